What follows belongs to an exercise in optimizing a design on an open flow for small area; a production flow would make more cautious choices. RTL that was checked went through simulation tests only; none was proved equivalent to the original. The runs stand in the order in which they began. Some may have run side by side, so a run need not build on the results above it, and the first need not be the original design. Not every run is shown, and edits may drop behaviour that the tests do not exercise. Function not checked in runs 3 to 6, 9 to 12 and 15: the RTL went through the layout flow alone.

`design.v`:
```
module sdm_div #(
    parameter SW = 25,               
    parameter DW = 25                
) (
    input  wire          clk,
    input  wire          rst,
    input  wire          start,
    input  wire [SW-1:0] s,
    input  wire [DW-1:0] d,
    output reg           done,
    output wire [15:0]   code
);
    localparam RW = DW + 2;
    reg [RW-1:0] rem;
    reg [RW-1:0] div2;               
    reg [16:0]   low;                
    reg [16:0]   q;
    reg [4:0]    cnt;
    reg          busy;
    wire [RW-1:0] d_ext  = {{(RW-DW){1'b0}}, d};
    wire [RW-1:0] s_ext  = {{(RW-SW){1'b0}}, s};
    wire [RW-1:0] top    = s_ext + (d_ext >> 17);
    wire [16:0]   low0   = d_ext[16:0];
    wire [RW:0]   trial  = {rem, low[16]};
    wire          ge     = trial >= {1'b0, div2};
    always @(posedge clk) begin
        if (rst) begin
            busy <= 1'b0;
            done <= 1'b0;
            cnt  <= 5'd0;
            q    <= 17'd0;
            rem  <= {RW{1'b0}};
            div2 <= {RW{1'b0}};
            low  <= 17'd0;
        end else begin
            done <= 1'b0;
            if (start) begin
                busy <= 1'b1;
                cnt  <= 5'd17;
                rem  <= top;
                low  <= low0;
                div2 <= d_ext << 1;
                q    <= 17'd0;
            end else if (busy) begin
                rem  <= ge ? trial[RW-1:0] - div2 : trial[RW-1:0];
                low  <= {low[15:0], 1'b0};
                q    <= {q[15:0], ge};
                cnt  <= cnt - 5'd1;
                if (cnt == 5'd1) begin
                    busy <= 1'b0;
                    done <= 1'b1;
                end
            end
        end
    end
    assign code = q[16] ? 16'h7FFF : {~q[15], q[14:0]};
endmodule
module sdm_channel #(
    parameter [4:0] CH = 5'd0
) (
    input  wire        clk,
    input  wire        rst,
    input  wire        stb,           
    input  wire        dat,           
    input  wire        we,            
    input  wire [1:0]  addr,
    input  wire [31:0] wdata,
    output reg         dat_valid,
    output reg  [31:0] dat_word,
    output reg         cmp_valid,
    output reg  [15:0] cmp_value,
    output reg         cmp_above,
    output reg         cmp_below,
    output wire        ovr,
    output wire        active
);
    reg        en;
    reg        cmp_en;
    reg [1:0]  cmp_ord;
    reg [5:0]  cmp_osr;
    reg [8:0]  dec;
    reg [5:0]  sat_n;
    reg [15:0] lim_lo;
    reg [15:0] lim_hi;
    reg        ovr_sticky;
    wire wr_ctrl = we && addr == 2'd0;
    wire wr_ovr  = we && addr == 2'd1;
    wire wr_lim  = we && addr == 2'd2;
    wire enabling = wr_ctrl && !en && wdata[0];
    wire [8:0] dec_eff   = (dec < 9'd32) ? 9'd32 : (dec > 9'd256) ? 9'd256 : dec;
    wire [5:0] osr_eff   = (cmp_osr < 6'd4) ? 6'd4 : (cmp_osr > 6'd32) ? 6'd32 : cmp_osr;
    wire [1:0] ord_eff   = (cmp_ord == 2'd0) ? 2'd1 : cmp_ord;
    wire [5:0] satn_eff  = (sat_n < 6'd8) ? 6'd8 : sat_n;
    wire [24:0] dat_full = dec_eff * dec_eff * dec_eff;
    wire [15:0] osr_sq   = osr_eff * osr_eff;
    wire [15:0] osr_cu   = osr_sq * osr_eff;
    wire [15:0] cmp_full = (ord_eff == 2'd1) ? {10'd0, osr_eff} :
                           (ord_eff == 2'd2) ? osr_sq : osr_cu;
    wire smp = stb && en;
    reg       first;                
    reg       last;
    reg [5:0] run;
    reg       last_sat;
    wire [5:0] run_nx = (!first && dat == last) ? ((run == 6'd63) ? 6'd63 : run + 6'd1) : 6'd1;
    wire       sat_nx = run_nx >= satn_eff;
    reg [24:0] di1, di2, di3;
    reg [24:0] dc1, dc2, dc3;
    reg [8:0]  dphase;
    reg [1:0]  dcount;              
    reg        sat_cur;             
    reg        sat_lvl;             
    reg        sat_h1, sat_h2;      
    wire [24:0] di1_nx = di1 + {24'd0, dat};
    wire [24:0] di2_nx = di2 + di1_nx;
    wire [24:0] di3_nx = di3 + di2_nx;
    wire [24:0] dd1    = di3_nx - dc1;
    wire [24:0] dd2    = dd1 - dc2;
    wire [24:0] dd3    = dd2 - dc3;
    wire        dout   = dphase == dec_eff - 9'd1;
    wire        sat_cur_nx = sat_cur | sat_nx;
    wire        sat_lvl_nx = sat_nx ? dat : sat_lvl;
    reg [15:0] ci1, ci2, ci3;
    reg [15:0] cc1, cc2, cc3;
    reg [5:0]  cphase;
    wire [15:0] ci1_nx = ci1 + {15'd0, dat};
    wire [15:0] ci2_nx = ci2 + ci1_nx;
    wire [15:0] ci3_nx = ci3 + ci2_nx;
    wire [15:0] csel   = (ord_eff == 2'd1) ? ci1_nx : (ord_eff == 2'd2) ? ci2_nx : ci3_nx;
    wire [15:0] cd1    = csel - cc1;
    wire [15:0] cd2    = cd1 - cc2;
    wire [15:0] cd3    = cd2 - cc3;
    wire [15:0] csum   = (ord_eff == 2'd1) ? cd1 : (ord_eff == 2'd2) ? cd2 : cd3;
    wire        cout   = cmp_en && cphase == osr_eff - 6'd1;
    reg        d_ovr, d_susp, d_lvl;
    reg [15:0] c_lo, c_hi;
    always @(posedge clk) begin
        if (rst) begin
            en         <= 1'b0;
            cmp_en     <= 1'b0;
            cmp_ord    <= 2'd2;
            cmp_osr    <= 6'd16;
            dec        <= 9'd64;
            sat_n      <= 6'd24;
            lim_lo     <= 16'h8000;
            lim_hi     <= 16'h7FFF;
            ovr_sticky <= 1'b0;
            first      <= 1'b1;
            last       <= 1'b0;
            run        <= 6'd0;
            last_sat   <= 1'b0;
            di1 <= 25'd0; di2 <= 25'd0; di3 <= 25'd0;
            dc1 <= 25'd0; dc2 <= 25'd0; dc3 <= 25'd0;
            dphase     <= 9'd0;
            dcount     <= 2'd0;
            sat_cur    <= 1'b0;
            sat_lvl    <= 1'b0;
            sat_h1     <= 1'b0;
            sat_h2     <= 1'b0;
            ci1 <= 16'd0; ci2 <= 16'd0; ci3 <= 16'd0;
            cc1 <= 16'd0; cc2 <= 16'd0; cc3 <= 16'd0;
            cphase     <= 6'd0;
            d_ovr      <= 1'b0;
            d_susp     <= 1'b0;
            d_lvl      <= 1'b0;
            c_lo       <= 16'd0;
            c_hi       <= 16'd0;
        end else begin
            if (smp) begin
                first    <= 1'b0;
                last     <= dat;
                run      <= run_nx;
                last_sat <= sat_nx;
                di1 <= di1_nx; di2 <= di2_nx; di3 <= di3_nx;
                if (dout) begin
                    dphase  <= 9'd0;
                    dc1 <= di3_nx; dc2 <= dd1; dc3 <= dd2;
                    if (dcount != 2'd2) dcount <= dcount + 2'd1;
                    d_ovr   <= sat_cur_nx;
                    d_susp  <= (dcount != 2'd2) | sat_cur_nx | sat_h1 | sat_h2;
                    d_lvl   <= sat_lvl_nx;
                    sat_h2  <= sat_h1;
                    sat_h1  <= sat_cur_nx;
                    sat_cur <= 1'b0;
                end else begin
                    dphase  <= dphase + 9'd1;
                    sat_cur <= sat_cur_nx;
                end
                sat_lvl <= sat_lvl_nx;
                if (cmp_en) begin
                    ci1 <= ci1_nx; ci2 <= ci2_nx; ci3 <= ci3_nx;
                    if (cout) begin
                        cphase <= 6'd0;
                        cc1 <= csel; cc2 <= cd1; cc3 <= cd2;
                        c_lo <= lim_lo;
                        c_hi <= lim_hi;
                    end else begin
                        cphase <= cphase + 6'd1;
                    end
                end
            end
            if (smp && sat_nx)
                ovr_sticky <= 1'b1;
            else if (wr_ovr && wdata[0])
                ovr_sticky <= 1'b0;
            if (wr_ctrl) begin
                en <= wdata[0];
                if (!en) begin
                    cmp_en  <= wdata[2];
                    cmp_ord <= wdata[4:3];
                    cmp_osr <= wdata[13:8];
                    dec     <= wdata[24:16];
                end
            end
            if (wr_ovr)
                sat_n <= wdata[13:8];
            if (wr_lim) begin
                lim_lo <= wdata[15:0];
                lim_hi <= wdata[31:16];
            end
            if (enabling) begin
                first    <= 1'b1;
                run      <= 6'd0;
                last_sat <= 1'b0;
                di1 <= 25'd0; di2 <= 25'd0; di3 <= 25'd0;
                dc1 <= 25'd0; dc2 <= 25'd0; dc3 <= 25'd0;
                dphase   <= 9'd0;
                dcount   <= 2'd0;
                sat_cur  <= 1'b0;
                sat_lvl  <= 1'b0;
                sat_h1   <= 1'b0;
                sat_h2   <= 1'b0;
                ci1 <= 16'd0; ci2 <= 16'd0; ci3 <= 16'd0;
                cc1 <= 16'd0; cc2 <= 16'd0; cc3 <= 16'd0;
                cphase   <= 6'd0;
            end
        end
    end
    wire        ddone, cdone;
    wire [15:0] dcode, ccode;
    sdm_div #(.SW(25), .DW(25)) u_ddiv (
        .clk(clk), .rst(rst), .start(smp && dout),
        .s(dd3), .d(dat_full), .done(ddone), .code(dcode)
    );
    sdm_div #(.SW(16), .DW(16)) u_cdiv (
        .clk(clk), .rst(rst), .start(smp && cmp_en && cout),
        .s(csum), .d(cmp_full), .done(cdone), .code(ccode)
    );
    wire [15:0] dfinal = d_ovr ? (d_lvl ? 16'h7FFF : 16'h8000) : dcode;
    always @(posedge clk) begin
        if (rst) begin
            dat_valid <= 1'b0;
            dat_word  <= 32'd0;
            cmp_valid <= 1'b0;
            cmp_value <= 16'd0;
            cmp_above <= 1'b0;
            cmp_below <= 1'b0;
        end else begin
            dat_valid <= ddone;
            if (ddone)
                dat_word <= {8'b0000_0000, 1'b1, d_susp, d_ovr, CH, dfinal};
            cmp_valid <= cdone;
            if (cdone) begin
                cmp_value <= ccode;
                cmp_above <= $signed(ccode) > $signed(c_hi);
                cmp_below <= $signed(ccode) < $signed(c_lo);
            end
        end
    end
    assign ovr    = ovr_sticky;
    assign active = en & last_sat;
endmodule
module sdm_bank #(
    parameter NCH = 4
) (
    input  wire              clk,
    input  wire              rst,
    input  wire              sdm_stb,
    input  wire [NCH-1:0]    sdm_dat,
    input  wire              cfg_we,
    input  wire [1:0]        cfg_ch,
    input  wire [1:0]        cfg_addr,
    input  wire [31:0]       cfg_wdata,
    output wire [NCH-1:0]    dat_valid,
    output wire [32*NCH-1:0] dat_word,
    output wire [NCH-1:0]    cmp_valid,
    output wire [16*NCH-1:0] cmp_value,
    output wire [NCH-1:0]    cmp_above,
    output wire [NCH-1:0]    cmp_below,
    output wire [NCH-1:0]    ovr,
    output wire [NCH-1:0]    active
);
    genvar n;
    generate
        for (n = 0; n < NCH; n = n + 1) begin : g_ch
            sdm_channel #(.CH(n)) u_ch (
                .clk       (clk),
                .rst       (rst),
                .stb       (sdm_stb),
                .dat       (sdm_dat[n]),
                .we        (cfg_we && cfg_ch == n),
                .addr      (cfg_addr),
                .wdata     (cfg_wdata),
                .dat_valid (dat_valid[n]),
                .dat_word  (dat_word[32*n +: 32]),
                .cmp_valid (cmp_valid[n]),
                .cmp_value (cmp_value[16*n +: 16]),
                .cmp_above (cmp_above[n]),
                .cmp_below (cmp_below[n]),
                .ovr       (ovr[n]),
                .active    (active[n])
            );
        end
    endgenerate
endmodule
```
`run.sh`:
```
#!/bin/bash
# synth_recipe.tcl (not shown) runs the flow's synth.tcl, then flattens the netlist and writes it again
# the make line also repeats each setting of config.mk as NAME=value (left out here)
make -C /OpenROAD-flow-scripts/flow DESIGN_CONFIG=/design/flow/config.mk WORK_HOME=/design/flow/orfs CLKGATE_MAP_FILE= SYNTH_SCRIPT=/design/flow/synth_recipe.tcl finish
```
`config.mk`:
```
export PLATFORM = sky130hd
export DESIGN_NAME = sdm_bank
export DESIGN_NICKNAME = sdm_bank
export VERILOG_FILES = /design/flow/design.v
export SDC_FILE = /design/flow/constraint.sdc
export NUM_CORES = 4
export LEC_CHECK = 0
export CAP_MARGIN = 20
export CORE_MARGIN = 2
export CORE_UTILIZATION = 40
export PLACE_DENSITY = 0.6
export SLEW_MARGIN = 20
```
`constraint.sdc`:
```
create_clock -name core_clock -period 12.0 [get_ports {clk}]
set_input_delay 2.4000 -clock core_clock [delete_from_list [all_inputs] [get_ports {clk}]]
set_output_delay 2.4000 -clock core_clock [all_outputs]
set_load 0.01 [all_outputs]
```
==> results of run 1 <==
## metrics by stage
| stage | TNS (ns) | hold slack [ns] | std cells |
|---|---|---|---|
| finish | 0 | 0.428 | 28400 |
| global placement | -0.272 | 0.431 | 27900 |
| detailed placement | -0.131 | 0.435 | 27900 |
| global route | -0.00918 | 0.461 | 28400 |
| CTS | 0 | 0.443 | 28400 |
| floorplan | 0 | 0.415 | 22500 |
## final cells by class
type / instances / area, um^2
Inverter: 2187 / 8210
Antenna cell: 5 / 12.5
Sequential cell: 2304 / 46200
Fill cell: 43900 / 243000
Tap cell: 5880 / 7360
Timing Repair Buffer: 611 / 5070
Clock buffer: 392 / 8200
Multi-Input combinational cell: 16900 / 119000
Clock inverter: 128 / 1860
## synth_stat cells, types with 33 or more instances
cell type	number
a211o_1	40
a211oi_1	255
a21boi_0	140
a21o_1	284
a21oi_1	2039
a22o_1	33
a31oi_1	109
and2_1	208
and3_1	204
buf_1	115
buf_4	77
clkbuf_1	795
dfxtp_1	2304
fa_1	780
ha_1	1637
inv_1	2177
mux2_2	112
mux2i_1	405
nand2_1	3528
nand2b_1	244
nand3_1	280
nand3b_1	89
nand4_1	99
nor2_1	1930
nor2b_1	233
nor3_1	346
o211ai_1	200
o21a_1	173
o21ai_0	853
o21bai_1	138
o22ai_1	82
o31ai_1	46
or2_2	117
or3_1	122
xnor2_1	894
xor2_1	589
## cell families after synthesis
group                      synth area share, %
and+or+nand+nor                           19.0
AOI/OAI and AO/OA                         16.7
buffers and inverters                     7.04
adders and majority gates                 20.5
DFF                                       26.2
xor gates and xnor gates                  7.57
muxes                                     3.01
other                                  0.00426
## registers in the layout (all words and copies together), names as in the netlist, 72 cells and up
register               cells
g_ch.u_ch.u_ddiv.rem     108
g_ch.u_ch.dc1            100
g_ch.u_ch.dc2            100
g_ch.u_ch.dc3            100
g_ch.u_ch.di1            100
g_ch.u_ch.di2            100
g_ch.u_ch.di3            100
g_ch.u_ch.u_ddiv.div2    100
g_ch.u_ch.dat_word        76
g_ch.u_ch.u_cdiv.rem      72
## worst max-delay path: cells and delay by family (launching register included)
family	cells	cell delay (ns)
buffers and inverters	8	0.67
and+or+nand+nor	11	1.65
xor gates and xnor gates	3	0.71
adders and majority gates	11	5.00
DFF	1	0.49
AOI/OAI and AO/OA	13	2.64
## timing repair
action                     CTS  global route
setup buffers                0             5
resized for setup            0            32
setup endpoints to repair    0            62
## worst min-delay path by stage
| stage | slack, ns | cells after the start | endpoint | startpoint |
|---|---|---|---|---|
| finish | 0.43 | 2 | g_ch[2].u_ch.c_hi[5] | g_ch[2].u_ch.lim_hi[5] |
| global route | 0.46 | 2 | g_ch[1].u_ch.c_lo[5] | g_ch[1].u_ch.lim_lo[5] |
| CTS | 0.44 | 2 | g_ch[3].u_ch.first | g_ch[3].u_ch.first |
| detailed placement | 0.44 | 2 | g_ch[3].u_ch.first | g_ch[3].u_ch.first |
| global placement | 0.43 | 2 | g_ch[3].u_ch.first | g_ch[3].u_ch.first |
| floorplan | 0.41 | 2 | g_ch[3].u_ch.first | g_ch[3].u_ch.first |
## layer usage
layer | vias up | wire (um)
met4 | 0 | 16000
li1 | 74600 | -
met5 | - | 0
met3 | 677 | 17700
met2 | 2198 | 218000
met1 | 69300 | 213000
==> summary.md, run 1 <==
| Metric | Value |
|---|---|
| CTS sink count | `between 2000 and 2500` |
| Initial antenna violation count | `18` |
| Area after DPL | `0.185 mm^2` |
| Area delta synth->final | `10.9%` |
| Ports | `260` |
| Clock skew | `between 0.06 and 0.07 ns` |
| Max_cap viols | `0` |
| Unrepaired setup endpoints after global routing | `true` |
| Final WL | `about 460000 um` |
| DR vias | `147000` |
| Worst-Margin Slew | `1.11 ns` |
| Post-Syn Area per Cell | `approximately 8 um^2` |
| Reg2reg end | `g_ch[1].u_ch.u_ddiv.rem[9]` |
| Worst setup SP type | `register` |
| Final core occ | `~45%` |
| Setup ws final | `0.684 ns` |
| Sequential area share after synthesis | `between 20% and 30%` |
| Dpl hpwl | `roughly 340000 um` |
| Largest net degree at the start of global routing | `around 180` |
| Synth top area share | `26.2%` |
| Die Wd | `668 um` |
| Final Cycle Share | `94.3%` |
| Yosys cell types | `roughly 120` |
| Post-CTS Hold Buffers | `0` |
| Clock latency on the worst-skew pair | `between 0.9 and 1 ns` |
| Critical Path Sink | `g_ch[1].u_ch.u_ddiv.rem[9]` |
| Crit Path Category | `register to register` |
| Root Buffer | `clkbuf_16` |
| Nets@finish | `~25000` |
| Reg-to-reg critical path startpoint | `g_ch[1].u_ch.dec[6]` |
| GRT Resource Usage Total | `just over 20%` |
| CTS Buffer Depth | `4` |
| Critical-path maximum fanout | `19` |
| Slew HR | `between 20% and 30%` |
| Status | `no timing/DRC/antenna violations` |
| Flop2flop setup slack | `a little under 0.7 ns` |
| Fmax | `between 0.08 and 0.09 GHz` |
| # rows | `around 240` |
| Setup violators final | `0` |
| H-tree Lvls | `5` |
| Critical Path AT | `approximately 12 ns` |
| Crit-path slowest cell | `fa_1` |
| Top_reg_cell synth | `dfxtp_1` |
| CP Data Required Time | `roughly 13 ns` |
| Worst Setup SP | `g_ch[1].u_ch.dec[6]` |
| Share of cells above drive strength 1 | `5.86%` |
| Core box area | `approximately 0.44 mm^2` |
| Antenna-violating nets left | `0` |
| Synthesized cell area | `around 0.18 mm^2` |
| Routed WL per cell | `approximately 16 um` |
| Met2 usage | `around a third` |
| Final Cell Area | `roughly 0.2 mm^2` |
| Worst R2R Path Depth | `46` |
| EDFF count, synth | `0` |
| Place WS | `-0.0810 ns` |
| Port bufs | `around 210` |
| GRT overflow | `0` |
| # DRC | `0` |
| Yosys reg bits | `around 2300` |
| Critical Path End Type | `register` |
| Reg clk slew, reported paths | `approximately 0.060 ns` |
| Slew Viols, Final | `0` |
| Grt peak-use layer | `met2` |
| First-pass GRT wire length | `between 700000 and 800000 um` |
| Final critical-path required period | `around 11 ns` |
| Met1 usage | `26.5%` |
| Vias in the first global route | `~140k` |
| Slowest Stage Delay on Critical Path | `about 0.57 ns` |
| CTS tree | `done` |
| Most common cell after layout, fill and taps aside | `nand2_1` |
| Cts bufs inserted | `between 200 and 300` |
| Synth warn | `6` |
| Die ar. | `0.446 mm^2` |
| Initial Util | `40.2%` |
| Largest cells by area after synthesis | `dfxtp_1 (26%), ha_1 (12%), fa_1 (8.9%), nand2_1 (7.5%), a21oi_1 (5.8%)` |
| GP Congestion | `approximately 0.86` |
| Most used cell, CP | `fa_1` |
| Most frequent cells in the layout | `nand2_1 (3512), dfxtp_1 (2287), inv_1 (2174)` |
| Worst min path class | `register to register` |
| Vias/cell | `a little over 5` |
| DRT Pass-1 Iters | `6` |
| Area leader, netlist | `dfxtp_1` |
| DRT iter0 DRCs | `a little over 8000` |
| Hold Fails Final Rpt | `0` |
| Post-Syn Instances | `between 20000 and 25000` |
| Die height | `668 um` |
| Async set or reset register ratio after synthesis | `0%` |
| GRT met3 Usage | `2.02%` |
Power of run 1 is not shown: the default activity estimate is doubtful for this run.
==> inputs of run 2 (changes only) <==
==> design.v (replaced) <==
module sdm_scale #(
    parameter SW  = 24,              
    parameter P   = 5,               
    parameter RW  = 8,               
    parameter ST  = 4,               
    parameter C   = 9,               
    parameter OVL = 0                
) (
    input  wire          clk,
    input  wire          rst,
    input  wire [3:0]    pend,        
    output wire [1:0]    sel,         
    input  wire [SW-1:0] s_in,        
    output wire [3:0]    load,        
    output reg  [1:0]    ch1,         
    output reg  [1:0]    ch2,
    output reg  [1:0]    ch3,
    input  wire [RW:0]   dv1,         
    input  wire [RW:0]   dv2,
    input  wire [RW:0]   dv3,
    output reg           done,        
    output reg  [1:0]    dch,
    output wire [15:0]   code
);
    localparam E  = ST * C - (SW - P + 17);
    localparam XW = E + 18;
    localparam SR = SW - P;
    reg          a1, a2, a3;         
    reg          f2, f3;             
    reg          l2, l3;             
    reg [3:0]    cnt;
    reg [SR-1:0] sreg;
    reg [RW-1:0] r1, r2, r3;
    reg [ST-1:0] qq1, qq2;
    reg [XW-1:0] x;
    wire l1   = cnt == C - 1;
    wire free = OVL ? (!a1 || l1) : (!a1 && !a2 && (!a3 || l3));
    wire any  = |pend;
    assign sel  = pend[0] ? 2'd0 : pend[1] ? 2'd1 : pend[2] ? 2'd2 : 2'd3;
    wire   take = free && any;
    assign load = take ? (4'b0001 << sel) : 4'b0000;
    reg [RW-1:0] n1, n2, n3;
    reg [ST-1:0] q1, q2, q3;
    reg [RW:0]   t;
    integer i;
    wire [ST-1:0] in1 = sreg[SR-1 -: ST];
    always @* begin
        n1 = r1;
        for (i = ST - 1; i >= 0; i = i - 1) begin
            t = {n1, in1[i]};
            q1[i] = t >= dv1;
            if (q1[i]) t = t - dv1;
            n1 = t[RW-1:0];
        end
        n2 = f2 ? {RW{1'b0}} : r2;
        for (i = ST - 1; i >= 0; i = i - 1) begin
            t = {n2, qq1[i]};
            q2[i] = t >= dv2;
            if (q2[i]) t = t - dv2;
            n2 = t[RW-1:0];
        end
        n3 = f3 ? {RW{1'b0}} : r3;
        for (i = ST - 1; i >= 0; i = i - 1) begin
            t = {n3, qq2[i]};
            q3[i] = t >= dv3;
            if (q3[i]) t = t - dv3;
            n3 = t[RW-1:0];
        end
    end
    always @(posedge clk) begin
        if (rst) begin
            a1   <= 1'b0;
            a2   <= 1'b0;
            a3   <= 1'b0;
            done <= 1'b0;
        end else begin
            if (a1) begin
                sreg <= sreg << ST;
                r1   <= n1;
                qq1  <= q1;
                cnt  <= cnt + 4'd1;
                if (l1) a1 <= 1'b0;
            end
            if (take) begin
                a1   <= 1'b1;
                cnt  <= 4'd0;
                ch1  <= sel;
                r1   <= s_in[SW-1 -: P];
                sreg <= s_in[SR-1:0];
            end
            a2 <= a1;
            f2 <= a1 && cnt == 4'd0;
            l2 <= a1 && l1;
            if (a1 && cnt == 4'd0) ch2 <= ch1;
            if (a2) begin
                r2  <= n2;
                qq2 <= q2;
            end
            a3 <= a2;
            f3 <= f2;
            l3 <= l2;
            if (f2) ch3 <= ch2;
            if (a3) begin
                r3 <= n3;
                x  <= {x[XW-ST-1:0], q3};
            end
            done <= a3 && l3;
            if (a3 && l3) dch <= ch3;
        end
    end
    wire [17:0] xs = x[XW-1:E];
    wire [18:0] xr = {1'b0, xs} + 19'd1;
    wire [16:0] q  = xr[17:1];
    assign code = q[16] ? 16'h7FFF : {~q[15], q[14:0]};
endmodule
module sdm_channel (
    input  wire        clk,
    input  wire        rst,
    input  wire        stb,           
    input  wire        dat,           
    input  wire        we,            
    input  wire [1:0]  addr,
    input  wire [31:0] wdata,
    input  wire        head,          
    input  wire        dload,         
    input  wire        cload,         
    output reg         op_smp,
    output reg         op_dat,
    output reg         op_dend,
    output reg         op_cend,
    output reg         op_clr,
    output reg         op_late,       
    output reg  [7:0]  d_n1,          
    output reg         d_ovr,
    output reg         d_susp,
    output reg         d_lvl,
    output reg         d_pend,
    output reg  [4:0]  c_m1,          
    output reg  [1:0]  c_k,           
    output reg  [15:0] c_lo,
    output reg  [15:0] c_hi,
    output reg         c_pend,
    output wire        ovr,
    output wire        active
);
    reg        en;
    reg        cmp_en;
    reg [1:0]  ord_k;
    reg [4:0]  osr_m1;
    reg [7:0]  dec_m1;
    reg [5:0]  sat_n;
    reg [15:0] lim_lo;
    reg [15:0] lim_hi;
    reg        ovr_sticky;
    wire wr_ctrl  = we && addr == 2'd0;
    wire wr_ovr   = we && addr == 2'd1;
    wire wr_lim   = we && addr == 2'd2;
    wire enabling = wr_ctrl && !en && wdata[0];
    wire [8:0] w_dec = wdata[24:16];
    wire [5:0] w_osr = wdata[13:8];
    wire [1:0] w_ord = wdata[4:3];
    wire [5:0] w_sat = wdata[13:8];
    wire [8:0] w_dec_m1 = w_dec - 9'd1;
    wire [5:0] w_osr_m1 = w_osr - 6'd1;
    wire smp = stb && en;
    reg       last;
    reg [5:0] run;
    reg       last_sat;
    wire [5:0] run_nx = (run != 6'd0 && dat == last) ? ((run == 6'd63) ? 6'd63 : run + 6'd1) : 6'd1;
    wire       sat_nx = run_nx >= sat_n;
    reg [7:0] dphase;
    reg [1:0] dcount;
    reg       sat_cur, sat_lvl, sat_h1, sat_h2;
    reg [4:0] cphase;
    wire dend       = dphase == dec_m1;
    wire cend       = cmp_en && cphase == osr_m1;
    wire sat_cur_nx = sat_cur | sat_nx;
    wire sat_lvl_nx = sat_nx ? dat : sat_lvl;
    always @(posedge clk) begin
        if (rst) begin
            en         <= 1'b0;
            sat_n      <= 6'd24;
            lim_lo     <= 16'h8000;
            lim_hi     <= 16'h7FFF;
            ovr_sticky <= 1'b0;
            op_smp     <= 1'b0;
            op_clr     <= 1'b0;
            d_pend     <= 1'b0;
            c_pend     <= 1'b0;
        end else begin
            if (wr_ctrl) begin
                en <= wdata[0];
                if (!en) begin
                    cmp_en <= wdata[2];
                    ord_k  <= (w_ord == 2'd0) ? 2'd1 : w_ord;
                    osr_m1 <= (w_osr < 6'd4) ? 5'd3 : (w_osr > 6'd32) ? 5'd31 : w_osr_m1[4:0];
                    dec_m1 <= (w_dec < 9'd32) ? 8'd31 : (w_dec > 9'd256) ? 8'd255 : w_dec_m1[7:0];
                end
            end
            if (wr_ovr)
                sat_n <= (w_sat < 6'd8) ? 6'd8 : w_sat;
            if (wr_lim) begin
                lim_lo <= wdata[15:0];
                lim_hi <= wdata[31:16];
            end
            if (smp && sat_nx)
                ovr_sticky <= 1'b1;
            else if (wr_ovr && wdata[0])
                ovr_sticky <= 1'b0;
            if (head) begin
                op_smp <= 1'b0;
                op_clr <= 1'b0;
            end
            if (smp) begin
                op_smp  <= 1'b1;
                op_dat  <= dat;
                op_dend <= dend;
                op_cend <= cend;
            end
            if (enabling) begin
                op_clr  <= 1'b1;
                op_late <= op_smp && !head;
            end
            if (head && op_smp && op_dend)
                d_pend <= 1'b1;
            else if (dload)
                d_pend <= 1'b0;
            if (head && op_smp && op_cend)
                c_pend <= 1'b1;
            else if (cload)
                c_pend <= 1'b0;
        end
        if (smp) begin
            last     <= dat;
            run      <= run_nx;
            last_sat <= sat_nx;
            sat_lvl  <= sat_lvl_nx;
            if (dend) begin
                dphase  <= 8'd0;
                if (dcount != 2'd2) dcount <= dcount + 2'd1;
                d_n1    <= dec_m1;
                d_ovr   <= sat_cur_nx;
                d_susp  <= (dcount != 2'd2) | sat_cur_nx | sat_h1 | sat_h2;
                d_lvl   <= sat_lvl_nx;
                sat_h2  <= sat_h1;
                sat_h1  <= sat_cur_nx;
                sat_cur <= 1'b0;
            end else begin
                dphase  <= dphase + 8'd1;
                sat_cur <= sat_cur_nx;
            end
            if (cmp_en) begin
                if (cend) begin
                    cphase <= 5'd0;
                    c_m1   <= osr_m1;
                    c_k    <= ord_k;
                    c_lo   <= lim_lo;
                    c_hi   <= lim_hi;
                end else begin
                    cphase <= cphase + 5'd1;
                end
            end
        end
        if (enabling) begin
            run      <= 6'd0;
            last_sat <= 1'b0;
            dphase   <= 8'd0;
            dcount   <= 2'd0;
            sat_cur  <= 1'b0;
            sat_lvl  <= 1'b0;
            sat_h1   <= 1'b0;
            sat_h2   <= 1'b0;
            cphase   <= 5'd0;
        end
    end
    assign ovr    = ovr_sticky;
    assign active = en & last_sat;
endmodule
module sdm_bank #(
    parameter NCH = 4
) (
    input  wire              clk,
    input  wire              rst,
    input  wire              sdm_stb,
    input  wire [NCH-1:0]    sdm_dat,
    input  wire              cfg_we,
    input  wire [1:0]        cfg_ch,
    input  wire [1:0]        cfg_addr,
    input  wire [31:0]       cfg_wdata,
    output wire [NCH-1:0]    dat_valid,
    output wire [32*NCH-1:0] dat_word,
    output wire [NCH-1:0]    cmp_valid,
    output wire [16*NCH-1:0] cmp_value,
    output wire [NCH-1:0]    cmp_above,
    output wire [NCH-1:0]    cmp_below,
    output wire [NCH-1:0]    ovr,
    output wire [NCH-1:0]    active
);
    reg  [1:0]  ph;                  
    wire [3:0]  op_smp, op_dat, op_dend, op_cend, op_clr, op_late;
    wire [3:0]  d_ovr, d_susp, d_lvl, d_pend, c_pend;
    wire [31:0] d_n1;
    wire [19:0] c_m1;
    wire [7:0]  c_k;
    wire [63:0] c_lo, c_hi;
    wire [3:0]  dload, cload;
    genvar n;
    generate
        for (n = 0; n < 4; n = n + 1) begin : g_ch
            sdm_channel u_ch (
                .clk     (clk),
                .rst     (rst),
                .stb     (sdm_stb),
                .dat     (sdm_dat[n]),
                .we      (cfg_we && cfg_ch == n),
                .addr    (cfg_addr),
                .wdata   (cfg_wdata),
                .head    (ph == n),
                .dload   (dload[n]),
                .cload   (cload[n]),
                .op_smp  (op_smp[n]),
                .op_dat  (op_dat[n]),
                .op_dend (op_dend[n]),
                .op_cend (op_cend[n]),
                .op_clr  (op_clr[n]),
                .op_late (op_late[n]),
                .d_n1    (d_n1[8*n +: 8]),
                .d_ovr   (d_ovr[n]),
                .d_susp  (d_susp[n]),
                .d_lvl   (d_lvl[n]),
                .d_pend  (d_pend[n]),
                .c_m1    (c_m1[5*n +: 5]),
                .c_k     (c_k[2*n +: 2]),
                .c_lo    (c_lo[16*n +: 16]),
                .c_hi    (c_hi[16*n +: 16]),
                .c_pend  (c_pend[n]),
                .ovr     (ovr[n]),
                .active  (active[n])
            );
        end
    endgenerate
    reg [95:0] ri1, ri2, ri3;        
    reg [95:0] rd1, rd2, rd3;        
    reg [59:0] rk1, rk2, rk3;        
    reg [95:0] rsd;                  
    reg [63:0] rsc;                  
    wire h_smp  = op_smp[ph];
    wire h_dat  = op_dat[ph];
    wire h_dend = h_smp & op_dend[ph];
    wire h_cend = h_smp & op_cend[ph];
    wire h_clr  = op_clr[ph];
    wire h_late = op_late[ph];
    wire [1:0] h_k = c_k[2*ph +: 2];
    wire clr0 = h_clr & ~h_late;     
    wire clr1 = h_clr & h_late;      
    wire [23:0] b1  = clr0 ? 24'd0 : ri1[23:0];
    wire [23:0] b2  = clr0 ? 24'd0 : ri2[23:0];
    wire [23:0] b3  = clr0 ? 24'd0 : ri3[23:0];
    wire [23:0] bd1 = clr0 ? 24'd0 : rd1[23:0];
    wire [23:0] bd2 = clr0 ? 24'd0 : rd2[23:0];
    wire [23:0] bd3 = clr0 ? 24'd0 : rd3[23:0];
    wire [14:0] bk1 = clr0 ? 15'd0 : rk1[14:0];
    wire [14:0] bk2 = clr0 ? 15'd0 : rk2[14:0];
    wire [14:0] bk3 = clr0 ? 15'd0 : rk3[14:0];
    wire [23:0] i1n = b1 + {23'd0, h_dat};
    wire [23:0] i2n = b2 + i1n;
    wire [23:0] i3n = b3 + i2n;
    wire [23:0] dd1 = i3n - bd1;
    wire [23:0] dd2 = dd1 - bd2;
    wire [23:0] dd3 = dd2 - bd3;
    wire [14:0] csel = (h_k == 2'd1) ? i1n[14:0] : (h_k == 2'd2) ? i2n[14:0] : i3n[14:0];
    wire [14:0] cd1  = csel - bk1;
    wire [14:0] cd2  = cd1 - bk2;
    wire [14:0] cd3  = cd2 - bk3;
    wire [14:0] csum = (h_k == 2'd1) ? cd1 : (h_k == 2'd2) ? cd2 : cd3;
    wire        cful = (csum == 15'd0) & h_dat;
    wire [23:0] o1  = clr1 ? 24'd0 : h_smp  ? i1n : b1;
    wire [23:0] o2  = clr1 ? 24'd0 : h_smp  ? i2n : b2;
    wire [23:0] o3  = clr1 ? 24'd0 : h_smp  ? i3n : b3;
    wire [23:0] od1 = clr1 ? 24'd0 : h_dend ? i3n : bd1;
    wire [23:0] od2 = clr1 ? 24'd0 : h_dend ? dd1 : bd2;
    wire [23:0] od3 = clr1 ? 24'd0 : h_dend ? dd2 : bd3;
    wire [14:0] ok1 = clr1 ? 15'd0 : h_cend ? csel : bk1;
    wire [14:0] ok2 = clr1 ? 15'd0 : h_cend ? cd1 : bk2;
    wire [14:0] ok3 = clr1 ? 15'd0 : h_cend ? cd2 : bk3;
    wire [23:0] osd = h_dend ? dd3 : rsd[23:0];
    wire [15:0] osc = h_cend ? {cful, csum} : rsc[15:0];
    always @(posedge clk) begin
        if (rst) ph <= 2'd0;
        else     ph <= ph + 2'd1;
        ri1 <= {o1,  ri1[95:24]};
        ri2 <= {o2,  ri2[95:24]};
        ri3 <= {o3,  ri3[95:24]};
        rd1 <= {od1, rd1[95:24]};
        rd2 <= {od2, rd2[95:24]};
        rd3 <= {od3, rd3[95:24]};
        rk1 <= {ok1, rk1[59:15]};
        rk2 <= {ok2, rk2[59:15]};
        rk3 <= {ok3, rk3[59:15]};
        rsd <= {osd, rsd[95:24]};
        rsc <= {osc, rsc[63:16]};
    end
    wire [1:0]  dsel, dch1, dch2, dch3, dch;
    wire        ddone;
    wire [15:0] dcode;
    wire [1:0]  dpos = dsel - ph;
    wire [8:0]  dn   = {1'b0, d_n1[8*dch1 +: 8]} + 9'd1;
    sdm_scale #(.SW(24), .P(5), .RW(8), .ST(4), .C(9), .OVL(0)) u_dscale (
        .clk(clk), .rst(rst),
        .pend(d_pend), .sel(dsel), .s_in(rsd[24*dpos +: 24]), .load(dload),
        .ch1(dch1), .ch2(dch2), .ch3(dch3),
        .dv1(dn), .dv2(dn), .dv3(dn),
        .done(ddone), .dch(dch), .code(dcode)
    );
    wire        o_ovr  = d_ovr[dch];
    wire        o_susp = d_susp[dch];
    wire        o_lvl  = d_lvl[dch];
    wire [15:0] dfinal = o_ovr ? (o_lvl ? 16'h7FFF : 16'h8000) : dcode;
    wire [1:0]  csl, cch1, cch2, cch3, cch;
    wire        cdone;
    wire [15:0] ccode;
    wire [1:0]  cpos = csl - ph;
    wire [5:0]  cm1  = {1'b0, c_m1[5*cch1 +: 5]} + 6'd1;
    wire [5:0]  cm2  = {1'b0, c_m1[5*cch2 +: 5]} + 6'd1;
    wire [5:0]  cm3  = {1'b0, c_m1[5*cch3 +: 5]} + 6'd1;
    wire [1:0]  ck2  = c_k[2*cch2 +: 2];
    wire [1:0]  ck3  = c_k[2*cch3 +: 2];
    sdm_scale #(.SW(16), .P(2), .RW(5), .ST(5), .C(7), .OVL(1)) u_cscale (
        .clk(clk), .rst(rst),
        .pend(c_pend), .sel(csl), .s_in(rsc[16*cpos +: 16]), .load(cload),
        .ch1(cch1), .ch2(cch2), .ch3(cch3),
        .dv1(cm1),
        .dv2(ck2 == 2'd1 ? 6'd1 : cm2),
        .dv3(ck3 == 2'd3 ? cm3 : 6'd1),
        .done(cdone), .dch(cch), .code(ccode)
    );
    wire [15:0] o_lo = c_lo[16*cch +: 16];
    wire [15:0] o_hi = c_hi[16*cch +: 16];
    wire        o_above = $signed(ccode) > $signed(o_hi);
    wire        o_below = $signed(ccode) < $signed(o_lo);
    generate
        for (n = 0; n < 4; n = n + 1) begin : g_out
            assign dat_valid[n]          = ddone && dch == n;
            assign dat_word[32*n +: 32]  = {8'b0000_0000, 1'b1, o_susp, o_ovr, n[4:0], dfinal};
            assign cmp_valid[n]          = cdone && cch == n;
            assign cmp_value[16*n +: 16] = ccode;
            assign cmp_above[n]          = o_above;
            assign cmp_below[n]          = o_below;
        end
    endgenerate
endmodule
==> run 2 against run 1 <==
Compared with the run above: area after synthesis down 59%; non-clock buffer count down 313; design area down 58%; routed wire length down 64%; largest cell class is now registers; sequential share of layout area up 22 points.
==> summary.md, run 2 <==
| Metric | Value |
|---|---|
| CTS tree | `done` |
| Top_reg_cell synth | `dfxtp_1` |
| Mux share of post-synthesis cell area | `5.17% (+2.2 points)` |
| Setup TNS | `0 ns (unchanged)` |
| Share of cells above drive strength 1 | `8.74% (+2.9 points)` |
| Most frequent cells in the layout | `dfxtp_1 (1206), nand2_1 (964), a21oi_1 (539)` |
| Clock latency on the worst-skew pair | `0.80 ns (-0.14 ns)` |
| Die ar. | `0.184 mm^2 (-59%)` |
| Reg-to-reg critical path startpoint | `u_cscale.ch2[0]` |
| Setup violators final | `0 (unchanged)` |
| Post-Syn Area per Cell | `10.3 um^2 (+31%)` |
| Worst Setup SP | `u_cscale.ch2[0]` |
| First-pass GRT wire length | `265000 um (-65%)` |
| DRT iter0 DRCs | `3210 (-61%)` |
| Critical Path End Type | `register` |
| Area leader, netlist | `dfxtp_1` |
| Critical-path maximum fanout | `10 (-9)` |
| Reg2reg end | `u_cscale.r2[1]` |
| Slew HR | `27.9% (+2.3 points)` |
| Die Wd | `429 um (-36%)` |
| Yosys cell types | `97 (-22%)` |
| # DRC | `0 (unchanged)` |
| Synth warn | `4 (-2)` |
| EDFF count, synth | `446 (+446)` |
| Cts bufs inserted | `168 (-42%)` |
| Routed WL per cell | `17.6 um (+7.6%)` |
| Final Cell Area | `0.0820 mm^2 (-58%)` |
| Area delta synth->final | `13.7%` |
| Antenna-violating nets left | `0 (unchanged)` |
| DRT Pass-1 Iters | `7 (+1)` |
| Status | `no timing/DRC/antenna violations` |
| Hold Fails Final Rpt | `0 (unchanged)` |
| GRT overflow | `0 (unchanged)` |
| Most common cell after layout, fill and taps aside | `dfxtp_1` |
| CTS Buffer Depth | `3 (-1)` |
| Vias/cell | `5.04 (-2.4%)` |
| Flop2flop setup slack | `0.93 ns (+0.25 ns)` |
| Fmax | `0.0903 GHz (+2.2%)` |
| Post-synthesis simple-gate area fraction | `14.1% (-4.9 points)` |
| Slew Viols, Final | `0 (unchanged)` |
| Worst-Margin Slew | `1.08 ns (-0.0252 ns)` |
| Max_cap viols | `0 (unchanged)` |
| Final WL | `169000 um (-64%)` |
| Vias in the first global route | `47200 (-67%)` |
| Final critical-path required period | `11.07 ns (-0.247 ns)` |
| Dpl hpwl | `116000 um (-66%)` |
| Crit Path Category | `register to register` |
| Post-Syn Instances | `6981 (-69%)` |
| Count leader, synth | `dfxtp_1` |
| Root Buffer | `clkbuf_16` |
| Commonest cells post-synth | `dfxtp_1 (1206), nand2_1 (964), a21oi_1 (544)` |
| Largest net degree at the start of global routing | `84 (-53%)` |
| Worst setup SP type | `register` |
| Port bufs | `203 (-3.8%)` |
| Worst min path class | `register to register` |
| Initial antenna violation count | `6 (-12)` |
| Min-Delay Endpoint | `rd3[12]` |
| H-tree Lvls | `4 (-1)` |
| Crit-path slowest cell | `edfxtp_1` |
| Core box area | `0.179 mm^2 (-59%)` |
| Reg clk slew, reported paths | `0.06 ns (about the same)` |
| Synthesized cell area | `0.0721 mm^2 (-59%)` |
| CP Data Required Time | `12.50 ns (-0.28 ns)` |
| Most used cell, CP | `a21oi_1` |
| Compound-Gate Fraction of Synth Area | `9.64% (-7.1 points)` |
| Largest cells by area after synthesis | `dfxtp_1 (33%), edfxtp_1 (19%), ha_1 (7.8%), nand2_1 (5.0%), a21oi_1 (3.8%)` |
| Ports | `260 (unchanged)` |
| Hold path startpoint | `rd3[36]` |
| XOR/XNOR Fraction of Synth Area | `5.37% (-2.2 points)` |
| Initial Util | `40.3% (+0.11 points)` |
| CTS sink count | `1652 (-28%)` |
| Hold Path Stages | `0 (-2)` |
| Die height | `429 um (-36%)` |
| Critical Path AT | `11.57 ns (-0.52 ns)` |
| Sequential area share after synthesis | `52.1% (+26 points)` |
| Unrepaired setup endpoints after global routing | `false` |
| Clock skew | `0.0516 ns (-0.0134 ns)` |
| Nets@finish | `7615 (-69%)` |
| Placed cell count | `9262 (-67%)` |
| Async set or reset register ratio after synthesis | `0% (unchanged)` |
| Synth top area share | `33.5% (+7.3 points)` |
| Post-CTS Hold Buffers | `0 (unchanged)` |
| Place WS | `0.474 ns (+0.555 ns)` |
| Final Cycle Share | `92.2% (-2.1 points)` |
| Area after DPL | `0.0758 mm^2 (-59%)` |
| Slowest Stage Delay on Critical Path | `0.66 ns (+0.09 ns)` |
| # rows | `155 (-36%)` |
| Largest family of logic cells by synthesized area | `simple AND/OR/NAND/NOR gates` |
| Worst R2R Path Depth | `40 (-13%)` |
| Yosys reg bits | `1652 (-28%)` |
| GRT Resource Usage Total | `18.0% (-2.4 points)` |
| GP Congestion | `0.865 (+1.1%)` |
| Finished Layout Cells | `9592 (-66%)` |
| Adder-Cell Fraction of Synth Area | `8.82% (-12 points)` |
| DR vias | `48300 (-67%)` |
| Setup ws final | `0.931 ns (+0.247 ns)` |
==> run 2: layer usage <==
metal | track usage [%] | wire length (um) | vias to the layer above | part of all wire, %
met5 | 0 | 0 | - | 0
met4 | 4.83 | 3800 | 0 | 2.3
met3 | 2.86 | 6920 | 237 | 4.1
met2 | 30.5 | 80100 | 935 | 48
met1 | 23.8 | 77700 | 23000 | 46
li1 | - | - | 24100 | -
==> run 2: critical path: cells and delay by family (launching register included) <==
family / cells / cell delay [ns]
AOI/OAI and AO/OA: 20 / 5.07
adders and majority gates: 6 / 2.13
muxes: 3 / 1.36
and+or+nand+nor: 6 / 0.90
DFF: 1 / 0.66
buffers and inverters: 4 / 0.51
xor gates and xnor gates: 1 / 0.16
==> run 2: worst max path at each step <==
stage | to | slack, ns | cells past startpoint
final | u_cscale.r2[1] | 0.93 | 40
after global routing | u_cscale.r2[1] | 0.008 | 41
after CTS | u_dscale.r2[6] | 0.40 | 53
after detailed placement | u_dscale.r2[6] | 0.47 | 53
after global placement | u_dscale.r2[3] | 0.63 | 53
after floorplan | u_dscale.r2[5] | 0.24 | 58
==> run 2: repair_timing <==
item,in CTS,in global routing
endpoints found under the setup margin,0,40
resized for setup,0,20
setup buffers,0,8
==> run 2: kinds of logic (layout without fill, tap and decap cells) <==
group	after synthesis	in the layout
other cells	2	59
xor+xnor	436	436
simple gates	2256	2256
compound gates	1177	1177
buf+inv	733	932
flops	1652	1652
mux	237	237
fa+ha+maj	488	488
==> run 2: final cells by class <==
| cell class | instances | area (um^2) |
|---|---|---|
| fill | 16600 | 96800 |
| clock inverter | 88 | 1240 |
| inverter | 316 | 1190 |
| timing repair buffer | 298 | 2750 |
| antenna | 3 | 7.51 |
| clock buffer | 230 | 4780 |
| multi-input combinational | 4650 | 31500 |
| sequential | 1652 | 37500 |
| tap | 2355 | 2950 |
==> run 2: metrics by stage <==
stage	utilization, %	hold slack [ns]
2_1_floorplan	-	0.310
3_3_place_gp	42.4	0.310
3_5_place_dp	42.4	0.312
4_1_cts	45.8	0.314
5_1_grt	45.8	0.325
6_report	45.8	0.319
Power of run 2 is not shown: the default activity estimate is doubtful for this run.
==> inputs of run 3 (changes only) <==
--- a/design.v
+++ b/design.v
@@ -42,28 +42,32 @@
     reg [RW-1:0] n1, n2, n3;
     reg [ST-1:0] q1, q2, q3;
     reg [RW:0]   t;
+    reg [RW+1:0] u;
     integer i;
     wire [ST-1:0] in1 = sreg[SR-1 -: ST];
     always @* begin
         n1 = r1;
         for (i = ST - 1; i >= 0; i = i - 1) begin
             t = {n1, in1[i]};
-            q1[i] = t >= dv1;
-            if (q1[i]) t = t - dv1;
+            u = {1'b0, t} + {1'b0, ~dv1};      
+            q1[i] = u[RW+1];
+            if (q1[i]) t = u[RW:0];
             n1 = t[RW-1:0];
         end
         n2 = f2 ? {RW{1'b0}} : r2;
         for (i = ST - 1; i >= 0; i = i - 1) begin
             t = {n2, qq1[i]};
-            q2[i] = t >= dv2;
-            if (q2[i]) t = t - dv2;
+            u = {1'b0, t} + {1'b0, ~dv2};      
+            q2[i] = u[RW+1];
+            if (q2[i]) t = u[RW:0];
             n2 = t[RW-1:0];
         end
         n3 = f3 ? {RW{1'b0}} : r3;
         for (i = ST - 1; i >= 0; i = i - 1) begin
             t = {n3, qq2[i]};
-            q3[i] = t >= dv3;
-            if (q3[i]) t = t - dv3;
+            u = {1'b0, t} + {1'b0, ~dv3};      
+            q3[i] = u[RW+1];
+            if (q3[i]) t = u[RW:0];
             n3 = t[RW-1:0];
         end
     end
@@ -351,38 +355,29 @@
     wire h_clr  = op_clr[ph];
     wire h_late = op_late[ph];
     wire [1:0] h_k = c_k[2*ph +: 2];
-    wire clr0 = h_clr & ~h_late;     
-    wire clr1 = h_clr & h_late;      
-    wire [23:0] b1  = clr0 ? 24'd0 : ri1[23:0];
-    wire [23:0] b2  = clr0 ? 24'd0 : ri2[23:0];
-    wire [23:0] b3  = clr0 ? 24'd0 : ri3[23:0];
-    wire [23:0] bd1 = clr0 ? 24'd0 : rd1[23:0];
-    wire [23:0] bd2 = clr0 ? 24'd0 : rd2[23:0];
-    wire [23:0] bd3 = clr0 ? 24'd0 : rd3[23:0];
-    wire [14:0] bk1 = clr0 ? 15'd0 : rk1[14:0];
-    wire [14:0] bk2 = clr0 ? 15'd0 : rk2[14:0];
-    wire [14:0] bk3 = clr0 ? 15'd0 : rk3[14:0];
-    wire [23:0] i1n = b1 + {23'd0, h_dat};
-    wire [23:0] i2n = b2 + i1n;
-    wire [23:0] i3n = b3 + i2n;
-    wire [23:0] dd1 = i3n - bd1;
-    wire [23:0] dd2 = dd1 - bd2;
-    wire [23:0] dd3 = dd2 - bd3;
+    wire h_x   = h_smp & h_dat;
+    wire clr0x = h_clr & ~h_late & h_x;
+    wire [23:0] i1n = ri1[23:0] + {23'd0, h_x};
+    wire [23:0] i2n = ri2[23:0] + (h_smp ? i1n : 24'd0);
+    wire [23:0] i3n = ri3[23:0] + (h_smp ? i2n : 24'd0);
+    wire [23:0] dd1 = i3n - rd1[23:0];
+    wire [23:0] dd2 = dd1 - rd2[23:0];
+    wire [23:0] dd3 = dd2 - rd3[23:0];
     wire [14:0] csel = (h_k == 2'd1) ? i1n[14:0] : (h_k == 2'd2) ? i2n[14:0] : i3n[14:0];
-    wire [14:0] cd1  = csel - bk1;
-    wire [14:0] cd2  = cd1 - bk2;
-    wire [14:0] cd3  = cd2 - bk3;
+    wire [14:0] cd1  = csel - rk1[14:0];
+    wire [14:0] cd2  = cd1 - rk2[14:0];
+    wire [14:0] cd3  = cd2 - rk3[14:0];
     wire [14:0] csum = (h_k == 2'd1) ? cd1 : (h_k == 2'd2) ? cd2 : cd3;
     wire        cful = (csum == 15'd0) & h_dat;
-    wire [23:0] o1  = clr1 ? 24'd0 : h_smp  ? i1n : b1;
-    wire [23:0] o2  = clr1 ? 24'd0 : h_smp  ? i2n : b2;
-    wire [23:0] o3  = clr1 ? 24'd0 : h_smp  ? i3n : b3;
-    wire [23:0] od1 = clr1 ? 24'd0 : h_dend ? i3n : bd1;
-    wire [23:0] od2 = clr1 ? 24'd0 : h_dend ? dd1 : bd2;
-    wire [23:0] od3 = clr1 ? 24'd0 : h_dend ? dd2 : bd3;
-    wire [14:0] ok1 = clr1 ? 15'd0 : h_cend ? csel : bk1;
-    wire [14:0] ok2 = clr1 ? 15'd0 : h_cend ? cd1 : bk2;
-    wire [14:0] ok3 = clr1 ? 15'd0 : h_cend ? cd2 : bk3;
+    wire [23:0] o1  = h_clr ? {23'd0, clr0x} : i1n;
+    wire [23:0] o2  = h_clr ? {23'd0, clr0x} : i2n;
+    wire [23:0] o3  = h_clr ? {23'd0, clr0x} : i3n;
+    wire [23:0] od1 = h_clr ? 24'd0 : h_dend ? i3n : rd1[23:0];
+    wire [23:0] od2 = h_clr ? 24'd0 : h_dend ? dd1 : rd2[23:0];
+    wire [23:0] od3 = h_clr ? 24'd0 : h_dend ? dd2 : rd3[23:0];
+    wire [14:0] ok1 = h_clr ? 15'd0 : h_cend ? csel : rk1[14:0];
+    wire [14:0] ok2 = h_clr ? 15'd0 : h_cend ? cd1 : rk2[14:0];
+    wire [14:0] ok3 = h_clr ? 15'd0 : h_cend ? cd2 : rk3[14:0];
     wire [23:0] osd = h_dend ? dd3 : rsd[23:0];
     wire [15:0] osc = h_cend ? {cful, csum} : rsc[15:0];
     always @(posedge clk) begin
@@ -404,7 +399,7 @@
     wire        ddone;
     wire [15:0] dcode;
     wire [1:0]  dpos = dsel - ph;
-    wire [8:0]  dn   = {1'b0, d_n1[8*dch1 +: 8]} + 9'd1;
+    wire [8:0]  dn   = {1'b0, d_n1[8*dch1 +: 8]};
     sdm_scale #(.SW(24), .P(5), .RW(8), .ST(4), .C(9), .OVL(0)) u_dscale (
         .clk(clk), .rst(rst),
         .pend(d_pend), .sel(dsel), .s_in(rsd[24*dpos +: 24]), .load(dload),
@@ -420,9 +415,9 @@
     wire        cdone;
     wire [15:0] ccode;
     wire [1:0]  cpos = csl - ph;
-    wire [5:0]  cm1  = {1'b0, c_m1[5*cch1 +: 5]} + 6'd1;
-    wire [5:0]  cm2  = {1'b0, c_m1[5*cch2 +: 5]} + 6'd1;
-    wire [5:0]  cm3  = {1'b0, c_m1[5*cch3 +: 5]} + 6'd1;
+    wire [5:0]  cm1  = {1'b0, c_m1[5*cch1 +: 5]};
+    wire [5:0]  cm2  = {1'b0, c_m1[5*cch2 +: 5]};
+    wire [5:0]  cm3  = {1'b0, c_m1[5*cch3 +: 5]};
     wire [1:0]  ck2  = c_k[2*cch2 +: 2];
     wire [1:0]  ck3  = c_k[2*cch3 +: 2];
     sdm_scale #(.SW(16), .P(2), .RW(5), .ST(5), .C(7), .OVL(1)) u_cscale (
@@ -430,8 +425,8 @@
         .pend(c_pend), .sel(csl), .s_in(rsc[16*cpos +: 16]), .load(cload),
         .ch1(cch1), .ch2(cch2), .ch3(cch3),
         .dv1(cm1),
-        .dv2(ck2 == 2'd1 ? 6'd1 : cm2),
-        .dv3(ck3 == 2'd3 ? cm3 : 6'd1),
+        .dv2(ck2 == 2'd1 ? 6'd0 : cm2),
+        .dv3(ck3 == 2'd3 ? cm3 : 6'd0),
         .done(cdone), .dch(cch), .code(ccode)
     );
     wire [15:0] o_lo = c_lo[16*cch +: 16];
--- a/config.mk
+++ b/config.mk
@@ -5,8 +5,11 @@
 export SDC_FILE = /design/flow/constraint.sdc
 export NUM_CORES = 4
 export LEC_CHECK = 0
+export ABC_AREA = 1
 export CAP_MARGIN = 20
 export CORE_MARGIN = 2
-export CORE_UTILIZATION = 40
-export PLACE_DENSITY = 0.6
+export CORE_UTILIZATION = 55
+export CTS_BUF_LIST = sky130_fd_sc_hd__clkbuf_8
+export CTS_CLUSTER_SIZE = 30
+export PLACE_DENSITY = 0.7
 export SLEW_MARGIN = 20
==> run 3 against run 2 <==
Compared with the run above: area after synthesis decreased by 1.3%; design area shrank 2.8%; register-to-register slack improved by 0.68 ns; critical path depth increased by 14; critical path type unchanged; highest routed layer is now met5.
==> summary.md, run 3 <==
| Metric | Value |
|---|---|
| Worst min path class | `register to register` |
| GRT overflow | `0 (unchanged)` |
| Post-Syn Area per Cell | `9.19 um^2 (-11%)` |
| Vias/cell | `5.30 (+5.3%)` |
| Setup TNS | `0 ns (unchanged)` |
| Setup violators final | `0 (unchanged)` |
| # rows | `131 (-15%)` |
| Post-CTS Hold Buffers | `0 (unchanged)` |
| Most used cell, CP | `nand2_1` |
| Clock skew | `0.0820 ns (+0.0304 ns)` |
| Crit-path slowest cell | `dfxtp_1` |
| First-pass GRT wire length | `268000 um (+0.97%)` |
| Ports | `260 (unchanged)` |
| DRT iter0 DRCs | `3596 (+12%)` |
| Port bufs | `203 (unchanged)` |
| Hold Fails Final Rpt | `0 (unchanged)` |
| Slew HR | `18.2% (-9.7 points)` |
| Top_reg_cell synth | `dfxtp_1` |
| Dpl hpwl | `120000 um (+4.1%)` |
| Post-cts resize count | `0 (unchanged)` |
| Final critical-path required period | `10.39 ns (-0.679 ns)` |
| Crit Path Category | `register to register` |
| Worst setup SP type | `register` |
| Critical Path AT | `11.29 ns (-0.28 ns)` |
| CTS sink count | `1652 (unchanged)` |
| Max_cap viols | `0 (unchanged)` |
| # fillers | `10700 (-36%)` |
| Nets@finish | `8465 (+11%)` |
| Slew Viols, Final | `0 (unchanged)` |
| Slowest Stage Delay on Critical Path | `0.78 ns (+0.12 ns)` |
| Area leader, netlist | `dfxtp_1` |
| Setup ws final | `1.61 ns (+0.679 ns)` |
| GRT Resource Usage Total | `25.4% (+7.4 points)` |
| Yosys cell types | `77 (-21%)` |
| Largest net degree at the start of global routing | `102 (+21%)` |
| Share of cells above drive strength 1 | `7.84% (-0.90 points)` |
| Post-Syn Instances | `7741 (+11%)` |
| Most frequent cells in the layout | `nand2_1 (1270), dfxtp_1 (1206), inv_1 (946)` |
| Yosys reg bits | `1652 (unchanged)` |
| Clock latency on the worst-skew pair | `0.98 ns (+0.18 ns)` |
| Critical Path End Type | `register` |
| Die height | `364 um (-15%)` |
| Initial Util | `55.6% (+15 points)` |
| CP Data Required Time | `12.90 ns (+0.40 ns)` |
| Synthesized cell area | `0.0711 mm^2 (-1.3%)` |
| Synth top area share | `33.9% (+0.45 points)` |
| Post-CTS setup buffer count | `0 (unchanged)` |
| Sequential area share after synthesis | `52.8% (+0.70 points)` |
| Hold Path Stages | `0 (unchanged)` |
| Count leader, synth | `nand2_1` |
| Synth warn | `4 (unchanged)` |
| Worst-Margin Slew | `1.22 ns (+0.135 ns)` |
| CTS tree | `done` |
| Place WS | `1.69 ns (+1.21 ns)` |
| Final core occ | `62.2% (+16 points)` |
| Commonest cells post-synth | `nand2_1 (1271), dfxtp_1 (1206), inv_1 (868)` |
| Routed WL per cell | `17.2 um (-2.3%)` |
| Final WL | `170000 um (+0.69%)` |
| Unrepaired setup endpoints after global routing | `false` |
| Initial antenna violation count | `7 (+1)` |
| Status | `no timing/DRC/antenna violations` |
| DRT Pass-1 Iters | `6 (-1)` |
| Core box area | `0.128 mm^2 (-28%)` |
| Area delta synth->final | `12.0%` |
| CTS Buffer Depth | `4 (+1)` |
| GP Congestion | `0.883 (+2.1%)` |
| H-tree Lvls | `5 (+1)` |
| Largest cells by area after synthesis | `dfxtp_1 (34%), edfxtp_1 (19%), ha_1 (7.4%), nand2_1 (6.7%), inv_1 (4.6%)` |
| Die ar. | `0.132 mm^2 (-28%)` |
| EDFF count, synth | `446 (unchanged)` |
| Die Wd | `364 um (-15%)` |
| Antenna-violating nets left | `0 (unchanged)` |
| Worst R2R Path Depth | `54 (+35%)` |
| Fmax | `0.0962 GHz (+6.5%)` |
| Final Cycle Share | `86.6% (-5.7 points)` |
| Async set or reset register ratio after synthesis | `0% (unchanged)` |
| Reg clk slew, reported paths | `0.06 ns (about the same)` |
| Vias in the first global route | `50700 (+7.6%)` |
| Most common cell after layout, fill and taps aside | `nand2_1` |
| Critical-path maximum fanout | `47 (+37)` |
| DR vias | `52400 (+8.5%)` |
| Cts bufs inserted | `278 (+65%)` |
| Root Buffer | `clkbuf_8` |
| # DRC | `0 (unchanged)` |
## run 3: metal layers
layer  up-vias  wire (um)  global-route usage, %
met5         -          7                      0
met4         2       5310                   9.53
met3       362       8570                   3.36
met2      1410      80700                   42.9
met1     24700      75200                   33.2
li1      26000          -                      -
## run 3: worst paths after layout
check / start / endpoint / slack (ns)
min: rk2[27] / rk2[12] / 0.25
max: ph[0] / rsd[95] / 1.61
min reg2reg: rk2[27] / rk2[12] / 0.25
max reg2reg: ph[0] / rsd[95] / 1.61
## run 3: stage by stage
step,cells,cell area (um^2),hold WS [ns]
floorplan,7795,71300,0.310
global placement,9412,74000,0.310
detailed placement,9412,74000,0.312
CTS,9882,79600,0.251
global route,9884,79600,0.255
finish,9887,79700,0.252
## run 3: cells by family (layout without fill, tap and decap cells)
group | count (synthesis) | after routing | synth area share (%)
multiplexers | 4 | 4 | 0.0633
adder cells (fa/ha/maj) | 457 | 457 | 8.41
buffers and inverters | 1265 | 1624 | 7.72
AO/OA/AOI/OAI | 1459 | 1459 | 11.8
XOR/XNOR | 308 | 308 | 3.79
other | 2 | 60 | 0.0106
AND/OR/NAND/NOR | 2594 | 2594 | 15.5
flip-flops | 1652 | 1652 | 52.8
## run 3: critical path, delay by kind of cell (launching register included)
kind | cells | cell delay, ns
compound gates | 5 | 0.77
buf+inv | 6 | 0.68
simple gates | 32 | 5.25
flops | 1 | 0.78
fa+ha+maj | 6 | 1.81
xor+xnor | 5 | 1.05
## run 3: final cells by class
type / instances / area [um^2] / share of cell area (%)
well taps: 1729 / 2160 / 2.72
repair buffers: 267 / 2530 / 3.18
diodes: 4 / 10.0 / 0.0126
inverters: 887 / 3340 / 4.19
flip-flops and latches: 1652 / 37500 / 47.1
clock inverters: 139 / 1040 / 1.31
clock buffers: 331 / 4560 / 5.72
multi-input cells: 4878 / 28500 / 35.8
Power of run 3 is not shown: the default activity estimate is doubtful for this run.
==> inputs of run 4 (changes only) <==
--- a/config.mk
+++ b/config.mk
@@ -8,8 +8,6 @@
 export ABC_AREA = 1
 export CAP_MARGIN = 20
 export CORE_MARGIN = 2
-export CORE_UTILIZATION = 55
-export CTS_BUF_LIST = sky130_fd_sc_hd__clkbuf_8
-export CTS_CLUSTER_SIZE = 30
-export PLACE_DENSITY = 0.7
+export CORE_UTILIZATION = 40
+export PLACE_DENSITY = 0.6
 export SLEW_MARGIN = 20
==> run 4 against run 3 <==
Compared with the run above: still clean on timing, DRC and antenna; first-iteration DRC count is 1.1% higher; utilization fell by 16 points; sequential cell count unchanged; count of clock-buffer cells in the layout down 95; critical endpoint unchanged.
==> summary.md, run 4 <==
| Metric | Value |
|---|---|
| Final Cell Area | `0.0808 mm^2 (+1.5%)` |
| DR vias | `51300 (-2.2%)` |
| Slew HR | `27.4% (+9.2 points)` |
| Die ar. | `0.181 mm^2 (+37%)` |
| GP Congestion | `0.878 (-0.57%)` |
| Area after DPL | `0.0748 mm^2 (+1.1%)` |
| Final core occ | `45.8% (-16 points)` |
| Vias in the first global route | `49800 (-1.9%)` |
| Largest net degree at the start of global routing | `94 (-7.8%)` |
| Yosys reg bits | `1652 (unchanged)` |
| Hold Fails Final Rpt | `0 (unchanged)` |
| Most common cell after layout, fill and taps aside | `nand2_1` |
| # fillers | `16800 (+58%)` |
| Placed cell count | `10000 (+6.6%)` |
| Area delta synth->final | `13.6%` |
| Post-Syn Area per Cell | `9.19 um^2 (unchanged)` |
| Clock skew | `0.0570 ns (-0.0250 ns)` |
| Die Wd | `426 um (+17%)` |
| Critical Path End Type | `register` |
| Final Cycle Share | `90.1% (+3.5 points)` |
| Initial antenna violation count | `5 (-2)` |
| GRT Resource Usage Total | `19.2% (-6.2 points)` |
| Crit Path Category | `register to register` |
| Cts bufs inserted | `169 (-39%)` |
| Routed WL per cell | `16.9 um (-1.4%)` |
| Final WL | `175000 um (+3.2%)` |
| Most frequent cells in the layout | `nand2_1 (1270), dfxtp_1 (1205), inv_1 (865)` |
| Dpl hpwl | `125000 um (+3.5%)` |
| Post-CTS setup buffer count | `0 (unchanged)` |
| Worst-Margin Slew | `1.09 ns (-0.129 ns)` |
| Die height | `426 um (+17%)` |
| Area occupied by multi-input gates | `0.0285 mm^2 (about the same)` |
| H-tree Lvls | `4 (-1)` |
| Critical-path maximum fanout | `24 (-49%)` |
| CP Data Required Time | `12.75 ns (-0.15 ns)` |
| Min-Delay Endpoint | `rd2[54]` |
| Synth warn | `4 (unchanged)` |
| Unrepaired setup endpoints after global routing | `false` |
| Core box area | `0.176 mm^2 (+38%)` |
| Yosys cell types | `77 (unchanged)` |
| Nets@finish | `8362 (-1.2%)` |
| Hold path startpoint | `rd2[78]` |
| Share of cells above drive strength 1 | `6.75% (-1.1 points)` |
| Ports | `260 (unchanged)` |
| Hold Path Stages | `0 (unchanged)` |
| Commonest cells post-synth | `nand2_1 (1271), dfxtp_1 (1206), inv_1 (868)` |
| EDFF count, synth | `446 (unchanged)` |
| GRT overflow | `0 (unchanged)` |
| Slew Viols, Final | `0 (unchanged)` |
| Reg2reg end | `rsd[95]` |
| Top_reg_cell synth | `dfxtp_1` |
| CTS Buffer Depth | `3 (-1)` |
| Max_cap viols | `0 (unchanged)` |
| Fmax | `0.0925 GHz (-3.9%)` |
| Synthesized cell area | `0.0711 mm^2 (unchanged)` |
| Slowest Stage Delay on Critical Path | `0.53 ns (-0.25 ns)` |
| Flop2flop setup slack | `1.19 ns (-0.42 ns)` |
| Setup TNS | `0 ns (unchanged)` |
| Post-Syn Instances | `7741 (unchanged)` |
| Initial Util | `40.3% (-15 points)` |
| Clock latency on the worst-skew pair | `0.83 ns (-0.15 ns)` |
| Crit path max-delay family | `simple AND/OR/NAND/NOR gates` |
| Synth top area share | `33.9% (unchanged)` |
| Vias/cell | `4.95 (-6.6%)` |
| # rows | `154 (+18%)` |
| Largest cells by area after synthesis | `dfxtp_1 (34%), edfxtp_1 (19%), ha_1 (7.4%), nand2_1 (6.7%), inv_1 (4.6%)` |
| Reg clk slew, reported paths | `0.06 ns (about the same)` |
| Worst Setup SP | `ph[0]` |
| Worst R2R Path Depth | `53 (-1.9%)` |
| # DRC | `0 (unchanged)` |
| Crit-path slowest cell | `a32oi_1` |
| Antenna-violating nets left | `0 (unchanged)` |
| Async set or reset register ratio after synthesis | `0% (unchanged)` |
| Seq. cell area | `0.0375 mm^2 (about the same)` |
| Sequential area share after synthesis | `52.8% (unchanged)` |
| DRT Pass-1 Iters | `6 (unchanged)` |
| Count leader, synth | `nand2_1` |
| Worst setup SP type | `register` |
| Post-CTS Hold Buffers | `0 (unchanged)` |
| Reg-to-reg critical path startpoint | `ph[0]` |
| CTS tree | `done` |
| Critical Path AT | `11.56 ns (+0.27 ns)` |
| Area leader, netlist | `dfxtp_1` |
| Root Buffer | `clkbuf_16` |
| Status | `no timing/DRC/antenna violations` |
| Worst min path class | `register to register` |
| Final critical-path required period | `10.81 ns (+0.420 ns)` |
| Setup violators final | `0 (unchanged)` |
| First-pass GRT wire length | `276000 um (+3.2%)` |
| CTS sink count | `1652 (unchanged)` |
| Port bufs | `203 (unchanged)` |
| CP bufs+invs | `6 (unchanged)` |
| DRT iter0 DRCs | `3636 (+1.1%)` |
| Finished Layout Cells | `10300 (+4.7%)` |
[run 4: cell type report]
cell class              count  share of cell area (%)
clock buffers             236                    6.05
diodes                      5                  0.0155
flip-flops and latches   1652                    46.4
repair buffers            273                    3.19
inverters                 887                    4.13
well taps                2340                    3.62
clock inverters            78                    1.37
multi-input cells        4878                    35.2
[run 4: how the worst max path moves through the flow]
stage	to	slack, ns	cells after the start
after detailed placement	rsd[95]	1.12	55
after floorplan	u_dscale.r3[0]	2.99	59
after CTS	rsd[95]	1.03	55
final	rsd[95]	1.19	53
after global routing	rsd[95]	0.07	55
after global placement	rsd[95]	1.35	53
[run 4: per-layer routing]
metal	part of all wire, %	GRT usage (%)	wire (um)
met2	47	31.9	81500
met3	4.5	2.48	7970
met4	3.3	7.08	5760
met5	0.0051	0	9
met1	46	25.5	79900
[run 4: logic make-up after synthesis]
family                   share of synthesized area, %
other                                          0.0106
buffers and inverters                            7.72
AO/OA/AOI/OAI                                    11.8
adder cells (fa/ha/maj)                          8.41
XOR/XNOR                                         3.79
multiplexers                                   0.0633
AND/OR/NAND/NOR                                  15.5
flip-flops                                       52.8
[run 4: what timing repair did]
item,CTS,global route
endpoints found under the setup margin,0,1
gates resized for setup,0,1
endpoints found under the hold margin,0,0
[run 4: stage by stage]
stage / hold slack [ns] / worst slack [ns]
after floorplan: 0.310 / 2.99
after global placement: 0.310 / 1.35
after detailed placement: 0.312 / 1.12
after CTS: 0.306 / 1.03
after global routing: 0.309 / 0.0745
final: 0.308 / 1.19
Power of run 4 is not shown: the default activity estimate is doubtful for this run.
==> inputs of run 5 (changes only) <==
--- a/config.mk
+++ b/config.mk
@@ -8,6 +8,7 @@
 export ABC_AREA = 1
 export CAP_MARGIN = 20
 export CORE_MARGIN = 2
-export CORE_UTILIZATION = 40
-export PLACE_DENSITY = 0.6
+export CORE_UTILIZATION = 55
+export CTS_BUF_LIST = sky130_fd_sc_hd__clkbuf_4
+export PLACE_DENSITY = 0.7
 export SLEW_MARGIN = 20
==> run 5 against run 4 <==
Compared with the run above: synthesized cell count unchanged; non-clock buffer count is 6 lower; clock skew increased by 0.065 ns; critical path depth increased by 1; critical path type unchanged.
==> summary.md, run 5 <==
| Metric | Value |
|---|---|
| Status | `no timing/DRC/antenna violations` |
| Initial antenna violation count | `8 (+3)` |
| Count leader, synth | `nand2_1` |
| DR vias | `53300 (+4.1%)` |
| Worst min path class | `register to register` |
| Area delta synth->final | `11.4%` |
| Fmax | `0.0965 GHz (+4.4%)` |
| Slowest Stage Delay on Critical Path | `0.79 ns (+0.26 ns)` |
| Largest net degree at the start of global routing | `102 (+8.5%)` |
| Top_reg_cell synth | `dfxtp_1` |
| Core box area | `0.128 mm^2 (-27%)` |
| Post-CTS setup buffer count | `0 (unchanged)` |
| Die ar. | `0.132 mm^2 (-27%)` |
| Vias/cell | `5.25 (+6.1%)` |
| Most frequent cells in the layout | `nand2_1 (1270), dfxtp_1 (1206), inv_1 (866)` |
| # DRC | `0 (unchanged)` |
| DRT Pass-1 Iters | `6 (unchanged)` |
| Post-Syn Instances | `7741 (unchanged)` |
| Critical Path AT | `11.54 ns (-0.02 ns)` |
| DRT iter0 DRCs | `3711 (+2.1%)` |
| Most common cell after layout, fill and taps aside | `nand2_1` |
| CTS Buffer Depth | `4 (+1)` |
| Vias in the first global route | `52100 (+4.7%)` |
| Final critical-path required period | `10.36 ns (-0.451 ns)` |
| # rows | `131 (-15%)` |
| CTS tree | `done` |
| Synth warn | `4 (unchanged)` |
| Crit-path slowest cell | `dfxtp_1` |
| Yosys cell types | `77 (unchanged)` |
| Sequential area share after synthesis | `52.8% (unchanged)` |
| CP Data Required Time | `13.18 ns (+0.43 ns)` |
| Nets@finish | `8602 (+2.9%)` |
| Die Wd | `364 um (-15%)` |
| Largest cells by area after synthesis | `dfxtp_1 (34%), edfxtp_1 (19%), ha_1 (7.4%), nand2_1 (6.7%), inv_1 (4.6%)` |
| Post-Syn Area per Cell | `9.19 um^2 (unchanged)` |
| Crit Path Category | `register to register` |
| Post-cts resize count | `0 (unchanged)` |
| Clock latency on the worst-skew pair | `1.31 ns (+0.48 ns)` |
| Area leader, netlist | `dfxtp_1` |
| Initial Util | `55.6% (+15 points)` |
| Commonest cells post-synth | `nand2_1 (1271), dfxtp_1 (1206), inv_1 (868)` |
| Setup violators final | `0 (unchanged)` |
| Routed WL per cell | `16.7 um (-1.2%)` |
| Worst setup SP type | `register` |
| Slew HR | `22.7% (-4.7 points)` |
| Post-CTS Hold Buffers | `0 (unchanged)` |
| GRT Resource Usage Total | `25.5% (+6.4 points)` |
| Unrepaired setup endpoints after global routing | `false` |
| Slew Viols, Final | `0 (unchanged)` |
| GP Congestion | `0.883 (+0.57%)` |
| H-tree Lvls | `5 (+1)` |
| Clock skew | `0.122 ns (+0.0647 ns)` |
| Hold Fails Final Rpt | `0 (unchanged)` |
| Port bufs | `203 (unchanged)` |
| CTS sink count | `1652 (unchanged)` |
| Final WL | `170000 um (-3.0%)` |
| Critical Path End Type | `register` |
| Cts bufs inserted | `415 (+150%)` |
| Async set or reset register ratio after synthesis | `0% (unchanged)` |
| Yosys reg bits | `1652 (unchanged)` |
| Reg clk slew, reported paths | `0.08 ns (+0.02 ns)` |
| Dpl hpwl | `120000 um (-3.4%)` |
| Worst-Margin Slew | `1.15 ns (+0.0615 ns)` |
| Most used cell, CP | `nand2_1` |
| CP bufs+invs | `6 (unchanged)` |
| Critical-path maximum fanout | `47 (+96%)` |
| Die height | `364 um (-15%)` |
| First-pass GRT wire length | `270000 um (-2.3%)` |
| EDFF count, synth | `446 (unchanged)` |
| Setup TNS | `0 ns (unchanged)` |
| Crit path max-delay family | `simple AND/OR/NAND/NOR gates` |
| Synthesized cell area | `0.0711 mm^2 (unchanged)` |
| GRT overflow | `0 (unchanged)` |
| Synth top area share | `33.9% (unchanged)` |
| Share of cells above drive strength 1 | `10.5% (+3.8 points)` |
| Ports | `260 (unchanged)` |
| Final Cycle Share | `86.3% (-3.8 points)` |
| Antenna-violating nets left | `0 (unchanged)` |
| Max_cap viols | `0 (unchanged)` |
| Root Buffer | `clkbuf_4` |
run 5: changes by cell type in the layout (fill, tap and decap cells not counted), sizes merged:
cell | before | now
clkbuf | 236 | 607
clkinv | 47 | 115
bufinv | 17 | 7
clkinvlp | 10 | 1
diode | 5 | 13
inv | 891 | 883
buf | 71 | 65
run 5: final cells by class:
type                    count  area (um^2)
multi-input cells        4878        28500
clock inverters           119          657
flip-flops and latches   1652        37500
inverters                 887         3340
clock buffers             607         4560
repair buffers            267         2530
well taps                1729         2160
diodes                     13         32.5
fillers                 10900        48700
run 5: worst paths after layout:
check        startpoint      end  slack [ns]  cells after the start
max               ph[0]  rsd[95]        1.64                     54
max reg2reg       ph[0]  rsd[95]        1.64                     54
min             rk2[59]  rk2[44]        0.25                      0
min reg2reg     rk2[59]  rk2[44]        0.25                      0
run 5: metrics by stage:
| step | area (um^2) | utilization [%] | std cells | worst slack (ns) | hold WS, ns |
|---|---|---|---|---|---|
| after floorplan | 71300 | - | 7795 | 2.99 | 0.310 |
| after global placement | 74000 | 57.8 | 9412 | 1.93 | 0.310 |
| after detailed placement | 74000 | 57.8 | 9412 | 1.69 | 0.312 |
| after CTS | 79200 | 61.9 | 10100 | 1.66 | 0.250 |
| after global routing | 79300 | 61.9 | 10100 | 0.580 | 0.223 |
| final | 79300 | 61.9 | 10200 | 1.64 | 0.250 |
run 5: logic make-up after synthesis:
logic type               Yosys count  share of synthesized area (%)
buffers and inverters           1265                           7.72
other                              2                         0.0106
multiplexers                       4                         0.0633
AND/OR/NAND/NOR                 2594                           15.5
flip-flops                      1652                           52.8
XOR/XNOR                         308                           3.79
AO/OA/AOI/OAI                   1459                           11.8
adder cells (fa/ha/maj)          457                           8.41
run 5: layer usage:
metal / part of all wire, % / wire [um] / track usage [%] / vias up
met1: 44 / 74500 / 32.8 / 25000
met3: 5.5 / 9370 / 3.83 / 318
met2: 48 / 81000 / 43.1 / 1529
met4: 2.9 / 5000 / 10.4 / 2
li1: - / - / - / 26500
met5: 0.0041 / 7 / 0 / -
Power of run 5 is not shown: the default activity estimate is doubtful for this run.
==> inputs of run 6 (changes only) <==
--- a/config.mk
+++ b/config.mk
@@ -9,6 +9,7 @@
 export CAP_MARGIN = 20
 export CORE_MARGIN = 2
 export CORE_UTILIZATION = 55
-export CTS_BUF_LIST = sky130_fd_sc_hd__clkbuf_4
+export CTS_BUF_LIST = sky130_fd_sc_hd__clkbuf_2 sky130_fd_sc_hd__clkbuf_4 sky130_fd_sc_hd__clkbuf_8
+export CTS_CLUSTER_SIZE = 10
 export PLACE_DENSITY = 0.7
 export SLEW_MARGIN = 20
==> run 6 against run 5 <==
Compared with the run above: still clean; non-clock buffer count is the same; design area rose by 0.85%; final cell count shrank 2.6%; register-to-register slack worse by 0.03 ns; clock skew fell by 0.040 ns.
==> summary.md, run 6 <==
| Metric | Value |
|---|---|
| Routed WL per cell | `17.2 um (+2.6%)` |
| Share of cells above drive strength 1 | `8.82% (-1.7 points)` |
| Hold Fails Final Rpt | `0 (unchanged)` |
| Area delta synth->final | `12.4%` |
| Critical Path End Type | `register` |
| Setup TNS | `0 ns (unchanged)` |
| Setup violators final | `0 (unchanged)` |
| GP Congestion | `0.883 (unchanged)` |
| Final critical-path required period | `10.39 ns (+0.0252 ns)` |
| Initial antenna violation count | `8 (unchanged)` |
| Post-Syn Area per Cell | `9.19 um^2 (unchanged)` |
| Metal3 WL | `9220 um (-1.7%)` |
| # fillers | `10600 (-2.6%)` |
| Count leader, synth | `nand2_1` |
| DR vias | `52400 (-1.7%)` |
| Worst setup SP type | `register` |
| Routed met1 length | `74600 um (+0.23%)` |
| Worst-Margin Slew | `1.11 ns (-0.0415 ns)` |
| Hold Path Stages | `0 (unchanged)` |
| Core box area | `0.128 mm^2 (unchanged)` |
| Synth warn | `4 (unchanged)` |
| Synth top area share | `33.9% (unchanged)` |
| Sequential area share after synthesis | `52.8% (unchanged)` |
| Yosys cell types | `77 (unchanged)` |
| Async set or reset register ratio after synthesis | `0% (unchanged)` |
| Root Buffer | `clkbuf_8` |
| Synthesized cell area | `0.0711 mm^2 (unchanged)` |
| Crit-path slowest cell | `dfxtp_1` |
| Status | `no timing/DRC/antenna violations` |
| Max layer used | `met5` |
| Slew Viols, Final | `0 (unchanged)` |
| Commonest cells post-synth | `nand2_1 (1271), dfxtp_1 (1206), inv_1 (868)` |
| Max_cap viols | `0 (unchanged)` |
| Most frequent cells in the layout | `nand2_1 (1270), dfxtp_1 (1206), inv_1 (866)` |
| Die Wd | `364 um (unchanged)` |
| Worst min path class | `register to register` |
| Vias in the first global route | `50700 (-2.6%)` |
| Reg clk slew, reported paths | `0.06 ns (-0.02 ns)` |
| Post-CTS Hold Buffers | `0 (unchanged)` |
| Fmax | `0.0963 GHz (-0.24%)` |
| CTS sink count | `1652 (unchanged)` |
| Antenna-violating nets left | `0 (unchanged)` |
| Clock skew | `0.0818 ns (-0.0398 ns)` |
| # rows | `131 (unchanged)` |
| CP Data Required Time | `12.90 ns (-0.28 ns)` |
| Final Cycle Share | `86.5% (+0.21 points)` |
| Yosys reg bits | `1652 (unchanged)` |
| H-tree Lvls | `5 (unchanged)` |
| Clock latency on the worst-skew pair | `0.98 ns (-0.33 ns)` |
| Min-Delay Endpoint | `rk2[12]` |
| Critical Path AT | `11.29 ns (-0.25 ns)` |
| Worst R2R Path Depth | `54 (unchanged)` |
| Port bufs | `203 (unchanged)` |
| First-pass GRT wire length | `268000 um (-0.72%)` |
| Post-cts resize count | `0 (unchanged)` |
| Most common cell after layout, fill and taps aside | `nand2_1` |
| Nets@finish | `8465 (-1.6%)` |
| Die height | `364 um (unchanged)` |
| Vias/cell | `5.30 (+0.90%)` |
| Cts bufs inserted | `278 (-33%)` |
| Post-Syn Instances | `7741 (unchanged)` |
| Hold path startpoint | `rk2[27]` |
| Flop2flop setup slack | `1.61 ns (-0.03 ns)` |
| GRT Resource Usage Total | `25.4% (-0.15 points)` |
| Reg2reg end | `rsd[95]` |
| # DRC | `0 (unchanged)` |
| Reg-to-reg critical path startpoint | `ph[0]` |
| Post-CTS setup buffer count | `0 (unchanged)` |
| Critical-path maximum fanout | `47 (unchanged)` |
| GRT overflow | `0 (unchanged)` |
| DRT Pass-1 Iters | `6 (unchanged)` |
| DRT iter0 DRCs | `3623 (-2.4%)` |
| DR WL met2 | `80500 um (-0.63%)` |
| Initial Util | `55.6% (unchanged)` |
| Area leader, netlist | `dfxtp_1` |
| CTS Buffer Depth | `4 (unchanged)` |
| Dpl hpwl | `120000 um (unchanged)` |
| Unrepaired setup endpoints after global routing | `false` |
| EDFF count, synth | `446 (unchanged)` |
| Slowest Stage Delay on Critical Path | `0.79 ns (about the same)` |
| Die ar. | `0.132 mm^2 (unchanged)` |
| Ports | `260 (unchanged)` |
| Most used cell, CP | `nand2_1` |
| Largest net degree at the start of global routing | `102 (unchanged)` |
| Final WL | `170000 um (about the same)` |
| Crit Path Category | `register to register` |
| Slew HR | `25.6% (+2.9 points)` |
| Top_reg_cell synth | `dfxtp_1` |
| CTS tree | `done` |
| Largest cells by area after synthesis | `dfxtp_1 (34%), edfxtp_1 (19%), ha_1 (7.4%), nand2_1 (6.7%), inv_1 (4.6%)` |
## run 6: cell counts after synthesis
No cell type changed its count.
## run 6: logic make-up after synthesis
group,Yosys count,synth area share [%]
adder cells (fa/ha/maj),457,8.41
AND/OR/NAND/NOR,2594,15.5
other,2,0.0106
multiplexers,4,0.0633
AO/OA/AOI/OAI,1459,11.8
XOR/XNOR,308,3.79
buffers and inverters,1265,7.72
flip-flops,1652,52.8
## run 6: per-layer routing
metal	vias up	GRT usage (%)
li1	26000	-
met1	24600	33.2
met2	1477	42.8
met3	370	3.43
met4	4	9.67
met5	-	0
## run 6: worst max-delay path by stage
| stage | depth (start not counted) | start | slack (ns) | end |
|---|---|---|---|---|
| floorplan | 59 | u_dscale.ch1[0] | 2.99 | u_dscale.r3[0] |
| CTS | 54 | ph[0] | 1.63 | rsd[95] |
| global route | 60 | ph[0] | 0.56 | rsd[95] |
| finish | 54 | ph[0] | 1.61 | rsd[95] |
| global placement | 49 | ph[0] | 1.93 | rsd[94] |
| detailed placement | 54 | ph[0] | 1.69 | rsd[95] |
## run 6: layout make-up
type | instances | area (um^2) | area share [%]
Inverter | 887 | 3340 | 4.17
Tap cell | 1729 | 2160 | 2.71
Timing Repair Buffer | 267 | 2530 | 3.16
Clock inverter | 59 | 743 | 0.929
Antenna cell | 7 | 17.5 | 0.0219
Clock buffer | 411 | 5160 | 6.45
Sequential cell | 1652 | 37500 | 46.9
Multi-Input combinational cell | 4878 | 28500 | 35.6
## run 6: metrics by stage
stage	hold WS, ns	util, %	cell area [um^2]	setup slack (ns)	cells
4_1_cts	0.251	62.4	79900	1.63	9882
6_report	0.253	62.5	80000	1.61	9890
2_1_floorplan	0.310	-	71300	2.99	7795
3_5_place_dp	0.312	57.8	74000	1.69	9412
5_1_grt	0.255	62.5	79900	0.558	9884
3_3_place_gp	0.310	57.8	74000	1.93	9412
## run 6: worst max-delay path, delay by kind of cell, from the launching register on
family / cells / cell delay [ns]
AO/OA/AOI/OAI: 5 / 0.77
XOR/XNOR: 5 / 1.04
adder cells (fa/ha/maj): 6 / 1.81
buffers and inverters: 6 / 0.68
flip-flops: 1 / 0.79
AND/OR/NAND/NOR: 32 / 5.26
Power of run 6 is not shown: the default activity estimate is doubtful for this run.
==> inputs of run 7 (changes only) <==
--- a/design.v
+++ b/design.v
@@ -399,12 +399,14 @@
     wire        ddone;
     wire [15:0] dcode;
     wire [1:0]  dpos = dsel - ph;
-    wire [8:0]  dn   = {1'b0, d_n1[8*dch1 +: 8]};
-    sdm_scale #(.SW(24), .P(5), .RW(8), .ST(4), .C(9), .OVL(0)) u_dscale (
+    wire [8:0]  dn1  = {1'b0, d_n1[8*dch1 +: 8]};
+    wire [8:0]  dn2  = {1'b0, d_n1[8*dch2 +: 8]};
+    wire [8:0]  dn3  = {1'b0, d_n1[8*dch3 +: 8]};
+    sdm_scale #(.SW(24), .P(5), .RW(8), .ST(3), .C(12), .OVL(1)) u_dscale (
         .clk(clk), .rst(rst),
         .pend(d_pend), .sel(dsel), .s_in(rsd[24*dpos +: 24]), .load(dload),
         .ch1(dch1), .ch2(dch2), .ch3(dch3),
-        .dv1(dn), .dv2(dn), .dv3(dn),
+        .dv1(dn1), .dv2(dn2), .dv3(dn3),
         .done(ddone), .dch(dch), .code(dcode)
     );
     wire        o_ovr  = d_ovr[dch];
==> flow/run.sh (new file) <==
#!/bin/bash
# Standard layout, with clock tree synthesis told not to add dummy loads.
set -euo pipefail
export CTS_ARGS="-sink_clustering_enable -repair_clock_nets -dont_use_dummy_load -buf_list sky130_fd_sc_hd__clkbuf_4"
bash standard.sh > standard.log 2>&1
==> standard.sh (new file) <==
#!/bin/bash
# synth_recipe.tcl (not shown) runs the flow's synth.tcl, then flattens the netlist and writes it again
# the make line also repeats each setting of config.mk as NAME=value (left out here)
make -C /OpenROAD-flow-scripts/flow DESIGN_CONFIG=/design/flow/config.mk WORK_HOME=/design/flow/orfs CLKGATE_MAP_FILE= SYNTH_SCRIPT=/design/flow/synth_recipe.tcl "${@:-finish}"
--- a/config.mk
+++ b/config.mk
@@ -9,7 +9,6 @@
 export CAP_MARGIN = 20
 export CORE_MARGIN = 2
 export CORE_UTILIZATION = 55
-export CTS_BUF_LIST = sky130_fd_sc_hd__clkbuf_2 sky130_fd_sc_hd__clkbuf_4 sky130_fd_sc_hd__clkbuf_8
-export CTS_CLUSTER_SIZE = 10
+export CTS_BUF_LIST = sky130_fd_sc_hd__clkbuf_4
 export PLACE_DENSITY = 0.7
 export SLEW_MARGIN = 20
removed: run.sh
==> run 7 against run 6 <==
Compared with the run above: critical path depth grew 3; sequential share of layout area grew 2.4 points; critical path type unchanged; highest routed layer unchanged; non-clock buffer count shrank 8; sequential cell count shrank 2; still clean; register-to-register slack gained 0.13 ns.
==> summary.md, run 7 <==
| Metric | Value |
|---|---|
| Status | `no timing/DRC/antenna violations` |
| Yosys cell types | `74 (-3.9%)` |
| Worst min path class | `register to register` |
| Largest net degree at the start of global routing | `145 (+42%)` |
| Setup violators final | `0 (unchanged)` |
| Die height | `361 um (-0.71%)` |
| Ports | `260 (unchanged)` |
| Vias in the first global route | `49700 (-2.1%)` |
| Adder-Cell Fraction of Synth Area | `7.98% (-0.43 points)` |
| GRT Resource Usage Total | `24.7% (-0.67 points)` |
| CTS sink count | `1650 (-0.12%)` |
| Placed cell count | `9249 (-1.7%)` |
| Finished Layout Cells | `9668 (-2.2%)` |
| Most used cell, CP | `nand2_1` |
| Share of cells above drive strength 1 | `7.66% (-1.2 points)` |
| Die ar. | `0.130 mm^2 (-1.4%)` |
| XOR/XNOR Fraction of Synth Area | `3.72% (-0.070 points)` |
| Hold Fails Final Rpt | `0 (unchanged)` |
| Nets@finish | `8473 (+0.095%)` |
| CP Data Required Time | `13.25 ns (+0.35 ns)` |
| Worst setup SP type | `register` |
| # fillers | `11000 (+3.8%)` |
| Max_cap viols | `0 (unchanged)` |
| GP Congestion | `0.888 (+0.59%)` |
| CTS tree | `done` |
| Final WL | `163000 um (-4.1%)` |
| Yosys reg bits | `1650 (-0.12%)` |
| Port bufs | `203 (unchanged)` |
| Reg clk slew, reported paths | `0.07 ns (about the same)` |
| EDFF count, synth | `444 (-0.45%)` |
| Routed WL per cell | `16.8 um (-1.9%)` |
| Compound-Gate Fraction of Synth Area | `11.9% (+0.15 points)` |
| Commonest cells post-synth | `dfxtp_1 (1206), nand2_1 (1204), inv_1 (921)` |
| Top_reg_cell synth | `dfxtp_1` |
| Post-cts resize count | `0 (unchanged)` |
| Final critical-path required period | `10.25 ns (-0.132 ns)` |
| Area leader, netlist | `dfxtp_1` |
| Area delta synth->final | `8.24%` |
| DRT Pass-1 Iters | `6 (unchanged)` |
| Clock latency on the worst-skew pair | `1.31 ns (+0.33 ns)` |
| Unrepaired setup endpoints after global routing | `false` |
| GRT overflow | `0 (unchanged)` |
| Critical-path maximum fanout | `12 (-74%)` |
| Post-Syn Area per Cell | `9.15 um^2 (-0.44%)` |
| Dpl hpwl | `115000 um (-4.4%)` |
| Post-synthesis simple-gate area fraction | `14.7% (-0.80 points)` |
| First-pass GRT wire length | `259000 um (-3.3%)` |
| CTS Buffer Depth | `4 (unchanged)` |
| Core box area | `0.127 mm^2 (-0.77%)` |
| Count leader, synth | `dfxtp_1` |
| Root Buffer | `clkbuf_4` |
| Crit Path Category | `register to register` |
| Vias/cell | `5.33 (+0.50%)` |
| DR vias | `51500 (-1.8%)` |
| Synth top area share | `34.4% (+0.49 points)` |
| DRT iter0 DRCs | `3671 (+1.3%)` |
| Post-CTS setup buffer count | `0 (unchanged)` |
| Antenna-violating nets left | `0 (unchanged)` |
| Largest cells by area after synthesis | `dfxtp_1 (34%), edfxtp_1 (19%), ha_1 (7.1%), nand2_1 (6.4%), inv_1 (4.9%)` |
| Async set or reset register ratio after synthesis | `0% (unchanged)` |
| # DRC | `0 (unchanged)` |
| Cts bufs inserted | `412 (+48%)` |
| Setup TNS | `0 ns (unchanged)` |
| Clock skew | `0.119 ns (+0.0369 ns)` |
| Slew Viols, Final | `0 (unchanged)` |
| Mux share of post-synthesis cell area | `0.0642% (+0.00092 points)` |
| Initial antenna violation count | `6 (-2)` |
| Critical Path AT | `11.50 ns (+0.21 ns)` |
| Synth warn | `4 (unchanged)` |
| Sequential area share after synthesis | `53.4% (+0.68 points)` |
| Post-CTS Hold Buffers | `0 (unchanged)` |
| Synthesized cell area | `0.0701 mm^2 (-1.4%)` |
| Critical Path End Type | `register` |
| Initial Util | `55.2% (-0.37 points)` |
| H-tree Lvls | `5 (unchanged)` |
| Slew HR | `31.7% (+6.1 points)` |
| Fmax | `0.0975 GHz (+1.3%)` |
| Most common cell after layout, fill and taps aside | `dfxtp_1` |
| Worst-Margin Slew | `1.02 ns (-0.0886 ns)` |
| # rows | `131 (unchanged)` |
| Post-Syn Instances | `7664 (-0.99%)` |
| Final Cycle Share | `85.4% (-1.1 points)` |
| Most frequent cells in the layout | `dfxtp_1 (1206), nand2_1 (1202), inv_1 (919)` |
| Slowest Stage Delay on Critical Path | `0.58 ns (-0.21 ns)` |
| Crit-path slowest cell | `dfxtp_1` |
| Die Wd | `361 um (-0.71%)` |
| Largest family of logic cells by synthesized area | `simple AND/OR/NAND/NOR gates` |
[run 7: final timing paths]
kind / startpoint / end / slack [ns] / cells past startpoint
setup / recovery: ph[1] / rsd[95] / 1.75 / 57
hold reg to reg: rk1[47] / rk1[32] / 0.25 / 0
hold / removal: rk1[47] / rk1[32] / 0.25 / 0
setup reg to reg: ph[1] / rsd[95] / 1.75 / 57
[run 7: area by class of cell]
class / instances / area, um^2 / area share (%)
tap: 1662 / 2080 / 2.74
clock buffer: 412 / 3090 / 4.07
antenna: 7 / 17.5 / 0.0231
multi-input combinational: 4732 / 27200 / 35.9
timing repair buffer: 259 / 2460 / 3.24
inverter: 946 / 3560 / 4.69
sequential: 1650 / 37500 / 49.4
[run 7: metal layers]
metal / share of wire [%] / vias up / GRT usage (%)
met1: 45 / 23900 / 33.0
met3: 6.5 / 264 / 5.13
met5: 0.014 / - / 0
li1: - / 25800 / -
met2: 46 / 1568 / 39.8
met4: 2.6 / 4 / 8.86
[run 7: through the flow]
stage	setup WS, ns	utilization (%)	instance area, um^2	hold slack, ns
after global placement	2.07	57.3	72800	0.309
after CTS	1.81	59.7	75900	0.236
final	1.75	59.8	75900	0.254
after detailed placement	1.78	57.3	72800	0.312
after global routing	0.552	59.8	75900	0.243
after floorplan	3.46	-	70300	0.310
[run 7: cell families after synthesis]
kind of cell             after synthesis
XOR/XNOR                             298
multiplexers                           4
adder cells (fa/ha/maj)              428
AO/OA/AOI/OAI                       1488
other                                  2
buffers and inverters               1336
AND/OR/NAND/NOR                     2458
flip-flops                          1650
[run 7: worst max-delay path, delay by kind of cell (launching register included)]
kind,cells,cell delay [ns]
simple gates,29,4.21
compound gates,8,1.63
flops,1,0.58
xor+xnor,6,1.22
buf+inv,8,0.71
fa+ha+maj,6,1.93
Power of run 7 is not shown: the default activity estimate is doubtful for this run.
==> inputs of run 8 (changes only) <==
==> flow/run.sh (replaced) <==
#!/bin/bash
# Standard layout, with the smallest buffer on the ports and clock tree
# synthesis told not to add dummy loads.
set -euo pipefail
export BUFFER_PORTS_ARGS="-buffer_cell sky130_fd_sc_hd__buf_1"
export CTS_ARGS="-sink_clustering_enable -repair_clock_nets -dont_use_dummy_load -buf_list sky130_fd_sc_hd__clkbuf_4"
bash standard.sh > standard.log 2>&1
==> run 8 against run 7 <==
Compared with the run above: design area shrank 1.6%; sequential cell count did not move; highest routed layer unchanged; global-route usage fell by 0.27 points.
==> summary.md, run 8 <==
| Metric | Value |
|---|---|
| CP Data Required Time | `13.22 ns (-0.03 ns)` |
| Slew Viols, Final | `0 (unchanged)` |
| Nets@finish | `8478 (+0.059%)` |
| DR vias | `51700 (+0.28%)` |
| # fillers | `11100 (+0.61%)` |
| Status | `no timing/DRC/antenna violations` |
| First-pass GRT wire length | `257000 um (-0.84%)` |
| Crit Path Category | `register to register` |
| Die Wd | `361 um (unchanged)` |
| Critical Path End Type | `register` |
| Yosys reg bits | `1650 (unchanged)` |
| H-tree Lvls | `5 (unchanged)` |
| Share of cells above drive strength 1 | `7.73% (+0.070 points)` |
| Area occupied by multi-input gates | `0.0272 mm^2 (about the same)` |
| Count leader, synth | `dfxtp_1` |
| Yosys cell types | `74 (unchanged)` |
| Commonest cells post-synth | `dfxtp_1 (1206), nand2_1 (1204), inv_1 (921)` |
| WHS | `0.205 ns (-0.0484 ns)` |
| Slew HR | `28.2% (-3.5 points)` |
| Setup TNS | `0 ns (unchanged)` |
| Synthesized cell area | `0.0701 mm^2 (unchanged)` |
| Final Cycle Share | `87.3% (+1.8 points)` |
| Final core occ | `58.8% (-0.96 points)` |
| Most frequent cells in the layout | `dfxtp_1 (1206), nand2_1 (1202), inv_1 (919)` |
| Hold Fails Final Rpt | `0 (unchanged)` |
| Post-Syn Instances | `7664 (unchanged)` |
| CTS Buffer Depth | `4 (unchanged)` |
| Root Buffer | `clkbuf_4` |
| Ports | `260 (unchanged)` |
| Crit-path slowest cell | `dfxtp_1` |
| Synth top area share | `34.4% (unchanged)` |
| Post-cts resize count | `0 (unchanged)` |
| GRT overflow | `0 (unchanged)` |
| Critical-path maximum fanout | `21 (+9)` |
| Die height | `361 um (unchanged)` |
| Area delta synth->final | `6.50%` |
| Die ar. | `0.130 mm^2 (unchanged)` |
| GRT Resource Usage Total | `24.4% (-0.27 points)` |
| Top_reg_cell synth | `dfxtp_1` |
| Max_cap viols | `0 (unchanged)` |
| Vias/cell | `5.34 (+0.16%)` |
| Setup violators final | `0 (unchanged)` |
| Initial antenna violation count | `7 (+1)` |
| Finished Layout Cells | `9679 (+0.11%)` |
| Synth warn | `4 (unchanged)` |
| GP Congestion | `0.906 (+2.0%)` |
| DRT Pass-1 Iters | `7 (+1)` |
| Largest cells by area after synthesis | `dfxtp_1 (34%), edfxtp_1 (19%), ha_1 (7.1%), nand2_1 (6.4%), inv_1 (4.9%)` |
| CTS tree | `done` |
| Placed cell count | `9250 (+0.011%)` |
| Clock skew | `0.151 ns (+0.0320 ns)` |
| DRT iter0 DRCs | `3673 (+0.054%)` |
| Routed WL per cell | `16.6 um (-1.1%)` |
| # DRC | `0 (unchanged)` |
| Seq. cell area | `0.0375 mm^2 (unchanged)` |
| Port bufs | `203 (unchanged)` |
| Post-Syn Area per Cell | `9.15 um^2 (unchanged)` |
| Final WL | `161000 um (-0.99%)` |
| Core box area | `0.127 mm^2 (unchanged)` |
| Fmax | `0.0955 GHz (-2.1%)` |
| Post-CTS Hold Buffers | `0 (unchanged)` |
| Reg clk slew, reported paths | `0.06 ns (about the same)` |
| Most common cell after layout, fill and taps aside | `dfxtp_1` |
| Critical Path AT | `11.69 ns (+0.19 ns)` |
| Cts bufs inserted | `416 (+0.97%)` |
| Async set or reset register ratio after synthesis | `0% (unchanged)` |
| Post-CTS setup buffer count | `0 (unchanged)` |
| Worst min path class | `register to register` |
| Clock latency on the worst-skew pair | `1.34 ns (+0.03 ns)` |
| CTS sink count | `1650 (unchanged)` |
| Final critical-path required period | `10.47 ns (+0.218 ns)` |
| Antenna-violating nets left | `0 (unchanged)` |
| EDFF count, synth | `444 (unchanged)` |
| Worst-Margin Slew | `1.07 ns (+0.0465 ns)` |
| Area leader, netlist | `dfxtp_1` |
| # rows | `131 (unchanged)` |
| Unrepaired setup endpoints after global routing | `false` |
| Initial Util | `55.2% (unchanged)` |
| Vias in the first global route | `49800 (+0.29%)` |
| Slowest Stage Delay on Critical Path | `0.75 ns (+0.17 ns)` |
| Dpl hpwl | `113000 um (-1.8%)` |
| Largest net degree at the start of global routing | `85 (-41%)` |
| Worst setup SP type | `register` |
| Sequential area share after synthesis | `53.4% (unchanged)` |
==> run 8: changes by cell type in the layout (fill, tap and decap cells not counted), sizes merged <==
cell | previous run | this run
buf | 57 | 260
clkbuf | 412 | 416
clkdlybuf4s50 | 202 | 0
diode | 7 | 13
==> run 8: metrics by stage <==
stage	worst slack, ns	area (um^2)
finish	1.53	74700
global route	0.499	74700
CTS	1.61	74700
detailed placement	1.64	71500
global placement	1.86	71500
floorplan	3.46	70300
==> run 8: final cells by class <==
| class | instances | area share, % |
|---|---|---|
| antenna | 13 | 0.0436 |
| clock buffer | 416 | 4.18 |
| inverter | 946 | 4.77 |
| multi-input combinational | 4732 | 36.5 |
| sequential | 1650 | 50.2 |
| tap | 1662 | 2.78 |
| timing repair buffer | 260 | 1.59 |
==> run 8: final timing paths <==
kind	from	end	slack [ns]	cells after the start
setup / recovery	ph[0]	rsd[95]	1.53	57
hold reg to reg	rk1[23]	rk1[8]	0.21	0
hold / removal	rk1[23]	rk1[8]	0.21	0
setup reg to reg	ph[0]	rsd[95]	1.53	57
==> run 8: cell families (layout without fill, tap and decap cells) <==
| logic type | count (synthesis) | in the layout | synth area share, % |
|---|---|---|---|
| compound gates | 1488 | 1488 | 11.9 |
| xor+xnor | 298 | 298 | 3.72 |
| fa+ha+maj | 428 | 428 | 7.98 |
| buf+inv | 1336 | 1622 | 8.18 |
| flops | 1650 | 1650 | 53.4 |
| mux | 4 | 4 | 0.0642 |
| other cells | 2 | 69 | 0.0107 |
| simple gates | 2458 | 2458 | 14.7 |
==> run 8: critical path: cells and delay by family, from the launching register on <==
kind,cells,cell delay (ns)
buffers and inverters,9,0.82
adders and majority gates,6,1.94
xor gates and xnor gates,6,1.02
DFF,1,0.75
AOI/OAI and AO/OA,9,1.87
and+or+nand+nor,27,3.99
==> run 8: per-layer routing <==
metal | wire length (um) | vias to the layer above | GRT usage [%]
met1 | 71900 | 24000 | 32.2
met5 | 37 | - | 0
met4 | 3730 | 6 | 8.21
met3 | 10300 | 257 | 5.08
met2 | 75100 | 1604 | 40.1
li1 | - | 25800 | -
Power of run 8 is not shown: the default activity estimate is doubtful for this run.
==> inputs of run 9 (changes only) <==
--- a/design.v
+++ b/design.v
@@ -167,10 +167,9 @@
     wire [8:0] w_dec_m1 = w_dec - 9'd1;
     wire [5:0] w_osr_m1 = w_osr - 6'd1;
     wire smp = stb && en;
-    reg       last;
     reg [5:0] run;
     reg       last_sat;
-    wire [5:0] run_nx = (run != 6'd0 && dat == last) ? ((run == 6'd63) ? 6'd63 : run + 6'd1) : 6'd1;
+    wire [5:0] run_nx = (run != 6'd0 && dat == op_dat) ? ((run == 6'd63) ? 6'd63 : run + 6'd1) : 6'd1;
     wire       sat_nx = run_nx >= sat_n;
     reg [7:0] dphase;
     reg [1:0] dcount;
@@ -235,7 +234,6 @@
                 c_pend <= 1'b0;
         end
         if (smp) begin
-            last     <= dat;
             run      <= run_nx;
             last_sat <= sat_nx;
             sat_lvl  <= sat_lvl_nx;
==> flow/run.sh (replaced) <==
#!/bin/bash
# Standard layout, with the smallest buffer on the ports and clock tree
# synthesis with larger sink clusters and no dummy loads.
set -euo pipefail
export BUFFER_PORTS_ARGS="-buffer_cell sky130_fd_sc_hd__buf_1"
export CTS_ARGS="-sink_clustering_enable -repair_clock_nets -dont_use_dummy_load -buf_list sky130_fd_sc_hd__clkbuf_16 -sink_clustering_size 20 -sink_clustering_max_diameter 80"
bash standard.sh > standard.log 2>&1
==> run 9 against run 8 <==
Compared with the run above: still clean; die area barely moved; non-clock buffer count grew 3; via count down 3.3%; count of clock-buffer cells in the layout shrank 319; critical path depth fell by 4; first-iteration DRC count up 9.5%; synthesized cell count is essentially flat; critical endpoint is now rsd[94].
==> summary.md, run 9 <==
| Metric | Value |
|---|---|
| Status | `no timing/DRC/antenna violations` |
| Hold Fails Final Rpt | `0 (unchanged)` |
| Max_cap viols | `0 (unchanged)` |
| Final WL | `156000 um (-3.2%)` |
| Most common cell after layout, fill and taps aside | `nand2_1` |
| Antenna-violating nets left | `0 (unchanged)` |
| Vias in the first global route | `47400 (-4.9%)` |
| # DRC | `0 (unchanged)` |
| H-tree Lvls | `3 (-2)` |
| DR vias | `49900 (-3.3%)` |
| Post-CTS Hold Buffers | `0 (unchanged)` |
| Final Cycle Share | `85.1% (-2.2 points)` |
| Die ar. | `0.130 mm^2 (about the same)` |
| # rows | `130 (-0.76%)` |
| Worst-Margin Slew | `1.08 ns (+0.0109 ns)` |
| Slew Viols, Final | `0 (unchanged)` |
| Final Cell Area | `0.0739 mm^2 (-1.1%)` |
| Most frequent cells in the layout | `nand2_1 (1221), dfxtp_1 (1206), inv_1 (907)` |
| Area delta synth->final | `5.42%` |
| Largest net degree at the start of global routing | `92 (+8.2%)` |
| CTS sink count | `1646 (-0.24%)` |
| Slowest Stage Delay on Critical Path | `0.77 ns (+0.02 ns)` |
| Worst min path class | `register to register` |
| Critical Path AT | `10.80 ns (-0.89 ns)` |
| EDFF count, synth | `440 (-0.90%)` |
| Final critical-path required period | `10.21 ns (-0.262 ns)` |
| DRT Pass-1 Iters | `5 (-2)` |
| Share of cells above drive strength 1 | `3.93% (-3.8 points)` |
| Die height | `361 um (about the same)` |
| Reg clk slew, reported paths | `0.09 ns (+0.03 ns)` |
| Seq. cell area | `0.0374 mm^2 (-0.32%)` |
| Final core occ | `58.6% (-0.19 points)` |
| Critical Path End Type | `register` |
| Largest cells by area after synthesis | `dfxtp_1 (34%), edfxtp_1 (19%), ha_1 (7.1%), nand2_1 (6.6%), inv_1 (4.9%)` |
| Initial Util | `55.6% (+0.38 points)` |
| Async set or reset register ratio after synthesis | `0% (unchanged)` |
| Die Wd | `361 um (about the same)` |
| Dpl hpwl | `111000 um (-2.1%)` |
| CP Data Required Time | `12.59 ns (-0.63 ns)` |
| Setup violators final | `0 (unchanged)` |
| CTS Buffer Depth | `3 (-1)` |
| Port bufs | `203 (unchanged)` |
| Sequential area share after synthesis | `53.3% (-0.13 points)` |
| GRT Resource Usage Total | `23.5% (-0.97 points)` |
| Vias/cell | `5.35 (+0.26%)` |
| Root Buffer | `clkbuf_16` |
| Area occupied by multi-input gates | `0.0273 mm^2 (+0.23%)` |
| Clock skew | `0.0743 ns (-0.0763 ns)` |
| Post-Syn Instances | `7665 (+0.013%)` |
| Synth warn | `4 (unchanged)` |
| Cts bufs inserted | `97 (-77%)` |
| Count leader, synth | `nand2_1` |
| Post-CTS setup buffer count | `0 (unchanged)` |
| Commonest cells post-synth | `nand2_1 (1223), dfxtp_1 (1206), inv_1 (908)` |
| Critical-path maximum fanout | `47 (+120%)` |
| Clock latency on the worst-skew pair | `0.70 ns (-0.64 ns)` |
| Initial antenna violation count | `3 (-4)` |
| Slew HR | `27.4% (-0.83 points)` |
| Most used cell, CP | `nand2_1` |
| Area after DPL | `0.0714 mm^2 (-0.15%)` |
| First-pass GRT wire length | `249000 um (-2.9%)` |
| Crit-path slowest cell | `dfxtp_1` |
| Synthesized cell area | `0.0701 mm^2 (about the same)` |
| Yosys reg bits | `1646 (-0.24%)` |
| Top_reg_cell synth | `dfxtp_1` |
| Ports | `260 (unchanged)` |
| Fmax | `0.0980 GHz (+2.6%)` |
| Nets@finish | `8154 (-3.8%)` |
| DRT iter0 DRCs | `4021 (+9.5%)` |
| # fillers | `10900 (-1.2%)` |
| GRT overflow | `0 (unchanged)` |
| Worst setup SP type | `register` |
| Routed WL per cell | `16.7 um (+0.43%)` |
| CTS tree | `done` |
| Core box area | `0.126 mm^2 (-0.76%)` |
| Area leader, netlist | `dfxtp_1` |
| Unrepaired setup endpoints after global routing | `false` |
| Post-cts resize count | `0 (unchanged)` |
| Post-Syn Area per Cell | `9.14 um^2 (about the same)` |
| Synth top area share | `34.5% (about the same)` |
| Setup TNS | `0 ns (unchanged)` |
| Yosys cell types | `76 (+2.7%)` |
| GP Congestion | `0.868 (-4.1%)` |
| Crit Path Category | `register to register` |
==> run 9: cell types whose count changed in the layout (fill, tap and decap cells not counted), moves of 17 or more <==
cell | before | now
clkbuf_4 | 416 | 0
clkbuf_16 | 0 | 97
o21ai_1 | 22 | 39
nor2_1 | 664 | 642
a31oi_1 | 24 | 44
nand3_1 | 322 | 272
nand2_1 | 1202 | 1221
a21oi_1 | 630 | 678
nand4_1 | 53 | 36
==> run 9: layout make-up <==
cell class	count	share of cell area, %
multi-input combinational	4739	36.9
inverter	935	4.76
timing repair buffer	263	1.64
tap	1650	2.79
sequential	1646	50.6
antenna	2	0.00677
clock buffer	97	3.29
==> run 9: per-layer routing <==
layer | vias up | share of wire [%] | track usage [%]
met3 | 219 | 4.8 | 2.64
met2 | 1223 | 47 | 39.5
li1 | 25000 | - | -
met1 | 23500 | 46 | 32.2
met4 | 2 | 2.4 | 6.18
met5 | - | 0.0045 | 0
==> run 9: kinds of logic after synthesis <==
family	after synthesis	synth area share, %
adder cells (fa/ha/maj)	428	7.98
multiplexers	3	0.0482
XOR/XNOR	298	3.72
other	2	0.0107
AND/OR/NAND/NOR	2393	14.2
buffers and inverters	1334	8.20
AO/OA/AOI/OAI	1561	12.5
flip-flops	1646	53.3
==> run 9: metrics by stage <==
step,hold WS (ns),worst slack (ns),std cells
after global routing,0.290,0.686,9332
after CTS,0.271,1.87,9329
after floorplan,0.310,3.88,7719
after global placement,0.310,2.07,9232
after detailed placement,0.312,1.88,9232
final,0.278,1.79,9332
==> run 9: path summary, 6_finish.rpt <==
| path | from | to | slack [ns] | cells after the start |
|---|---|---|---|---|
| setup / recovery | ph[0] | rsd[94] | 1.79 | 53 |
| hold / removal | rd3[87] | rd3[63] | 0.28 | 0 |
| setup reg to reg | ph[0] | rsd[94] | 1.79 | 53 |
| hold reg to reg | rd3[87] | rd3[63] | 0.28 | 0 |
==> run 9: worst max-delay path: cells and delay by family (launching register included) <==
kind,cells,cell delay [ns]
XOR/XNOR,4,0.68
buffers and inverters,7,1.18
adder cells (fa/ha/maj),6,1.97
flip-flops,1,0.77
AO/OA/AOI/OAI,14,2.53
AND/OR/NAND/NOR,22,2.94
Power of run 9 is not shown: the default activity estimate is doubtful for this run.
==> inputs of run 10 (changes only) <==
==> flow/run.sh (replaced) <==
#!/bin/bash
# Standard layout, with the smallest buffer on the ports and clock tree
# synthesis with larger sink clusters and no dummy loads.
set -euo pipefail
export BUFFER_PORTS_ARGS="-buffer_cell sky130_fd_sc_hd__buf_1"
export CTS_ARGS="-sink_clustering_enable -repair_clock_nets -dont_use_dummy_load -buf_list sky130_fd_sc_hd__clkbuf_8 -sink_clustering_size 14 -sink_clustering_max_diameter 60"
bash standard.sh > standard.log 2>&1
==> run 10 against run 9 <==
Compared with the run above: sequential share of layout area up 0.27 points; die area unchanged; worst hold slack worse by 0.0024 ns; first-iteration DRC count down 4.4%; still clean on timing, DRC and antenna.
==> summary.md, run 10 <==
| Metric | Value |
|---|---|
| Status | `no timing/DRC/antenna violations` |
| Most common cell after layout, fill and taps aside | `nand2_1` |
| Root Buffer | `clkbuf_8` |
| Crit-path slowest cell | `dfxtp_1` |
| Ports | `260 (unchanged)` |
| Worst min path class | `register to register` |
| Die ar. | `0.130 mm^2 (unchanged)` |
| Die Wd | `361 um (unchanged)` |
| Commonest cells post-synth | `nand2_1 (1223), dfxtp_1 (1206), inv_1 (908)` |
| GRT overflow | `0 (unchanged)` |
| CTS Buffer Depth | `3 (unchanged)` |
| H-tree Lvls | `4 (+1)` |
| Largest cells by area after synthesis | `dfxtp_1 (34%), edfxtp_1 (19%), ha_1 (7.1%), nand2_1 (6.6%), inv_1 (4.9%)` |
| Yosys reg bits | `1646 (unchanged)` |
| Top_reg_cell synth | `dfxtp_1` |
| Final WL | `156000 um (about the same)` |
| Slowest Stage Delay on Critical Path | `0.77 ns (about the same)` |
| GRT Resource Usage Total | `23.6% (+0.17 points)` |
| Antenna-violating nets left | `0 (unchanged)` |
| Post-CTS Hold Buffers | `0 (unchanged)` |
| Fmax | `0.0978 GHz (-0.19%)` |
| Routed WL per cell | `16.6 um (-0.49%)` |
| Post-Syn Instances | `7665 (unchanged)` |
| Critical Path End Type | `register` |
| Critical Path AT | `10.96 ns (+0.16 ns)` |
| Synth warn | `4 (unchanged)` |
| Count leader, synth | `nand2_1` |
| Slew Viols, Final | `0 (unchanged)` |
| Area leader, netlist | `dfxtp_1` |
| Vias/cell | `5.35 (about the same)` |
| GP Congestion | `0.868 (unchanged)` |
| CTS tree | `done` |
| Worst R2R Path Depth | `53 (unchanged)` |
| Clock skew | `0.0914 ns (+0.0170 ns)` |
| DRT iter0 DRCs | `3844 (-4.4%)` |
| Final critical-path required period | `10.23 ns (+0.0199 ns)` |
| Async set or reset register ratio after synthesis | `0% (unchanged)` |
| Crit Path Category | `register to register` |
| Critical-path maximum fanout | `47 (unchanged)` |
| CP bufs+invs | `7 (unchanged)` |
| Reg clk slew, reported paths | `0.08 ns (about the same)` |
| Unrepaired setup endpoints after global routing | `false` |
| Post-cts resize count | `0 (unchanged)` |
| Post-CTS setup buffer count | `0 (unchanged)` |
| Max_cap viols | `0 (unchanged)` |
| Hold Path Stages | `0 (unchanged)` |
| First-pass GRT wire length | `250000 um (+0.17%)` |
| Port bufs | `203 (unchanged)` |
| Hold Fails Final Rpt | `0 (unchanged)` |
| # rows | `130 (unchanged)` |
| Synthesized cell area | `0.0701 mm^2 (unchanged)` |
| Clock latency on the worst-skew pair | `0.89 ns (+0.19 ns)` |
| Synth top area share | `34.5% (unchanged)` |
| Worst setup SP type | `register` |
| Dpl hpwl | `111000 um (unchanged)` |
| Post-Syn Area per Cell | `9.14 um^2 (unchanged)` |
| Setup violators final | `0 (unchanged)` |
| Slew HR | `26.4% (-0.95 points)` |
| CTS sink count | `1646 (unchanged)` |
| CP Data Required Time | `12.74 ns (+0.15 ns)` |
| Initial Util | `55.6% (unchanged)` |
| # DRC | `0 (unchanged)` |
| Cts bufs inserted | `148 (+53%)` |
| Initial antenna violation count | `4 (+1)` |
| Yosys cell types | `76 (unchanged)` |
| Die height | `361 um (unchanged)` |
| Most used cell, CP | `nand2_1` |
| Vias in the first global route | `47600 (+0.49%)` |
| DR vias | `50200 (+0.51%)` |
| Core box area | `0.126 mm^2 (unchanged)` |
| Share of cells above drive strength 1 | `4.57% (+0.63 points)` |
| Most frequent cells in the layout | `nand2_1 (1221), dfxtp_1 (1206), inv_1 (907)` |
| Setup TNS | `0 ns (unchanged)` |
| Critical path depth | `53 (unchanged)` |
| Final Cycle Share | `85.2% (+0.17 points)` |
| Sequential area share after synthesis | `53.3% (unchanged)` |
| Worst-Margin Slew | `1.09 ns (+0.0142 ns)` |
| Largest net degree at the start of global routing | `92 (unchanged)` |
| Nets@finish | `8205 (+0.63%)` |
| DRT Pass-1 Iters | `5 (unchanged)` |
| EDFF count, synth | `440 (unchanged)` |
| Area delta synth->final | `4.87%` |
| Crit path max-delay family | `simple AND/OR/NAND/NOR gates` |
run 10: cell counts after synthesis:
Identical to the previous run, type by type.
run 10: layout make-up:
| type | instances | area, um^2 |
|---|---|---|
| multi-input combinational | 4739 | 27300 |
| tap | 1650 | 2060 |
| timing repair buffer | 263 | 1210 |
| clock buffer | 148 | 2040 |
| sequential | 1646 | 37400 |
| inverter | 935 | 3520 |
| antenna | 3 | 7.51 |
| fill | 11000 | 52600 |
run 10: worst paths after layout:
path	from	to	slack [ns]
worst min-delay path	rd1[93]	rd1[69]	0.28
worst max register to register	ph[0]	rsd[94]	1.77
worst min register to register	rd1[93]	rd1[69]	0.28
worst max-delay path	ph[0]	rsd[94]	1.77
run 10: through the flow:
stage                     std cells  area, um^2  hold slack [ns]  util (%)  setup slack [ns]
after floorplan                7719       70300            0.310         -              3.88
after global placement         9232       71400            0.310      56.7              2.07
after detailed placement       9232       71400            0.312      56.7              1.88
after CTS                      9380       73500            0.277      58.3              1.83
after global routing           9384       73500            0.280      58.3             0.649
final                          9384       73500            0.275      58.3              1.77
run 10: cells by family (layout without fill, tap and decap cells):
family	after synthesis	in the layout	share of synthesized area [%]
compound gates	1561	1561	12.5
xor+xnor	298	298	3.72
fa+ha+maj	428	428	7.98
flops	1646	1646	53.3
buf+inv	1334	1346	8.20
simple gates	2393	2393	14.2
mux	3	3	0.0482
other cells	2	59	0.0107
run 10: per-layer routing:
layer | up-vias | track usage [%] | wire length (um) | share of wire, %
met5 | - | 0 | 7 | 0.0045
met4 | 2 | 6.78 | 3500 | 2.2
met3 | 237 | 3.31 | 7940 | 5.1
met2 | 1240 | 39.4 | 72900 | 47
met1 | 23600 | 32.1 | 71700 | 46
li1 | 25100 | - | - | -
Power of run 10 is not shown: the default activity estimate is doubtful for this run.
==> inputs of run 11 (changes only) <==
--- a/config.mk
+++ b/config.mk
@@ -8,7 +8,6 @@
 export ABC_AREA = 1
 export CAP_MARGIN = 20
 export CORE_MARGIN = 2
-export CORE_UTILIZATION = 55
-export CTS_BUF_LIST = sky130_fd_sc_hd__clkbuf_4
-export PLACE_DENSITY = 0.7
+export CORE_UTILIZATION = 70
+export PLACE_DENSITY = 0.8
 export SLEW_MARGIN = 20
==> run 11 against run 10 <==
Compared with the run above: setup slack better by 0.071 ns; via count increased by 1.5%; area after synthesis is the same; non-clock buffer count shrank 5; first-iteration DRC count is 14% higher; clock skew shrank 0.0033 ns; critical path depth down 5; routed wire length decreased by 0.13%; register-to-register slack improved by 0.07 ns; global-route usage rose by 6.4 points; final cell count decreased by 3.8%; largest cell class unchanged.
==> summary.md, run 11 <==
| Metric | Value |
|---|---|
| Critical-path maximum fanout | `47 (unchanged)` |
| Clock skew | `0.0881 ns (-0.00329 ns)` |
| Reg clk slew, reported paths | `0.08 ns (about the same)` |
| Max_cap viols | `0 (unchanged)` |
| Crit Path Category | `register to register` |
| Post-CTS Hold Buffers | `0 (unchanged)` |
| Worst min path class | `register to register` |
| Hold Fails Final Rpt | `0 (unchanged)` |
| Largest net degree at the start of global routing | `98 (+6.5%)` |
| Die ar. | `0.103 mm^2 (-21%)` |
| Port bufs | `203 (unchanged)` |
| Area delta synth->final | `4.16%` |
| CTS sink count | `1646 (unchanged)` |
| # fillers | `7366 (-33%)` |
| Ports | `260 (unchanged)` |
| DRT Pass-1 Iters | `6 (+1)` |
| Clock latency on the worst-skew pair | `0.85 ns (-0.04 ns)` |
| Yosys cell types | `76 (unchanged)` |
| Die Wd | `320 um (-11%)` |
| # rows | `116 (-11%)` |
| Setup TNS | `0 ns (unchanged)` |
| Crit-path slowest cell | `dfxtp_1` |
| DR vias | `50900 (+1.5%)` |
| Commonest cells post-synth | `nand2_1 (1223), dfxtp_1 (1206), inv_1 (908)` |
| Most frequent cells in the layout | `nand2_1 (1221), dfxtp_1 (1206), inv_1 (906)` |
| Most common cell after layout, fill and taps aside | `nand2_1` |
| Yosys reg bits | `1646 (unchanged)` |
| Critical Path AT | `10.85 ns (-0.11 ns)` |
| Post-Syn Instances | `7665 (unchanged)` |
| DRT iter0 DRCs | `4369 (+14%)` |
| Initial antenna violation count | `5 (+1)` |
| CP Data Required Time | `12.69 ns (-0.05 ns)` |
| Core box area | `0.0997 mm^2 (-21%)` |
| Critical Path End Type | `register` |
| Post-cts resize count | `0 (unchanged)` |
| Synth top area share | `34.5% (unchanged)` |
| Slew HR | `27.2% (+0.71 points)` |
| H-tree Lvls | `4 (unchanged)` |
| Synth warn | `4 (unchanged)` |
| Post-CTS setup buffer count | `0 (unchanged)` |
| Most used cell, CP | `nand2_1` |
| Die height | `320 um (-11%)` |
| Critical Path Sink | `rsd[94]` |
| GRT overflow | `0 (unchanged)` |
| # DRC | `0 (unchanged)` |
| Nets@finish | `8197 (-0.098%)` |
| Largest cells by area after synthesis | `dfxtp_1 (34%), edfxtp_1 (19%), ha_1 (7.1%), nand2_1 (6.6%), inv_1 (4.9%)` |
| Worst Setup SP | `ph[0]` |
| Cts bufs inserted | `145 (-2.0%)` |
| Count leader, synth | `nand2_1` |
| Flop2flop setup slack | `1.84 ns (+0.07 ns)` |
| First-pass GRT wire length | `249000 um (-0.51%)` |
| Status | `no timing/DRC/antenna violations` |
| Root Buffer | `clkbuf_8` |
| Area leader, netlist | `dfxtp_1` |
| Final WL | `156000 um (-0.13%)` |
| Synthesized cell area | `0.0701 mm^2 (unchanged)` |
| Worst setup SP type | `register` |
| Reg2reg end | `rsd[94]` |
| Antenna-violating nets left | `0 (unchanged)` |
| CTS Buffer Depth | `3 (unchanged)` |
| Sequential area share after synthesis | `53.3% (unchanged)` |
| Vias/cell | `5.64 (+5.4%)` |
| Async set or reset register ratio after synthesis | `0% (unchanged)` |
| Routed WL per cell | `17.3 um (+3.8%)` |
| CTS tree | `done` |
| Fmax | `0.0984 GHz (+0.70%)` |
| Post-Syn Area per Cell | `9.14 um^2 (unchanged)` |
| Initial Util | `70.3% (+15 points)` |
| Top_reg_cell synth | `dfxtp_1` |
| Worst-Margin Slew | `1.08 ns (-0.0106 ns)` |
| Worst R2R Path Depth | `48 (-9.4%)` |
| Setup violators final | `0 (unchanged)` |
| Reg-to-reg critical path startpoint | `ph[0]` |
| Slew Viols, Final | `0 (unchanged)` |
| Dpl hpwl | `111000 um (+0.14%)` |
| Unrepaired setup endpoints after global routing | `false` |
| GP Congestion | `0.887 (+2.1%)` |
| EDFF count, synth | `440 (unchanged)` |
| GRT Resource Usage Total | `30.0% (+6.4 points)` |
| Share of cells above drive strength 1 | `4.48% (-0.086 points)` |
| Final critical-path required period | `10.16 ns (-0.0709 ns)` |
| Final Cycle Share | `84.6% (-0.59 points)` |
| Slowest Stage Delay on Critical Path | `0.77 ns (about the same)` |
| Vias in the first global route | `48300 (+1.5%)` |
run 11: cell families after synthesis:
logic type,synth area share (%)
adders and majority gates,7.98
DFF,53.3
buffers and inverters,8.20
other,0.0107
and+or+nand+nor,14.2
muxes,0.0482
AOI/OAI and AO/OA,12.5
xor gates and xnor gates,3.72
run 11: area by class of cell:
| class | count | area (um^2) | area share (%) |
|---|---|---|---|
| well taps | 1298 | 1620 | 2.22 |
| repair buffers | 258 | 1180 | 1.62 |
| multi-input cells | 4739 | 27300 | 37.4 |
| inverters | 935 | 3520 | 4.82 |
| clock buffers | 145 | 2000 | 2.73 |
| diodes | 10 | 25.0 | 0.0343 |
| flip-flops and latches | 1646 | 37400 | 51.2 |
run 11: metal layers:
| layer | global-route usage, % | up-vias | part of all wire, % |
|---|---|---|---|
| met1 | 40.6 | 23900 | 44 |
| met3 | 3.98 | 272 | 6.2 |
| met2 | 50.3 | 1617 | 47 |
| met4 | 9.44 | 0 | 2.7 |
| met5 | 0 | - | 0 |
| li1 | - | 25100 | - |
run 11: worst max-delay path: cells and delay by family (launching register included):
family / cells / cell delay (ns)
buffers and inverters: 6 / 1.10
and+or+nand+nor: 19 / 2.40
AOI/OAI and AO/OA: 12 / 2.44
xor gates and xnor gates: 5 / 1.18
adders and majority gates: 6 / 2.06
DFF: 1 / 0.77
run 11: through the flow:
| step | cells | hold WS [ns] | util (%) | cell area (um^2) | setup WS (ns) |
|---|---|---|---|---|---|
| global route | 9031 | 0.289 | 73.2 | 73000 | 0.670 |
| global placement | 8874 | 0.310 | 71.1 | 70900 | 2.18 |
| CTS | 9020 | 0.285 | 73.2 | 73000 | 1.91 |
| floorplan | 7719 | 0.310 | - | 70300 | 3.88 |
| detailed placement | 8875 | 0.312 | 71.2 | 71000 | 1.95 |
| finish | 9031 | 0.304 | 73.2 | 73000 | 1.84 |
run 11: how the worst min path moves through the flow:
stage	startpoint	end	slack [ns]	cells after the start
2_1_floorplan	rd1[24]	rd1[0]	0.31	0
3_3_place_gp	ri1[49]	ri1[25]	0.31	0
3_5_place_dp	rd1[55]	rd1[31]	0.31	0
4_1_cts	rk2[44]	rk2[29]	0.29	0
5_1_grt	rk2[44]	rk2[29]	0.29	0
6_report	rd3[50]	rd3[26]	0.30	0
Power of run 11 is not shown: the default activity estimate is doubtful for this run.
==> inputs of run 12 (changes only) <==
--- a/config.mk
+++ b/config.mk
@@ -6,8 +6,8 @@
 export NUM_CORES = 4
 export LEC_CHECK = 0
 export ABC_AREA = 1
-export CAP_MARGIN = 20
+export CAP_MARGIN = 5
 export CORE_MARGIN = 2
-export CORE_UTILIZATION = 70
-export PLACE_DENSITY = 0.8
-export SLEW_MARGIN = 20
+export CORE_UTILIZATION = 55
+export PLACE_DENSITY = 0.7
+export SLEW_MARGIN = 5
==> run 12 against run 11 <==
Compared with the run above: global-route usage is 6.4 points lower; sequential share of layout area shrank 0.33 points; count of clock-buffer cells in the layout rose by 3; highest routed layer is now met5.
==> summary.md, run 12 <==
| Metric | Value |
|---|---|
| Critical Path End Type | `register` |
| # rows | `130 (+12%)` |
| Cts bufs inserted | `148 (+2.1%)` |
| Most used cell, CP | `nand2_1` |
| Top_reg_cell synth | `dfxtp_1` |
| EDFF count, synth | `440 (unchanged)` |
| Critical-path maximum fanout | `47 (unchanged)` |
| Flop2flop setup slack | `1.77 ns (-0.07 ns)` |
| Final Cycle Share | `85.2% (+0.59 points)` |
| Initial antenna violation count | `4 (-1)` |
| Reg clk slew, reported paths | `0.08 ns (about the same)` |
| Seq. cell area | `0.0374 mm^2 (unchanged)` |
| Dpl hpwl | `111000 um (-0.14%)` |
| CTS Buffer Depth | `3 (unchanged)` |
| GRT overflow | `0 (unchanged)` |
| # fillers | `11000 (+49%)` |
| Crit Path Category | `register to register` |
| Sequential area share after synthesis | `53.3% (unchanged)` |
| Crit path max-delay family | `simple AND/OR/NAND/NOR gates` |
| Count leader, synth | `nand2_1` |
| Synth warn | `4 (unchanged)` |
| Clock latency on the worst-skew pair | `0.89 ns (+0.04 ns)` |
| Setup violators final | `0 (unchanged)` |
| Worst R2R Path Depth | `53 (+10%)` |
| Die height | `361 um (+13%)` |
| Root Buffer | `clkbuf_8` |
| Reg-to-reg critical path startpoint | `ph[0]` |
| Largest cells by area after synthesis | `dfxtp_1 (34%), edfxtp_1 (19%), ha_1 (7.1%), nand2_1 (6.6%), inv_1 (4.9%)` |
| Post-Syn Area per Cell | `9.14 um^2 (unchanged)` |
| Worst-Margin Slew | `1.15 ns (+0.0701 ns)` |
| CP bufs+invs | `7 (+1)` |
| Synthesized cell area | `0.0701 mm^2 (unchanged)` |
| Area delta synth->final | `4.85%` |
| CP Data Required Time | `12.74 ns (+0.05 ns)` |
| Nets@finish | `8204 (+0.085%)` |
| Initial Util | `55.6% (-15 points)` |
| Synth top area share | `34.5% (unchanged)` |
| Status | `no timing/DRC/antenna violations` |
| Die ar. | `0.130 mm^2 (+27%)` |
| # DRC | `0 (unchanged)` |
| Critical Path Sink | `rsd[94]` |
| Worst Setup SP | `ph[0]` |
| Vias in the first global route | `47600 (-1.5%)` |
| Final critical-path required period | `10.23 ns (+0.0706 ns)` |
| Slowest Stage Delay on Critical Path | `0.77 ns (about the same)` |
| Antenna-violating nets left | `0 (unchanged)` |
| Reg2reg end | `rsd[94]` |
| Critical path depth | `53 (+10%)` |
| Setup TNS | `0 ns (unchanged)` |
| Post-cts resize count | `0 (unchanged)` |
| Die Wd | `361 um (+13%)` |
| Hold Fails Final Rpt | `0 (unchanged)` |
| Post-Syn Instances | `7665 (unchanged)` |
| DR vias | `50100 (-1.6%)` |
| Final WL | `156000 um (about the same)` |
| Crit-path slowest cell | `dfxtp_1` |
| Yosys reg bits | `1646 (unchanged)` |
| Worst min path class | `register to register` |
| Max_cap viols | `0 (unchanged)` |
| Largest net degree at the start of global routing | `92 (-6.1%)` |
| Fmax | `0.0978 GHz (-0.69%)` |
| Worst setup SP type | `register` |
| Area leader, netlist | `dfxtp_1` |
| Routed WL per cell | `16.6 um (-3.7%)` |
| CTS tree | `done` |
| Post-CTS setup buffer count | `0 (unchanged)` |
| Slew HR | `23.0% (-4.2 points)` |
| Post-CTS Hold Buffers | `0 (unchanged)` |
| H-tree Lvls | `4 (unchanged)` |
| First-pass GRT wire length | `250000 um (+0.51%)` |
| Commonest cells post-synth | `nand2_1 (1223), dfxtp_1 (1206), inv_1 (908)` |
| Ports | `260 (unchanged)` |
| Core box area | `0.126 mm^2 (+26%)` |
| DRT iter0 DRCs | `3853 (-12%)` |
| Most frequent cells in the layout | `nand2_1 (1221), dfxtp_1 (1206), inv_1 (907)` |
| Unrepaired setup endpoints after global routing | `false` |
| Clock skew | `0.0919 ns (+0.00384 ns)` |
| CTS sink count | `1646 (unchanged)` |
| Vias/cell | `5.34 (-5.3%)` |
| Critical Path AT | `10.97 ns (+0.12 ns)` |
| Slew Viols, Final | `0 (unchanged)` |
| GRT Resource Usage Total | `23.6% (-6.4 points)` |
| Most common cell after layout, fill and taps aside | `nand2_1` |
| Port bufs | `203 (unchanged)` |
| Async set or reset register ratio after synthesis | `0% (unchanged)` |
| Share of cells above drive strength 1 | `4.53% (+0.048 points)` |
| DRT Pass-1 Iters | `6 (unchanged)` |
| GP Congestion | `0.868 (-2.1%)` |
| Area occupied by multi-input gates | `0.0273 mm^2 (about the same)` |
| Yosys cell types | `76 (unchanged)` |
run 12: cell counts after synthesis:
Identical to the previous run, type by type.
run 12: cell families after synthesis:
family	synth area share (%)
AND/OR/NAND/NOR	14.2
flip-flops	53.3
AO/OA/AOI/OAI	12.5
buffers and inverters	8.20
adder cells (fa/ha/maj)	7.98
XOR/XNOR	3.72
multiplexers	0.0482
other	0.0107
run 12: per-stage QoR:
stage / instances / utilization [%] / instance area [um^2] / setup slack [ns] / hold WS (ns)
2_1_floorplan: 7719 / - / 70300 / 3.88 / 0.310
3_3_place_gp: 9232 / 56.7 / 71400 / 2.07 / 0.310
3_5_place_dp: 9232 / 56.7 / 71400 / 1.88 / 0.312
4_1_cts: 9380 / 58.3 / 73500 / 1.83 / 0.277
5_1_grt: 9383 / 58.3 / 73500 / 0.649 / 0.280
6_report: 9383 / 58.3 / 73500 / 1.77 / 0.275
run 12: worst reg2reg max path, delay by kind of cell (launching register included):
family | cells | cell delay (ns)
and+or+nand+nor | 25 | 3.39
AOI/OAI and AO/OA | 11 | 2.06
adders and majority gates | 6 | 1.99
xor gates and xnor gates | 4 | 0.70
DFF | 1 | 0.77
buffers and inverters | 7 | 1.17
run 12: worst min-delay path by stage:
stage | start | to | slack (ns) | cells past startpoint
floorplan | rd1[24] | rd1[0] | 0.31 | 0
global placement | ri3[58] | ri3[34] | 0.31 | 0
detailed placement | rd3[24] | rd3[0] | 0.31 | 0
CTS | rd2[94] | rd2[70] | 0.28 | 0
global route | rd1[93] | rd1[69] | 0.28 | 0
finish | rd1[93] | rd1[69] | 0.28 | 0
run 12: area by class of cell:
type                    count  area share, %
well taps                1650           2.81
repair buffers            262           1.64
inverters                 935           4.79
flip-flops and latches   1646           50.8
multi-input cells        4739           37.1
clock buffers             148           2.77
diodes                      3         0.0102
run 12: routing by layer:
layer  up-vias  part of all wire [%]  GRT usage (%)
li1      25100                     -              -
met1     23500                    46           32.1
met2      1253                    47           39.4
met3       240                   5.1           3.31
met4         2                   2.3           6.78
met5         -                0.0045              0
Power of run 12 is not shown: the default activity estimate is doubtful for this run.
==> inputs of run 13 (changes only) <==
--- a/design.v
+++ b/design.v
@@ -117,6 +117,26 @@
     wire [16:0] q  = xr[17:1];
     assign code = q[16] ? 16'h7FFF : {~q[15], q[14:0]};
 endmodule
+module sdm_add #(
+    parameter W = 12
+) (
+    input  wire [W-1:0] a,
+    input  wire [W-1:0] b,
+    input  wire         ci,
+    output wire [W-1:0] s,
+    output wire         co
+);
+    wire [W:0] c;
+    assign c[0] = ci;
+    genvar i;
+    generate
+        for (i = 0; i < W; i = i + 1) begin : g_bit
+            assign s[i]   = a[i] ^ b[i] ^ c[i];
+            assign c[i+1] = (a[i] & b[i]) | (c[i] & (a[i] ^ b[i]));
+        end
+    endgenerate
+    assign co = c[W];
+endmodule
 module sdm_channel (
     input  wire        clk,
     input  wire        rst,
@@ -126,6 +146,8 @@
     input  wire [1:0]  addr,
     input  wire [31:0] wdata,
     input  wire        head,          
+    input  wire        dset,          
+    input  wire        cset,          
     input  wire        dload,         
     input  wire        cload,         
     output reg         op_smp,
@@ -211,8 +233,9 @@
             else if (wr_ovr && wdata[0])
                 ovr_sticky <= 1'b0;
             if (head) begin
-                op_smp <= 1'b0;
-                op_clr <= 1'b0;
+                op_smp  <= 1'b0;
+                op_clr  <= op_clr & op_late;
+                op_late <= 1'b0;
             end
             if (smp) begin
                 op_smp  <= 1'b1;
@@ -224,11 +247,11 @@
                 op_clr  <= 1'b1;
                 op_late <= op_smp && !head;
             end
-            if (head && op_smp && op_dend)
+            if (dset)
                 d_pend <= 1'b1;
             else if (dload)
                 d_pend <= 1'b0;
-            if (head && op_smp && op_cend)
+            if (cset)
                 c_pend <= 1'b1;
             else if (cload)
                 c_pend <= 1'b0;
@@ -318,6 +341,8 @@
                 .addr    (cfg_addr),
                 .wdata   (cfg_wdata),
                 .head    (ph == n),
+                .dset    (dset[n]),
+                .cset    (cset[n]),
                 .dload   (dload[n]),
                 .cload   (cload[n]),
                 .op_smp  (op_smp[n]),
@@ -348,50 +373,102 @@
     reg [63:0] rsc;                  
     wire h_smp  = op_smp[ph];
     wire h_dat  = op_dat[ph];
-    wire h_dend = h_smp & op_dend[ph];
-    wire h_cend = h_smp & op_cend[ph];
     wire h_clr  = op_clr[ph];
     wire h_late = op_late[ph];
-    wire [1:0] h_k = c_k[2*ph +: 2];
-    wire h_x   = h_smp & h_dat;
-    wire clr0x = h_clr & ~h_late & h_x;
-    wire [23:0] i1n = ri1[23:0] + {23'd0, h_x};
-    wire [23:0] i2n = ri2[23:0] + (h_smp ? i1n : 24'd0);
-    wire [23:0] i3n = ri3[23:0] + (h_smp ? i2n : 24'd0);
-    wire [23:0] dd1 = i3n - rd1[23:0];
-    wire [23:0] dd2 = dd1 - rd2[23:0];
-    wire [23:0] dd3 = dd2 - rd3[23:0];
-    wire [14:0] csel = (h_k == 2'd1) ? i1n[14:0] : (h_k == 2'd2) ? i2n[14:0] : i3n[14:0];
-    wire [14:0] cd1  = csel - rk1[14:0];
-    wire [14:0] cd2  = cd1 - rk2[14:0];
-    wire [14:0] cd3  = cd2 - rk3[14:0];
-    wire [14:0] csum = (h_k == 2'd1) ? cd1 : (h_k == 2'd2) ? cd2 : cd3;
-    wire        cful = (csum == 15'd0) & h_dat;
-    wire [23:0] o1  = h_clr ? {23'd0, clr0x} : i1n;
-    wire [23:0] o2  = h_clr ? {23'd0, clr0x} : i2n;
-    wire [23:0] o3  = h_clr ? {23'd0, clr0x} : i3n;
-    wire [23:0] od1 = h_clr ? 24'd0 : h_dend ? i3n : rd1[23:0];
-    wire [23:0] od2 = h_clr ? 24'd0 : h_dend ? dd1 : rd2[23:0];
-    wire [23:0] od3 = h_clr ? 24'd0 : h_dend ? dd2 : rd3[23:0];
-    wire [14:0] ok1 = h_clr ? 15'd0 : h_cend ? csel : rk1[14:0];
-    wire [14:0] ok2 = h_clr ? 15'd0 : h_cend ? cd1 : rk2[14:0];
-    wire [14:0] ok3 = h_clr ? 15'd0 : h_cend ? cd2 : rk3[14:0];
-    wire [23:0] osd = h_dend ? dd3 : rsd[23:0];
-    wire [15:0] osc = h_cend ? {cful, csum} : rsc[15:0];
+    wire a_clr = h_clr & ~h_late;
+    wire a_x   = h_smp & h_dat;
+    reg        b_smp, b_clr, b_dend, b_cend;
+    reg  [2:0] b_cy;
+    reg        c_dend, c_cend, c_clr;
+    reg        d_dend, d_clr;
+    reg  [2:0] d_cy;
+    wire [11:0] a1, a2, a3;
+    wire [2:0]  a_cy;
+    sdm_add #(12) u_a1 (.a(ri1[11:0]), .b(12'd0),                    .ci(a_x),  .s(a1), .co(a_cy[0]));
+    sdm_add #(12) u_a2 (.a(ri2[11:0]), .b(h_smp ? a1 : 12'd0),       .ci(1'b0), .s(a2), .co(a_cy[1]));
+    sdm_add #(12) u_a3 (.a(ri3[11:0]), .b(h_smp ? a2 : 12'd0),       .ci(1'b0), .s(a3), .co(a_cy[2]));
+    wire [11:0] oa1 = a_clr ? {11'd0, a_x} : a1;
+    wire [11:0] oa2 = a_clr ? {11'd0, a_x} : a2;
+    wire [11:0] oa3 = a_clr ? {11'd0, a_x} : a3;
+    wire [11:0] b1, b2, b3;
+    sdm_add #(12) u_b1 (.a(ri1[95:84]), .b(12'd0),                   .ci(b_cy[0]), .s(b1), .co());
+    sdm_add #(12) u_b2 (.a(ri2[95:84]), .b(b_smp ? b1 : 12'd0),      .ci(b_cy[1]), .s(b2), .co());
+    sdm_add #(12) u_b3 (.a(ri3[95:84]), .b(b_smp ? b2 : 12'd0),      .ci(b_cy[2]), .s(b3), .co());
+    wire [11:0] ob1 = b_clr ? 12'd0 : b1;
+    wire [11:0] ob2 = b_clr ? 12'd0 : b2;
+    wire [11:0] ob3 = b_clr ? 12'd0 : b3;
+    wire [1:0]  c_ch = ph + 2'd2;
+    wire [1:0]  c_kk = c_k[2*c_ch +: 2];
+    wire        c_dat = op_dat[c_ch];
+    wire [23:0] ci3 = ri3[71:48];
+    wire [11:0] e1, e2, e3;
+    wire [2:0]  c_cy;
+    sdm_add #(12) u_e1 (.a(ci3[11:0]), .b(~rd1[59:48]), .ci(1'b1), .s(e1), .co(c_cy[0]));
+    sdm_add #(12) u_e2 (.a(e1),        .b(~rd2[59:48]), .ci(1'b1), .s(e2), .co(c_cy[1]));
+    sdm_add #(12) u_e3 (.a(e2),        .b(~rd3[59:48]), .ci(1'b1), .s(e3), .co(c_cy[2]));
+    wire [11:0] oc1 = c_clr ? 12'd0 : c_dend ? ci3[11:0] : rd1[59:48];
+    wire [11:0] oc2 = c_clr ? 12'd0 : c_dend ? e1 : rd2[59:48];
+    wire [11:0] oc3 = c_clr ? 12'd0 : c_dend ? e2 : rd3[59:48];
+    wire [11:0] ocs = c_dend ? e3 : rsd[59:48];
+    wire [14:0] csel = (c_kk == 2'd1) ? ri1[62:48] : (c_kk == 2'd2) ? ri2[62:48] : ri3[62:48];
+    wire [14:0] cd1, cd2, cd3;
+    sdm_add #(15) u_k1 (.a(csel), .b(~rk1[44:30]), .ci(1'b1), .s(cd1), .co());
+    sdm_add #(15) u_k2 (.a(cd1),  .b(~rk2[44:30]), .ci(1'b1), .s(cd2), .co());
+    sdm_add #(15) u_k3 (.a(cd2),  .b(~rk3[44:30]), .ci(1'b1), .s(cd3), .co());
+    wire [14:0] csum = (c_kk == 2'd1) ? cd1 : (c_kk == 2'd2) ? cd2 : cd3;
+    wire        cful = (csum == 15'd0) & c_dat;
+    wire [14:0] ok1 = c_clr ? 15'd0 : c_cend ? csel : rk1[44:30];
+    wire [14:0] ok2 = c_clr ? 15'd0 : c_cend ? cd1 : rk2[44:30];
+    wire [14:0] ok3 = c_clr ? 15'd0 : c_cend ? cd2 : rk3[44:30];
+    wire [15:0] osc = c_cend ? {cful, csum} : rsc[47:32];
+    wire [11:0] f1, f2, f3;
+    sdm_add #(12) u_f1 (.a(ri3[47:36]), .b(~rd1[47:36]), .ci(d_cy[0]), .s(f1), .co());
+    sdm_add #(12) u_f2 (.a(f1),         .b(~rd2[47:36]), .ci(d_cy[1]), .s(f2), .co());
+    sdm_add #(12) u_f3 (.a(f2),         .b(~rd3[47:36]), .ci(d_cy[2]), .s(f3), .co());
+    wire [11:0] od1 = d_clr ? 12'd0 : d_dend ? ri3[47:36] : rd1[47:36];
+    wire [11:0] od2 = d_clr ? 12'd0 : d_dend ? f1 : rd2[47:36];
+    wire [11:0] od3 = d_clr ? 12'd0 : d_dend ? f2 : rd3[47:36];
+    wire [11:0] ods = d_dend ? f3 : rsd[47:36];
+    wire [1:0] d_ch = ph + 2'd1;
+    wire [3:0] cset = (c_cend ? 4'b0001 : 4'b0000) << c_ch;
+    wire [3:0] dset = (d_dend ? 4'b0001 : 4'b0000) << d_ch;
     always @(posedge clk) begin
-        if (rst) ph <= 2'd0;
-        else     ph <= ph + 2'd1;
-        ri1 <= {o1,  ri1[95:24]};
-        ri2 <= {o2,  ri2[95:24]};
-        ri3 <= {o3,  ri3[95:24]};
-        rd1 <= {od1, rd1[95:24]};
-        rd2 <= {od2, rd2[95:24]};
-        rd3 <= {od3, rd3[95:24]};
-        rk1 <= {ok1, rk1[59:15]};
-        rk2 <= {ok2, rk2[59:15]};
-        rk3 <= {ok3, rk3[59:15]};
-        rsd <= {osd, rsd[95:24]};
-        rsc <= {osc, rsc[63:16]};
+        if (rst) begin
+            ph     <= 2'd0;
+            b_smp  <= 1'b0;
+            b_clr  <= 1'b0;
+            b_dend <= 1'b0;
+            b_cend <= 1'b0;
+            c_dend <= 1'b0;
+            c_cend <= 1'b0;
+            c_clr  <= 1'b0;
+            d_dend <= 1'b0;
+            d_clr  <= 1'b0;
+        end else begin
+            ph     <= ph + 2'd1;
+            b_smp  <= h_smp;
+            b_clr  <= a_clr;
+            b_dend <= h_smp & op_dend[ph];
+            b_cend <= h_smp & op_cend[ph];
+            c_dend <= b_dend;
+            c_cend <= b_cend;
+            c_clr  <= b_clr;
+            d_dend <= c_dend;
+            d_clr  <= c_clr;
+        end
+        b_cy  <= a_cy;
+        d_cy  <= c_cy;
+        ri1 <= {ri1[23:12], oa1, ob1, ri1[83:72], ri1[71:24]};
+        ri2 <= {ri2[23:12], oa2, ob2, ri2[83:72], ri2[71:24]};
+        ri3 <= {ri3[23:12], oa3, ob3, ri3[83:72], ri3[71:24]};
+        rd1 <= {rd1[23:0], rd1[95:72], rd1[71:60], oc1, od1, rd1[35:24]};
+        rd2 <= {rd2[23:0], rd2[95:72], rd2[71:60], oc2, od2, rd2[35:24]};
+        rd3 <= {rd3[23:0], rd3[95:72], rd3[71:60], oc3, od3, rd3[35:24]};
+        rsd <= {rsd[23:0], rsd[95:72], rsd[71:60], ocs, ods, rsd[35:24]};
+        rk1 <= {rk1[14:0], rk1[59:45], ok1, rk1[29:15]};
+        rk2 <= {rk2[14:0], rk2[59:45], ok2, rk2[29:15]};
+        rk3 <= {rk3[14:0], rk3[59:45], ok3, rk3[29:15]};
+        rsc <= {rsc[15:0], rsc[63:48], osc, rsc[31:16]};
     end
     wire [1:0]  dsel, dch1, dch2, dch3, dch;
     wire        ddone;
--- a/config.mk
+++ b/config.mk
@@ -6,8 +6,9 @@
 export NUM_CORES = 4
 export LEC_CHECK = 0
 export ABC_AREA = 1
-export CAP_MARGIN = 5
+export CAP_MARGIN = 20
 export CORE_MARGIN = 2
 export CORE_UTILIZATION = 55
+export CTS_BUF_LIST = sky130_fd_sc_hd__clkbuf_4
 export PLACE_DENSITY = 0.7
-export SLEW_MARGIN = 5
+export SLEW_MARGIN = 20
==> run 13 against run 12 <==
Compared with the run above: first-iteration DRC count fell by 18%; design area fell by 4.1%; register-to-register slack barely moved; highest routed layer is now met4; die area fell by 4.3%; critical path type unchanged; critical endpoint is now rsc[30]; final cell count fell by 9.0%; utilization fell by 0.26 points.
==> summary.md, run 13 <==
| Metric | Value |
|---|---|
| Slew Viols, Final | `0 (unchanged)` |
| Share of cells above drive strength 1 | `4.83% (+0.30 points)` |
| Worst min path class | `register to register` |
| Clock skew | `0.0722 ns (-0.0197 ns)` |
| Area leader, netlist | `dfxtp_1` |
| Die ar. | `0.125 mm^2 (-4.3%)` |
| Post-cts resize count | `0 (unchanged)` |
| Synthesized cell area | `0.0670 mm^2 (-4.4%)` |
| Commonest cells post-synth | `dfxtp_1 (1221), nand2_1 (1131), inv_1 (798)` |
| Worst setup SP type | `register` |
| GRT Resource Usage Total | `23.3% (-0.37 points)` |
| Crit Path Category | `register to register` |
| Largest cells by area after synthesis | `dfxtp_1 (36%), edfxtp_1 (20%), nand2_1 (6.3%), fa_1 (5.2%), ha_1 (5.0%)` |
| Critical Path AT | `11.06 ns (+0.09 ns)` |
| CP Data Required Time | `12.83 ns (+0.09 ns)` |
| Routed WL per cell | `16.9 um (+1.9%)` |
| Initial Util | `55.2% (-0.39 points)` |
| Reg clk slew, reported paths | `0.09 ns (about the same)` |
| Hold Fails Final Rpt | `0 (unchanged)` |
| GP Congestion | `0.904 (+4.1%)` |
| Reg-to-reg critical path startpoint | `ph[1]` |
| GRT overflow | `0 (unchanged)` |
| CTS sink count | `1661 (+0.91%)` |
| Die Wd | `353 um (-2.2%)` |
| Async set or reset register ratio after synthesis | `0% (unchanged)` |
| Synth warn | `4 (unchanged)` |
| Antenna-violating nets left | `0 (unchanged)` |
| Hold path startpoint | `rk3[13]` |
| Critical-path maximum fanout | `20 (-57%)` |
| # rows | `128 (-1.5%)` |
| Fmax | `0.0978 GHz (about the same)` |
| DRT Pass-1 Iters | `6 (unchanged)` |
| Root Buffer | `clkbuf_8` |
| Port bufs | `203 (unchanged)` |
| CTS tree | `done` |
| DRT iter0 DRCs | `3161 (-18%)` |
| Dpl hpwl | `103000 um (-7.0%)` |
| First-pass GRT wire length | `232000 um (-7.0%)` |
| Sequential area share after synthesis | `56.2% (+2.9 points)` |
| Slowest Stage Delay on Critical Path | `0.71 ns (-0.06 ns)` |
| Nets@finish | `7389 (-9.9%)` |
| Largest net degree at the start of global routing | `82 (-11%)` |
| Synth top area share | `36.5% (+2.0 points)` |
| # fillers | `10400 (-5.0%)` |
| Final core occ | `58.0% (-0.26 points)` |
| DR vias | `44600 (-11%)` |
| Slew HR | `27.2% (+4.2 points)` |
| # DRC | `0 (unchanged)` |
| Core box area | `0.121 mm^2 (-3.7%)` |
| Max_cap viols | `0 (unchanged)` |
| Post-CTS setup buffer count | `0 (unchanged)` |
| Final WL | `145000 um (-7.3%)` |
| EDFF count, synth | `440 (unchanged)` |
| Crit-path slowest cell | `dfxtp_1` |
| Yosys cell types | `64 (-16%)` |
| Worst Setup SP | `ph[1]` |
| Yosys reg bits | `1661 (+0.91%)` |
| Die height | `353 um (-2.2%)` |
| Most frequent cells in the layout | `dfxtp_1 (1218), nand2_1 (1131), inv_1 (796)` |
| CTS Buffer Depth | `3 (unchanged)` |
| Final Cycle Share | `85.2% (about the same)` |
| Final critical-path required period | `10.23 ns (+0.000830 ns)` |
| Clock latency on the worst-skew pair | `0.88 ns (about the same)` |
| Post-CTS Hold Buffers | `0 (unchanged)` |
| Post-Syn Instances | `6826 (-11%)` |
| Most used cell, CP | `fa_1` |
| Status | `no timing/DRC/antenna violations` |
| Initial antenna violation count | `6 (+2)` |
| H-tree Lvls | `4 (unchanged)` |
| Top_reg_cell synth | `dfxtp_1` |
| Critical Path End Type | `register` |
| Most common cell after layout, fill and taps aside | `dfxtp_1` |
| Worst-Margin Slew | `1.08 ns (-0.0678 ns)` |
| Count leader, synth | `dfxtp_1` |
| Area delta synth->final | `5.12%` |
| Cts bufs inserted | `148 (unchanged)` |
| Setup ws final | `1.77 ns (-0.000830 ns)` |
| Vias/cell | `5.23 (-2.1%)` |
| Unrepaired setup endpoints after global routing | `false` |
| Place WS | `1.89 ns (+0.00625 ns)` |
| Setup violators final | `0 (unchanged)` |
| Ports | `260 (unchanged)` |
| Post-Syn Area per Cell | `9.82 um^2 (+7.4%)` |
| Setup TNS | `0 ns (unchanged)` |
| Vias in the first global route | `43800 (-8.1%)` |
-- run 13: changes by cell type after synthesis, sizes merged, moves of 24 or more --
cell / previous run / this run
nor3: 90 / 52
nand2: 1244 / 1149
xnor2: 115 / 88
ha: 396 / 269
nand3: 281 / 306
fa: 32 / 173
o21ai: 552 / 433
a211oi: 38 / 62
a31oi: 44 / 13
nor2: 666 / 590
xor2: 183 / 90
inv: 928 / 814
a21oi: 683 / 456
-- run 13: area by class of cell --
class / count / area, um^2 / share of cell area (%)
diodes: 10 / 25.0 / 0.0355
well taps: 1625 / 2030 / 2.89
inverters: 824 / 3100 / 4.40
multi-input cells: 4011 / 24400 / 34.6
repair buffers: 257 / 1200 / 1.70
flip-flops and latches: 1661 / 37700 / 53.5
clock buffers: 148 / 2040 / 2.89
-- run 13: kinds of logic (layout without fill, tap and decap cells) --
| logic type | after synthesis | in the layout | share of synthesized area, % |
|---|---|---|---|
| simple gates | 2194 | 2194 | 13.8 |
| flops | 1661 | 1661 | 56.2 |
| buf+inv | 1208 | 1229 | 7.81 |
| compound gates | 1134 | 1134 | 9.55 |
| fa+ha+maj | 442 | 442 | 10.2 |
| xor+xnor | 178 | 178 | 2.33 |
| mux | 7 | 7 | 0.114 |
| other cells | 2 | 66 | 0.0112 |
-- run 13: metrics by stage --
step	std cells	hold WS, ns	instance area, um^2
4_1_cts	8524	0.266	70400
6_report	8536	0.259	70400
2_1_floorplan	6880	0.310	67200
3_5_place_dp	8376	0.312	68300
3_3_place_gp	8376	0.310	68300
5_1_grt	8533	0.265	70400
-- run 13: routing by layer --
layer	part of all wire (%)	vias to the layer above	track usage (%)
met5	0	-	0
met1	44	21000	30.7
met3	5.1	272	3.37
li1	-	22100	-
met2	48	1205	39.3
met4	3.2	0	8.30
-- run 13: worst paths after layout --
kind                            slack (ns)  cells after the start       to
worst min register to register        0.26                      0  rk3[58]
worst max register to register        1.77                     30  rsc[30]
worst max-delay path                  1.77                     30  rsc[30]
worst min-delay path                  0.26                      0  rk3[58]
-- run 13: critical path: cells and delay by family, from the launching register on --
| kind | cells | cell delay (ns) |
|---|---|---|
| adders and majority gates | 16 | 6.50 |
| and+or+nand+nor | 9 | 1.42 |
| buffers and inverters | 3 | 0.85 |
| DFF | 1 | 0.71 |
| AOI/OAI and AO/OA | 2 | 0.67 |
Power of run 13 is not shown: the default activity estimate is doubtful for this run.
==> inputs of run 14 (changes only) <==
--- a/design.v
+++ b/design.v
@@ -34,6 +34,8 @@
     reg [ST-1:0] qq1, qq2;
     reg [XW-1:0] x;
     wire l1   = cnt == C - 1;
+    wire [3:0] cnt_nx;
+    sdm_inc #(4) u_cnt (.a(cnt), .ci(1'b1), .s(cnt_nx), .co());
     wire free = OVL ? (!a1 || l1) : (!a1 && !a2 && (!a3 || l3));
     wire any  = |pend;
     assign sel  = pend[0] ? 2'd0 : pend[1] ? 2'd1 : pend[2] ? 2'd2 : 2'd3;
@@ -82,7 +84,7 @@
                 sreg <= sreg << ST;
                 r1   <= n1;
                 qq1  <= q1;
-                cnt  <= cnt + 4'd1;
+                cnt  <= cnt_nx;
                 if (l1) a1 <= 1'b0;
             end
             if (take) begin
@@ -113,7 +115,8 @@
         end
     end
     wire [17:0] xs = x[XW-1:E];
-    wire [18:0] xr = {1'b0, xs} + 19'd1;
+    wire [17:0] xr;
+    sdm_inc #(18) u_inc (.a(xs), .ci(1'b1), .s(xr), .co());
     wire [16:0] q  = xr[17:1];
     assign code = q[16] ? 16'h7FFF : {~q[15], q[14:0]};
 endmodule
@@ -137,6 +140,25 @@
     endgenerate
     assign co = c[W];
 endmodule
+module sdm_inc #(
+    parameter W = 8
+) (
+    input  wire [W-1:0] a,
+    input  wire         ci,
+    output wire [W-1:0] s,
+    output wire         co
+);
+    wire [W:0] c;
+    assign c[0] = ci;
+    genvar i;
+    generate
+        for (i = 0; i < W; i = i + 1) begin : g_bit
+            assign s[i]   = a[i] ^ c[i];
+            assign c[i+1] = a[i] & c[i];
+        end
+    endgenerate
+    assign co = c[W];
+endmodule
 module sdm_channel (
     input  wire        clk,
     input  wire        rst,
@@ -191,12 +213,18 @@
     wire smp = stb && en;
     reg [5:0] run;
     reg       last_sat;
-    wire [5:0] run_nx = (run != 6'd0 && dat == op_dat) ? ((run == 6'd63) ? 6'd63 : run + 6'd1) : 6'd1;
+    wire [5:0] run_inc;
+    sdm_inc #(6) u_run (.a(run), .ci(run != 6'd63), .s(run_inc), .co());
+    wire [5:0] run_nx = (run != 6'd0 && dat == op_dat) ? run_inc : 6'd1;
     wire       sat_nx = run_nx >= sat_n;
     reg [7:0] dphase;
     reg [1:0] dcount;
     reg       sat_cur, sat_lvl, sat_h1, sat_h2;
     reg [4:0] cphase;
+    wire [7:0] dphase_inc;
+    wire [4:0] cphase_inc;
+    sdm_inc #(8) u_dph (.a(dphase), .ci(1'b1), .s(dphase_inc), .co());
+    sdm_inc #(5) u_cph (.a(cphase), .ci(1'b1), .s(cphase_inc), .co());
     wire dend       = dphase == dec_m1;
     wire cend       = cmp_en && cphase == osr_m1;
     wire sat_cur_nx = sat_cur | sat_nx;
@@ -271,7 +299,7 @@
                 sat_h1  <= sat_cur_nx;
                 sat_cur <= 1'b0;
             end else begin
-                dphase  <= dphase + 8'd1;
+                dphase  <= dphase_inc;
                 sat_cur <= sat_cur_nx;
             end
             if (cmp_en) begin
@@ -282,7 +310,7 @@
                     c_lo   <= lim_lo;
                     c_hi   <= lim_hi;
                 end else begin
-                    cphase <= cphase + 5'd1;
+                    cphase <= cphase_inc;
                 end
             end
         end
==> run 14 against run 13 <==
Compared with the run above: register-to-register slack got worse by 0.02 ns; design area decreased by 0.77%; sequential share of layout area increased by 0.42 points; still clean; critical path type unchanged.
==> summary.md, run 14 <==
| Metric | Value |
|---|---|
| Slew HR | `24.1% (-3.1 points)` |
| Largest cells by area after synthesis | `dfxtp_1 (37%), edfxtp_1 (20%), ha_1 (6.4%), nand2_1 (5.9%), fa_1 (5.2%)` |
| Unrepaired setup endpoints after global routing | `false` |
| CTS tree | `done` |
| GRT overflow | `0 (unchanged)` |
| Initial Util | `55.5% (+0.30 points)` |
| Post-Syn Instances | `6606 (-3.2%)` |
| Post-Syn Area per Cell | `10.1 um^2 (+2.8%)` |
| Root Buffer | `clkbuf_8` |
| Crit Path Category | `register to register` |
| Post-synthesis simple-gate area fraction | `12.8% (-1.0 points)` |
| Reg2reg end | `rsc[30]` |
| CP Data Required Time | `12.82 ns (about the same)` |
| Cts bufs inserted | `145 (-2.0%)` |
| Commonest cells post-synth | `dfxtp_1 (1221), nand2_1 (1042), inv_1 (712)` |
| H-tree Lvls | `4 (unchanged)` |
| Die height | `352 um (-0.25%)` |
| Critical Path End Type | `register` |
| Critical Path AT | `11.07 ns (about the same)` |
| GRT Resource Usage Total | `22.2% (-1.0 points)` |
| Mux share of post-synthesis cell area | `0.114% (+0.00058 points)` |
| XOR/XNOR Fraction of Synth Area | `1.87% (-0.46 points)` |
| Met1 usage | `30.8% (+0.15 points)` |
| # rows | `127 (-0.78%)` |
| Fmax | `0.0976 GHz (-0.15%)` |
| Setup violators final | `0 (unchanged)` |
| Clock latency on the worst-skew pair | `0.88 ns (about the same)` |
| Hold Fails Final Rpt | `0 (unchanged)` |
| Reg-to-reg critical path startpoint | `ph[0]` |
| First-pass GRT wire length | `222000 um (-4.4%)` |
| Most common cell after layout, fill and taps aside | `dfxtp_1` |
| Yosys cell types | `66 (+3.1%)` |
| Initial antenna violation count | `7 (+1)` |
| Worst setup SP type | `register` |
| Die Wd | `352 um (-0.25%)` |
| Worst-Margin Slew | `1.14 ns (+0.0525 ns)` |
| Met2 usage | `36.3% (-3.0 points)` |
| CTS sink count | `1661 (unchanged)` |
| Min-Delay Endpoint | `rk3[42]` |
| DRT iter0 DRCs | `3112 (-1.6%)` |
| WHS | `0.260 ns (+0.000626 ns)` |
| Worst R2R Path Depth | `30 (unchanged)` |
| Antenna-violating nets left | `0 (unchanged)` |
| Sequential area share after synthesis | `56.5% (+0.29 points)` |
| Async set or reset register ratio after synthesis | `0% (unchanged)` |
| Largest family of logic cells by synthesized area | `simple AND/OR/NAND/NOR gates` |
| Top_reg_cell synth | `dfxtp_1` |
| CTS Buffer Depth | `3 (unchanged)` |
| Vias in the first global route | `41900 (-4.2%)` |
| Share of cells above drive strength 1 | `4.99% (+0.16 points)` |
| Port bufs | `203 (unchanged)` |
| Synthesized cell area | `0.0667 mm^2 (-0.51%)` |
| DR vias | `43400 (-2.7%)` |
| Flop2flop setup slack | `1.76 ns (-0.02 ns)` |
| Largest net degree at the start of global routing | `96 (+17%)` |
| Adder-Cell Fraction of Synth Area | `11.6% (+1.4 points)` |
| Setup TNS | `0 ns (unchanged)` |
| Crit path max-delay family | `adder cells` |
| Core box area | `0.120 mm^2 (-1.0%)` |
| Hold path startpoint | `rk3[57]` |
| Area leader, netlist | `dfxtp_1` |
| Final WL | `139000 um (-3.8%)` |
| Final Cycle Share | `85.4% (+0.13 points)` |
| Final core occ | `58.2% (+0.16 points)` |
| Count leader, synth | `dfxtp_1` |
| Clock skew | `0.126 ns (+0.0538 ns)` |
| Yosys reg bits | `1661 (unchanged)` |
| Worst min path class | `register to register` |
| Post-CTS Hold Buffers | `0 (unchanged)` |
| Slew Viols, Final | `0 (unchanged)` |
| Die ar. | `0.124 mm^2 (-0.50%)` |
| Routed WL per cell | `16.8 um (-0.71%)` |
| Post-cts resize count | `0 (unchanged)` |
| Ports | `260 (unchanged)` |
| Nets@finish | `7218 (-2.3%)` |
| Hold Path Stages | `0 (unchanged)` |
| DRT Pass-1 Iters | `6 (unchanged)` |
| Dpl hpwl | `96800 um (-6.0%)` |
| Critical-path maximum fanout | `24 (+20%)` |
| Post-CTS setup buffer count | `0 (unchanged)` |
| Vias/cell | `5.25 (+0.41%)` |
| GRT met3 Usage | `3.33% (-0.037 points)` |
| Slowest Stage Delay on Critical Path | `0.89 ns (+0.18 ns)` |
| Status | `no timing/DRC/antenna violations` |
| GP Congestion | `0.891 (-1.5%)` |
| # DRC | `0 (unchanged)` |
| Synth top area share | `36.7% (+0.19 points)` |
| Most used cell, CP | `fa_1` |
| Synth warn | `4 (unchanged)` |
| EDFF count, synth | `440 (unchanged)` |
| Reg clk slew, reported paths | `0.09 ns (about the same)` |
| Final critical-path required period | `10.24 ns (+0.0153 ns)` |
| Most frequent cells in the layout | `dfxtp_1 (1218), nand2_1 (1042), inv_1 (709)` |
| Grt peak-use layer | `met2` |
| Crit-path slowest cell | `dfxtp_1` |
| CP bufs+invs | `2 (-1)` |
| Compound-Gate Fraction of Synth Area | `9.75% (+0.19 points)` |
| Area delta synth->final | `4.83%` |
| Max_cap viols | `0 (unchanged)` |
[run 14: cell count changes after synthesis, moves of 14 or more]
cell      previous run  this run
a22o_1               5        36
nor2_1             580       546
clkbuf_1           168       188
nand4_1             32        18
xor2_1              90        74
nand3_1            289       241
ha_1               269       341
nor3_1              52        35
xnor2_1             88        68
inv_1              798       712
nand2_1           1131      1042
[run 14: cell families after synthesis]
group	after synthesis
compound gates	1138
buf+inv	1131
simple gates	2011
fa+ha+maj	514
flops	1661
mux	7
other cells	2
xor+xnor	142
[run 14: worst register-to-register path, delay by kind of cell, from the launching register on]
| kind | cells | cell delay (ns) |
|---|---|---|
| DFF | 1 | 0.89 |
| and+or+nand+nor | 10 | 1.52 |
| AOI/OAI and AO/OA | 2 | 0.40 |
| adders and majority gates | 16 | 6.41 |
| buffers and inverters | 2 | 1.07 |
[run 14: worst max-delay path by stage]
stage,start,slack [ns],cells past startpoint,to
6_report,ph[0],1.76,30,rsc[30]
4_1_cts,ph[0],1.76,30,rsc[30]
5_1_grt,ph[0],1.16,29,rsc[30]
3_5_place_dp,ph[0],1.74,30,rsc[30]
2_1_floorplan,ph[0],3.39,32,rsc[31]
3_3_place_gp,ph[0],1.86,30,rsc[30]
[run 14: per-stage QoR]
| step | setup slack [ns] | instances | instance area [um^2] |
|---|---|---|---|
| 3_3_place_gp | 1.86 | 8124 | 67900 |
| 3_5_place_dp | 1.74 | 8124 | 67900 |
| 2_1_floorplan | 3.39 | 6660 | 66900 |
| 6_report | 1.76 | 8274 | 69900 |
| 5_1_grt | 1.16 | 8274 | 69900 |
| 4_1_cts | 1.76 | 8269 | 69900 |
[run 14: metal layers]
metal  wire (um)  vias to the layer above
met5           0                        -
met4        3150                        0
li1            -                    21500
met2       64500                     1197
met1       63100                    20500
met3        8430                      205
[run 14: final cells by class]
cell class | instances | area (um^2)
antenna | 4 | 10.0
clock buffer | 145 | 2000
fill | 10200 | 50200
inverter | 738 | 2770
multi-input combinational | 3868 | 24400
sequential | 1661 | 37700
tap | 1612 | 2020
timing repair buffer | 246 | 1090
Power of run 14 is not shown: the default activity estimate is doubtful for this run.
==> inputs of run 15 (changes only) <==
--- a/design.v
+++ b/design.v
@@ -4,7 +4,8 @@
     parameter RW  = 8,               
     parameter ST  = 4,               
     parameter C   = 9,               
-    parameter OVL = 0                
+    parameter OVL = 0,               
+    parameter LO  = -1               
 ) (
     input  wire          clk,
     input  wire          rst,
@@ -41,38 +42,26 @@
     assign sel  = pend[0] ? 2'd0 : pend[1] ? 2'd1 : pend[2] ? 2'd2 : 2'd3;
     wire   take = free && any;
     assign load = take ? (4'b0001 << sel) : 4'b0000;
-    reg [RW-1:0] n1, n2, n3;
-    reg [ST-1:0] q1, q2, q3;
-    reg [RW:0]   t;
-    reg [RW+1:0] u;
-    integer i;
-    wire [ST-1:0] in1 = sreg[SR-1 -: ST];
-    always @* begin
-        n1 = r1;
-        for (i = ST - 1; i >= 0; i = i - 1) begin
-            t = {n1, in1[i]};
-            u = {1'b0, t} + {1'b0, ~dv1};      
-            q1[i] = u[RW+1];
-            if (q1[i]) t = u[RW:0];
-            n1 = t[RW-1:0];
-        end
-        n2 = f2 ? {RW{1'b0}} : r2;
-        for (i = ST - 1; i >= 0; i = i - 1) begin
-            t = {n2, qq1[i]};
-            u = {1'b0, t} + {1'b0, ~dv2};      
-            q2[i] = u[RW+1];
-            if (q2[i]) t = u[RW:0];
-            n2 = t[RW-1:0];
-        end
-        n3 = f3 ? {RW{1'b0}} : r3;
-        for (i = ST - 1; i >= 0; i = i - 1) begin
-            t = {n3, qq2[i]};
-            u = {1'b0, t} + {1'b0, ~dv3};      
-            q3[i] = u[RW+1];
-            if (q3[i]) t = u[RW:0];
-            n3 = t[RW-1:0];
+    wire [ST-1:0]        in1 = sreg[SR-1 -: ST];
+    wire [(ST+1)*RW-1:0] c1, c2, c3;      
+    wire [ST-1:0]        q1, q2, q3;
+    assign c1[RW-1:0] = r1;
+    assign c2[RW-1:0] = f2 ? {RW{1'b0}} : r2;
+    assign c3[RW-1:0] = f3 ? {RW{1'b0}} : r3;
+    genvar k;
+    generate
+        for (k = 0; k < ST; k = k + 1) begin : g_step
+            sdm_step #(.RW(RW), .LO(LO)) u_s1 (.r(c1[k*RW +: RW]), .b(in1[ST-1-k]), .m1(dv1),
+                .q(q1[ST-1-k]), .n(c1[(k+1)*RW +: RW]));
+            sdm_step #(.RW(RW), .LO(LO)) u_s2 (.r(c2[k*RW +: RW]), .b(qq1[ST-1-k]), .m1(dv2),
+                .q(q2[ST-1-k]), .n(c2[(k+1)*RW +: RW]));
+            sdm_step #(.RW(RW), .LO(LO)) u_s3 (.r(c3[k*RW +: RW]), .b(qq2[ST-1-k]), .m1(dv3),
+                .q(q3[ST-1-k]), .n(c3[(k+1)*RW +: RW]));
         end
-    end
+    endgenerate
+    wire [RW-1:0] n1 = c1[ST*RW +: RW];
+    wire [RW-1:0] n2 = c2[ST*RW +: RW];
+    wire [RW-1:0] n3 = c3[ST*RW +: RW];
     always @(posedge clk) begin
         if (rst) begin
             a1   <= 1'b0;
@@ -159,6 +148,36 @@
     endgenerate
     assign co = c[W];
 endmodule
+module sdm_step #(
+    parameter RW = 8,
+    parameter LO = 0
+) (
+    input  wire [RW-1:0] r,
+    input  wire          b,
+    input  wire [RW:0]   m1,
+    output wire          q,
+    output wire [RW-1:0] n
+);
+    wire [RW:0] t  = {r, b};
+    wire [RW:0] nm = ~m1;
+    wire [RW:0] u;
+    generate
+        if (LO < 0) begin : g_beh
+            assign {q, u} = {1'b0, t} + {1'b0, nm};
+        end else if (LO == 0) begin : g_rip
+            sdm_add #(RW + 1) u_a (.a(t), .b(nm), .ci(1'b0), .s(u), .co(q));
+        end else begin : g_sel
+            wire          cl, c0, c1;
+            wire [RW-LO:0] h0, h1;
+            sdm_add #(LO)         u_l  (.a(t[LO-1:0]), .b(nm[LO-1:0]), .ci(1'b0), .s(u[LO-1:0]), .co(cl));
+            sdm_add #(RW + 1 - LO) u_h0 (.a(t[RW:LO]), .b(nm[RW:LO]), .ci(1'b0), .s(h0), .co(c0));
+            sdm_add #(RW + 1 - LO) u_h1 (.a(t[RW:LO]), .b(nm[RW:LO]), .ci(1'b1), .s(h1), .co(c1));
+            assign u[RW:LO] = cl ? h1 : h0;
+            assign q        = cl ? c1 : c0;
+        end
+    endgenerate
+    assign n = q ? u[RW-1:0] : t[RW-1:0];
+endmodule
 module sdm_channel (
     input  wire        clk,
     input  wire        rst,
@@ -505,7 +524,7 @@
     wire [8:0]  dn1  = {1'b0, d_n1[8*dch1 +: 8]};
     wire [8:0]  dn2  = {1'b0, d_n1[8*dch2 +: 8]};
     wire [8:0]  dn3  = {1'b0, d_n1[8*dch3 +: 8]};
-    sdm_scale #(.SW(24), .P(5), .RW(8), .ST(3), .C(12), .OVL(1)) u_dscale (
+    sdm_scale #(.SW(24), .P(5), .RW(8), .ST(3), .C(12), .OVL(1), .LO(5)) u_dscale (
         .clk(clk), .rst(rst),
         .pend(d_pend), .sel(dsel), .s_in(rsd[24*dpos +: 24]), .load(dload),
         .ch1(dch1), .ch2(dch2), .ch3(dch3),
==> run 15 against run 14 <==
Compared with the run above: design area fell by 0.86%; sequential share of layout area is 0.47 points higher; critical path type unchanged; register-to-register slack worse by 1.0 ns; via count is 3.2% lower; clock skew down 0.025 ns; still clean.
==> summary.md, run 15 <==
| Metric | Value |
|---|---|
| Die height | `350 um (-0.51%)` |
| Top_reg_cell synth | `dfxtp_1` |
| CTS Buffer Depth | `3 (unchanged)` |
| DRT Pass-1 Iters | `5 (-1)` |
| DRT iter0 DRCs | `3212 (+3.2%)` |
| Critical Path End Type | `register` |
| Core box area | `0.119 mm^2 (-0.53%)` |
| Count leader, synth | `dfxtp_1` |
| Slew Viols, Final | `0 (unchanged)` |
| CTS tree | `done` |
| Crit-path slowest cell | `fa_1` |
| Clock skew | `0.101 ns (-0.0253 ns)` |
| # rows | `127 (unchanged)` |
| Final critical-path required period | `11.29 ns (+1.04 ns)` |
| Worst setup SP type | `register` |
| Cts bufs inserted | `144 (-0.69%)` |
| First-pass GRT wire length | `215000 um (-3.1%)` |
| Synth warn | `4 (unchanged)` |
| Setup violators final | `0 (unchanged)` |
| Sequential area share after synthesis | `57.1% (+0.59 points)` |
| Most common cell after layout, fill and taps aside | `dfxtp_1` |
| Ports | `260 (unchanged)` |
| Post-Syn Area per Cell | `10.3 um^2 (+2.3%)` |
| Vias in the first global route | `40400 (-3.6%)` |
| Root Buffer | `clkbuf_8` |
| EDFF count, synth | `440 (unchanged)` |
| # fillers | `10100 (-1.3%)` |
| Post-CTS Hold Buffers | `0 (unchanged)` |
| Hold Path Stages | `0 (unchanged)` |
| Port bufs | `203 (unchanged)` |
| Slowest Stage Delay on Critical Path | `0.45 ns (-0.44 ns)` |
| Nets@finish | `7016 (-2.8%)` |
| Setup TNS | `0 ns (unchanged)` |
| Mux share of post-synthesis cell area | `0.296% (+0.18 points)` |
| Final WL | `135000 um (-3.3%)` |
| Most used cell, CP | `fa_1` |
| Routed WL per cell | `16.7 um (-0.87%)` |
| Worst Setup SP | `u_dscale.ch2[1]` |
| Synth top area share | `37.0% (+0.38 points)` |
| Antenna-violating nets left | `0 (unchanged)` |
| Yosys reg bits | `1661 (unchanged)` |
| Min-Delay Endpoint | `rk3[12]` |
| XOR/XNOR Fraction of Synth Area | `1.34% (-0.52 points)` |
| Largest family of logic cells by synthesized area | `adder cells` |
| Most frequent cells in the layout | `dfxtp_1 (1218), nand2_1 (958), inv_1 (722)` |
| Crit path max-delay family | `adder cells` |
| Final Cycle Share | `94.1% (+8.7 points)` |
| Adder-Cell Fraction of Synth Area | `12.2% (+0.63 points)` |
| Die Wd | `350 um (-0.51%)` |
| Worst-Margin Slew | `1.08 ns (-0.0520 ns)` |
| Clock latency on the worst-skew pair | `0.85 ns (-0.03 ns)` |
| CP Data Required Time | `12.51 ns (-0.31 ns)` |
| Reg clk slew, reported paths | `0.08 ns (about the same)` |
| Initial Util | `55.2% (-0.28 points)` |
| Largest cells by area after synthesis | `dfxtp_1 (37%), edfxtp_1 (20%), fa_1 (6.6%), ha_1 (5.6%), nand2_1 (5.5%)` |
| Max_cap viols | `0 (unchanged)` |
| Worst R2R Path Depth | `38 (+27%)` |
| Reg-to-reg critical path startpoint | `u_dscale.ch2[1]` |
| Reg2reg end | `u_dscale.r2[5]` |
| Hold Fails Final Rpt | `0 (unchanged)` |
| Crit Path Category | `register to register` |
| Slew HR | `27.7% (+3.6 points)` |
| Post-synthesis simple-gate area fraction | `12.0% (-0.80 points)` |
| Hold path startpoint | `rk3[27]` |
| Dpl hpwl | `93400 um (-3.5%)` |
| CTS sink count | `1661 (unchanged)` |
| Worst min path class | `register to register` |
| GRT Resource Usage Total | `22.0% (-0.27 points)` |
| Commonest cells post-synth | `dfxtp_1 (1221), nand2_1 (959), inv_1 (725)` |
| Post-cts resize count | `0 (unchanged)` |
| GRT overflow | `0 (unchanged)` |
| Unrepaired setup endpoints after global routing | `false` |
| Status | `no timing/DRC/antenna violations` |
| Synthesized cell area | `0.0660 mm^2 (-1.0%)` |
| Share of cells above drive strength 1 | `5.41% (+0.42 points)` |
| CP bufs+invs | `5 (+3)` |
| Post-Syn Instances | `6392 (-3.2%)` |
| Area delta synth->final | `5.02%` |
| H-tree Lvls | `4 (unchanged)` |
| Post-CTS setup buffer count | `0 (unchanged)` |
| Final core occ | `58.0% (-0.19 points)` |
| Critical Path AT | `11.80 ns (+0.73 ns)` |
| GP Congestion | `0.842 (-5.5%)` |
| Critical-path maximum fanout | `14 (-42%)` |
| Largest net degree at the start of global routing | `109 (+14%)` |
| # DRC | `0 (unchanged)` |
| Async set or reset register ratio after synthesis | `0% (unchanged)` |
| Yosys cell types | `62 (-6.1%)` |
| DR vias | `42000 (-3.2%)` |
| Flop2flop setup slack | `0.71 ns (-1.04 ns)` |
| Compound-Gate Fraction of Synth Area | `9.53% (-0.21 points)` |
| Fmax | `0.0886 GHz (-9.2%)` |
| Vias/cell | `5.21 (-0.77%)` |
| Initial antenna violation count | `4 (-3)` |
| Die ar. | `0.123 mm^2 (-1.0%)` |
| Area leader, netlist | `dfxtp_1` |
## run 15: logic make-up after synthesis
| family | Yosys count |
|---|---|
| AND/OR/NAND/NOR | 1866 |
| flip-flops | 1661 |
| buffers and inverters | 1140 |
| AO/OA/AOI/OAI | 1089 |
| adder cells (fa/ha/maj) | 514 |
| XOR/XNOR | 101 |
| multiplexers | 19 |
| other | 2 |
## run 15: stage by stage
stage	instance area, um^2	cells	setup slack, ns	hold slack [ns]
3_5_place_dp	67300	7924	0.643	0.312
5_1_grt	69300	8070	0.0551	0.303
4_1_cts	69300	8068	0.620	0.301
3_3_place_gp	67300	7924	0.847	0.310
2_1_floorplan	66200	6446	1.79	0.310
6_report	69300	8070	0.714	0.298
## run 15: how the worst max path moves through the flow
stage | end | cells past startpoint | slack (ns)
2_1_floorplan | u_dscale.r2[5] | 40 | 1.79
3_3_place_gp | u_dscale.r2[5] | 38 | 0.85
3_5_place_dp | u_dscale.r3[5] | 38 | 0.64
4_1_cts | u_dscale.r3[5] | 38 | 0.62
5_1_grt | u_dscale.r3[5] | 38 | 0.06
6_report | u_dscale.r2[5] | 38 | 0.71
## run 15: per-layer routing
metal | GRT usage (%) | vias to the layer above | part of all wire (%)
li1 | - | 20800 | -
met1 | 30.8 | 20100 | 46
met2 | 35.6 | 1025 | 46
met3 | 3.09 | 191 | 5.4
met4 | 6.36 | 4 | 2.2
met5 | 0 | - | 0.019
## run 15: cell type report
cell class              instances  area, um^2  area share [%]
multi-input cells            3645       23700            34.1
repair buffers                254        1150            1.66
clock buffers                 144        1980            2.86
inverters                     752        2830            4.09
well taps                    1612        2020            2.91
flip-flops and latches       1661       37700            54.3
diodes                          2        5.00         0.00722
## run 15: worst register-to-register path, delay by kind of cell (launching register included)
family	cells	cell delay, ns
flip-flops	1	0.43
AO/OA/AOI/OAI	8	1.42
AND/OR/NAND/NOR	6	0.80
buffers and inverters	5	0.94
adder cells (fa/ha/maj)	18	7.22
multiplexers	1	0.18
Power of run 15 is not shown: the default activity estimate is doubtful for this run.
==> inputs of run 16 (changes only) <==
--- a/design.v
+++ b/design.v
@@ -544,7 +544,7 @@
     wire [5:0]  cm3  = {1'b0, c_m1[5*cch3 +: 5]};
     wire [1:0]  ck2  = c_k[2*cch2 +: 2];
     wire [1:0]  ck3  = c_k[2*cch3 +: 2];
-    sdm_scale #(.SW(16), .P(2), .RW(5), .ST(5), .C(7), .OVL(1)) u_cscale (
+    sdm_scale #(.SW(16), .P(2), .RW(5), .ST(4), .C(8), .OVL(1)) u_cscale (
         .clk(clk), .rst(rst),
         .pend(c_pend), .sel(csl), .s_in(rsc[16*cpos +: 16]), .load(cload),
         .ch1(cch1), .ch2(cch2), .ch3(cch3),
==> run 16 against run 15 <==
Compared with the run above: highest routed layer is now met4; fmax increased by 1.2%; area after synthesis decreased by 1.6%; routed wire length increased by 0.86%; design area decreased by 1.8%; largest cell class unchanged; setup slack improved by 0.13 ns.
==> summary.md, run 16 <==
| Metric | Value |
|---|---|
| Fmax | `0.0896 GHz (+1.2%)` |
| Worst min path class | `register to register` |
| Critical Path End Type | `register` |
| Ports | `260 (unchanged)` |
| Post-CTS setup buffer count | `0 (unchanged)` |
| DRT Pass-1 Iters | `5 (unchanged)` |
| Area leader, netlist | `dfxtp_1` |
| Count leader, synth | `dfxtp_1` |
| Antenna-violating nets left | `0 (unchanged)` |
| Hold Fails Final Rpt | `0 (unchanged)` |
| Setup violators final | `0 (unchanged)` |
| Final Cycle Share | `93.0% (-1.1 points)` |
| Share of cells above drive strength 1 | `5.02% (-0.39 points)` |
| Unrepaired setup endpoints after global routing | `false` |
| Dpl hpwl | `94300 um (+1.0%)` |
| CP Data Required Time | `12.64 ns (+0.13 ns)` |
| Worst Setup SP | `u_dscale.ch2[1]` |
| Port bufs | `203 (unchanged)` |
| Post-CTS Hold Buffers | `0 (unchanged)` |
| Post-Syn Instances | `6278 (-1.8%)` |
| WHS | `0.294 ns (-0.00477 ns)` |
| Vias/cell | `5.24 (+0.57%)` |
| GP Congestion | `0.880 (+4.6%)` |
| Most common cell after layout, fill and taps aside | `dfxtp_1` |
| Finished Layout Cells | `7878 (-2.4%)` |
| Synthesized cell area | `0.0649 mm^2 (-1.6%)` |
| Crit Path Category | `register to register` |
| Worst R2R Path Depth | `40 (+5.3%)` |
| Hold Path Stages | `0 (unchanged)` |
| Worst-Margin Slew | `1.06 ns (-0.0235 ns)` |
| EDFF count, synth | `435 (-1.1%)` |
| Die Wd | `348 um (-0.80%)` |
| Most used cell, CP | `fa_1` |
| Slew HR | `29.3% (+1.6 points)` |
| Status | `no timing/DRC/antenna violations` |
| Final Cell Area | `0.0680 mm^2 (-1.8%)` |
| Sequential area share after synthesis | `57.8% (+0.71 points)` |
| Max_cap viols | `0 (unchanged)` |
| CTS tree | `done` |
| Synth warn | `4 (unchanged)` |
| Core box area | `0.118 mm^2 (-1.6%)` |
| DR vias | `41300 (-1.8%)` |
| Critical Path AT | `11.80 ns (about the same)` |
| Root Buffer | `clkbuf_8` |
| Die ar. | `0.121 mm^2 (-1.6%)` |
| Commonest cells post-synth | `dfxtp_1 (1221), nand2_1 (985), inv_1 (695)` |
| Setup TNS | `0 ns (unchanged)` |
| Final critical-path required period | `11.16 ns (-0.129 ns)` |
| Hold path startpoint | `ri3[79]` |
| Post-cts resize count | `0 (unchanged)` |
| CTS Buffer Depth | `3 (unchanged)` |
| Cts bufs inserted | `142 (-1.4%)` |
| Yosys reg bits | `1656 (-0.30%)` |
| Vias in the first global route | `39900 (-1.2%)` |
| Largest net degree at the start of global routing | `104 (-4.6%)` |
| Final WL | `136000 um (+0.86%)` |
| Nets@finish | `6877 (-2.0%)` |
| Slowest Stage Delay on Critical Path | `0.45 ns (about the same)` |
| Initial antenna violation count | `4 (unchanged)` |
| Flop2flop setup slack | `0.84 ns (+0.13 ns)` |
| Min-Delay Endpoint | `ri3[55]` |
| DRT iter0 DRCs | `2764 (-14%)` |
| Most frequent cells in the layout | `dfxtp_1 (1218), nand2_1 (985), inv_1 (693)` |
| Yosys cell types | `67 (+8.1%)` |
| Reg-to-reg critical path startpoint | `u_dscale.ch2[1]` |
| Reg2reg end | `u_dscale.r2[3]` |
| Slew Viols, Final | `0 (unchanged)` |
| H-tree Lvls | `4 (unchanged)` |
| Worst setup SP type | `register` |
| Clock skew | `0.0827 ns (-0.0180 ns)` |
| Clock latency on the worst-skew pair | `0.88 ns (+0.03 ns)` |
| GRT overflow | `0 (unchanged)` |
| Post-Syn Area per Cell | `10.3 um^2 (+0.17%)` |
| Critical-path maximum fanout | `14 (unchanged)` |
| Synth top area share | `37.7% (+0.61 points)` |
| Area delta synth->final | `4.80%` |
| Largest cells by area after synthesis | `dfxtp_1 (38%), edfxtp_1 (20%), fa_1 (6.6%), nand2_1 (5.7%), ha_1 (5.4%)` |
| Initial Util | `55.2% (about the same)` |
| Crit-path slowest cell | `fa_1` |
| Async set or reset register ratio after synthesis | `0% (unchanged)` |
| Reg clk slew, reported paths | `0.09 ns (about the same)` |
| First-pass GRT wire length | `216000 um (+0.38%)` |
| CTS sink count | `1656 (-0.30%)` |
| GRT Resource Usage Total | `22.5% (+0.55 points)` |
| Top_reg_cell synth | `dfxtp_1` |
| Routed WL per cell | `17.2 um (+3.3%)` |
| # rows | `126 (-0.79%)` |
| Die height | `348 um (-0.80%)` |
| Area after DPL | `0.0661 mm^2 (-1.8%)` |
| Placed cell count | `7730 (-2.4%)` |
| # DRC | `0 (unchanged)` |
[run 16: cell count changes after synthesis, moves of 11 or more]
cell	previous run	this run
ha_1	296	280
o21ai_0	398	383
xor2_1	48	37
nor2_1	531	503
inv_1	725	695
nand2_1	959	985
nand3_1	202	222
[run 16: cell families (layout without fill, tap and decap cells)]
group	Yosys count	after routing	share of synthesized area, %
other	2	62	0.0116
DFF	1656	1656	57.8
xor gates and xnor gates	93	93	1.25
and+or+nand+nor	1859	1859	11.8
adders and majority gates	495	495	12.0
AOI/OAI and AO/OA	1045	1045	9.28
muxes	16	16	0.251
buffers and inverters	1112	1116	7.56
[run 16: final cells by class]
class,instances,area [um^2]
antenna,6,15.0
inverter,724,2720
clock buffer,142,1950
fill,9907,49600
tap,1536,1920
multi-input combinational,3564,22800
timing repair buffer,250,1130
sequential,1656,37500
[run 16: worst max-delay path: cells and delay by family, from the launching register on]
kind	cells	cell delay [ns]
adder cells (fa/ha/maj)	18	7.05
AND/OR/NAND/NOR	9	1.27
buffers and inverters	6	1.12
AO/OA/AOI/OAI	6	0.94
flip-flops	1	0.43
multiplexers	1	0.18
[run 16: worst max path at each step]
| stage | end | cells after the start |
|---|---|---|
| final | u_dscale.r2[3] | 40 |
| after global routing | u_dscale.r3[2] | 40 |
| after CTS | u_dscale.r2[3] | 40 |
| after detailed placement | u_dscale.r2[1] | 40 |
| after global placement | u_dscale.r2[3] | 40 |
| after floorplan | u_dscale.r2[5] | 41 |
[run 16: routing by layer]
metal  up-vias  wire [um]  GRT usage [%]
met1     19600      61800           31.4
li1      20300          -              -
met4         0       3500           6.94
met3       207       7990           3.40
met5         -          0              0
met2      1087      62500           36.4
[run 16: metrics by stage]
step | utilization (%) | setup slack [ns]
3_3_place_gp | 56.1 | 0.952
2_1_floorplan | - | 1.92
5_1_grt | 57.8 | 0.0517
3_5_place_dp | 56.2 | 0.789
4_1_cts | 57.8 | 0.731
6_report | 57.8 | 0.843
Power of run 16 is not shown: the default activity estimate is doubtful for this run.

port drivers added, routing unchanged:
How much do the figures lean on ideal ports? The routed layouts below were timed once more, with nothing changed but the port constraints. Step 1, drivers: a clkbuf_16 drives clk and a buf_2 each remaining input, both assumed. Step 2, shift: input delay + t, output delay - t, t = (earliest + latest rising clock arrival at the registers) / 2. This alone moves slack from input paths to output paths. a / b / c = ideal / step 1 / step 2; a / b = the first two.
| run | shift t [ns] | slack for setup (ns) | worst hold slack (ns) | pins driven straight from the clock port |
|---|---|---|---|---|
| run 1 | 1.018 | 0.684 / 0.684 / -0.156 | 0.428 / 0.428 / 0.428 | 1 |
| run 2 | 0.855 | 0.931 / 0.931 / 0.931 | 0.319 / 0.319 / 0.319 | 1 |
| run 3 | 1.010 | 1.609 / 1.609 / 1.609 | 0.252 / 0.252 / 0.252 | 1 |
| run 4 | 0.896 | 1.189 / 1.189 / 1.189 | 0.308 / 0.308 / 0.308 | 1 |
| run 5 | 1.310 | 1.640 / 1.640 / 1.640 | 0.250 / 0.250 / 0.250 | 1 |
| run 6 | 1.014 | 1.615 / 1.615 / 1.615 | 0.253 / 0.253 / 0.253 | 1 |
| run 7 | 1.316 | 1.747 / 1.747 / 1.747 | 0.254 / 0.254 / 0.254 | 1 |
| run 8 | 1.336 | 1.529 / 1.529 / 1.529 | 0.205 / 0.205 / 0.205 | 1 |
| run 9 | 0.742 | 1.791 / 1.791 / 1.791 | 0.278 / 0.278 / 0.278 | 1 |
| run 10 | 0.910 | 1.771 / 1.771 / 1.771 | 0.275 / 0.275 / 0.275 | 1 |
| run 11 | 0.877 | 1.842 / 1.842 / 1.842 | 0.304 / 0.304 / 0.304 | 1 |
| run 12 | 0.910 | 1.771 / 1.771 / 1.771 | 0.275 / 0.275 / 0.275 | 1 |
| run 13 | 0.908 | 1.771 / 1.771 / 1.771 | 0.259 / 0.259 / 0.259 | 1 |
| run 14 | 0.873 | 1.755 / 1.755 / 1.755 | 0.260 / 0.260 / 0.260 | 1 |
| run 15 | 0.862 | 0.714 / 0.714 / 0.714 | 0.298 / 0.298 / 0.298 | 1 |
| run 16 | 0.886 | 0.843 / 0.843 / 0.843 | 0.294 / 0.294 / 0.294 | 1 |
Met with ideal ports but missed after step 2: setup timing in run 1. The setup slack of run 1, which loses most, moves by 0.000 ns with the drivers and by -0.840 ns with both steps.
